Source: an optimization exercise on an open RTL-to-GDS flow (aim: small area, a short achievable clock period and few clock cycles per item). Production flows keep margins and buffers that such runs may drop. At most, simulation tests tie the RTL to the original design; equivalence was not proved. Order is by start time. A run may have started before the one above it ended, and the first run may already hold edits. Some runs may be left out. An edit can pass the tests and still lose a function that they never use. The RTL of run 2 was laid out without a check of its function.

==> design.v <==
module seq_div #(
    parameter NW = 34,             
    parameter DW = 18              
) (
    input  wire          clk,
    input  wire          rst,
    input  wire          start,
    input  wire [NW-1:0] dividend,
    input  wire [DW-1:0] divisor,
    output reg           busy,
    output wire [NW-1:0] quotient
);
    localparam CW = $clog2(NW + 1);
    reg [NW-1:0] num;              
    reg [DW-1:0] den;
    reg [DW:0]   rem;
    reg [CW-1:0] count;
    wire [DW+1:0] trial = {rem, num[NW-1]};
    wire          fits  = trial >= {2'b00, den};
    wire [DW+1:0] diff  = trial - {2'b00, den};
    assign quotient = num;
    always @(posedge clk) begin
        if (rst) begin
            busy  <= 1'b0;
            count <= {CW{1'b0}};
        end else if (start) begin
            busy  <= 1'b1;
            num   <= dividend;
            den   <= divisor;
            rem   <= {(DW+1){1'b0}};
            count <= NW[CW-1:0];
        end else if (busy) begin
            rem   <= fits ? diff[DW:0] : trial[DW:0];
            num   <= {num[NW-2:0], fits};
            count <= count - 1'b1;
            if (count == 1) busy <= 1'b0;
        end
    end
endmodule
module plate_backend (
    input  wire        clk,
    input  wire        rst,           
    input  wire        in_valid,
    output wire        in_ready,
    input  wire [15:0] in_v,          
    input  wire [15:0] in_gain_f,     
    input  wire [15:0] in_gain_u,     
    input  wire [15:0] in_ofs_f,      
    input  wire [15:0] in_ofs_u,      
    input  wire [15:0] in_master,     
    input  wire [15:0] in_knee,       
    input  wire        in_split,      
    input  wire        in_dark,       
    input  wire [3:0]  in_depth,      
    input  wire [1:0]  in_dither,     
    input  wire [2:0]  in_px,         
    input  wire [2:0]  in_py,         
    input  wire [2:0]  in_t,          
    input  wire        in_lim_en,     
    input  wire [15:0] in_lim,        
    output wire        out_valid,
    input  wire        out_ready,
    output wire [13:0] out_code
);
    localparam [3:0] S_IDLE   = 4'd0,
                     S_PREP   = 4'd1,
                     S_CLDIV  = 4'd2,
                     S_EVAL   = 4'd3,
                     S_Y2     = 4'd4,
                     S_Y2DIV  = 4'd5,
                     S_Q      = 4'd6,
                     S_QDIV   = 4'd7,
                     S_CHECK  = 4'd8,
                     S_SEARCH = 4'd9,
                     S_DONE   = 4'd10;
    reg [3:0] state;
    reg [15:0] v, gain_f, gain_u, master, knee, lim;
    reg signed [15:0] ofs_f, ofs_u;
    reg        split, dark, lim_en;
    reg [3:0]  depth;
    reg [1:0]  dither;
    reg [2:0]  px, py, t;
    reg [15:0] g;                  
    reg signed [16:0] o;           
    reg [22:0] cl;                 
    reg [15:0] x;
    reg [15:0] yv;                 
    reg [15:0] y2;                 
    reg [13:0] code_x;             
    reg        searching;
    reg [15:0] lo, hi;
    reg [13:0] code_lo;
    reg [13:0] result;
    reg         div_start;
    reg  [33:0] div_num;
    reg  [17:0] div_den;
    wire        div_busy;
    wire [33:0] div_q;
    seq_div #(.NW(34), .DW(18)) u_div (
        .clk(clk), .rst(rst), .start(div_start),
        .dividend(div_num), .divisor(div_den),
        .busy(div_busy), .quotient(div_q)
    );
    assign in_ready  = (state == S_IDLE);
    assign out_valid = (state == S_DONE);
    assign out_code  = result;
    wire [32:0] gprod     = {gain_f, 1'b0} * gain_u + 33'd32768;
    wire [16:0] g_raw     = gprod[32:16];
    wire signed [16:0] o_sum = ofs_f + ofs_u;
    wire [16:0] cur = dark  ? 17'd0 :
                      split ? ((master >= knee) ? {1'b0, master} : {1'b0, knee}) :
                      17'h0FFFF;
    wire [13:0] top = (14'd1 << depth) - 14'd1;
    wire [2:0]  xy   = px ^ py;
    wire [5:0]  b8   = {xy[0], py[0], xy[1], py[1], xy[2], py[2]};
    wire [2:0]  rev_t = {t[0], t[1], t[2]};
    wire [8:0]  idx  = (dither == 2'd1) ? {b8, 3'b100} : {rev_t, b8};
    wire [26:0] th_n = ({idx, 1'b1} * 17'd65535);
    wire [15:0] theta = th_n[25:10];
    wire [33:0] xg     = {x, 1'b0} * g + 34'd32768;
    wire signed [18:0] y_lin = $signed({2'b00, xg[32:16]}) + o;
    wire [15:0] y_clamp = y_lin[18] ? 16'd0 :
                          (y_lin > 19'sd65535) ? 16'hFFFF : y_lin[15:0];
    wire [32:0] yb2 = {yv, 1'b0} * master;
    wire [29:0] q = y2 * top;
    wire [29:0] lim_top = lim * top;
    always @(posedge clk) begin
        div_start <= 1'b0;
        if (rst) begin
            state <= S_IDLE;
        end else begin
            case (state)
            S_IDLE: if (in_valid) begin
                v <= in_v;  gain_f <= in_gain_f;  gain_u <= in_gain_u;
                ofs_f <= in_ofs_f;  ofs_u <= in_ofs_u;
                master <= in_master;  knee <= in_knee;
                split <= in_split;  dark <= in_dark;
                depth <= in_depth;  dither <= in_dither;
                px <= in_px;  py <= in_py;  t <= in_t;
                lim_en <= in_lim_en;  lim <= in_lim;
                state <= S_PREP;
            end
            S_PREP: begin
                g <= g_raw[16] ? 16'hFFFF : g_raw[15:0];
                o <= (o_sum > 17'sd32767)  ? 17'sd32767 :
                     (o_sum < -17'sd32768) ? -17'sd32768 : o_sum;
                x         <= v;
                searching <= 1'b0;
                if (!lim_en || dark || cur == 17'd0) begin
                    cl    <= {9'd0, top};
                    state <= S_EVAL;
                end else begin
                    div_num   <= {4'd0, lim_top};
                    div_den   <= {1'b0, cur};
                    div_start <= 1'b1;
                    state     <= S_CLDIV;
                end
            end
            S_CLDIV: if (!div_start && !div_busy) begin
                cl    <= (div_q > {20'd0, top}) ? {9'd0, top} : div_q[22:0];
                state <= S_EVAL;
            end
            S_EVAL: begin
                if (x == 16'd0 || dark) begin
                    code_x <= 14'd0;
                    state  <= S_CHECK;
                end else begin
                    yv    <= y_clamp;
                    state <= S_Y2;
                end
            end
            S_Y2: begin
                if (split && master >= knee) begin
                    y2    <= yv;
                    state <= S_Q;
                end else begin
                    if (split) begin
                        div_num <= {1'b0, yb2} + {18'd0, knee};
                        div_den <= {1'b0, knee, 1'b0};
                    end else begin
                        div_num <= {1'b0, yb2} + 34'd65535;
                        div_den <= 18'd131070;
                    end
                    div_start <= 1'b1;
                    state     <= S_Y2DIV;
                end
            end
            S_Y2DIV: if (!div_start && !div_busy) begin
                y2    <= div_q[15:0];
                state <= S_Q;
            end
            S_Q: begin
                if (dither == 2'd0) begin
                    div_num <= {3'd0, q, 1'b0} + 34'd65535;
                    div_den <= 18'd131070;
                end else begin
                    div_num <= {4'd0, q} + {18'd0, theta};
                    div_den <= 18'd65535;
                end
                div_start <= 1'b1;
                state     <= S_QDIV;
            end
            S_QDIV: if (!div_start && !div_busy) begin
                code_x <= div_q[13:0];
                state  <= S_CHECK;
            end
            S_CHECK: begin
                if (!searching) begin
                    if ({9'd0, code_x} <= cl) begin
                        result <= code_x;
                        state  <= S_DONE;
                    end else begin
                        searching <= 1'b1;
                        lo      <= 16'd0;
                        code_lo <= 14'd0;
                        hi      <= v - 16'd1;
                        state   <= S_SEARCH;
                    end
                end else begin
                    if ({9'd0, code_x} <= cl) begin
                        lo      <= x;
                        code_lo <= code_x;
                    end else begin
                        hi <= x - 16'd1;
                    end
                    state <= S_SEARCH;
                end
            end
            S_SEARCH: begin
                if (lo < hi) begin
                    x     <= lo + ((hi - lo + 16'd1) >> 1);
                    state <= S_EVAL;
                end else begin
                    result <= code_lo;
                    state  <= S_DONE;
                end
            end
            S_DONE: if (out_ready) state <= S_IDLE;
            default: state <= S_IDLE;
            endcase
        end
    end
endmodule
==> run.sh <==
#!/bin/bash
# synth_recipe.tcl (not shown) runs the flow's synth.tcl, then flattens the netlist and writes it again
# the make line also repeats each setting of config.mk as NAME=value (left out here)
make -C /OpenROAD-flow-scripts/flow DESIGN_CONFIG=/design/flow/config.mk WORK_HOME=/design/flow/orfs CLKGATE_MAP_FILE= SYNTH_SCRIPT=/design/flow/synth_recipe.tcl finish
==> config.mk <==
export PLATFORM = sky130hd
export DESIGN_NAME = plate_backend
export DESIGN_NICKNAME = plate_backend
export VERILOG_FILES = /design/flow/design.v
export SDC_FILE = /design/flow/constraint.sdc
export NUM_CORES = 4
export LEC_CHECK = 0
export CAP_MARGIN = 20
export CORE_MARGIN = 2
export CORE_UTILIZATION = 40
export PLACE_DENSITY = 0.6
export SLEW_MARGIN = 20
==> constraint.sdc <==
create_clock -name core_clock -period 11.0 [get_ports {clk}]
set_input_delay 2.2000 -clock core_clock [delete_from_list [all_inputs] [get_ports {clk}]]
set_output_delay 2.2000 -clock core_clock [all_outputs]
set_load 0.01 [all_outputs]
==> flow_summary_export.csv, run 1 <==
group,metric,value,unit
status,status,"complete, no violations",
timing,fin_setup_tns,0,ns
clock_network,cts_sinks,458,
synth,synth_seq_cells,458,
synth,syn_area_per_cell,9.44,um2
global_routing,overflow,0,
worst_setup_path,critPathKind,"flip-flop to flip-flop",
synth,ys_seq_area_frac,0.200,
worst_setup_path,startpoint_type,"flip-flop",
timing,rsz0062_at_grt,"no",
place,dpl.cell_count,9383,
timing,hold_viol_final,0,
clock_network,post_cts_buffers,0,
drt,wl_per_cell,18.8,um
place,dp_hpwl,142000,um
clock_network,cts_tree,"done",
timing,setup_violations,0,
floorplan,dieArea,174000,um2
cells_and_area,fin_cells,9494,
clock_network,htreeDepth,2,
drt,vias_per_cell,5.29,
floorplan,core_area,169000,um2
floorplan,start_util,0.403,
clock_network,ctsResizeCount,0,
clock_network,cts-root-buf,"clkbuf_16",
floorplan,chipWidth,417,um
synth,async_flop_share,0,
clock_network,cts_hold_buf,0,
timing,holdWs,0.415,ns
synth,yosys_warnings,2,
drt,ant_nets,0,
global_routing,grt_max_degree,101,
floorplan,rows,151,
global_routing,antenna_found_initial,15,
drt,drcViolationCount,0,
cells_and_area,final_area,74100,um2
place,placed_cell_area,72100,um2
cells_and_area,nNetsFinal,9078,
timing,final-max-slew-violation-count,0,
hold_path,hold_class,"flip-flop to flip-flop",
place,port_buffers,165,
timing,fmax,102,MHz
timing,min_period_over_period,0.895,
worst_setup_path,cp_max_fo,19,
timing,tightest_slew,1.22,ns
clock_network,cts-buffers-inserted,57,
worst_setup_path,cp-end-kind,"flip-flop",
global_routing,grt_pass1_wl,289000,um
synth,synth.distinct_cells,100,
worst_setup_path,arrival,10.29,ns
worst_setup_path,cp_slowest_cell,"edfxtp_1",
drt,dr_total_vias,50200,
clock_network,clockBufferDepth,3,
cells_and_area,drive_above_1_share,0.0414,
clock_network,cts.clk_slew.worst_paths,0.07,ns
synth,synth_area,68200,um2
floorplan,die_h,417,um
drt,dr.pass1.iters,8,
synth,synth-edff-count,446,
timing,clock_skew,0.0433,ns
floorplan,ios,166,
place,gp_routability_congestion,0.901,
worst_setup_path,cp_common_cell,"fa_1",
worst_setup_path,required,11.45,ns
synth,syn_inst,7232,
drt,totalWireLength,178000,um
cells_and_area,syn_to_final_growth,8.59,%
timing,fin_crit,9.85,ns
run,drv_cap,0,
global_routing,grt_pass1_vias,51800,
drt,initialDrtViolationCount,3552,
worst_setup_path,critPathMaxStageDelay,0.74,ns
global_routing,track_usage,0.209,
clock_network,clock_latency,0.71,ns
synth,ys.flop_type,"edfxtp_1",
timing,slew_headroom,0.180,
-- cells by family after synthesis --
family / share of synthesized area
AO/OA/AOI/OAI: 0.0888
XOR/XNOR: 0.0404
adder cells (fa/ha/maj): 0.417
buffers and inverters: 0.0877
flip-flops: 0.200
multiplexers: 0.0136
other: 0.0000550
AND/OR/NAND/NOR: 0.153
-- placed cells by master (no fill, tap or decap), types with 14 or more instances in the layout --
cell type and instances:
nand2_1 891, o21ai_0 178, o21a_1 36, clkbuf_16 58, o21bai_1 38, o211ai_1 31
a21o_1 127, nand4_1 47, clkdlybuf4s50_1 164, and2_1 435, buf_4 58, or2_2 29
ha_1 751, a31oi_1 42, a221oi_1 20, a21oi_1 244, xnor2_1 189, inv_1 1292
a211oi_1 27, fa_1 951, mux2i_1 22, edfxtp_1 446, nor2b_1 71, and3_1 42
nand2b_1 47, nor2_1 254, nand3_1 142, or3_1 19, xor2_1 125, o31ai_1 14
nor4_1 34, o22ai_1 16, nor3_1 86, mux2_2 63
-- critical path: cells and delay by family, from the launching register on --
| family | cells | cell delay [ns] |
|---|---|---|
| adder cells (fa/ha/maj) | 8 | 3.78 |
| AO/OA/AOI/OAI | 11 | 2.77 |
| AND/OR/NAND/NOR | 4 | 1.16 |
| flip-flops | 1 | 0.74 |
| XOR/XNOR | 2 | 0.48 |
| buffers and inverters | 5 | 0.46 |
| multiplexers | 1 | 0.21 |
-- cell type report --
type                       instances  area, um2
fill                           16200      95400
antenna                            2       5.00
sequential                       458      13600
clock inverter                    42        479
clock buffer                      65       1480
tap                             2218       2780
timing repair buffer             224       2100
multi-input combinational       5192      48800
inverter                        1293       4850
-- metrics by stage --
step | worst slack, ns | util
finish | 1.15 | 0.437
global route | 0.582 | 0.437
global placement | 1.18 | 0.425
CTS | 1.03 | 0.437
floorplan | 1.78 | -
detailed placement | 1.08 | 0.425
-- cells in the mapped netlist, types with 29 or more instances --
master    instances  share of area
nor2b_1          71         0.0065
o211ai_1         31         0.0034
mux2_2           63          0.010
nand3_1         143          0.010
a31oi_1          42         0.0039
a21oi_1         245          0.018
nor4_1           36         0.0033
o21ai_0         178          0.013
inv_1          1292          0.071
or2_2            29         0.0027
fa_1            951           0.28
and3_1           42         0.0039
o21bai_1         38         0.0042
nand2_1         891          0.049
xor2_1          125          0.016
clkbuf_1        280          0.015
edfxtp_1        446           0.20
a21o_1          127          0.014
xnor2_1         190          0.024
nand4_1          47         0.0043
ha_1            751           0.14
and2_1          436          0.040
nand2b_1         47         0.0043
o21a_1           36         0.0040
nor2_1          259          0.014
nor3_1           90         0.0066
-- routing by layer --
| metal | global-route usage | up-vias | part of all wire |
|---|---|---|---|
| met5 | 0 | - | 0.00050 |
| met4 | 0.0540 | 6 | 0.027 |
| met3 | 0.0311 | 232 | 0.065 |
| met2 | 0.340 | 1415 | 0.46 |
| met1 | 0.292 | 25200 | 0.45 |
| li1 | - | 23400 | - |
-- worst paths after layout --
kind	from	endpoint	slack, ns	depth (start not counted)
worst min register to register	div_den[3]$_DFFE_PP_	u_div.den[3]$_DFFE_PP_	0.42	0
worst max register to register	x[8]$_DFFE_PP_	yv[14]$_SDFFCE_PN0P_	1.15	31
worst min-delay path	div_den[3]$_DFFE_PP_	u_div.den[3]$_DFFE_PP_	0.42	0
worst max-delay path	x[8]$_DFFE_PP_	yv[14]$_SDFFCE_PN0P_	1.15	31
-- sequential cells by signal, summed over array words and instances (netlist names), 17 cells and up --
register and count:
u_div.num 34, u_div.rem 19, div_num 34, u_div.den 17, div_den 17, cl 23, o 17
Testbench counts, summed over its fixed seeds: cycles 394,485, items 3,200.
Power of run 1 is left out: the tool's default activity adds up to more than one toggle a clock period on the data nets, which glitch-free logic cannot reach.
==> run 2: changes to the inputs <==
==> design.v (replaced) <==
module plate_backend (
    input  wire        clk,
    input  wire        rst,           
    input  wire        in_valid,
    output wire        in_ready,
    input  wire [15:0] in_v,          
    input  wire [15:0] in_gain_f,     
    input  wire [15:0] in_gain_u,     
    input  wire [15:0] in_ofs_f,      
    input  wire [15:0] in_ofs_u,      
    input  wire [15:0] in_master,     
    input  wire [15:0] in_knee,       
    input  wire        in_split,      
    input  wire        in_dark,       
    input  wire [3:0]  in_depth,      
    input  wire [1:0]  in_dither,     
    input  wire [2:0]  in_px,         
    input  wire [2:0]  in_py,         
    input  wire [2:0]  in_t,          
    input  wire        in_lim_en,     
    input  wire [15:0] in_lim,        
    output wire        out_valid,
    input  wire        out_ready,
    output wire [13:0] out_code
);
    localparam LAST = 25;
    localparam CAP  = 27;          
    localparam PW   = $clog2(CAP);
    localparam NW   = $clog2(CAP + 1);
    function [32:0] dstep16(input [16:0] r, input [15:0] q, input [16:0] dd);
        reg [17:0] tr, df;
        begin
            tr = {r, q[15]};
            df = tr - {1'b0, dd};
            dstep16 = df[17] ? {tr[16:0], q[14:0], 1'b0} : {df[16:0], q[14:0], 1'b1};
        end
    endfunction
    function [30:0] dstep14(input [16:0] r, input [13:0] q, input [16:0] dd);
        reg [17:0] tr, df;
        begin
            tr = {r, q[13]};
            df = tr - {1'b0, dd};
            dstep14 = df[17] ? {tr[16:0], q[12:0], 1'b0} : {df[16:0], q[12:0], 1'b1};
        end
    endfunction
    reg  [NW-1:0] cnt;                
    reg           rdy;
    wire          acc  = in_valid & rdy;
    wire          take;
    wire [NW-1:0] cnt_n = cnt + {{(NW-1){1'b0}}, acc} - {{(NW-1){1'b0}}, take};
    assign in_ready = rdy;
    always @(posedge clk) begin
        if (rst) begin
            cnt <= {NW{1'b0}};
            rdy <= 1'b0;
        end else begin
            cnt <= cnt_n;
            rdy <= (cnt_n < CAP);
        end
    end
    reg [LAST:1] ok;
    always @(posedge clk) begin
        if (rst) ok <= {LAST{1'b0}};
        else     ok <= {ok[LAST-1:1], acc};
    end
    reg  [15:0] gf_s1;
    reg  [15:0] gu_s1;
    reg  [15:0] of_s1;
    reg  [15:0] ou_s1;
    reg  [15:0] b_s1;
    reg  [15:0] k_s1;
    reg  [0:0] split_s1;
    reg  [0:0] dark_s1;
    reg  [15:0] v_s1;
    reg  [0:0] lim_en_s1;
    reg  [1:0] dith_s1;
    reg  [2:0] px_s1;
    reg  [2:0] py_s1;
    reg  [2:0] t_s1;
    reg  [15:0] lim_s1;
    reg  [3:0] d_s1;
    always @(posedge clk) begin
        gf_s1 <= in_gain_f;
        gu_s1 <= in_gain_u;
        of_s1 <= in_ofs_f;
        ou_s1 <= in_ofs_u;
        b_s1 <= in_master;
        k_s1 <= in_knee;
        split_s1 <= in_split;
        dark_s1 <= in_dark;
        v_s1 <= in_v;
        lim_en_s1 <= in_lim_en;
        dith_s1 <= in_dither;
        px_s1 <= in_px;
        py_s1 <= in_py;
        t_s1 <= in_t;
        lim_s1 <= in_lim;
        d_s1 <= in_depth;
    end
    wire [23:0] pgl = gf_s1 * gu_s1[7:0];
    wire [23:0] pgh = gf_s1 * gu_s1[15:8];
    reg  [23:0] pgl_s2;
    reg  [23:0] pgh_s2;
    reg  [15:0] of_s2;
    reg  [15:0] ou_s2;
    reg  [15:0] b_s2;
    reg  [15:0] k_s2;
    reg  [0:0] split_s2;
    reg  [0:0] dark_s2;
    reg  [15:0] v_s2;
    reg  [0:0] lim_en_s2;
    reg  [1:0] dith_s2;
    reg  [2:0] px_s2;
    reg  [2:0] py_s2;
    reg  [2:0] t_s2;
    reg  [15:0] lim_s2;
    reg  [3:0] d_s2;
    always @(posedge clk) begin
        pgl_s2 <= pgl;
        pgh_s2 <= pgh;
        of_s2 <= of_s1;
        ou_s2 <= ou_s1;
        b_s2 <= b_s1;
        k_s2 <= k_s1;
        split_s2 <= split_s1;
        dark_s2 <= dark_s1;
        v_s2 <= v_s1;
        lim_en_s2 <= lim_en_s1;
        dith_s2 <= dith_s1;
        px_s2 <= px_s1;
        py_s2 <= py_s1;
        t_s2 <= t_s1;
        lim_s2 <= lim_s1;
        d_s2 <= d_s1;
    end
    wire [31:0] pg = {8'd0, pgl_s2} + {pgh_s2, 8'd0} + 32'd16384;
    wire [15:0] g = pg[31] ? 16'hFFFF : pg[30:15];
    wire [16:0] osum = {of_s2[15], of_s2} + {ou_s2[15], ou_s2};
    wire [15:0] o = (osum[16] != osum[15]) ? {osum[16], {15{~osum[16]}}} : osum[15:0];
    wire [0:0] bgek = b_s2 >= k_s2;
    wire [0:0] dv = split_s2 & ~bgek;
    wire [0:0] ns = ~split_s2;
    wire [16:0] den = dv ? {k_s2, 1'b0} : split_s2 ? {1'b0, b_s2} : 17'd65535;
    wire [0:0] zero = dark_s2 | (v_s2 == 16'd0);
    wire [0:0] clen = lim_en_s2 & ~dark_s2;
    wire [0:0] off = dith_s2 == 2'd0;
    wire [2:0] xy = px_s2 ^ py_s2;
    wire [8:0] idx = (dith_s2 == 2'd1) ? {xy[0], py_s2[0], xy[1], py_s2[1], xy[2], py_s2[2], 3'b100} : {t_s2[0], t_s2[1], t_s2[2], xy[0], py_s2[0], xy[1], py_s2[1], xy[2], py_s2[2]};
    wire [29:0] nlim = ({14'd0, lim_s2} << d_s2) - {14'd0, lim_s2};
    wire [30:0] nl2 = dv ? {nlim, 1'b0} : {1'b0, nlim};
    wire [16:0] f_r0 = nl2[30:14];
    wire [13:0] f_q0 = nl2[13:0];
    wire [0:0] fovf = nl2[30:14] >= den;
    wire [30:0] f_x1 = dstep14(f_r0, f_q0, den);
    wire [16:0] f_r1 = f_x1[30:14];
    wire [13:0] f_q1 = f_x1[13:0];
    reg  [15:0] b_s3;
    reg  [15:0] v_s3;
    reg  [3:0] d_s3;
    reg  [15:0] g_s3;
    reg  [15:0] o_s3;
    reg  [0:0] dv_s3;
    reg  [16:0] den_s3;
    reg  [0:0] ns_s3;
    reg  [16:0] f_r1_s3;
    reg  [13:0] f_q1_s3;
    reg  [0:0] fovf_s3;
    reg  [0:0] off_s3;
    reg  [8:0] idx_s3;
    reg  [0:0] zero_s3;
    reg  [0:0] clen_s3;
    always @(posedge clk) begin
        b_s3 <= b_s2;
        v_s3 <= v_s2;
        d_s3 <= d_s2;
        g_s3 <= g;
        o_s3 <= o;
        dv_s3 <= dv;
        den_s3 <= den;
        ns_s3 <= ns;
        f_r1_s3 <= f_r1;
        f_q1_s3 <= f_q1;
        fovf_s3 <= fovf;
        off_s3 <= off;
        idx_s3 <= idx;
        zero_s3 <= zero;
        clen_s3 <= clen;
    end
    wire [23:0] yll = v_s3 * g_s3[7:0];
    wire [23:0] ylh = v_s3 * g_s3[15:8];
    wire [30:0] f_x2 = dstep14(f_r1_s3, f_q1_s3, den_s3);
    wire [16:0] f_r2 = f_x2[30:14];
    wire [13:0] f_q2 = f_x2[13:0];
    reg  [15:0] b_s4;
    reg  [3:0] d_s4;
    reg  [15:0] g_s4;
    reg  [23:0] yll_s4;
    reg  [23:0] ylh_s4;
    reg  [15:0] o_s4;
    reg  [0:0] dv_s4;
    reg  [16:0] den_s4;
    reg  [0:0] ns_s4;
    reg  [16:0] f_r2_s4;
    reg  [13:0] f_q2_s4;
    reg  [0:0] fovf_s4;
    reg  [0:0] off_s4;
    reg  [8:0] idx_s4;
    reg  [0:0] zero_s4;
    reg  [0:0] clen_s4;
    always @(posedge clk) begin
        b_s4 <= b_s3;
        d_s4 <= d_s3;
        g_s4 <= g_s3;
        yll_s4 <= yll;
        ylh_s4 <= ylh;
        o_s4 <= o_s3;
        dv_s4 <= dv_s3;
        den_s4 <= den_s3;
        ns_s4 <= ns_s3;
        f_r2_s4 <= f_r2;
        f_q2_s4 <= f_q2;
        fovf_s4 <= fovf_s3;
        off_s4 <= off_s3;
        idx_s4 <= idx_s3;
        zero_s4 <= zero_s3;
        clen_s4 <= clen_s3;
    end
    wire [33:0] yl = {10'd0, yll_s4} + {2'd0, ylh_s4, 8'd0} + {{3{o_s4[15]}}, o_s4, 15'd16384};
    wire [15:0] y = yl[33] ? 16'd0 : (yl[32:31] != 2'b00) ? 16'hFFFF : yl[30:15];
    wire [1:0] c1g = (g_s4 >= 16'd49152) ? 2'd2 : (g_s4 >= 16'd16384) ? 2'd1 : 2'd0;
    wire [16:0] y1s = {o_s4[15], o_s4} + {15'd0, c1g};
    wire [15:0] y1 = y1s[16] ? 16'd0 : y1s[15:0];
    wire [30:0] f_x3 = dstep14(f_r2_s4, f_q2_s4, den_s4);
    wire [16:0] f_r3 = f_x3[30:14];
    wire [13:0] f_q3 = f_x3[13:0];
    reg  [15:0] b_s5;
    reg  [3:0] d_s5;
    reg  [0:0] dv_s5;
    reg  [16:0] den_s5;
    reg  [0:0] ns_s5;
    reg  [15:0] y_s5;
    reg  [15:0] y1_s5;
    reg  [16:0] f_r3_s5;
    reg  [13:0] f_q3_s5;
    reg  [0:0] fovf_s5;
    reg  [0:0] off_s5;
    reg  [8:0] idx_s5;
    reg  [0:0] zero_s5;
    reg  [0:0] clen_s5;
    always @(posedge clk) begin
        b_s5 <= b_s4;
        d_s5 <= d_s4;
        dv_s5 <= dv_s4;
        den_s5 <= den_s4;
        ns_s5 <= ns_s4;
        y_s5 <= y;
        y1_s5 <= y1;
        f_r3_s5 <= f_r3;
        f_q3_s5 <= f_q3;
        fovf_s5 <= fovf_s4;
        off_s5 <= off_s4;
        idx_s5 <= idx_s4;
        zero_s5 <= zero_s4;
        clen_s5 <= clen_s4;
    end
    wire [16:0] madd = dv_s5 ? {1'b0, den_s5[16:1]} : ns_s5 ? 17'd32767 : 17'd0;
    wire [16:0] ma0 = dv_s5 ? {y_s5, 1'b0} : {1'b0, y_s5};
    wire [16:0] ma1 = dv_s5 ? {y1_s5, 1'b0} : {1'b0, y1_s5};
    wire [24:0] m0l = ma0 * b_s5[7:0];
    wire [24:0] m0h = ma0 * b_s5[15:8];
    wire [24:0] m1l = ma1 * b_s5[7:0];
    wire [24:0] m1h = ma1 * b_s5[15:8];
    wire [30:0] f_x4 = dstep14(f_r3_s5, f_q3_s5, den_s5);
    wire [16:0] f_r4 = f_x4[30:14];
    wire [13:0] f_q4 = f_x4[13:0];
    reg  [3:0] d_s6;
    reg  [16:0] den_s6;
    reg  [24:0] m0l_s6;
    reg  [24:0] m0h_s6;
    reg  [16:0] madd_s6;
    reg  [24:0] m1l_s6;
    reg  [24:0] m1h_s6;
    reg  [16:0] f_r4_s6;
    reg  [13:0] f_q4_s6;
    reg  [0:0] fovf_s6;
    reg  [0:0] off_s6;
    reg  [8:0] idx_s6;
    reg  [0:0] zero_s6;
    reg  [0:0] clen_s6;
    always @(posedge clk) begin
        d_s6 <= d_s5;
        den_s6 <= den_s5;
        m0l_s6 <= m0l;
        m0h_s6 <= m0h;
        madd_s6 <= madd;
        m1l_s6 <= m1l;
        m1h_s6 <= m1h;
        f_r4_s6 <= f_r4;
        f_q4_s6 <= f_q4;
        fovf_s6 <= fovf_s5;
        off_s6 <= off_s5;
        idx_s6 <= idx_s5;
        zero_s6 <= zero_s5;
        clen_s6 <= clen_s5;
    end
    wire [32:0] m0 = {8'd0, m0l_s6} + {m0h_s6, 8'd0} + {16'd0, madd_s6};
    wire [32:0] m1 = {8'd0, m1l_s6} + {m1h_s6, 8'd0} + {16'd0, madd_s6};
    wire [30:0] f_x5 = dstep14(f_r4_s6, f_q4_s6, den_s6);
    wire [16:0] f_r5 = f_x5[30:14];
    wire [13:0] f_q5 = f_x5[13:0];
    reg  [3:0] d_s7;
    reg  [16:0] den_s7;
    reg  [32:0] m0_s7;
    reg  [32:0] m1_s7;
    reg  [16:0] f_r5_s7;
    reg  [13:0] f_q5_s7;
    reg  [0:0] fovf_s7;
    reg  [0:0] off_s7;
    reg  [8:0] idx_s7;
    reg  [0:0] zero_s7;
    reg  [0:0] clen_s7;
    always @(posedge clk) begin
        d_s7 <= d_s6;
        den_s7 <= den_s6;
        m0_s7 <= m0;
        m1_s7 <= m1;
        f_r5_s7 <= f_r5;
        f_q5_s7 <= f_q5;
        fovf_s7 <= fovf_s6;
        off_s7 <= off_s6;
        idx_s7 <= idx_s6;
        zero_s7 <= zero_s6;
        clen_s7 <= clen_s6;
    end
    wire [16:0] a_r0 = m0_s7[32:16];
    wire [15:0] a_q0 = m0_s7[15:0];
    wire [16:0] b_r0 = m1_s7[32:16];
    wire [15:0] b_q0 = m1_s7[15:0];
    wire [30:0] f_x6 = dstep14(f_r5_s7, f_q5_s7, den_s7);
    wire [16:0] f_r6 = f_x6[30:14];
    wire [13:0] f_q6 = f_x6[13:0];
    wire [32:0] a_x1 = dstep16(a_r0, a_q0, den_s7);
    wire [16:0] a_r1 = a_x1[32:16];
    wire [15:0] a_q1 = a_x1[15:0];
    wire [32:0] b_x1 = dstep16(b_r0, b_q0, den_s7);
    wire [16:0] b_r1 = b_x1[32:16];
    wire [15:0] b_q1 = b_x1[15:0];
    reg  [3:0] d_s8;
    reg  [16:0] den_s8;
    reg  [16:0] f_r6_s8;
    reg  [13:0] f_q6_s8;
    reg  [0:0] fovf_s8;
    reg  [16:0] a_r1_s8;
    reg  [15:0] a_q1_s8;
    reg  [16:0] b_r1_s8;
    reg  [15:0] b_q1_s8;
    reg  [0:0] off_s8;
    reg  [8:0] idx_s8;
    reg  [0:0] zero_s8;
    reg  [0:0] clen_s8;
    always @(posedge clk) begin
        d_s8 <= d_s7;
        den_s8 <= den_s7;
        f_r6_s8 <= f_r6;
        f_q6_s8 <= f_q6;
        fovf_s8 <= fovf_s7;
        a_r1_s8 <= a_r1;
        a_q1_s8 <= a_q1;
        b_r1_s8 <= b_r1;
        b_q1_s8 <= b_q1;
        off_s8 <= off_s7;
        idx_s8 <= idx_s7;
        zero_s8 <= zero_s7;
        clen_s8 <= clen_s7;
    end
    wire [30:0] f_x7 = dstep14(f_r6_s8, f_q6_s8, den_s8);
    wire [16:0] f_r7 = f_x7[30:14];
    wire [13:0] f_q7 = f_x7[13:0];
    wire [32:0] a_x2 = dstep16(a_r1_s8, a_q1_s8, den_s8);
    wire [16:0] a_r2 = a_x2[32:16];
    wire [15:0] a_q2 = a_x2[15:0];
    wire [32:0] b_x2 = dstep16(b_r1_s8, b_q1_s8, den_s8);
    wire [16:0] b_r2 = b_x2[32:16];
    wire [15:0] b_q2 = b_x2[15:0];
    reg  [3:0] d_s9;
    reg  [16:0] den_s9;
    reg  [16:0] f_r7_s9;
    reg  [13:0] f_q7_s9;
    reg  [0:0] fovf_s9;
    reg  [16:0] a_r2_s9;
    reg  [15:0] a_q2_s9;
    reg  [16:0] b_r2_s9;
    reg  [15:0] b_q2_s9;
    reg  [0:0] off_s9;
    reg  [8:0] idx_s9;
    reg  [0:0] zero_s9;
    reg  [0:0] clen_s9;
    always @(posedge clk) begin
        d_s9 <= d_s8;
        den_s9 <= den_s8;
        f_r7_s9 <= f_r7;
        f_q7_s9 <= f_q7;
        fovf_s9 <= fovf_s8;
        a_r2_s9 <= a_r2;
        a_q2_s9 <= a_q2;
        b_r2_s9 <= b_r2;
        b_q2_s9 <= b_q2;
        off_s9 <= off_s8;
        idx_s9 <= idx_s8;
        zero_s9 <= zero_s8;
        clen_s9 <= clen_s8;
    end
    wire [30:0] f_x8 = dstep14(f_r7_s9, f_q7_s9, den_s9);
    wire [16:0] f_r8 = f_x8[30:14];
    wire [13:0] f_q8 = f_x8[13:0];
    wire [32:0] a_x3 = dstep16(a_r2_s9, a_q2_s9, den_s9);
    wire [16:0] a_r3 = a_x3[32:16];
    wire [15:0] a_q3 = a_x3[15:0];
    wire [32:0] b_x3 = dstep16(b_r2_s9, b_q2_s9, den_s9);
    wire [16:0] b_r3 = b_x3[32:16];
    wire [15:0] b_q3 = b_x3[15:0];
    reg  [3:0] d_s10;
    reg  [16:0] den_s10;
    reg  [16:0] f_r8_s10;
    reg  [13:0] f_q8_s10;
    reg  [0:0] fovf_s10;
    reg  [16:0] a_r3_s10;
    reg  [15:0] a_q3_s10;
    reg  [16:0] b_r3_s10;
    reg  [15:0] b_q3_s10;
    reg  [0:0] off_s10;
    reg  [8:0] idx_s10;
    reg  [0:0] zero_s10;
    reg  [0:0] clen_s10;
    always @(posedge clk) begin
        d_s10 <= d_s9;
        den_s10 <= den_s9;
        f_r8_s10 <= f_r8;
        f_q8_s10 <= f_q8;
        fovf_s10 <= fovf_s9;
        a_r3_s10 <= a_r3;
        a_q3_s10 <= a_q3;
        b_r3_s10 <= b_r3;
        b_q3_s10 <= b_q3;
        off_s10 <= off_s9;
        idx_s10 <= idx_s9;
        zero_s10 <= zero_s9;
        clen_s10 <= clen_s9;
    end
    wire [30:0] f_x9 = dstep14(f_r8_s10, f_q8_s10, den_s10);
    wire [16:0] f_r9 = f_x9[30:14];
    wire [13:0] f_q9 = f_x9[13:0];
    wire [32:0] a_x4 = dstep16(a_r3_s10, a_q3_s10, den_s10);
    wire [16:0] a_r4 = a_x4[32:16];
    wire [15:0] a_q4 = a_x4[15:0];
    wire [32:0] b_x4 = dstep16(b_r3_s10, b_q3_s10, den_s10);
    wire [16:0] b_r4 = b_x4[32:16];
    wire [15:0] b_q4 = b_x4[15:0];
    reg  [3:0] d_s11;
    reg  [16:0] den_s11;
    reg  [16:0] f_r9_s11;
    reg  [13:0] f_q9_s11;
    reg  [0:0] fovf_s11;
    reg  [16:0] a_r4_s11;
    reg  [15:0] a_q4_s11;
    reg  [16:0] b_r4_s11;
    reg  [15:0] b_q4_s11;
    reg  [0:0] off_s11;
    reg  [8:0] idx_s11;
    reg  [0:0] zero_s11;
    reg  [0:0] clen_s11;
    always @(posedge clk) begin
        d_s11 <= d_s10;
        den_s11 <= den_s10;
        f_r9_s11 <= f_r9;
        f_q9_s11 <= f_q9;
        fovf_s11 <= fovf_s10;
        a_r4_s11 <= a_r4;
        a_q4_s11 <= a_q4;
        b_r4_s11 <= b_r4;
        b_q4_s11 <= b_q4;
        off_s11 <= off_s10;
        idx_s11 <= idx_s10;
        zero_s11 <= zero_s10;
        clen_s11 <= clen_s10;
    end
    wire [30:0] f_x10 = dstep14(f_r9_s11, f_q9_s11, den_s11);
    wire [16:0] f_r10 = f_x10[30:14];
    wire [13:0] f_q10 = f_x10[13:0];
    wire [32:0] a_x5 = dstep16(a_r4_s11, a_q4_s11, den_s11);
    wire [16:0] a_r5 = a_x5[32:16];
    wire [15:0] a_q5 = a_x5[15:0];
    wire [32:0] b_x5 = dstep16(b_r4_s11, b_q4_s11, den_s11);
    wire [16:0] b_r5 = b_x5[32:16];
    wire [15:0] b_q5 = b_x5[15:0];
    reg  [3:0] d_s12;
    reg  [16:0] den_s12;
    reg  [16:0] f_r10_s12;
    reg  [13:0] f_q10_s12;
    reg  [0:0] fovf_s12;
    reg  [16:0] a_r5_s12;
    reg  [15:0] a_q5_s12;
    reg  [16:0] b_r5_s12;
    reg  [15:0] b_q5_s12;
    reg  [0:0] off_s12;
    reg  [8:0] idx_s12;
    reg  [0:0] zero_s12;
    reg  [0:0] clen_s12;
    always @(posedge clk) begin
        d_s12 <= d_s11;
        den_s12 <= den_s11;
        f_r10_s12 <= f_r10;
        f_q10_s12 <= f_q10;
        fovf_s12 <= fovf_s11;
        a_r5_s12 <= a_r5;
        a_q5_s12 <= a_q5;
        b_r5_s12 <= b_r5;
        b_q5_s12 <= b_q5;
        off_s12 <= off_s11;
        idx_s12 <= idx_s11;
        zero_s12 <= zero_s11;
        clen_s12 <= clen_s11;
    end
    wire [30:0] f_x11 = dstep14(f_r10_s12, f_q10_s12, den_s12);
    wire [16:0] f_r11 = f_x11[30:14];
    wire [13:0] f_q11 = f_x11[13:0];
    wire [32:0] a_x6 = dstep16(a_r5_s12, a_q5_s12, den_s12);
    wire [16:0] a_r6 = a_x6[32:16];
    wire [15:0] a_q6 = a_x6[15:0];
    wire [32:0] b_x6 = dstep16(b_r5_s12, b_q5_s12, den_s12);
    wire [16:0] b_r6 = b_x6[32:16];
    wire [15:0] b_q6 = b_x6[15:0];
    reg  [3:0] d_s13;
    reg  [16:0] den_s13;
    reg  [16:0] f_r11_s13;
    reg  [13:0] f_q11_s13;
    reg  [0:0] fovf_s13;
    reg  [16:0] a_r6_s13;
    reg  [15:0] a_q6_s13;
    reg  [16:0] b_r6_s13;
    reg  [15:0] b_q6_s13;
    reg  [0:0] off_s13;
    reg  [8:0] idx_s13;
    reg  [0:0] zero_s13;
    reg  [0:0] clen_s13;
    always @(posedge clk) begin
        d_s13 <= d_s12;
        den_s13 <= den_s12;
        f_r11_s13 <= f_r11;
        f_q11_s13 <= f_q11;
        fovf_s13 <= fovf_s12;
        a_r6_s13 <= a_r6;
        a_q6_s13 <= a_q6;
        b_r6_s13 <= b_r6;
        b_q6_s13 <= b_q6;
        off_s13 <= off_s12;
        idx_s13 <= idx_s12;
        zero_s13 <= zero_s12;
        clen_s13 <= clen_s12;
    end
    wire [30:0] f_x12 = dstep14(f_r11_s13, f_q11_s13, den_s13);
    wire [16:0] f_r12 = f_x12[30:14];
    wire [13:0] f_q12 = f_x12[13:0];
    wire [32:0] a_x7 = dstep16(a_r6_s13, a_q6_s13, den_s13);
    wire [16:0] a_r7 = a_x7[32:16];
    wire [15:0] a_q7 = a_x7[15:0];
    wire [32:0] b_x7 = dstep16(b_r6_s13, b_q6_s13, den_s13);
    wire [16:0] b_r7 = b_x7[32:16];
    wire [15:0] b_q7 = b_x7[15:0];
    reg  [3:0] d_s14;
    reg  [16:0] den_s14;
    reg  [16:0] f_r12_s14;
    reg  [13:0] f_q12_s14;
    reg  [0:0] fovf_s14;
    reg  [16:0] a_r7_s14;
    reg  [15:0] a_q7_s14;
    reg  [16:0] b_r7_s14;
    reg  [15:0] b_q7_s14;
    reg  [0:0] off_s14;
    reg  [8:0] idx_s14;
    reg  [0:0] zero_s14;
    reg  [0:0] clen_s14;
    always @(posedge clk) begin
        d_s14 <= d_s13;
        den_s14 <= den_s13;
        f_r12_s14 <= f_r12;
        f_q12_s14 <= f_q12;
        fovf_s14 <= fovf_s13;
        a_r7_s14 <= a_r7;
        a_q7_s14 <= a_q7;
        b_r7_s14 <= b_r7;
        b_q7_s14 <= b_q7;
        off_s14 <= off_s13;
        idx_s14 <= idx_s13;
        zero_s14 <= zero_s13;
        clen_s14 <= clen_s13;
    end
    wire [30:0] f_x13 = dstep14(f_r12_s14, f_q12_s14, den_s14);
    wire [16:0] f_r13 = f_x13[30:14];
    wire [13:0] f_q13 = f_x13[13:0];
    wire [32:0] a_x8 = dstep16(a_r7_s14, a_q7_s14, den_s14);
    wire [16:0] a_r8 = a_x8[32:16];
    wire [15:0] a_q8 = a_x8[15:0];
    wire [32:0] b_x8 = dstep16(b_r7_s14, b_q7_s14, den_s14);
    wire [16:0] b_r8 = b_x8[32:16];
    wire [15:0] b_q8 = b_x8[15:0];
    reg  [3:0] d_s15;
    reg  [16:0] den_s15;
    reg  [16:0] f_r13_s15;
    reg  [13:0] f_q13_s15;
    reg  [0:0] fovf_s15;
    reg  [16:0] a_r8_s15;
    reg  [15:0] a_q8_s15;
    reg  [16:0] b_r8_s15;
    reg  [15:0] b_q8_s15;
    reg  [0:0] off_s15;
    reg  [8:0] idx_s15;
    reg  [0:0] zero_s15;
    reg  [0:0] clen_s15;
    always @(posedge clk) begin
        d_s15 <= d_s14;
        den_s15 <= den_s14;
        f_r13_s15 <= f_r13;
        f_q13_s15 <= f_q13;
        fovf_s15 <= fovf_s14;
        a_r8_s15 <= a_r8;
        a_q8_s15 <= a_q8;
        b_r8_s15 <= b_r8;
        b_q8_s15 <= b_q8;
        off_s15 <= off_s14;
        idx_s15 <= idx_s14;
        zero_s15 <= zero_s14;
        clen_s15 <= clen_s14;
    end
    wire [30:0] f_x14 = dstep14(f_r13_s15, f_q13_s15, den_s15);
    wire [16:0] f_r14 = f_x14[30:14];
    wire [13:0] f_q14 = f_x14[13:0];
    wire [13:0] top = (14'd1 << d_s15) - 14'd1;
    wire [13:0] cl = (fovf_s15 || f_q14 > top) ? top : f_q14;
    wire [32:0] a_x9 = dstep16(a_r8_s15, a_q8_s15, den_s15);
    wire [16:0] a_r9 = a_x9[32:16];
    wire [15:0] a_q9 = a_x9[15:0];
    wire [32:0] b_x9 = dstep16(b_r8_s15, b_q8_s15, den_s15);
    wire [16:0] b_r9 = b_x9[32:16];
    wire [15:0] b_q9 = b_x9[15:0];
    reg  [3:0] d_s16;
    reg  [16:0] den_s16;
    reg  [16:0] a_r9_s16;
    reg  [15:0] a_q9_s16;
    reg  [16:0] b_r9_s16;
    reg  [15:0] b_q9_s16;
    reg  [0:0] off_s16;
    reg  [8:0] idx_s16;
    reg  [0:0] zero_s16;
    reg  [0:0] clen_s16;
    reg  [13:0] cl_s16;
    always @(posedge clk) begin
        d_s16 <= d_s15;
        den_s16 <= den_s15;
        a_r9_s16 <= a_r9;
        a_q9_s16 <= a_q9;
        b_r9_s16 <= b_r9;
        b_q9_s16 <= b_q9;
        off_s16 <= off_s15;
        idx_s16 <= idx_s15;
        zero_s16 <= zero_s15;
        clen_s16 <= clen_s15;
        cl_s16 <= cl;
    end
    wire [32:0] a_x10 = dstep16(a_r9_s16, a_q9_s16, den_s16);
    wire [16:0] a_r10 = a_x10[32:16];
    wire [15:0] a_q10 = a_x10[15:0];
    wire [32:0] b_x10 = dstep16(b_r9_s16, b_q9_s16, den_s16);
    wire [16:0] b_r10 = b_x10[32:16];
    wire [15:0] b_q10 = b_x10[15:0];
    reg  [3:0] d_s17;
    reg  [16:0] den_s17;
    reg  [16:0] a_r10_s17;
    reg  [15:0] a_q10_s17;
    reg  [16:0] b_r10_s17;
    reg  [15:0] b_q10_s17;
    reg  [0:0] off_s17;
    reg  [8:0] idx_s17;
    reg  [0:0] zero_s17;
    reg  [0:0] clen_s17;
    reg  [13:0] cl_s17;
    always @(posedge clk) begin
        d_s17 <= d_s16;
        den_s17 <= den_s16;
        a_r10_s17 <= a_r10;
        a_q10_s17 <= a_q10;
        b_r10_s17 <= b_r10;
        b_q10_s17 <= b_q10;
        off_s17 <= off_s16;
        idx_s17 <= idx_s16;
        zero_s17 <= zero_s16;
        clen_s17 <= clen_s16;
        cl_s17 <= cl_s16;
    end
    wire [32:0] a_x11 = dstep16(a_r10_s17, a_q10_s17, den_s17);
    wire [16:0] a_r11 = a_x11[32:16];
    wire [15:0] a_q11 = a_x11[15:0];
    wire [32:0] b_x11 = dstep16(b_r10_s17, b_q10_s17, den_s17);
    wire [16:0] b_r11 = b_x11[32:16];
    wire [15:0] b_q11 = b_x11[15:0];
    reg  [3:0] d_s18;
    reg  [16:0] den_s18;
    reg  [16:0] a_r11_s18;
    reg  [15:0] a_q11_s18;
    reg  [16:0] b_r11_s18;
    reg  [15:0] b_q11_s18;
    reg  [0:0] off_s18;
    reg  [8:0] idx_s18;
    reg  [0:0] zero_s18;
    reg  [0:0] clen_s18;
    reg  [13:0] cl_s18;
    always @(posedge clk) begin
        d_s18 <= d_s17;
        den_s18 <= den_s17;
        a_r11_s18 <= a_r11;
        a_q11_s18 <= a_q11;
        b_r11_s18 <= b_r11;
        b_q11_s18 <= b_q11;
        off_s18 <= off_s17;
        idx_s18 <= idx_s17;
        zero_s18 <= zero_s17;
        clen_s18 <= clen_s17;
        cl_s18 <= cl_s17;
    end
    wire [32:0] a_x12 = dstep16(a_r11_s18, a_q11_s18, den_s18);
    wire [16:0] a_r12 = a_x12[32:16];
    wire [15:0] a_q12 = a_x12[15:0];
    wire [32:0] b_x12 = dstep16(b_r11_s18, b_q11_s18, den_s18);
    wire [16:0] b_r12 = b_x12[32:16];
    wire [15:0] b_q12 = b_x12[15:0];
    reg  [3:0] d_s19;
    reg  [16:0] den_s19;
    reg  [16:0] a_r12_s19;
    reg  [15:0] a_q12_s19;
    reg  [16:0] b_r12_s19;
    reg  [15:0] b_q12_s19;
    reg  [0:0] off_s19;
    reg  [8:0] idx_s19;
    reg  [0:0] zero_s19;
    reg  [0:0] clen_s19;
    reg  [13:0] cl_s19;
    always @(posedge clk) begin
        d_s19 <= d_s18;
        den_s19 <= den_s18;
        a_r12_s19 <= a_r12;
        a_q12_s19 <= a_q12;
        b_r12_s19 <= b_r12;
        b_q12_s19 <= b_q12;
        off_s19 <= off_s18;
        idx_s19 <= idx_s18;
        zero_s19 <= zero_s18;
        clen_s19 <= clen_s18;
        cl_s19 <= cl_s18;
    end
    wire [32:0] a_x13 = dstep16(a_r12_s19, a_q12_s19, den_s19);
    wire [16:0] a_r13 = a_x13[32:16];
    wire [15:0] a_q13 = a_x13[15:0];
    wire [32:0] b_x13 = dstep16(b_r12_s19, b_q12_s19, den_s19);
    wire [16:0] b_r13 = b_x13[32:16];
    wire [15:0] b_q13 = b_x13[15:0];
    reg  [3:0] d_s20;
    reg  [16:0] den_s20;
    reg  [16:0] a_r13_s20;
    reg  [15:0] a_q13_s20;
    reg  [16:0] b_r13_s20;
    reg  [15:0] b_q13_s20;
    reg  [0:0] off_s20;
    reg  [8:0] idx_s20;
    reg  [0:0] zero_s20;
    reg  [0:0] clen_s20;
    reg  [13:0] cl_s20;
    always @(posedge clk) begin
        d_s20 <= d_s19;
        den_s20 <= den_s19;
        a_r13_s20 <= a_r13;
        a_q13_s20 <= a_q13;
        b_r13_s20 <= b_r13;
        b_q13_s20 <= b_q13;
        off_s20 <= off_s19;
        idx_s20 <= idx_s19;
        zero_s20 <= zero_s19;
        clen_s20 <= clen_s19;
        cl_s20 <= cl_s19;
    end
    wire [32:0] a_x14 = dstep16(a_r13_s20, a_q13_s20, den_s20);
    wire [16:0] a_r14 = a_x14[32:16];
    wire [15:0] a_q14 = a_x14[15:0];
    wire [32:0] b_x14 = dstep16(b_r13_s20, b_q13_s20, den_s20);
    wire [16:0] b_r14 = b_x14[32:16];
    wire [15:0] b_q14 = b_x14[15:0];
    reg  [3:0] d_s21;
    reg  [16:0] den_s21;
    reg  [16:0] a_r14_s21;
    reg  [15:0] a_q14_s21;
    reg  [16:0] b_r14_s21;
    reg  [15:0] b_q14_s21;
    reg  [0:0] off_s21;
    reg  [8:0] idx_s21;
    reg  [0:0] zero_s21;
    reg  [0:0] clen_s21;
    reg  [13:0] cl_s21;
    always @(posedge clk) begin
        d_s21 <= d_s20;
        den_s21 <= den_s20;
        a_r14_s21 <= a_r14;
        a_q14_s21 <= a_q14;
        b_r14_s21 <= b_r14;
        b_q14_s21 <= b_q14;
        off_s21 <= off_s20;
        idx_s21 <= idx_s20;
        zero_s21 <= zero_s20;
        clen_s21 <= clen_s20;
        cl_s21 <= cl_s20;
    end
    wire [32:0] a_x15 = dstep16(a_r14_s21, a_q14_s21, den_s21);
    wire [16:0] a_r15 = a_x15[32:16];
    wire [15:0] a_q15 = a_x15[15:0];
    wire [32:0] b_x15 = dstep16(b_r14_s21, b_q14_s21, den_s21);
    wire [16:0] b_r15 = b_x15[32:16];
    wire [15:0] b_q15 = b_x15[15:0];
    reg  [3:0] d_s22;
    reg  [16:0] den_s22;
    reg  [16:0] a_r15_s22;
    reg  [15:0] a_q15_s22;
    reg  [16:0] b_r15_s22;
    reg  [15:0] b_q15_s22;
    reg  [0:0] off_s22;
    reg  [8:0] idx_s22;
    reg  [0:0] zero_s22;
    reg  [0:0] clen_s22;
    reg  [13:0] cl_s22;
    always @(posedge clk) begin
        d_s22 <= d_s21;
        den_s22 <= den_s21;
        a_r15_s22 <= a_r15;
        a_q15_s22 <= a_q15;
        b_r15_s22 <= b_r15;
        b_q15_s22 <= b_q15;
        off_s22 <= off_s21;
        idx_s22 <= idx_s21;
        zero_s22 <= zero_s21;
        clen_s22 <= clen_s21;
        cl_s22 <= cl_s21;
    end
    wire [32:0] a_x16 = dstep16(a_r15_s22, a_q15_s22, den_s22);
    wire [16:0] a_r16 = a_x16[32:16];
    wire [15:0] a_q16 = a_x16[15:0];
    wire [32:0] b_x16 = dstep16(b_r15_s22, b_q15_s22, den_s22);
    wire [16:0] b_r16 = b_x16[32:16];
    wire [15:0] b_q16 = b_x16[15:0];
    reg  [3:0] d_s23;
    reg  [0:0] off_s23;
    reg  [8:0] idx_s23;
    reg  [15:0] a_q16_s23;
    reg  [15:0] b_q16_s23;
    reg  [0:0] zero_s23;
    reg  [0:0] clen_s23;
    reg  [13:0] cl_s23;
    always @(posedge clk) begin
        d_s23 <= d_s22;
        off_s23 <= off_s22;
        idx_s23 <= idx_s22;
        a_q16_s23 <= a_q16;
        b_q16_s23 <= b_q16;
        zero_s23 <= zero_s22;
        clen_s23 <= clen_s22;
        cl_s23 <= cl_s22;
    end
    wire [15:0] th = off_s23 ? 16'h7FFF : {idx_s23, 7'h3F};
    wire [29:0] n0 = ({14'd0, a_q16_s23} << d_s23) - {14'd0, a_q16_s23} + {14'd0, th};
    wire [29:0] n1 = ({14'd0, b_q16_s23} << d_s23) - {14'd0, b_q16_s23} + {14'd0, th};
    reg  [29:0] n0_s24;
    reg  [29:0] n1_s24;
    reg  [0:0] zero_s24;
    reg  [0:0] clen_s24;
    reg  [13:0] cl_s24;
    always @(posedge clk) begin
        n0_s24 <= n0;
        n1_s24 <= n1;
        zero_s24 <= zero_s23;
        clen_s24 <= clen_s23;
        cl_s24 <= cl_s23;
    end
    wire [13:0] code0 = n0_s24[29:16] + {13'd0, ({3'd0, n0_s24[29:16]} + {1'b0, n0_s24[15:0]}) >= 17'd65535};
    wire [13:0] code1 = n1_s24[29:16] + {13'd0, ({3'd0, n1_s24[29:16]} + {1'b0, n1_s24[15:0]}) >= 17'd65535};
    reg  [0:0] zero_s25;
    reg  [0:0] clen_s25;
    reg  [13:0] code0_s25;
    reg  [13:0] cl_s25;
    reg  [13:0] code1_s25;
    always @(posedge clk) begin
        zero_s25 <= zero_s24;
        clen_s25 <= clen_s24;
        code0_s25 <= code0;
        cl_s25 <= cl_s24;
        code1_s25 <= code1;
    end
    wire [13:0] res = zero_s25 ? 14'd0 : (clen_s25 && code0_s25 > cl_s25) ? ((code1_s25 <= cl_s25) ? cl_s25 : 14'd0) : code0_s25;
    reg [13:0]   oreg;
    reg          ovld;
    reg [13:0]   fifo [0:CAP-2];
    reg [PW-1:0] wp, rp;
    reg [NW-1:0] fcnt;
    wire         wr    = ok[LAST];
    wire         load  = ~ovld | out_ready;
    wire         fne   = (fcnt != {NW{1'b0}});
    wire         bypass = load & ~fne;
    wire         push  = wr & ~bypass;
    wire         pop   = load & fne;
    assign out_valid = ovld;
    assign out_code  = oreg;
    assign take      = ovld & out_ready;
    always @(posedge clk) begin
        if (push) fifo[wp] <= res;
        if (load) oreg <= fne ? fifo[rp] : res;
        if (rst) begin
            ovld <= 1'b0;
            wp   <= {PW{1'b0}};
            rp   <= {PW{1'b0}};
            fcnt <= {NW{1'b0}};
        end else begin
            if (load) ovld <= fne | wr;
            if (push) wp <= (wp == CAP - 2) ? {PW{1'b0}} : wp + 1'b1;
            if (pop)  rp <= (rp == CAP - 2) ? {PW{1'b0}} : rp + 1'b1;
            fcnt <= fcnt + {{(NW-1){1'b0}}, push} - {{(NW-1){1'b0}}, pop};
        end
    end
endmodule
==> flow/run.sh (new file) <==
#!/bin/bash
set -o pipefail
bash standard.sh SETUP_SLACK_MARGIN=7.5 finish > standard_flow.log 2>&1
==> standard.sh (new file) <==
#!/bin/bash
# synth_recipe.tcl (not shown) runs the flow's synth.tcl, then flattens the netlist and writes it again
# the make line also repeats each setting of config.mk as NAME=value (left out here)
make -C /OpenROAD-flow-scripts/flow DESIGN_CONFIG=/design/flow/config.mk WORK_HOME=/design/flow/orfs CLKGATE_MAP_FILE= SYNTH_SCRIPT=/design/flow/synth_recipe.tcl "${@:-finish}"
removed: run.sh
==> flow_summary_export.csv, run 2 <==
group,metric,value,unit
status,status,"complete, no violations",
timing,fin_crit,5.68,ns
worst_setup_path,cp_max_fo,8,
worst_setup_path,critPathLaunch,"d_s2[0]$_DFF_P_",
drt,wl_per_cell,17.6,um
timing,rsz0062_at_grt,"yes",
synth,synth.distinct_cells,96,
synth,syn_area_per_cell,10.7,um2
cells_and_area,regMostFlops,"fifo",
worst_setup_path,r2r_end,"f_r1_s3[6]$_DFF_P_",
timing,tightest_slew,1.12,ns
floorplan,ios,166,
global_routing,overflow,0,
synth,synth-edff-count,378,
timing,setup_violations,0,
clock_network,cts-root-buf,"clkbuf_16",
cells_and_area,syn_to_final_growth,20.4,%
worst_setup_path,arrival,6.49,ns
floorplan,rows,241,
drt,dr_total_vias,117000,
floorplan,chipWidth,660,um
clock_network,clockBufferDepth,4,
cells_and_area,nNetsFinal,19600,
place,port_buffers,165,
drt,initialDrtViolationCount,6176,
timing,final-max-slew-violation-count,0,
clock_network,cts_sinks,3450,
drt,vias_per_cell,5.07,
place,dp_hpwl,294000,um
worst_setup_path,reg2reg_from,"d_s2[0]$_DFF_P_",
floorplan,die_h,660,um
synth,ys_top_cells_by_area,"dfxtp_1 36%, ha_1 11%, fa_1 9.2%",
timing,min_period_over_period,0.516,
timing,slew_headroom,0.246,
floorplan,dieArea,436000,um2
synth,synth_area,172000,um2
global_routing,grt_max_degree,68,
global_routing,track_usage,0.182,
drt,drcViolationCount,0,
timing,fin_setup_tns,0,ns
hold_path,hold_start,"clen_s15$_DFF_P_",
cells_and_area,layout_common_cells,"2,964 x dfxtp_1, 1,440 x inv_1, 1,411 x ha_1",
synth,yosys_warnings,1,
global_routing,grt_pass1_wl,645000,um
cells_and_area,drive_above_1_share,0.201,
hold_path,hold_class,"flip-flop to flip-flop",
synth,ys_seq_area_frac,0.423,
floorplan,core_area,430000,um2
clock_network,cts_tree,"done",
worst_setup_path,startpoint_type,"flip-flop",
floorplan,start_util,0.401,
drt,totalWireLength,406000,um
synth,syn_inst,16200,
worst_setup_path,critPathKind,"flip-flop to flip-flop",
global_routing,grt_pass1_vias,120000,
clock_network,cts.clk_slew.worst_paths,0.06,ns
worst_setup_path,required,11.81,ns
timing,clock_skew,0.0893,ns
global_routing,antenna_found_initial,17,
timing,fmax,176,MHz
worst_setup_path,reg2reg_depth,24,
synth,yosysMostFrequentCell,"dfxtp_1",
timing,hold_viol_final,0,
worst_setup_path,cp-end-kind,"flip-flop",
synth,synth_commonest_cells,"3,072 x dfxtp_1, 1,564 x ha_1, 1,525 x inv_1",
clock_network,clock_latency,0.95,ns
worst_setup_path,endpoint,"f_r1_s3[6]$_DFF_P_",
cells_and_area,layout_commonest_cell,"dfxtp_1",
synth,ys.flop_type,"dfxtp_1",
clock_network,cts-buffers-inserted,355,
clock_network,htreeDepth,5,
drt,ant_nets,0,
place,gp_routability_congestion,0.865,
worst_setup_path,r2r_slack,5.32,ns
synth,synth_top_cell_area_share,0.357,
synth,async_flop_share,0,
cells_and_area,largest_reg_flops,364,
synth,synth_seq_cells,3450,
run,drv_cap,0,
cells_and_area,largestRegisters,"fifo (364), m0_s7 (33), m1_s7 (33)",
synth,yosys.area.top_type,"dfxtp_1",
clock_network,cts_hold_buf,0,
drt,dr.pass1.iters,5,
[run 2: timing repair]
| item | CTS | global route |
|---|---|---|
| resized for setup | 1041 | 648 |
| setup endpoints to repair | 1440 | 929 |
| gates cloned | 20 | 9 |
| pin swaps | 442 | 408 |
| setup buffers | 474 | 167 |
| hold endpoints to repair | 0 | 0 |
[run 2: worst min-delay path by stage]
stage | end | depth (start not counted)
after floorplan | d_s2[0]$_DFF_P_ | 0
after global placement | cl_s19[10]$_DFF_P_ | 0
after detailed placement | d_s23[0]$_DFF_P_ | 0
after CTS | f_q3_s5[13]$_DFF_P_ | 0
after global routing | clen_s16$_DFF_P_ | 0
final | clen_s16$_DFF_P_ | 0
[run 2: layout make-up]
class / instances / area [um2]
Clock buffer: 491 / 10100
Inverter: 1544 / 5860
Tap cell: 5710 / 7140
Timing Repair inverter: 4 / 30.0
Timing Repair Buffer: 883 / 8610
Multi-Input combinational cell: 10900 / 101000
Sequential cell: 3450 / 73200
Clock inverter: 155 / 2100
Fill cell: 38800 / 222000
Antenna cell: 2 / 5.00
[run 2: routing by layer]
metal | wire length [um] | track usage | up-vias | share of wire
met3 | 15300 | 0.0201 | 688 | 0.038
met2 | 199000 | 0.322 | 2104 | 0.49
li1 | - | - | 57400 | -
met1 | 180000 | 0.233 | 56800 | 0.44
met4 | 11700 | 0.0524 | 0 | 0.029
met5 | 0 | 0 | - | 0
[run 2: kinds of logic (layout without fill, tap and decap cells)]
logic type,count (synthesis),count (layout),share of synthesized area
flops,3450,3450,0.423
simple gates,4011,4012,0.114
other cells,0,2,0
buf+inv,1869,3077,0.0410
fa+ha+maj,2357,2357,0.206
xor+xnor,892,892,0.0454
mux,950,954,0.0679
compound gates,2636,2636,0.103
[run 2: critical path, stage by stage, from the launching register on]
cell and delay, ns:
dfxtp_4 0.42, mux4_2 0.57, mux2_4 0.31, nor2_4 0.12, a21oi_2 0.05, ha_1 0.35, and3_4 0.20, nand4_1 0.10
a311o_1 0.37, a21boi_2 0.24, o21a_1 0.21, nor2_2 0.07, xnor2_2 0.20, mux2i_2 0.12, ha_1 0.35, o21a_1 0.17
o31ai_4 0.09, a21oi_2 0.17, nor3b_4 0.24, nor2_2 0.08, a21boi_2 0.22, a211oi_4 0.12, xnor2_4 0.27, clkbuf_16 0.21
mux2_2 0.33
[run 2: metrics by stage]
step | setup slack (ns) | util | area [um2] | instances | hold slack (ns)
final | 5.32 | 0.483 | 208000 | 23100 | 0.273
after global routing | 5.06 | 0.483 | 208000 | 23100 | 0.263
after CTS | 5.42 | 0.473 | 203000 | 22900 | 0.258
after detailed placement | 4.40 | 0.425 | 183000 | 21800 | 0.312
after global placement | 4.41 | 0.425 | 183000 | 21800 | 0.310
after floorplan | 5.64 | - | 175000 | 16200 | 0.310
Power of run 2 is left out for the same reason.
==> run 3: changes to the inputs <==
==> design.v (replaced) <==
module plate_backend (
    input  wire        clk,
    input  wire        rst,           
    input  wire        in_valid,
    output wire        in_ready,
    input  wire [15:0] in_v,          
    input  wire [15:0] in_gain_f,     
    input  wire [15:0] in_gain_u,     
    input  wire [15:0] in_ofs_f,      
    input  wire [15:0] in_ofs_u,      
    input  wire [15:0] in_master,     
    input  wire [15:0] in_knee,       
    input  wire        in_split,      
    input  wire        in_dark,       
    input  wire [3:0]  in_depth,      
    input  wire [1:0]  in_dither,     
    input  wire [2:0]  in_px,         
    input  wire [2:0]  in_py,         
    input  wire [2:0]  in_t,          
    input  wire        in_lim_en,     
    input  wire [15:0] in_lim,        
    output wire        out_valid,
    input  wire        out_ready,
    output wire [13:0] out_code
);
    localparam LAST = 13;
    localparam CAP  = 15;          
    localparam PW   = $clog2(CAP);
    localparam NW   = $clog2(CAP + 1);
    function [32:0] dstep16(input [16:0] r, input [15:0] q, input [16:0] dd);
        reg [17:0] tr, df;
        begin
            tr = {r, q[15]};
            df = tr - {1'b0, dd};
            dstep16 = df[17] ? {tr[16:0], q[14:0], 1'b0} : {df[16:0], q[14:0], 1'b1};
        end
    endfunction
    function [30:0] dstep14(input [16:0] r, input [13:0] q, input [16:0] dd);
        reg [17:0] tr, df;
        begin
            tr = {r, q[13]};
            df = tr - {1'b0, dd};
            dstep14 = df[17] ? {tr[16:0], q[12:0], 1'b0} : {df[16:0], q[12:0], 1'b1};
        end
    endfunction
    reg  [NW-1:0] cnt;                
    reg           rdy;
    wire          acc  = in_valid & rdy;
    wire          take;
    wire [NW-1:0] cnt_n = cnt + {{(NW-1){1'b0}}, acc} - {{(NW-1){1'b0}}, take};
    assign in_ready = rdy;
    always @(posedge clk) begin
        if (rst) begin
            cnt <= {NW{1'b0}};
            rdy <= 1'b0;
        end else begin
            cnt <= cnt_n;
            rdy <= (cnt_n < CAP);
        end
    end
    reg [LAST:1] ok;
    always @(posedge clk) begin
        if (rst) ok <= {LAST{1'b0}};
        else     ok <= {ok[LAST-1:1], acc};
    end
    reg  [15:0] gf_s1;
    reg  [15:0] gu_s1;
    reg  [15:0] of_s1;
    reg  [15:0] ou_s1;
    reg  [15:0] b_s1;
    reg  [15:0] k_s1;
    reg  [0:0] split_s1;
    reg  [0:0] dark_s1;
    reg  [15:0] v_s1;
    reg  [0:0] lim_en_s1;
    reg  [1:0] dith_s1;
    reg  [2:0] px_s1;
    reg  [2:0] py_s1;
    reg  [2:0] t_s1;
    reg  [15:0] lim_s1;
    reg  [3:0] d_s1;
    always @(posedge clk) begin
        gf_s1 <= in_gain_f;
        gu_s1 <= in_gain_u;
        of_s1 <= in_ofs_f;
        ou_s1 <= in_ofs_u;
        b_s1 <= in_master;
        k_s1 <= in_knee;
        split_s1 <= in_split;
        dark_s1 <= in_dark;
        v_s1 <= in_v;
        lim_en_s1 <= in_lim_en;
        dith_s1 <= in_dither;
        px_s1 <= in_px;
        py_s1 <= in_py;
        t_s1 <= in_t;
        lim_s1 <= in_lim;
        d_s1 <= in_depth;
    end
    wire [31:0] pg = gf_s1 * gu_s1 + 32'd16384;
    wire [15:0] g = pg[31] ? 16'hFFFF : pg[30:15];
    wire [16:0] osum = {of_s1[15], of_s1} + {ou_s1[15], ou_s1};
    wire [15:0] o = (osum[16] != osum[15]) ? {osum[16], {15{~osum[16]}}} : osum[15:0];
    wire [0:0] bgek = b_s1 >= k_s1;
    wire [0:0] dv = split_s1 & ~bgek;
    wire [0:0] ns = ~split_s1;
    wire [16:0] den = dv ? {k_s1, 1'b0} : split_s1 ? {1'b0, b_s1} : 17'd65535;
    wire [0:0] zero = dark_s1 | (v_s1 == 16'd0);
    wire [0:0] clen = lim_en_s1 & ~dark_s1;
    wire [0:0] off = dith_s1 == 2'd0;
    wire [2:0] xy = px_s1 ^ py_s1;
    wire [8:0] idx = (dith_s1 == 2'd1) ? {xy[0], py_s1[0], xy[1], py_s1[1], xy[2], py_s1[2], 3'b100} : {t_s1[0], t_s1[1], t_s1[2], xy[0], py_s1[0], xy[1], py_s1[1], xy[2], py_s1[2]};
    wire [29:0] nlim = ({14'd0, lim_s1} << d_s1) - {14'd0, lim_s1};
    wire [30:0] nl2 = dv ? {nlim, 1'b0} : {1'b0, nlim};
    reg  [15:0] b_s2;
    reg  [15:0] k_s2;
    reg  [15:0] v_s2;
    reg  [3:0] d_s2;
    reg  [30:0] nl2_s2;
    reg  [16:0] den_s2;
    reg  [15:0] g_s2;
    reg  [15:0] o_s2;
    reg  [0:0] dv_s2;
    reg  [0:0] ns_s2;
    reg  [0:0] off_s2;
    reg  [8:0] idx_s2;
    reg  [0:0] zero_s2;
    reg  [0:0] clen_s2;
    always @(posedge clk) begin
        b_s2 <= b_s1;
        k_s2 <= k_s1;
        v_s2 <= v_s1;
        d_s2 <= d_s1;
        nl2_s2 <= nl2;
        den_s2 <= den;
        g_s2 <= g;
        o_s2 <= o;
        dv_s2 <= dv;
        ns_s2 <= ns;
        off_s2 <= off;
        idx_s2 <= idx;
        zero_s2 <= zero;
        clen_s2 <= clen;
    end
    wire [16:0] f_r0 = nl2_s2[30:14];
    wire [13:0] f_q0 = nl2_s2[13:0];
    wire [0:0] fovf = nl2_s2[30:14] >= den_s2;
    wire [33:0] yl = {2'b00, v_s2} * {2'b00, g_s2} + {{3{o_s2[15]}}, o_s2, 15'd16384};
    wire [15:0] y = yl[33] ? 16'd0 : (yl[32:31] != 2'b00) ? 16'hFFFF : yl[30:15];
    wire [1:0] c1g = (g_s2 >= 16'd49152) ? 2'd2 : (g_s2 >= 16'd16384) ? 2'd1 : 2'd0;
    wire [16:0] y1s = {o_s2[15], o_s2} + {15'd0, c1g};
    wire [15:0] y1 = y1s[16] ? 16'd0 : y1s[15:0];
    wire [30:0] f_x1 = dstep14(f_r0, f_q0, den_s2);
    wire [16:0] f_r1 = f_x1[30:14];
    wire [13:0] f_q1 = f_x1[13:0];
    wire [30:0] f_x2 = dstep14(f_r1, f_q1, den_s2);
    wire [16:0] f_r2 = f_x2[30:14];
    wire [13:0] f_q2 = f_x2[13:0];
    reg  [15:0] b_s3;
    reg  [15:0] k_s3;
    reg  [3:0] d_s3;
    reg  [16:0] den_s3;
    reg  [0:0] dv_s3;
    reg  [0:0] ns_s3;
    reg  [15:0] y_s3;
    reg  [15:0] y1_s3;
    reg  [16:0] f_r2_s3;
    reg  [13:0] f_q2_s3;
    reg  [0:0] fovf_s3;
    reg  [0:0] off_s3;
    reg  [8:0] idx_s3;
    reg  [0:0] zero_s3;
    reg  [0:0] clen_s3;
    always @(posedge clk) begin
        b_s3 <= b_s2;
        k_s3 <= k_s2;
        d_s3 <= d_s2;
        den_s3 <= den_s2;
        dv_s3 <= dv_s2;
        ns_s3 <= ns_s2;
        y_s3 <= y;
        y1_s3 <= y1;
        f_r2_s3 <= f_r2;
        f_q2_s3 <= f_q2;
        fovf_s3 <= fovf;
        off_s3 <= off_s2;
        idx_s3 <= idx_s2;
        zero_s3 <= zero_s2;
        clen_s3 <= clen_s2;
    end
    wire [16:0] madd = dv_s3 ? {1'b0, k_s3} : ns_s3 ? 17'd32767 : 17'd0;
    wire [32:0] m0 = (dv_s3 ? {y_s3, 1'b0} : {1'b0, y_s3}) * b_s3 + madd;
    wire [32:0] m1 = (dv_s3 ? {y1_s3, 1'b0} : {1'b0, y1_s3}) * b_s3 + madd;
    wire [30:0] f_x3 = dstep14(f_r2_s3, f_q2_s3, den_s3);
    wire [16:0] f_r3 = f_x3[30:14];
    wire [13:0] f_q3 = f_x3[13:0];
    wire [30:0] f_x4 = dstep14(f_r3, f_q3, den_s3);
    wire [16:0] f_r4 = f_x4[30:14];
    wire [13:0] f_q4 = f_x4[13:0];
    reg  [3:0] d_s4;
    reg  [16:0] den_s4;
    reg  [32:0] m0_s4;
    reg  [32:0] m1_s4;
    reg  [16:0] f_r4_s4;
    reg  [13:0] f_q4_s4;
    reg  [0:0] fovf_s4;
    reg  [0:0] off_s4;
    reg  [8:0] idx_s4;
    reg  [0:0] zero_s4;
    reg  [0:0] clen_s4;
    always @(posedge clk) begin
        d_s4 <= d_s3;
        den_s4 <= den_s3;
        m0_s4 <= m0;
        m1_s4 <= m1;
        f_r4_s4 <= f_r4;
        f_q4_s4 <= f_q4;
        fovf_s4 <= fovf_s3;
        off_s4 <= off_s3;
        idx_s4 <= idx_s3;
        zero_s4 <= zero_s3;
        clen_s4 <= clen_s3;
    end
    wire [16:0] a_r0 = m0_s4[32:16];
    wire [15:0] a_q0 = m0_s4[15:0];
    wire [16:0] b_r0 = m1_s4[32:16];
    wire [15:0] b_q0 = m1_s4[15:0];
    wire [30:0] f_x5 = dstep14(f_r4_s4, f_q4_s4, den_s4);
    wire [16:0] f_r5 = f_x5[30:14];
    wire [13:0] f_q5 = f_x5[13:0];
    wire [30:0] f_x6 = dstep14(f_r5, f_q5, den_s4);
    wire [16:0] f_r6 = f_x6[30:14];
    wire [13:0] f_q6 = f_x6[13:0];
    wire [32:0] a_x1 = dstep16(a_r0, a_q0, den_s4);
    wire [16:0] a_r1 = a_x1[32:16];
    wire [15:0] a_q1 = a_x1[15:0];
    wire [32:0] a_x2 = dstep16(a_r1, a_q1, den_s4);
    wire [16:0] a_r2 = a_x2[32:16];
    wire [15:0] a_q2 = a_x2[15:0];
    wire [32:0] b_x1 = dstep16(b_r0, b_q0, den_s4);
    wire [16:0] b_r1 = b_x1[32:16];
    wire [15:0] b_q1 = b_x1[15:0];
    wire [32:0] b_x2 = dstep16(b_r1, b_q1, den_s4);
    wire [16:0] b_r2 = b_x2[32:16];
    wire [15:0] b_q2 = b_x2[15:0];
    reg  [3:0] d_s5;
    reg  [16:0] den_s5;
    reg  [16:0] f_r6_s5;
    reg  [13:0] f_q6_s5;
    reg  [0:0] fovf_s5;
    reg  [16:0] a_r2_s5;
    reg  [15:0] a_q2_s5;
    reg  [16:0] b_r2_s5;
    reg  [15:0] b_q2_s5;
    reg  [0:0] off_s5;
    reg  [8:0] idx_s5;
    reg  [0:0] zero_s5;
    reg  [0:0] clen_s5;
    always @(posedge clk) begin
        d_s5 <= d_s4;
        den_s5 <= den_s4;
        f_r6_s5 <= f_r6;
        f_q6_s5 <= f_q6;
        fovf_s5 <= fovf_s4;
        a_r2_s5 <= a_r2;
        a_q2_s5 <= a_q2;
        b_r2_s5 <= b_r2;
        b_q2_s5 <= b_q2;
        off_s5 <= off_s4;
        idx_s5 <= idx_s4;
        zero_s5 <= zero_s4;
        clen_s5 <= clen_s4;
    end
    wire [30:0] f_x7 = dstep14(f_r6_s5, f_q6_s5, den_s5);
    wire [16:0] f_r7 = f_x7[30:14];
    wire [13:0] f_q7 = f_x7[13:0];
    wire [30:0] f_x8 = dstep14(f_r7, f_q7, den_s5);
    wire [16:0] f_r8 = f_x8[30:14];
    wire [13:0] f_q8 = f_x8[13:0];
    wire [32:0] a_x3 = dstep16(a_r2_s5, a_q2_s5, den_s5);
    wire [16:0] a_r3 = a_x3[32:16];
    wire [15:0] a_q3 = a_x3[15:0];
    wire [32:0] a_x4 = dstep16(a_r3, a_q3, den_s5);
    wire [16:0] a_r4 = a_x4[32:16];
    wire [15:0] a_q4 = a_x4[15:0];
    wire [32:0] b_x3 = dstep16(b_r2_s5, b_q2_s5, den_s5);
    wire [16:0] b_r3 = b_x3[32:16];
    wire [15:0] b_q3 = b_x3[15:0];
    wire [32:0] b_x4 = dstep16(b_r3, b_q3, den_s5);
    wire [16:0] b_r4 = b_x4[32:16];
    wire [15:0] b_q4 = b_x4[15:0];
    reg  [3:0] d_s6;
    reg  [16:0] den_s6;
    reg  [16:0] f_r8_s6;
    reg  [13:0] f_q8_s6;
    reg  [0:0] fovf_s6;
    reg  [16:0] a_r4_s6;
    reg  [15:0] a_q4_s6;
    reg  [16:0] b_r4_s6;
    reg  [15:0] b_q4_s6;
    reg  [0:0] off_s6;
    reg  [8:0] idx_s6;
    reg  [0:0] zero_s6;
    reg  [0:0] clen_s6;
    always @(posedge clk) begin
        d_s6 <= d_s5;
        den_s6 <= den_s5;
        f_r8_s6 <= f_r8;
        f_q8_s6 <= f_q8;
        fovf_s6 <= fovf_s5;
        a_r4_s6 <= a_r4;
        a_q4_s6 <= a_q4;
        b_r4_s6 <= b_r4;
        b_q4_s6 <= b_q4;
        off_s6 <= off_s5;
        idx_s6 <= idx_s5;
        zero_s6 <= zero_s5;
        clen_s6 <= clen_s5;
    end
    wire [30:0] f_x9 = dstep14(f_r8_s6, f_q8_s6, den_s6);
    wire [16:0] f_r9 = f_x9[30:14];
    wire [13:0] f_q9 = f_x9[13:0];
    wire [30:0] f_x10 = dstep14(f_r9, f_q9, den_s6);
    wire [16:0] f_r10 = f_x10[30:14];
    wire [13:0] f_q10 = f_x10[13:0];
    wire [32:0] a_x5 = dstep16(a_r4_s6, a_q4_s6, den_s6);
    wire [16:0] a_r5 = a_x5[32:16];
    wire [15:0] a_q5 = a_x5[15:0];
    wire [32:0] a_x6 = dstep16(a_r5, a_q5, den_s6);
    wire [16:0] a_r6 = a_x6[32:16];
    wire [15:0] a_q6 = a_x6[15:0];
    wire [32:0] b_x5 = dstep16(b_r4_s6, b_q4_s6, den_s6);
    wire [16:0] b_r5 = b_x5[32:16];
    wire [15:0] b_q5 = b_x5[15:0];
    wire [32:0] b_x6 = dstep16(b_r5, b_q5, den_s6);
    wire [16:0] b_r6 = b_x6[32:16];
    wire [15:0] b_q6 = b_x6[15:0];
    reg  [3:0] d_s7;
    reg  [16:0] den_s7;
    reg  [16:0] f_r10_s7;
    reg  [13:0] f_q10_s7;
    reg  [0:0] fovf_s7;
    reg  [16:0] a_r6_s7;
    reg  [15:0] a_q6_s7;
    reg  [16:0] b_r6_s7;
    reg  [15:0] b_q6_s7;
    reg  [0:0] off_s7;
    reg  [8:0] idx_s7;
    reg  [0:0] zero_s7;
    reg  [0:0] clen_s7;
    always @(posedge clk) begin
        d_s7 <= d_s6;
        den_s7 <= den_s6;
        f_r10_s7 <= f_r10;
        f_q10_s7 <= f_q10;
        fovf_s7 <= fovf_s6;
        a_r6_s7 <= a_r6;
        a_q6_s7 <= a_q6;
        b_r6_s7 <= b_r6;
        b_q6_s7 <= b_q6;
        off_s7 <= off_s6;
        idx_s7 <= idx_s6;
        zero_s7 <= zero_s6;
        clen_s7 <= clen_s6;
    end
    wire [30:0] f_x11 = dstep14(f_r10_s7, f_q10_s7, den_s7);
    wire [16:0] f_r11 = f_x11[30:14];
    wire [13:0] f_q11 = f_x11[13:0];
    wire [30:0] f_x12 = dstep14(f_r11, f_q11, den_s7);
    wire [16:0] f_r12 = f_x12[30:14];
    wire [13:0] f_q12 = f_x12[13:0];
    wire [32:0] a_x7 = dstep16(a_r6_s7, a_q6_s7, den_s7);
    wire [16:0] a_r7 = a_x7[32:16];
    wire [15:0] a_q7 = a_x7[15:0];
    wire [32:0] a_x8 = dstep16(a_r7, a_q7, den_s7);
    wire [16:0] a_r8 = a_x8[32:16];
    wire [15:0] a_q8 = a_x8[15:0];
    wire [32:0] b_x7 = dstep16(b_r6_s7, b_q6_s7, den_s7);
    wire [16:0] b_r7 = b_x7[32:16];
    wire [15:0] b_q7 = b_x7[15:0];
    wire [32:0] b_x8 = dstep16(b_r7, b_q7, den_s7);
    wire [16:0] b_r8 = b_x8[32:16];
    wire [15:0] b_q8 = b_x8[15:0];
    reg  [3:0] d_s8;
    reg  [16:0] den_s8;
    reg  [16:0] f_r12_s8;
    reg  [13:0] f_q12_s8;
    reg  [0:0] fovf_s8;
    reg  [16:0] a_r8_s8;
    reg  [15:0] a_q8_s8;
    reg  [16:0] b_r8_s8;
    reg  [15:0] b_q8_s8;
    reg  [0:0] off_s8;
    reg  [8:0] idx_s8;
    reg  [0:0] zero_s8;
    reg  [0:0] clen_s8;
    always @(posedge clk) begin
        d_s8 <= d_s7;
        den_s8 <= den_s7;
        f_r12_s8 <= f_r12;
        f_q12_s8 <= f_q12;
        fovf_s8 <= fovf_s7;
        a_r8_s8 <= a_r8;
        a_q8_s8 <= a_q8;
        b_r8_s8 <= b_r8;
        b_q8_s8 <= b_q8;
        off_s8 <= off_s7;
        idx_s8 <= idx_s7;
        zero_s8 <= zero_s7;
        clen_s8 <= clen_s7;
    end
    wire [30:0] f_x13 = dstep14(f_r12_s8, f_q12_s8, den_s8);
    wire [16:0] f_r13 = f_x13[30:14];
    wire [13:0] f_q13 = f_x13[13:0];
    wire [30:0] f_x14 = dstep14(f_r13, f_q13, den_s8);
    wire [16:0] f_r14 = f_x14[30:14];
    wire [13:0] f_q14 = f_x14[13:0];
    wire [13:0] top = (14'd1 << d_s8) - 14'd1;
    wire [13:0] cl = (fovf_s8 || f_q14 > top) ? top : f_q14;
    wire [32:0] a_x9 = dstep16(a_r8_s8, a_q8_s8, den_s8);
    wire [16:0] a_r9 = a_x9[32:16];
    wire [15:0] a_q9 = a_x9[15:0];
    wire [32:0] a_x10 = dstep16(a_r9, a_q9, den_s8);
    wire [16:0] a_r10 = a_x10[32:16];
    wire [15:0] a_q10 = a_x10[15:0];
    wire [32:0] b_x9 = dstep16(b_r8_s8, b_q8_s8, den_s8);
    wire [16:0] b_r9 = b_x9[32:16];
    wire [15:0] b_q9 = b_x9[15:0];
    wire [32:0] b_x10 = dstep16(b_r9, b_q9, den_s8);
    wire [16:0] b_r10 = b_x10[32:16];
    wire [15:0] b_q10 = b_x10[15:0];
    reg  [3:0] d_s9;
    reg  [16:0] den_s9;
    reg  [16:0] a_r10_s9;
    reg  [15:0] a_q10_s9;
    reg  [16:0] b_r10_s9;
    reg  [15:0] b_q10_s9;
    reg  [0:0] off_s9;
    reg  [8:0] idx_s9;
    reg  [0:0] zero_s9;
    reg  [0:0] clen_s9;
    reg  [13:0] cl_s9;
    always @(posedge clk) begin
        d_s9 <= d_s8;
        den_s9 <= den_s8;
        a_r10_s9 <= a_r10;
        a_q10_s9 <= a_q10;
        b_r10_s9 <= b_r10;
        b_q10_s9 <= b_q10;
        off_s9 <= off_s8;
        idx_s9 <= idx_s8;
        zero_s9 <= zero_s8;
        clen_s9 <= clen_s8;
        cl_s9 <= cl;
    end
    wire [32:0] a_x11 = dstep16(a_r10_s9, a_q10_s9, den_s9);
    wire [16:0] a_r11 = a_x11[32:16];
    wire [15:0] a_q11 = a_x11[15:0];
    wire [32:0] a_x12 = dstep16(a_r11, a_q11, den_s9);
    wire [16:0] a_r12 = a_x12[32:16];
    wire [15:0] a_q12 = a_x12[15:0];
    wire [32:0] b_x11 = dstep16(b_r10_s9, b_q10_s9, den_s9);
    wire [16:0] b_r11 = b_x11[32:16];
    wire [15:0] b_q11 = b_x11[15:0];
    wire [32:0] b_x12 = dstep16(b_r11, b_q11, den_s9);
    wire [16:0] b_r12 = b_x12[32:16];
    wire [15:0] b_q12 = b_x12[15:0];
    reg  [3:0] d_s10;
    reg  [16:0] den_s10;
    reg  [16:0] a_r12_s10;
    reg  [15:0] a_q12_s10;
    reg  [16:0] b_r12_s10;
    reg  [15:0] b_q12_s10;
    reg  [0:0] off_s10;
    reg  [8:0] idx_s10;
    reg  [0:0] zero_s10;
    reg  [0:0] clen_s10;
    reg  [13:0] cl_s10;
    always @(posedge clk) begin
        d_s10 <= d_s9;
        den_s10 <= den_s9;
        a_r12_s10 <= a_r12;
        a_q12_s10 <= a_q12;
        b_r12_s10 <= b_r12;
        b_q12_s10 <= b_q12;
        off_s10 <= off_s9;
        idx_s10 <= idx_s9;
        zero_s10 <= zero_s9;
        clen_s10 <= clen_s9;
        cl_s10 <= cl_s9;
    end
    wire [32:0] a_x13 = dstep16(a_r12_s10, a_q12_s10, den_s10);
    wire [16:0] a_r13 = a_x13[32:16];
    wire [15:0] a_q13 = a_x13[15:0];
    wire [32:0] a_x14 = dstep16(a_r13, a_q13, den_s10);
    wire [16:0] a_r14 = a_x14[32:16];
    wire [15:0] a_q14 = a_x14[15:0];
    wire [32:0] b_x13 = dstep16(b_r12_s10, b_q12_s10, den_s10);
    wire [16:0] b_r13 = b_x13[32:16];
    wire [15:0] b_q13 = b_x13[15:0];
    wire [32:0] b_x14 = dstep16(b_r13, b_q13, den_s10);
    wire [16:0] b_r14 = b_x14[32:16];
    wire [15:0] b_q14 = b_x14[15:0];
    reg  [3:0] d_s11;
    reg  [16:0] den_s11;
    reg  [16:0] a_r14_s11;
    reg  [15:0] a_q14_s11;
    reg  [16:0] b_r14_s11;
    reg  [15:0] b_q14_s11;
    reg  [0:0] off_s11;
    reg  [8:0] idx_s11;
    reg  [0:0] zero_s11;
    reg  [0:0] clen_s11;
    reg  [13:0] cl_s11;
    always @(posedge clk) begin
        d_s11 <= d_s10;
        den_s11 <= den_s10;
        a_r14_s11 <= a_r14;
        a_q14_s11 <= a_q14;
        b_r14_s11 <= b_r14;
        b_q14_s11 <= b_q14;
        off_s11 <= off_s10;
        idx_s11 <= idx_s10;
        zero_s11 <= zero_s10;
        clen_s11 <= clen_s10;
        cl_s11 <= cl_s10;
    end
    wire [32:0] a_x15 = dstep16(a_r14_s11, a_q14_s11, den_s11);
    wire [16:0] a_r15 = a_x15[32:16];
    wire [15:0] a_q15 = a_x15[15:0];
    wire [32:0] a_x16 = dstep16(a_r15, a_q15, den_s11);
    wire [16:0] a_r16 = a_x16[32:16];
    wire [15:0] a_q16 = a_x16[15:0];
    wire [32:0] b_x15 = dstep16(b_r14_s11, b_q14_s11, den_s11);
    wire [16:0] b_r15 = b_x15[32:16];
    wire [15:0] b_q15 = b_x15[15:0];
    wire [32:0] b_x16 = dstep16(b_r15, b_q15, den_s11);
    wire [16:0] b_r16 = b_x16[32:16];
    wire [15:0] b_q16 = b_x16[15:0];
    reg  [3:0] d_s12;
    reg  [0:0] off_s12;
    reg  [8:0] idx_s12;
    reg  [15:0] a_q16_s12;
    reg  [15:0] b_q16_s12;
    reg  [0:0] zero_s12;
    reg  [0:0] clen_s12;
    reg  [13:0] cl_s12;
    always @(posedge clk) begin
        d_s12 <= d_s11;
        off_s12 <= off_s11;
        idx_s12 <= idx_s11;
        a_q16_s12 <= a_q16;
        b_q16_s12 <= b_q16;
        zero_s12 <= zero_s11;
        clen_s12 <= clen_s11;
        cl_s12 <= cl_s11;
    end
    wire [15:0] th = off_s12 ? 16'h7FFF : {idx_s12, 7'h3F};
    wire [29:0] n0 = ({14'd0, a_q16_s12} << d_s12) - {14'd0, a_q16_s12} + {14'd0, th};
    wire [29:0] n1 = ({14'd0, b_q16_s12} << d_s12) - {14'd0, b_q16_s12} + {14'd0, th};
    reg  [29:0] n0_s13;
    reg  [29:0] n1_s13;
    reg  [0:0] zero_s13;
    reg  [0:0] clen_s13;
    reg  [13:0] cl_s13;
    always @(posedge clk) begin
        n0_s13 <= n0;
        n1_s13 <= n1;
        zero_s13 <= zero_s12;
        clen_s13 <= clen_s12;
        cl_s13 <= cl_s12;
    end
    wire [13:0] code0 = n0_s13[29:16] + {13'd0, ({3'd0, n0_s13[29:16]} + {1'b0, n0_s13[15:0]}) >= 17'd65535};
    wire [13:0] code1 = n1_s13[29:16] + {13'd0, ({3'd0, n1_s13[29:16]} + {1'b0, n1_s13[15:0]}) >= 17'd65535};
    wire [13:0] res = zero_s13 ? 14'd0 : (clen_s13 && code0 > cl_s13) ? ((code1 <= cl_s13) ? cl_s13 : 14'd0) : code0;
    reg [13:0]   oreg;
    reg          ovld;
    reg [13:0]   fifo [0:CAP-2];
    reg [PW-1:0] wp, rp;
    reg [NW-1:0] fcnt;
    wire         wr    = ok[LAST];
    wire         load  = ~ovld | out_ready;
    wire         fne   = (fcnt != {NW{1'b0}});
    wire         bypass = load & ~fne;
    wire         push  = wr & ~bypass;
    wire         pop   = load & fne;
    assign out_valid = ovld;
    assign out_code  = oreg;
    assign take      = ovld & out_ready;
    always @(posedge clk) begin
        if (push) fifo[wp] <= res;
        if (load) oreg <= fne ? fifo[rp] : res;
        if (rst) begin
            ovld <= 1'b0;
            wp   <= {PW{1'b0}};
            rp   <= {PW{1'b0}};
            fcnt <= {NW{1'b0}};
        end else begin
            if (load) ovld <= fne | wr;
            if (push) wp <= (wp == CAP - 2) ? {PW{1'b0}} : wp + 1'b1;
            if (pop)  rp <= (rp == CAP - 2) ? {PW{1'b0}} : rp + 1'b1;
            fcnt <= fcnt + {{(NW-1){1'b0}}, push} - {{(NW-1){1'b0}}, pop};
        end
    end
endmodule
==> run.sh (new file) <==
#!/bin/bash
# synth_recipe.tcl (not shown) runs the flow's synth.tcl, then flattens the netlist and writes it again
# the make line also repeats each setting of config.mk as NAME=value (left out here)
make -C /OpenROAD-flow-scripts/flow DESIGN_CONFIG=/design/flow/config.mk WORK_HOME=/design/flow/orfs CLKGATE_MAP_FILE= SYNTH_SCRIPT=/design/flow/synth_recipe.tcl finish
--- a/config.mk
+++ b/config.mk
@@ -9,4 +9,5 @@
 export CORE_MARGIN = 2
 export CORE_UTILIZATION = 40
 export PLACE_DENSITY = 0.6
+export SETUP_SLACK_MARGIN = 5
 export SLEW_MARGIN = 20
removed: flow/run.sh
removed: standard.sh
==> flow_summary_export.csv, run 3 <==
group,metric,value,unit
status,status,"complete, no violations",
global_routing,track_usage,0.207,
global_routing,grt_pass1_wl,545000,um
global_routing,antenna_found_initial,12,
timing,rsz0062_at_grt,"yes",
cells_and_area,regMostFlops,"fifo",
synth,synth-compound-area-share,0.121,
cells_and_area,nNetsFinal,16900,
synth,synth_top_cell_area_share,0.245,
clock_network,cts_hold_buf,0,
timing,final-max-slew-violation-count,0,
timing,fin_crit,7.96,ns
cells_and_area,fin_cells,18800,
synth,synth_commonest_cells,"1,629 x inv_1, 1,590 x dfxtp_1, 1,502 x ha_1",
floorplan,ios,166,
global_routing,grt_pass1_vias,96400,
timing,slew_headroom,0.243,
drt,wl_per_cell,18.7,um
synth,syn_area_per_cell,9.52,um2
global_routing,grt_max_degree,66,
cells_and_area,layout_common_cells,"1,549 x inv_1, 1,477 x dfxtp_1, 1,418 x ha_1",
clock_network,cts-buffers-inserted,201,
synth,synth_seq_cells,1800,
worst_setup_path,startpoint_type,"flip-flop",
floorplan,chipWidth,574,um
floorplan,dieArea,330000,um2
global_routing,overflow,0,
synth,yosys.area.top_type,"dfxtp_1",
synth,ys_top_cells_by_area,"dfxtp_1 24%, ha_1 14%, fa_1 14%",
synth,yosys_warnings,1,
floorplan,rows,209,
synth,syn_inst,13700,
worst_setup_path,cp_slowest_cell,"fa_1",
worst_setup_path,reg2reg_depth,39,
run,drv_cap,0,
clock_network,htreeDepth,4,
clock_network,cts_sinks,1800,
synth,yosysMostFrequentCell,"inv_1",
worst_setup_path,critPathMaxStageDelay,0.53,ns
clock_network,cts_tree,"done",
place,port_buffers,165,
timing,fmax,126,MHz
worst_setup_path,arrival,8.76,ns
worst_setup_path,cp_max_fo,8,
worst_setup_path,required,11.80,ns
synth,synth_fa_ha_area_frac,0.284,
drt,dr_total_vias,97500,
synth,synthXorXnorAreaFrac,0.0584,
synth,yosys.area_share.simple,0.127,
place,dpl.cell_count,17900,
place,dp_hpwl,260000,um
timing,min_period_over_period,0.723,
timing,tightest_slew,1.14,ns
synth,synth-edff-count,210,
hold_path,hold_class,"flip-flop to flip-flop",
clock_network,clock_latency,0.95,ns
synth,async_flop_share,0,
place,gp_routability_congestion,0.883,
synth,synth.distinct_cells,96,
drt,drcViolationCount,0,
drt,vias_per_cell,5.18,
synth,synth_area,130000,um2
timing,clock_skew,0.0801,ns
clock_network,cts-root-buf,"clkbuf_16",
timing,hold_viol_final,0,
floorplan,core_area,324000,um2
cells_and_area,syn_to_final_growth,19.2,%
floorplan,start_util,0.402,
timing,setup_violations,0,
cells_and_area,largestRegisters,"fifo (196), m0_s4 (33), m1_s4 (33)",
cells_and_area,drive_above_1_share,0.169,
synth,ys_seq_area_frac,0.293,
drt,dr.pass1.iters,6,
worst_setup_path,cp-end-kind,"flip-flop",
synth,synth_comb_area_leader,"adder cells",
floorplan,die_h,574,um
worst_setup_path,critPathKind,"flip-flop to flip-flop",
synth,muxShareOfSynthArea,0.0578,
clock_network,cts.clk_slew.worst_paths,0.07,ns
cells_and_area,layout_commonest_cell,"inv_1",
timing,fin_setup_tns,0,ns
drt,ant_nets,0,
hold_path,holdPathStages,0,
drt,totalWireLength,353000,um
synth,ys.flop_type,"dfxtp_1",
clock_network,clockBufferDepth,4,
worst_setup_path,cp_common_cell,"fa_1",
cells_and_area,largest_reg_flops,196,
drt,initialDrtViolationCount,6209,
run 3: kinds of logic (layout without fill, tap and decap cells):
family	count (synthesis)	count (layout)
AND/OR/NAND/NOR	3504	3505
AO/OA/AOI/OAI	2483	2486
adder cells (fa/ha/maj)	2410	2410
buffers and inverters	1988	2827
flip-flops	1800	1800
XOR/XNOR	858	860
multiplexers	612	617
other	0	1
run 3: critical path, delay by kind of cell, from the launching register on:
family	cells	cell delay [ns]
compound gates	11	1.75
xor+xnor	1	0.18
fa+ha+maj	8	3.52
buf+inv	9	0.90
flops	1	0.37
mux	1	0.09
simple gates	9	1.07
run 3: routing by layer:
metal,track usage,vias up,share of wire
li1,-,47500,-
met1,0.275,46900,0.44
met2,0.342,2464,0.46
met3,0.0309,557,0.056
met4,0.0710,6,0.036
met5,0,-,0.00016
run 3: cell type report:
class / instances / area, um2
timing repair buffer: 821 / 8480
multi-input combinational: 9878 / 89400
sequential: 1800 / 38400
clock inverter: 115 / 1480
antenna: 1 / 2.50
tap: 4325 / 5410
fill: 30300 / 169000
inverter: 1633 / 6270
clock buffer: 258 / 5610
run 3: metrics by stage:
stage,hold WS [ns],util,cell area [um2],setup WS (ns)
after floorplan,0.310,-,131000,3.39
after global placement,0.310,0.424,137000,2.25
after detailed placement,0.312,0.424,137000,2.13
after CTS,0.242,0.467,151000,3.11
after global routing,0.251,0.479,155000,2.60
final,0.250,0.479,155000,3.04
run 3: final timing paths:
path / to / slack (ns) / start
worst max-delay path: y_s3[3]$_SDFF_PP0_ / 3.04 / g_s2[4]$_SDFF_PP1_
worst min-delay path: cl_s13[10]$_DFF_P_ / 0.25 / cl_s12[10]$_DFF_P_
worst max register to register: y_s3[3]$_SDFF_PP0_ / 3.04 / g_s2[4]$_SDFF_PP1_
worst min register to register: cl_s13[10]$_DFF_P_ / 0.25 / cl_s12[10]$_DFF_P_
run 3: what timing repair did:
action / 4_1_cts / 5_1_grt
cloned: 35 / 12
setup endpoints to repair: 660 / 651
setup buffers: 357 / 177
pin swaps: 258 / 342
gates resized for setup: 781 / 532
Testbench counts for the RTL of run 3, summed over its fixed seeds: cycles 3,312, items 3,200.
Power of run 3 is left out for the same reason.
==> run 4: changes to the inputs <==
==> design.v (replaced) <==
module plate_backend (
    input  wire        clk,
    input  wire        rst,           
    input  wire        in_valid,
    output wire        in_ready,
    input  wire [15:0] in_v,          
    input  wire [15:0] in_gain_f,     
    input  wire [15:0] in_gain_u,     
    input  wire [15:0] in_ofs_f,      
    input  wire [15:0] in_ofs_u,      
    input  wire [15:0] in_master,     
    input  wire [15:0] in_knee,       
    input  wire        in_split,      
    input  wire        in_dark,       
    input  wire [3:0]  in_depth,      
    input  wire [1:0]  in_dither,     
    input  wire [2:0]  in_px,         
    input  wire [2:0]  in_py,         
    input  wire [2:0]  in_t,          
    input  wire        in_lim_en,     
    input  wire [15:0] in_lim,        
    output wire        out_valid,
    input  wire        out_ready,
    output wire [13:0] out_code
);
    localparam LAST = 18;
    localparam CAP  = 20;          
    localparam PW   = $clog2(CAP);
    localparam NW   = $clog2(CAP + 1);
    function [32:0] dstep16(input [16:0] r, input [15:0] q, input [16:0] dd);
        reg [17:0] tr, df;
        begin
            tr = {r, q[15]};
            df = tr - {1'b0, dd};
            dstep16 = df[17] ? {tr[16:0], q[14:0], 1'b0} : {df[16:0], q[14:0], 1'b1};
        end
    endfunction
    function [30:0] dstep14(input [16:0] r, input [13:0] q, input [16:0] dd);
        reg [17:0] tr, df;
        begin
            tr = {r, q[13]};
            df = tr - {1'b0, dd};
            dstep14 = df[17] ? {tr[16:0], q[12:0], 1'b0} : {df[16:0], q[12:0], 1'b1};
        end
    endfunction
    function [69:0] srt16(input [18:0] s, input [18:0] c, input [15:0] l,
                          input [15:0] n, input [16:0] dp);
        reg [19:0] ys, yc, x;
        reg [3:0]  e;
        reg        qp, qn;
        begin
            ys = {s, l[15]};
            yc = {c, 1'b0};
            e  = ys[19:16] + yc[19:16];
            qp = ~e[3];
            qn = e[3] & (e != 4'hF);
            x  = qp ? ~{3'b000, dp} : qn ? {3'b000, dp} : 20'd0;
            srt16 = {ys[18:0] ^ yc[18:0] ^ x[18:0],
                     (ys[17:0] & yc[17:0]) | (ys[17:0] & x[17:0]) | (yc[17:0] & x[17:0]), qp,
                     l[14:0], qp, n[14:0], qn};
        end
    endfunction
    function [65:0] srt14(input [18:0] s, input [18:0] c, input [13:0] l,
                          input [13:0] n, input [16:0] dp);
        reg [19:0] ys, yc, x;
        reg [3:0]  e;
        reg        qp, qn;
        begin
            ys = {s, l[13]};
            yc = {c, 1'b0};
            e  = ys[19:16] + yc[19:16];
            qp = ~e[3];
            qn = e[3] & (e != 4'hF);
            x  = qp ? ~{3'b000, dp} : qn ? {3'b000, dp} : 20'd0;
            srt14 = {ys[18:0] ^ yc[18:0] ^ x[18:0],
                     (ys[17:0] & yc[17:0]) | (ys[17:0] & x[17:0]) | (yc[17:0] & x[17:0]), qp,
                     l[12:0], qp, n[12:0], qn};
        end
    endfunction
    reg  [NW-1:0] cnt;                
    reg           rdy;
    wire          acc  = in_valid & rdy;
    wire          take;
    wire [NW-1:0] cnt_n = cnt + {{(NW-1){1'b0}}, acc} - {{(NW-1){1'b0}}, take};
    assign in_ready = rdy;
    always @(posedge clk) begin
        if (rst) begin
            cnt <= {NW{1'b0}};
            rdy <= 1'b0;
        end else begin
            cnt <= cnt_n;
            rdy <= (cnt_n < CAP);
        end
    end
    reg [LAST:1] ok;
    always @(posedge clk) begin
        if (rst) ok <= {LAST{1'b0}};
        else     ok <= {ok[LAST-1:1], acc};
    end
    reg  [15:0] gf_s1;
    reg  [15:0] gu_s1;
    reg  [15:0] of_s1;
    reg  [15:0] ou_s1;
    reg  [15:0] b_s1;
    reg  [15:0] k_s1;
    reg  [0:0] split_s1;
    reg  [0:0] dark_s1;
    reg  [15:0] v_s1;
    reg  [0:0] lim_en_s1;
    reg  [1:0] dith_s1;
    reg  [2:0] px_s1;
    reg  [2:0] py_s1;
    reg  [2:0] t_s1;
    reg  [15:0] lim_s1;
    reg  [3:0] d_s1;
    always @(posedge clk) begin
        gf_s1 <= in_gain_f;
        gu_s1 <= in_gain_u;
        of_s1 <= in_ofs_f;
        ou_s1 <= in_ofs_u;
        b_s1 <= in_master;
        k_s1 <= in_knee;
        split_s1 <= in_split;
        dark_s1 <= in_dark;
        v_s1 <= in_v;
        lim_en_s1 <= in_lim_en;
        dith_s1 <= in_dither;
        px_s1 <= in_px;
        py_s1 <= in_py;
        t_s1 <= in_t;
        lim_s1 <= in_lim;
        d_s1 <= in_depth;
    end
    wire [23:0] pgl = gf_s1 * gu_s1[7:0];
    wire [23:0] pgh = gf_s1 * gu_s1[15:8];
    wire [16:0] osum = {of_s1[15], of_s1} + {ou_s1[15], ou_s1};
    wire [15:0] o = (osum[16] != osum[15]) ? {osum[16], {15{~osum[16]}}} : osum[15:0];
    wire [0:0] bgek = b_s1 >= k_s1;
    wire [0:0] dv = split_s1 & ~bgek;
    wire [0:0] ns = ~split_s1;
    wire [16:0] den = dv ? {k_s1, 1'b0} : split_s1 ? {1'b0, b_s1} : 17'd65535;
    wire [0:0] zero = dark_s1 | (v_s1 == 16'd0);
    wire [0:0] clen = lim_en_s1 & ~dark_s1;
    wire [0:0] off = dith_s1 == 2'd0;
    wire [2:0] xy = px_s1 ^ py_s1;
    wire [8:0] idx = (dith_s1 == 2'd1) ? {xy[0], py_s1[0], xy[1], py_s1[1], xy[2], py_s1[2], 3'b100} : {t_s1[0], t_s1[1], t_s1[2], xy[0], py_s1[0], xy[1], py_s1[1], xy[2], py_s1[2]};
    wire [29:0] nlim = ({14'd0, lim_s1} << d_s1) - {14'd0, lim_s1};
    wire [30:0] nl2 = dv ? {nlim, 1'b0} : {1'b0, nlim};
    reg  [23:0] pgl_s2;
    reg  [23:0] pgh_s2;
    reg  [15:0] b_s2;
    reg  [15:0] v_s2;
    reg  [3:0] d_s2;
    reg  [30:0] nl2_s2;
    reg  [16:0] den_s2;
    reg  [15:0] o_s2;
    reg  [0:0] dv_s2;
    reg  [0:0] ns_s2;
    reg  [0:0] off_s2;
    reg  [8:0] idx_s2;
    reg  [0:0] zero_s2;
    reg  [0:0] clen_s2;
    always @(posedge clk) begin
        pgl_s2 <= pgl;
        pgh_s2 <= pgh;
        b_s2 <= b_s1;
        v_s2 <= v_s1;
        d_s2 <= d_s1;
        nl2_s2 <= nl2;
        den_s2 <= den;
        o_s2 <= o;
        dv_s2 <= dv;
        ns_s2 <= ns;
        off_s2 <= off;
        idx_s2 <= idx;
        zero_s2 <= zero;
        clen_s2 <= clen;
    end
    wire [31:0] pg = {8'd0, pgl_s2} + {pgh_s2, 8'd0} + 32'd16384;
    wire [15:0] g = pg[31] ? 16'hFFFF : pg[30:15];
    wire [0:0] fovf = nl2_s2[30:14] >= den_s2;
    wire [3:0] sh = den_s2[16] ? 4'd0 : den_s2[15] ? 4'd1 : den_s2[14] ? 4'd2 : den_s2[13] ? 4'd3 : den_s2[12] ? 4'd4 : den_s2[11] ? 4'd5 : den_s2[10] ? 4'd6 : den_s2[9] ? 4'd7 : 4'd8;
    wire [16:0] denp = den_s2 << sh;
    wire [30:0] nls = nl2_s2 << sh;
    reg  [15:0] b_s3;
    reg  [15:0] v_s3;
    reg  [3:0] d_s3;
    reg  [16:0] den_s3;
    reg  [30:0] nls_s3;
    reg  [15:0] g_s3;
    reg  [15:0] o_s3;
    reg  [0:0] dv_s3;
    reg  [0:0] ns_s3;
    reg  [3:0] sh_s3;
    reg  [16:0] denp_s3;
    reg  [0:0] fovf_s3;
    reg  [0:0] off_s3;
    reg  [8:0] idx_s3;
    reg  [0:0] zero_s3;
    reg  [0:0] clen_s3;
    always @(posedge clk) begin
        b_s3 <= b_s2;
        v_s3 <= v_s2;
        d_s3 <= d_s2;
        den_s3 <= den_s2;
        nls_s3 <= nls;
        g_s3 <= g;
        o_s3 <= o_s2;
        dv_s3 <= dv_s2;
        ns_s3 <= ns_s2;
        sh_s3 <= sh;
        denp_s3 <= denp;
        fovf_s3 <= fovf;
        off_s3 <= off_s2;
        idx_s3 <= idx_s2;
        zero_s3 <= zero_s2;
        clen_s3 <= clen_s2;
    end
    wire [18:0] f_S0 = {2'b00, nls_s3[30:14]};
    wire [18:0] f_C0 = 19'd0;
    wire [13:0] f_L0 = nls_s3[13:0];
    wire [13:0] f_N0 = 14'd0;
    wire [23:0] yll = v_s3 * g_s3[7:0];
    wire [23:0] ylh = v_s3 * g_s3[15:8];
    wire [65:0] f_x1 = srt14(f_S0, f_C0, f_L0, f_N0, denp_s3);
    wire [18:0] f_S1 = f_x1[65:47];
    wire [18:0] f_C1 = f_x1[46:28];
    wire [13:0] f_L1 = f_x1[27:14];
    wire [13:0] f_N1 = f_x1[13:0];
    wire [65:0] f_x2 = srt14(f_S1, f_C1, f_L1, f_N1, denp_s3);
    wire [18:0] f_S2 = f_x2[65:47];
    wire [18:0] f_C2 = f_x2[46:28];
    wire [13:0] f_L2 = f_x2[27:14];
    wire [13:0] f_N2 = f_x2[13:0];
    reg  [15:0] b_s4;
    reg  [3:0] d_s4;
    reg  [16:0] den_s4;
    reg  [15:0] g_s4;
    reg  [23:0] yll_s4;
    reg  [23:0] ylh_s4;
    reg  [15:0] o_s4;
    reg  [0:0] dv_s4;
    reg  [0:0] ns_s4;
    reg  [3:0] sh_s4;
    reg  [16:0] denp_s4;
    reg  [18:0] f_S2_s4;
    reg  [18:0] f_C2_s4;
    reg  [13:0] f_L2_s4;
    reg  [13:0] f_N2_s4;
    reg  [0:0] fovf_s4;
    reg  [0:0] off_s4;
    reg  [8:0] idx_s4;
    reg  [0:0] zero_s4;
    reg  [0:0] clen_s4;
    always @(posedge clk) begin
        b_s4 <= b_s3;
        d_s4 <= d_s3;
        den_s4 <= den_s3;
        g_s4 <= g_s3;
        yll_s4 <= yll;
        ylh_s4 <= ylh;
        o_s4 <= o_s3;
        dv_s4 <= dv_s3;
        ns_s4 <= ns_s3;
        sh_s4 <= sh_s3;
        denp_s4 <= denp_s3;
        f_S2_s4 <= f_S2;
        f_C2_s4 <= f_C2;
        f_L2_s4 <= f_L2;
        f_N2_s4 <= f_N2;
        fovf_s4 <= fovf_s3;
        off_s4 <= off_s3;
        idx_s4 <= idx_s3;
        zero_s4 <= zero_s3;
        clen_s4 <= clen_s3;
    end
    wire [33:0] yl = {10'd0, yll_s4} + {2'd0, ylh_s4, 8'd0} + {{3{o_s4[15]}}, o_s4, 15'd16384};
    wire [15:0] y = yl[33] ? 16'd0 : (yl[32:31] != 2'b00) ? 16'hFFFF : yl[30:15];
    wire [1:0] c1g = (g_s4 >= 16'd49152) ? 2'd2 : (g_s4 >= 16'd16384) ? 2'd1 : 2'd0;
    wire [16:0] y1s = {o_s4[15], o_s4} + {15'd0, c1g};
    wire [15:0] y1 = y1s[16] ? 16'd0 : y1s[15:0];
    wire [16:0] ma0 = dv_s4 ? {y, 1'b0} : {1'b0, y};
    wire [16:0] ma1 = dv_s4 ? {y1, 1'b0} : {1'b0, y1};
    wire [65:0] f_x3 = srt14(f_S2_s4, f_C2_s4, f_L2_s4, f_N2_s4, denp_s4);
    wire [18:0] f_S3 = f_x3[65:47];
    wire [18:0] f_C3 = f_x3[46:28];
    wire [13:0] f_L3 = f_x3[27:14];
    wire [13:0] f_N3 = f_x3[13:0];
    wire [65:0] f_x4 = srt14(f_S3, f_C3, f_L3, f_N3, denp_s4);
    wire [18:0] f_S4 = f_x4[65:47];
    wire [18:0] f_C4 = f_x4[46:28];
    wire [13:0] f_L4 = f_x4[27:14];
    wire [13:0] f_N4 = f_x4[13:0];
    reg  [15:0] b_s5;
    reg  [3:0] d_s5;
    reg  [16:0] den_s5;
    reg  [0:0] dv_s5;
    reg  [0:0] ns_s5;
    reg  [16:0] ma0_s5;
    reg  [16:0] ma1_s5;
    reg  [3:0] sh_s5;
    reg  [16:0] denp_s5;
    reg  [18:0] f_S4_s5;
    reg  [18:0] f_C4_s5;
    reg  [13:0] f_L4_s5;
    reg  [13:0] f_N4_s5;
    reg  [0:0] fovf_s5;
    reg  [0:0] off_s5;
    reg  [8:0] idx_s5;
    reg  [0:0] zero_s5;
    reg  [0:0] clen_s5;
    always @(posedge clk) begin
        b_s5 <= b_s4;
        d_s5 <= d_s4;
        den_s5 <= den_s4;
        dv_s5 <= dv_s4;
        ns_s5 <= ns_s4;
        ma0_s5 <= ma0;
        ma1_s5 <= ma1;
        sh_s5 <= sh_s4;
        denp_s5 <= denp_s4;
        f_S4_s5 <= f_S4;
        f_C4_s5 <= f_C4;
        f_L4_s5 <= f_L4;
        f_N4_s5 <= f_N4;
        fovf_s5 <= fovf_s4;
        off_s5 <= off_s4;
        idx_s5 <= idx_s4;
        zero_s5 <= zero_s4;
        clen_s5 <= clen_s4;
    end
    wire [16:0] madd = dv_s5 ? {1'b0, den_s5[16:1]} : ns_s5 ? 17'd32767 : 17'd0;
    wire [24:0] m0l = ma0_s5 * b_s5[7:0];
    wire [24:0] m0h = ma0_s5 * b_s5[15:8];
    wire [24:0] m1l = ma1_s5 * b_s5[7:0];
    wire [24:0] m1h = ma1_s5 * b_s5[15:8];
    wire [65:0] f_x5 = srt14(f_S4_s5, f_C4_s5, f_L4_s5, f_N4_s5, denp_s5);
    wire [18:0] f_S5 = f_x5[65:47];
    wire [18:0] f_C5 = f_x5[46:28];
    wire [13:0] f_L5 = f_x5[27:14];
    wire [13:0] f_N5 = f_x5[13:0];
    wire [65:0] f_x6 = srt14(f_S5, f_C5, f_L5, f_N5, denp_s5);
    wire [18:0] f_S6 = f_x6[65:47];
    wire [18:0] f_C6 = f_x6[46:28];
    wire [13:0] f_L6 = f_x6[27:14];
    wire [13:0] f_N6 = f_x6[13:0];
    reg  [3:0] d_s6;
    reg  [24:0] m0l_s6;
    reg  [24:0] m0h_s6;
    reg  [16:0] madd_s6;
    reg  [24:0] m1l_s6;
    reg  [24:0] m1h_s6;
    reg  [3:0] sh_s6;
    reg  [16:0] denp_s6;
    reg  [18:0] f_S6_s6;
    reg  [18:0] f_C6_s6;
    reg  [13:0] f_L6_s6;
    reg  [13:0] f_N6_s6;
    reg  [0:0] fovf_s6;
    reg  [0:0] off_s6;
    reg  [8:0] idx_s6;
    reg  [0:0] zero_s6;
    reg  [0:0] clen_s6;
    always @(posedge clk) begin
        d_s6 <= d_s5;
        m0l_s6 <= m0l;
        m0h_s6 <= m0h;
        madd_s6 <= madd;
        m1l_s6 <= m1l;
        m1h_s6 <= m1h;
        sh_s6 <= sh_s5;
        denp_s6 <= denp_s5;
        f_S6_s6 <= f_S6;
        f_C6_s6 <= f_C6;
        f_L6_s6 <= f_L6;
        f_N6_s6 <= f_N6;
        fovf_s6 <= fovf_s5;
        off_s6 <= off_s5;
        idx_s6 <= idx_s5;
        zero_s6 <= zero_s5;
        clen_s6 <= clen_s5;
    end
    wire [32:0] m0 = {8'd0, m0l_s6} + {m0h_s6, 8'd0} + {16'd0, madd_s6};
    wire [32:0] m1 = {8'd0, m1l_s6} + {m1h_s6, 8'd0} + {16'd0, madd_s6};
    wire [32:0] ms0 = m0 << sh_s6;
    wire [32:0] ms1 = m1 << sh_s6;
    wire [65:0] f_x7 = srt14(f_S6_s6, f_C6_s6, f_L6_s6, f_N6_s6, denp_s6);
    wire [18:0] f_S7 = f_x7[65:47];
    wire [18:0] f_C7 = f_x7[46:28];
    wire [13:0] f_L7 = f_x7[27:14];
    wire [13:0] f_N7 = f_x7[13:0];
    wire [65:0] f_x8 = srt14(f_S7, f_C7, f_L7, f_N7, denp_s6);
    wire [18:0] f_S8 = f_x8[65:47];
    wire [18:0] f_C8 = f_x8[46:28];
    wire [13:0] f_L8 = f_x8[27:14];
    wire [13:0] f_N8 = f_x8[13:0];
    reg  [3:0] d_s7;
    reg  [32:0] ms0_s7;
    reg  [32:0] ms1_s7;
    reg  [16:0] denp_s7;
    reg  [18:0] f_S8_s7;
    reg  [18:0] f_C8_s7;
    reg  [13:0] f_L8_s7;
    reg  [13:0] f_N8_s7;
    reg  [0:0] fovf_s7;
    reg  [0:0] off_s7;
    reg  [8:0] idx_s7;
    reg  [0:0] zero_s7;
    reg  [0:0] clen_s7;
    always @(posedge clk) begin
        d_s7 <= d_s6;
        ms0_s7 <= ms0;
        ms1_s7 <= ms1;
        denp_s7 <= denp_s6;
        f_S8_s7 <= f_S8;
        f_C8_s7 <= f_C8;
        f_L8_s7 <= f_L8;
        f_N8_s7 <= f_N8;
        fovf_s7 <= fovf_s6;
        off_s7 <= off_s6;
        idx_s7 <= idx_s6;
        zero_s7 <= zero_s6;
        clen_s7 <= clen_s6;
    end
    wire [18:0] a_S0 = {2'b00, ms0_s7[32:16]};
    wire [18:0] a_C0 = 19'd0;
    wire [15:0] a_L0 = ms0_s7[15:0];
    wire [15:0] a_N0 = 16'd0;
    wire [18:0] b_S0 = {2'b00, ms1_s7[32:16]};
    wire [18:0] b_C0 = 19'd0;
    wire [15:0] b_L0 = ms1_s7[15:0];
    wire [15:0] b_N0 = 16'd0;
    wire [65:0] f_x9 = srt14(f_S8_s7, f_C8_s7, f_L8_s7, f_N8_s7, denp_s7);
    wire [18:0] f_S9 = f_x9[65:47];
    wire [18:0] f_C9 = f_x9[46:28];
    wire [13:0] f_L9 = f_x9[27:14];
    wire [13:0] f_N9 = f_x9[13:0];
    wire [65:0] f_x10 = srt14(f_S9, f_C9, f_L9, f_N9, denp_s7);
    wire [18:0] f_S10 = f_x10[65:47];
    wire [18:0] f_C10 = f_x10[46:28];
    wire [13:0] f_L10 = f_x10[27:14];
    wire [13:0] f_N10 = f_x10[13:0];
    wire [69:0] a_x1 = srt16(a_S0, a_C0, a_L0, a_N0, denp_s7);
    wire [18:0] a_S1 = a_x1[69:51];
    wire [18:0] a_C1 = a_x1[50:32];
    wire [15:0] a_L1 = a_x1[31:16];
    wire [15:0] a_N1 = a_x1[15:0];
    wire [69:0] a_x2 = srt16(a_S1, a_C1, a_L1, a_N1, denp_s7);
    wire [18:0] a_S2 = a_x2[69:51];
    wire [18:0] a_C2 = a_x2[50:32];
    wire [15:0] a_L2 = a_x2[31:16];
    wire [15:0] a_N2 = a_x2[15:0];
    wire [69:0] b_x1 = srt16(b_S0, b_C0, b_L0, b_N0, denp_s7);
    wire [18:0] b_S1 = b_x1[69:51];
    wire [18:0] b_C1 = b_x1[50:32];
    wire [15:0] b_L1 = b_x1[31:16];
    wire [15:0] b_N1 = b_x1[15:0];
    wire [69:0] b_x2 = srt16(b_S1, b_C1, b_L1, b_N1, denp_s7);
    wire [18:0] b_S2 = b_x2[69:51];
    wire [18:0] b_C2 = b_x2[50:32];
    wire [15:0] b_L2 = b_x2[31:16];
    wire [15:0] b_N2 = b_x2[15:0];
    reg  [3:0] d_s8;
    reg  [16:0] denp_s8;
    reg  [18:0] f_S10_s8;
    reg  [18:0] f_C10_s8;
    reg  [13:0] f_L10_s8;
    reg  [13:0] f_N10_s8;
    reg  [18:0] a_S2_s8;
    reg  [18:0] a_C2_s8;
    reg  [15:0] a_L2_s8;
    reg  [15:0] a_N2_s8;
    reg  [18:0] b_S2_s8;
    reg  [18:0] b_C2_s8;
    reg  [15:0] b_L2_s8;
    reg  [15:0] b_N2_s8;
    reg  [0:0] fovf_s8;
    reg  [0:0] off_s8;
    reg  [8:0] idx_s8;
    reg  [0:0] zero_s8;
    reg  [0:0] clen_s8;
    always @(posedge clk) begin
        d_s8 <= d_s7;
        denp_s8 <= denp_s7;
        f_S10_s8 <= f_S10;
        f_C10_s8 <= f_C10;
        f_L10_s8 <= f_L10;
        f_N10_s8 <= f_N10;
        a_S2_s8 <= a_S2;
        a_C2_s8 <= a_C2;
        a_L2_s8 <= a_L2;
        a_N2_s8 <= a_N2;
        b_S2_s8 <= b_S2;
        b_C2_s8 <= b_C2;
        b_L2_s8 <= b_L2;
        b_N2_s8 <= b_N2;
        fovf_s8 <= fovf_s7;
        off_s8 <= off_s7;
        idx_s8 <= idx_s7;
        zero_s8 <= zero_s7;
        clen_s8 <= clen_s7;
    end
    wire [65:0] f_x11 = srt14(f_S10_s8, f_C10_s8, f_L10_s8, f_N10_s8, denp_s8);
    wire [18:0] f_S11 = f_x11[65:47];
    wire [18:0] f_C11 = f_x11[46:28];
    wire [13:0] f_L11 = f_x11[27:14];
    wire [13:0] f_N11 = f_x11[13:0];
    wire [65:0] f_x12 = srt14(f_S11, f_C11, f_L11, f_N11, denp_s8);
    wire [18:0] f_S12 = f_x12[65:47];
    wire [18:0] f_C12 = f_x12[46:28];
    wire [13:0] f_L12 = f_x12[27:14];
    wire [13:0] f_N12 = f_x12[13:0];
    wire [69:0] a_x3 = srt16(a_S2_s8, a_C2_s8, a_L2_s8, a_N2_s8, denp_s8);
    wire [18:0] a_S3 = a_x3[69:51];
    wire [18:0] a_C3 = a_x3[50:32];
    wire [15:0] a_L3 = a_x3[31:16];
    wire [15:0] a_N3 = a_x3[15:0];
    wire [69:0] a_x4 = srt16(a_S3, a_C3, a_L3, a_N3, denp_s8);
    wire [18:0] a_S4 = a_x4[69:51];
    wire [18:0] a_C4 = a_x4[50:32];
    wire [15:0] a_L4 = a_x4[31:16];
    wire [15:0] a_N4 = a_x4[15:0];
    wire [69:0] b_x3 = srt16(b_S2_s8, b_C2_s8, b_L2_s8, b_N2_s8, denp_s8);
    wire [18:0] b_S3 = b_x3[69:51];
    wire [18:0] b_C3 = b_x3[50:32];
    wire [15:0] b_L3 = b_x3[31:16];
    wire [15:0] b_N3 = b_x3[15:0];
    wire [69:0] b_x4 = srt16(b_S3, b_C3, b_L3, b_N3, denp_s8);
    wire [18:0] b_S4 = b_x4[69:51];
    wire [18:0] b_C4 = b_x4[50:32];
    wire [15:0] b_L4 = b_x4[31:16];
    wire [15:0] b_N4 = b_x4[15:0];
    reg  [3:0] d_s9;
    reg  [16:0] denp_s9;
    reg  [18:0] f_S12_s9;
    reg  [18:0] f_C12_s9;
    reg  [13:0] f_L12_s9;
    reg  [13:0] f_N12_s9;
    reg  [18:0] a_S4_s9;
    reg  [18:0] a_C4_s9;
    reg  [15:0] a_L4_s9;
    reg  [15:0] a_N4_s9;
    reg  [18:0] b_S4_s9;
    reg  [18:0] b_C4_s9;
    reg  [15:0] b_L4_s9;
    reg  [15:0] b_N4_s9;
    reg  [0:0] fovf_s9;
    reg  [0:0] off_s9;
    reg  [8:0] idx_s9;
    reg  [0:0] zero_s9;
    reg  [0:0] clen_s9;
    always @(posedge clk) begin
        d_s9 <= d_s8;
        denp_s9 <= denp_s8;
        f_S12_s9 <= f_S12;
        f_C12_s9 <= f_C12;
        f_L12_s9 <= f_L12;
        f_N12_s9 <= f_N12;
        a_S4_s9 <= a_S4;
        a_C4_s9 <= a_C4;
        a_L4_s9 <= a_L4;
        a_N4_s9 <= a_N4;
        b_S4_s9 <= b_S4;
        b_C4_s9 <= b_C4;
        b_L4_s9 <= b_L4;
        b_N4_s9 <= b_N4;
        fovf_s9 <= fovf_s8;
        off_s9 <= off_s8;
        idx_s9 <= idx_s8;
        zero_s9 <= zero_s8;
        clen_s9 <= clen_s8;
    end
    wire [65:0] f_x13 = srt14(f_S12_s9, f_C12_s9, f_L12_s9, f_N12_s9, denp_s9);
    wire [18:0] f_S13 = f_x13[65:47];
    wire [18:0] f_C13 = f_x13[46:28];
    wire [13:0] f_L13 = f_x13[27:14];
    wire [13:0] f_N13 = f_x13[13:0];
    wire [65:0] f_x14 = srt14(f_S13, f_C13, f_L13, f_N13, denp_s9);
    wire [18:0] f_S14 = f_x14[65:47];
    wire [18:0] f_C14 = f_x14[46:28];
    wire [13:0] f_L14 = f_x14[27:14];
    wire [13:0] f_N14 = f_x14[13:0];
    wire [69:0] a_x5 = srt16(a_S4_s9, a_C4_s9, a_L4_s9, a_N4_s9, denp_s9);
    wire [18:0] a_S5 = a_x5[69:51];
    wire [18:0] a_C5 = a_x5[50:32];
    wire [15:0] a_L5 = a_x5[31:16];
    wire [15:0] a_N5 = a_x5[15:0];
    wire [69:0] a_x6 = srt16(a_S5, a_C5, a_L5, a_N5, denp_s9);
    wire [18:0] a_S6 = a_x6[69:51];
    wire [18:0] a_C6 = a_x6[50:32];
    wire [15:0] a_L6 = a_x6[31:16];
    wire [15:0] a_N6 = a_x6[15:0];
    wire [69:0] b_x5 = srt16(b_S4_s9, b_C4_s9, b_L4_s9, b_N4_s9, denp_s9);
    wire [18:0] b_S5 = b_x5[69:51];
    wire [18:0] b_C5 = b_x5[50:32];
    wire [15:0] b_L5 = b_x5[31:16];
    wire [15:0] b_N5 = b_x5[15:0];
    wire [69:0] b_x6 = srt16(b_S5, b_C5, b_L5, b_N5, denp_s9);
    wire [18:0] b_S6 = b_x6[69:51];
    wire [18:0] b_C6 = b_x6[50:32];
    wire [15:0] b_L6 = b_x6[31:16];
    wire [15:0] b_N6 = b_x6[15:0];
    reg  [3:0] d_s10;
    reg  [16:0] denp_s10;
    reg  [18:0] f_S14_s10;
    reg  [18:0] f_C14_s10;
    reg  [13:0] f_L14_s10;
    reg  [13:0] f_N14_s10;
    reg  [18:0] a_S6_s10;
    reg  [18:0] a_C6_s10;
    reg  [15:0] a_L6_s10;
    reg  [15:0] a_N6_s10;
    reg  [18:0] b_S6_s10;
    reg  [18:0] b_C6_s10;
    reg  [15:0] b_L6_s10;
    reg  [15:0] b_N6_s10;
    reg  [0:0] fovf_s10;
    reg  [0:0] off_s10;
    reg  [8:0] idx_s10;
    reg  [0:0] zero_s10;
    reg  [0:0] clen_s10;
    always @(posedge clk) begin
        d_s10 <= d_s9;
        denp_s10 <= denp_s9;
        f_S14_s10 <= f_S14;
        f_C14_s10 <= f_C14;
        f_L14_s10 <= f_L14;
        f_N14_s10 <= f_N14;
        a_S6_s10 <= a_S6;
        a_C6_s10 <= a_C6;
        a_L6_s10 <= a_L6;
        a_N6_s10 <= a_N6;
        b_S6_s10 <= b_S6;
        b_C6_s10 <= b_C6;
        b_L6_s10 <= b_L6;
        b_N6_s10 <= b_N6;
        fovf_s10 <= fovf_s9;
        off_s10 <= off_s9;
        idx_s10 <= idx_s9;
        zero_s10 <= zero_s9;
        clen_s10 <= clen_s9;
    end
    wire [18:0] f_R = f_S14_s10 + f_C14_s10;
    wire [13:0] f_qa = f_L14_s10 - f_N14_s10;
    wire [13:0] f_qb = f_L14_s10 + ~f_N14_s10;
    wire [13:0] f_q14 = f_R[18] ? f_qb : f_qa;
    wire [69:0] a_x7 = srt16(a_S6_s10, a_C6_s10, a_L6_s10, a_N6_s10, denp_s10);
    wire [18:0] a_S7 = a_x7[69:51];
    wire [18:0] a_C7 = a_x7[50:32];
    wire [15:0] a_L7 = a_x7[31:16];
    wire [15:0] a_N7 = a_x7[15:0];
    wire [69:0] a_x8 = srt16(a_S7, a_C7, a_L7, a_N7, denp_s10);
    wire [18:0] a_S8 = a_x8[69:51];
    wire [18:0] a_C8 = a_x8[50:32];
    wire [15:0] a_L8 = a_x8[31:16];
    wire [15:0] a_N8 = a_x8[15:0];
    wire [69:0] b_x7 = srt16(b_S6_s10, b_C6_s10, b_L6_s10, b_N6_s10, denp_s10);
    wire [18:0] b_S7 = b_x7[69:51];
    wire [18:0] b_C7 = b_x7[50:32];
    wire [15:0] b_L7 = b_x7[31:16];
    wire [15:0] b_N7 = b_x7[15:0];
    wire [69:0] b_x8 = srt16(b_S7, b_C7, b_L7, b_N7, denp_s10);
    wire [18:0] b_S8 = b_x8[69:51];
    wire [18:0] b_C8 = b_x8[50:32];
    wire [15:0] b_L8 = b_x8[31:16];
    wire [15:0] b_N8 = b_x8[15:0];
    reg  [3:0] d_s11;
    reg  [16:0] denp_s11;
    reg  [18:0] a_S8_s11;
    reg  [18:0] a_C8_s11;
    reg  [15:0] a_L8_s11;
    reg  [15:0] a_N8_s11;
    reg  [18:0] b_S8_s11;
    reg  [18:0] b_C8_s11;
    reg  [15:0] b_L8_s11;
    reg  [15:0] b_N8_s11;
    reg  [0:0] fovf_s11;
    reg  [13:0] f_q14_s11;
    reg  [0:0] off_s11;
    reg  [8:0] idx_s11;
    reg  [0:0] zero_s11;
    reg  [0:0] clen_s11;
    always @(posedge clk) begin
        d_s11 <= d_s10;
        denp_s11 <= denp_s10;
        a_S8_s11 <= a_S8;
        a_C8_s11 <= a_C8;
        a_L8_s11 <= a_L8;
        a_N8_s11 <= a_N8;
        b_S8_s11 <= b_S8;
        b_C8_s11 <= b_C8;
        b_L8_s11 <= b_L8;
        b_N8_s11 <= b_N8;
        fovf_s11 <= fovf_s10;
        f_q14_s11 <= f_q14;
        off_s11 <= off_s10;
        idx_s11 <= idx_s10;
        zero_s11 <= zero_s10;
        clen_s11 <= clen_s10;
    end
    wire [69:0] a_x9 = srt16(a_S8_s11, a_C8_s11, a_L8_s11, a_N8_s11, denp_s11);
    wire [18:0] a_S9 = a_x9[69:51];
    wire [18:0] a_C9 = a_x9[50:32];
    wire [15:0] a_L9 = a_x9[31:16];
    wire [15:0] a_N9 = a_x9[15:0];
    wire [69:0] a_x10 = srt16(a_S9, a_C9, a_L9, a_N9, denp_s11);
    wire [18:0] a_S10 = a_x10[69:51];
    wire [18:0] a_C10 = a_x10[50:32];
    wire [15:0] a_L10 = a_x10[31:16];
    wire [15:0] a_N10 = a_x10[15:0];
    wire [69:0] b_x9 = srt16(b_S8_s11, b_C8_s11, b_L8_s11, b_N8_s11, denp_s11);
    wire [18:0] b_S9 = b_x9[69:51];
    wire [18:0] b_C9 = b_x9[50:32];
    wire [15:0] b_L9 = b_x9[31:16];
    wire [15:0] b_N9 = b_x9[15:0];
    wire [69:0] b_x10 = srt16(b_S9, b_C9, b_L9, b_N9, denp_s11);
    wire [18:0] b_S10 = b_x10[69:51];
    wire [18:0] b_C10 = b_x10[50:32];
    wire [15:0] b_L10 = b_x10[31:16];
    wire [15:0] b_N10 = b_x10[15:0];
    wire [13:0] top = (14'd1 << d_s11) - 14'd1;
    wire [13:0] cl = (fovf_s11 || f_q14_s11 > top) ? top : f_q14_s11;
    reg  [3:0] d_s12;
    reg  [16:0] denp_s12;
    reg  [18:0] a_S10_s12;
    reg  [18:0] a_C10_s12;
    reg  [15:0] a_L10_s12;
    reg  [15:0] a_N10_s12;
    reg  [18:0] b_S10_s12;
    reg  [18:0] b_C10_s12;
    reg  [15:0] b_L10_s12;
    reg  [15:0] b_N10_s12;
    reg  [0:0] off_s12;
    reg  [8:0] idx_s12;
    reg  [0:0] zero_s12;
    reg  [0:0] clen_s12;
    reg  [13:0] cl_s12;
    always @(posedge clk) begin
        d_s12 <= d_s11;
        denp_s12 <= denp_s11;
        a_S10_s12 <= a_S10;
        a_C10_s12 <= a_C10;
        a_L10_s12 <= a_L10;
        a_N10_s12 <= a_N10;
        b_S10_s12 <= b_S10;
        b_C10_s12 <= b_C10;
        b_L10_s12 <= b_L10;
        b_N10_s12 <= b_N10;
        off_s12 <= off_s11;
        idx_s12 <= idx_s11;
        zero_s12 <= zero_s11;
        clen_s12 <= clen_s11;
        cl_s12 <= cl;
    end
    wire [69:0] a_x11 = srt16(a_S10_s12, a_C10_s12, a_L10_s12, a_N10_s12, denp_s12);
    wire [18:0] a_S11 = a_x11[69:51];
    wire [18:0] a_C11 = a_x11[50:32];
    wire [15:0] a_L11 = a_x11[31:16];
    wire [15:0] a_N11 = a_x11[15:0];
    wire [69:0] a_x12 = srt16(a_S11, a_C11, a_L11, a_N11, denp_s12);
    wire [18:0] a_S12 = a_x12[69:51];
    wire [18:0] a_C12 = a_x12[50:32];
    wire [15:0] a_L12 = a_x12[31:16];
    wire [15:0] a_N12 = a_x12[15:0];
    wire [69:0] b_x11 = srt16(b_S10_s12, b_C10_s12, b_L10_s12, b_N10_s12, denp_s12);
    wire [18:0] b_S11 = b_x11[69:51];
    wire [18:0] b_C11 = b_x11[50:32];
    wire [15:0] b_L11 = b_x11[31:16];
    wire [15:0] b_N11 = b_x11[15:0];
    wire [69:0] b_x12 = srt16(b_S11, b_C11, b_L11, b_N11, denp_s12);
    wire [18:0] b_S12 = b_x12[69:51];
    wire [18:0] b_C12 = b_x12[50:32];
    wire [15:0] b_L12 = b_x12[31:16];
    wire [15:0] b_N12 = b_x12[15:0];
    reg  [3:0] d_s13;
    reg  [16:0] denp_s13;
    reg  [18:0] a_S12_s13;
    reg  [18:0] a_C12_s13;
    reg  [15:0] a_L12_s13;
    reg  [15:0] a_N12_s13;
    reg  [18:0] b_S12_s13;
    reg  [18:0] b_C12_s13;
    reg  [15:0] b_L12_s13;
    reg  [15:0] b_N12_s13;
    reg  [0:0] off_s13;
    reg  [8:0] idx_s13;
    reg  [0:0] zero_s13;
    reg  [0:0] clen_s13;
    reg  [13:0] cl_s13;
    always @(posedge clk) begin
        d_s13 <= d_s12;
        denp_s13 <= denp_s12;
        a_S12_s13 <= a_S12;
        a_C12_s13 <= a_C12;
        a_L12_s13 <= a_L12;
        a_N12_s13 <= a_N12;
        b_S12_s13 <= b_S12;
        b_C12_s13 <= b_C12;
        b_L12_s13 <= b_L12;
        b_N12_s13 <= b_N12;
        off_s13 <= off_s12;
        idx_s13 <= idx_s12;
        zero_s13 <= zero_s12;
        clen_s13 <= clen_s12;
        cl_s13 <= cl_s12;
    end
    wire [69:0] a_x13 = srt16(a_S12_s13, a_C12_s13, a_L12_s13, a_N12_s13, denp_s13);
    wire [18:0] a_S13 = a_x13[69:51];
    wire [18:0] a_C13 = a_x13[50:32];
    wire [15:0] a_L13 = a_x13[31:16];
    wire [15:0] a_N13 = a_x13[15:0];
    wire [69:0] a_x14 = srt16(a_S13, a_C13, a_L13, a_N13, denp_s13);
    wire [18:0] a_S14 = a_x14[69:51];
    wire [18:0] a_C14 = a_x14[50:32];
    wire [15:0] a_L14 = a_x14[31:16];
    wire [15:0] a_N14 = a_x14[15:0];
    wire [69:0] b_x13 = srt16(b_S12_s13, b_C12_s13, b_L12_s13, b_N12_s13, denp_s13);
    wire [18:0] b_S13 = b_x13[69:51];
    wire [18:0] b_C13 = b_x13[50:32];
    wire [15:0] b_L13 = b_x13[31:16];
    wire [15:0] b_N13 = b_x13[15:0];
    wire [69:0] b_x14 = srt16(b_S13, b_C13, b_L13, b_N13, denp_s13);
    wire [18:0] b_S14 = b_x14[69:51];
    wire [18:0] b_C14 = b_x14[50:32];
    wire [15:0] b_L14 = b_x14[31:16];
    wire [15:0] b_N14 = b_x14[15:0];
    reg  [3:0] d_s14;
    reg  [16:0] denp_s14;
    reg  [18:0] a_S14_s14;
    reg  [18:0] a_C14_s14;
    reg  [15:0] a_L14_s14;
    reg  [15:0] a_N14_s14;
    reg  [18:0] b_S14_s14;
    reg  [18:0] b_C14_s14;
    reg  [15:0] b_L14_s14;
    reg  [15:0] b_N14_s14;
    reg  [0:0] off_s14;
    reg  [8:0] idx_s14;
    reg  [0:0] zero_s14;
    reg  [0:0] clen_s14;
    reg  [13:0] cl_s14;
    always @(posedge clk) begin
        d_s14 <= d_s13;
        denp_s14 <= denp_s13;
        a_S14_s14 <= a_S14;
        a_C14_s14 <= a_C14;
        a_L14_s14 <= a_L14;
        a_N14_s14 <= a_N14;
        b_S14_s14 <= b_S14;
        b_C14_s14 <= b_C14;
        b_L14_s14 <= b_L14;
        b_N14_s14 <= b_N14;
        off_s14 <= off_s13;
        idx_s14 <= idx_s13;
        zero_s14 <= zero_s13;
        clen_s14 <= clen_s13;
        cl_s14 <= cl_s13;
    end
    wire [69:0] a_x15 = srt16(a_S14_s14, a_C14_s14, a_L14_s14, a_N14_s14, denp_s14);
    wire [18:0] a_S15 = a_x15[69:51];
    wire [18:0] a_C15 = a_x15[50:32];
    wire [15:0] a_L15 = a_x15[31:16];
    wire [15:0] a_N15 = a_x15[15:0];
    wire [69:0] a_x16 = srt16(a_S15, a_C15, a_L15, a_N15, denp_s14);
    wire [18:0] a_S16 = a_x16[69:51];
    wire [18:0] a_C16 = a_x16[50:32];
    wire [15:0] a_L16 = a_x16[31:16];
    wire [15:0] a_N16 = a_x16[15:0];
    wire [69:0] b_x15 = srt16(b_S14_s14, b_C14_s14, b_L14_s14, b_N14_s14, denp_s14);
    wire [18:0] b_S15 = b_x15[69:51];
    wire [18:0] b_C15 = b_x15[50:32];
    wire [15:0] b_L15 = b_x15[31:16];
    wire [15:0] b_N15 = b_x15[15:0];
    wire [69:0] b_x16 = srt16(b_S15, b_C15, b_L15, b_N15, denp_s14);
    wire [18:0] b_S16 = b_x16[69:51];
    wire [18:0] b_C16 = b_x16[50:32];
    wire [15:0] b_L16 = b_x16[31:16];
    wire [15:0] b_N16 = b_x16[15:0];
    reg  [3:0] d_s15;
    reg  [18:0] a_S16_s15;
    reg  [18:0] a_C16_s15;
    reg  [15:0] a_L16_s15;
    reg  [15:0] a_N16_s15;
    reg  [18:0] b_S16_s15;
    reg  [18:0] b_C16_s15;
    reg  [15:0] b_L16_s15;
    reg  [15:0] b_N16_s15;
    reg  [0:0] off_s15;
    reg  [8:0] idx_s15;
    reg  [0:0] zero_s15;
    reg  [0:0] clen_s15;
    reg  [13:0] cl_s15;
    always @(posedge clk) begin
        d_s15 <= d_s14;
        a_S16_s15 <= a_S16;
        a_C16_s15 <= a_C16;
        a_L16_s15 <= a_L16;
        a_N16_s15 <= a_N16;
        b_S16_s15 <= b_S16;
        b_C16_s15 <= b_C16;
        b_L16_s15 <= b_L16;
        b_N16_s15 <= b_N16;
        off_s15 <= off_s14;
        idx_s15 <= idx_s14;
        zero_s15 <= zero_s14;
        clen_s15 <= clen_s14;
        cl_s15 <= cl_s14;
    end
    wire [18:0] a_R = a_S16_s15 + a_C16_s15;
    wire [15:0] a_qa = a_L16_s15 - a_N16_s15;
    wire [15:0] a_qb = a_L16_s15 + ~a_N16_s15;
    wire [15:0] a_q16 = a_R[18] ? a_qb : a_qa;
    wire [18:0] b_R = b_S16_s15 + b_C16_s15;
    wire [15:0] b_qa = b_L16_s15 - b_N16_s15;
    wire [15:0] b_qb = b_L16_s15 + ~b_N16_s15;
    wire [15:0] b_q16 = b_R[18] ? b_qb : b_qa;
    reg  [3:0] d_s16;
    reg  [0:0] off_s16;
    reg  [8:0] idx_s16;
    reg  [15:0] a_q16_s16;
    reg  [15:0] b_q16_s16;
    reg  [0:0] zero_s16;
    reg  [0:0] clen_s16;
    reg  [13:0] cl_s16;
    always @(posedge clk) begin
        d_s16 <= d_s15;
        off_s16 <= off_s15;
        idx_s16 <= idx_s15;
        a_q16_s16 <= a_q16;
        b_q16_s16 <= b_q16;
        zero_s16 <= zero_s15;
        clen_s16 <= clen_s15;
        cl_s16 <= cl_s15;
    end
    wire [15:0] th = off_s16 ? 16'h7FFF : {idx_s16, 7'h3F};
    wire [29:0] n0 = ({14'd0, a_q16_s16} << d_s16) - {14'd0, a_q16_s16} + {14'd0, th};
    wire [29:0] n1 = ({14'd0, b_q16_s16} << d_s16) - {14'd0, b_q16_s16} + {14'd0, th};
    reg  [29:0] n0_s17;
    reg  [29:0] n1_s17;
    reg  [0:0] zero_s17;
    reg  [0:0] clen_s17;
    reg  [13:0] cl_s17;
    always @(posedge clk) begin
        n0_s17 <= n0;
        n1_s17 <= n1;
        zero_s17 <= zero_s16;
        clen_s17 <= clen_s16;
        cl_s17 <= cl_s16;
    end
    wire [13:0] code0 = n0_s17[29:16] + {13'd0, ({3'd0, n0_s17[29:16]} + {1'b0, n0_s17[15:0]}) >= 17'd65535};
    wire [13:0] code1 = n1_s17[29:16] + {13'd0, ({3'd0, n1_s17[29:16]} + {1'b0, n1_s17[15:0]}) >= 17'd65535};
    reg  [0:0] zero_s18;
    reg  [0:0] clen_s18;
    reg  [13:0] code0_s18;
    reg  [13:0] cl_s18;
    reg  [13:0] code1_s18;
    always @(posedge clk) begin
        zero_s18 <= zero_s17;
        clen_s18 <= clen_s17;
        code0_s18 <= code0;
        cl_s18 <= cl_s17;
        code1_s18 <= code1;
    end
    wire [13:0] res = zero_s18 ? 14'd0 : (clen_s18 && code0_s18 > cl_s18) ? ((code1_s18 <= cl_s18) ? cl_s18 : 14'd0) : code0_s18;
    reg [13:0]   oreg;
    reg          ovld;
    reg [13:0]   fifo [0:CAP-2];
    reg [PW-1:0] wp, rp;
    reg [NW-1:0] fcnt;
    wire         wr    = ok[LAST];
    wire         load  = ~ovld | out_ready;
    wire         fne   = (fcnt != {NW{1'b0}});
    wire         bypass = load & ~fne;
    wire         push  = wr & ~bypass;
    wire         pop   = load & fne;
    assign out_valid = ovld;
    assign out_code  = oreg;
    assign take      = ovld & out_ready;
    always @(posedge clk) begin
        if (push) fifo[wp] <= res;
        if (load) oreg <= fne ? fifo[rp] : res;
        if (rst) begin
            ovld <= 1'b0;
            wp   <= {PW{1'b0}};
            rp   <= {PW{1'b0}};
            fcnt <= {NW{1'b0}};
        end else begin
            if (load) ovld <= fne | wr;
            if (push) wp <= (wp == CAP - 2) ? {PW{1'b0}} : wp + 1'b1;
            if (pop)  rp <= (rp == CAP - 2) ? {PW{1'b0}} : rp + 1'b1;
            fcnt <= fcnt + {{(NW-1){1'b0}}, push} - {{(NW-1){1'b0}}, pop};
        end
    end
endmodule
==> flow_summary_export.csv, run 4 <==
group,metric,value,unit
global_routing,overflow,0,
timing,tightest_slew,1.09,ns
worst_setup_path,reg2reg_depth,21,
synth,yosysMostFrequentCell,"dfxtp_1",
synth,synth_seq_cells,3128,
cells_and_area,multi_input_area,83600,um2
timing,holdWs,0.243,ns
synth,yosys_warnings,1,
cells_and_area,layout_commonest_cell,"dfxtp_1",
worst_setup_path,cp_max_fo,20,
cells_and_area,nNetsFinal,17200,
timing,setup_violations,0,
synth,synth_area,156000,um2
drt,dr_total_vias,95500,
timing,min_period_over_period,0.509,
synth,synth-edff-count,280,
clock_network,cts-buffers-inserted,330,
synth,syn_area_per_cell,10.9,um2
status,status,"complete, no violations",
timing,fin_crit,5.60,ns
synth,synth_commonest_cells,"2,848 x dfxtp_1, 1,524 x fa_1, 1,376 x inv_1",
floorplan,ios,166,
timing,final-max-slew-violation-count,0,
run,drv_cap,0,
clock_network,htreeDepth,5,
floorplan,rows,229,
cells_and_area,post-route-util,0.450,
synth,ys_top_cells_by_area,"dfxtp_1 36%, fa_1 20%, ha_1 8.9%",
cells_and_area,fillers,36400,
hold_path,hold_start,"o_s2[1]$_DFF_P_",
global_routing,grt_pass1_wl,552000,um
worst_setup_path,startpoint_type,"flip-flop",
global_routing,track_usage,0.174,
floorplan,die_h,629,um
clock_network,clockBufferDepth,4,
timing,fin_setup_tns,0,ns
drt,totalWireLength,343000,um
place,dp_hpwl,263000,um
timing,rsz0062_at_grt,"yes",
worst_setup_path,arrival,6.36,ns
clock_network,clock_latency,0.95,ns
worst_setup_path,critPathKind,"flip-flop to flip-flop",
floorplan,dieArea,396000,um2
worst_setup_path,endpoint,"a_S12_s13[4]$_DFF_P_",
cells_and_area,regArea,65500,um2
global_routing,grt_pass1_vias,98700,
cells_and_area,syn_to_final_growth,12.1,%
synth,ys.flop_type,"dfxtp_1",
clock_network,cts_hold_buf,0,
global_routing,antenna_found_initial,22,
floorplan,core_area,389000,um2
worst_setup_path,cp-end-kind,"flip-flop",
clock_network,cts_sinks,3128,
synth,ys_seq_area_frac,0.419,
drt,initialDrtViolationCount,5459,
synth,async_flop_share,0,
floorplan,start_util,0.402,
synth,synth.distinct_cells,96,
synth,synth_top_cell_area_share,0.365,
cells_and_area,drive_above_1_share,0.0645,
cells_and_area,largestRegisters,"fifo (266), ms0_s7 (33), ms1_s7 (33)",
worst_setup_path,r2r_end,"a_S12_s13[4]$_DFF_P_",
cells_and_area,regMostFlops,"fifo",
drt,drcViolationCount,0,
synth,syn_inst,14300,
clock_network,cts-root-buf,"clkbuf_16",
synth,yosys.area.top_type,"dfxtp_1",
timing,slew_headroom,0.270,
worst_setup_path,reg2reg_from,"a_S10_s12[16]$_DFF_P_",
place,gp_routability_congestion,0.840,
floorplan,chipWidth,629,um
global_routing,grt_max_degree,88,
cells_and_area,layout_common_cells,"2,828 x dfxtp_1, 1,524 x fa_1, 1,373 x inv_1",
drt,dr.pass1.iters,8,
worst_setup_path,r2r_slack,5.40,ns
worst_setup_path,required,11.76,ns
hold_path,hold_class,"flip-flop to flip-flop",
timing,clock_skew,0.112,ns
clock_network,cts_tree,"done",
drt,ant_nets,0,
place,port_buffers,165,
cells_and_area,largest_reg_flops,266,
timing,hold_viol_final,0,
drt,vias_per_cell,4.81,
clock_network,cts.clk_slew.worst_paths,0.06,ns
drt,wl_per_cell,17.3,um
worst_setup_path,critPathLaunch,"a_S10_s12[16]$_DFF_P_",
timing,fmax,178,MHz
[run 4: cell types whose count changed after synthesis, moves of 180 or more]
cell	previous run	this run
inv_1	1629	1376
dfxtp_1	1590	2848
fa_1	908	1524
clkbuf_1	302	482
mux2_2	389	40
ha_1	1502	1107
xnor2_1	599	413
and2_1	409	644
[run 4: worst max-delay path, cell delays in order (launching register included)]
cell	delay [ns]
dfxtp_1	0.45
ha_1	0.28
a21o_1	0.17
a21oi_1	0.17
xnor2_1	0.13
buf_4	0.24
inv_1	0.19
a31oi_1	0.19
buf_4	0.27
nand2_1	0.07
o21ai_0	0.11
fa_1	0.50
ha_1	0.30
a21o_1	0.16
a21oi_1	0.20
xnor2_1	0.17
xnor2_1	0.15
buf_4	0.29
inv_1	0.12
nand2_1	0.56
a21oi_1	0.20
fa_1	0.51
[run 4: worst min path at each step]
stage                                        to  slack (ns)  depth (start not counted)
after floorplan           a_L10_s12[10]$_DFF_P_        0.31                          0
after global placement     b_L12_s13[7]$_DFF_P_        0.31                          0
after detailed placement   a_L16_s15[6]$_DFF_P_        0.31                          0
after CTS                       o_s3[1]$_DFF_P_        0.25                          0
after global routing            o_s3[1]$_DFF_P_        0.27                          0
final                           o_s3[1]$_DFF_P_        0.24                          0
[run 4: metrics by stage]
stage / std cells / setup WS, ns / area, um2
2_1_floorplan: 14300 / 5.87 / 156000
3_3_place_gp: 19200 / 4.34 / 163000
3_5_place_dp: 19200 / 4.60 / 163000
4_1_cts: 19800 / 5.15 / 175000
5_1_grt: 19800 / 4.99 / 175000
6_report: 19800 / 5.40 / 175000
[run 4: cells by family (layout without fill, tap and decap cells)]
kind of cell	count (synthesis)	after routing	synth area share
flip-flops	3128	3128	0.419
other	0	2	0
multiplexers	373	373	0.0314
buffers and inverters	1946	2289	0.0469
adder cells (fa/ha/maj)	2632	2632	0.284
AND/OR/NAND/NOR	3384	3384	0.0998
AO/OA/AOI/OAI	2210	2210	0.0839
XOR/XNOR	626	626	0.0352
[run 4: cell type report]
class                      instances  area share
antenna                            2   0.0000286
clock buffer                     427      0.0523
clock inverter                   176      0.0144
inverter                        1379      0.0296
multi-input combinational       9225       0.477
sequential                      3128       0.374
tap                             5197      0.0371
timing repair buffer             306      0.0155
timing repair inverter             1   0.0000286
[run 4: what timing repair did]
item,in CTS,in global routing
gates cloned,0,1
resized for setup,2,19
pin swaps,0,0
setup buffers,0,1
setup endpoints to repair,34,75
[run 4: per-layer routing]
metal | vias to the layer above | part of all wire | GRT usage
li1 | 46900 | - | -
met1 | 46100 | 0.46 | 0.234
met2 | 1962 | 0.47 | 0.292
met3 | 532 | 0.047 | 0.0243
met4 | 4 | 0.027 | 0.0477
met5 | - | 0.000079 | 0
Testbench counts for the RTL of run 4, summed over its fixed seeds: cycles 3,352, items 3,200.
Power of run 4 is left out for the same reason.
==> run 5: changes to the inputs <==
--- a/config.mk
+++ b/config.mk
@@ -7,7 +7,7 @@
 export LEC_CHECK = 0
 export CAP_MARGIN = 20
 export CORE_MARGIN = 2
-export CORE_UTILIZATION = 40
-export PLACE_DENSITY = 0.6
+export CORE_UTILIZATION = 60
+export PLACE_DENSITY = 0.72
 export SETUP_SLACK_MARGIN = 5
 export SLEW_MARGIN = 20
==> flow_summary_export.csv, run 5 <==
group,metric,value,unit
timing,fin_crit,5.87,ns
worst_setup_path,critPathKind,"flip-flop to flip-flop",
timing,setup_violations,0,
global_routing,track_usage,0.266,
floorplan,rows,187,
synth,ys_top_cells_by_area,"dfxtp_1 36%, fa_1 20%, ha_1 8.9%",
floorplan,die_h,514,um
synth,syn_inst,14300,
synth,ys.flop_type,"dfxtp_1",
global_routing,antenna_found_initial,12,
floorplan,core_area,259000,um2
cells_and_area,largestRegisters,"fifo (266), ms0_s7 (33), ms1_s7 (33)",
worst_setup_path,cp_slowest_cell,"a2111oi_0",
global_routing,grt_max_degree,88,
worst_setup_path,cp_max_fo,52,
synth,syn_area_per_cell,10.9,um2
global_routing,grt_pass1_vias,104000,
synth,synth_area,156000,um2
clock_network,htreeDepth,5,
drt,wl_per_cell,19.5,um
cells_and_area,largest_reg_flops,266,
clock_network,cts-buffers-inserted,316,
drt,dr_total_vias,98800,
cells_and_area,fin_cells,18000,
place,dpl.cell_count,17400,
worst_setup_path,cp_common_cell,"nor2_1",
synth,yosysMostFrequentCell,"dfxtp_1",
synth,synth.distinct_cells,96,
place,gp_routability_congestion,0.916,
place,dp_hpwl,267000,um
synth,synth_seq_cells,3128,
cells_and_area,regArea,65400,um2
worst_setup_path,required,11.84,ns
timing,tightest_slew,1.13,ns
cells_and_area,fillers,19300,
floorplan,ios,166,
place,port_buffers,165,
worst_setup_path,arrival,6.70,ns
synth,async_flop_share,0,
clock_network,cts_sinks,3128,
timing,fin_setup_tns,0,ns
clock_network,cts.clk_slew.worst_paths,0.06,ns
synth,synth_commonest_cells,"2,848 x dfxtp_1, 1,524 x fa_1, 1,376 x inv_1",
cells_and_area,drive_above_1_share,0.0611,
floorplan,chipWidth,514,um
drt,vias_per_cell,5.49,
status,status,"complete, no violations",
clock_network,cts-root-buf,"clkbuf_16",
timing,slew_headroom,0.246,
drt,ant_nets,0,
timing,min_period_over_period,0.533,
cells_and_area,regMostFlops,"fifo",
cells_and_area,layout_commonest_cell,"dfxtp_1",
cells_and_area,multi_input_area,83600,um2
clock_network,clock_latency,0.93,ns
synth,synth-edff-count,280,
clock_network,clockBufferDepth,4,
synth,synth_top_cell_area_share,0.365,
timing,fmax,170,MHz
floorplan,start_util,0.603,
worst_setup_path,cp-end-kind,"flip-flop",
worst_setup_path,startpoint_type,"flip-flop",
drt,totalWireLength,350000,um
timing,hold_viol_final,0,
synth,yosys_warnings,1,
drt,drcViolationCount,0,
worst_setup_path,critPathMaxStageDelay,0.51,ns
synth,yosys.area.top_type,"dfxtp_1",
run,drv_cap,0,
global_routing,grt_pass1_wl,561000,um
drt,initialDrtViolationCount,6400,
hold_path,hold_class,"flip-flop to flip-flop",
drt,dr.pass1.iters,6,
timing,rsz0062_at_grt,"yes",
floorplan,dieArea,265000,um2
cells_and_area,layout_common_cells,"2,832 x dfxtp_1, 1,524 x fa_1, 1,374 x inv_1",
timing,final-max-slew-violation-count,0,
clock_network,post_cts_buffers,0,
cells_and_area,nNetsFinal,17100,
timing,clock_skew,0.0951,ns
global_routing,overflow,0,
worst_setup_path,cp.buffers_inverters,2,
cells_and_area,syn_to_final_growth,10.2,%
synth,ys_seq_area_frac,0.419,
clock_network,cts_tree,"done",
worst_setup_path,path_cells,"buf_4, inv_1, nor2_1, a21oi_1, nor2_1, ha_1, ha_1, ha_1, fa_1, a21o_1, a21oi_1, o21ai_0, o31ai_1, o21ai_0, nand4_1, a31oi_1, a2111oi_0, nor2_1, o21a_1, nor2_1, xnor2_1",
worst_setup_path,worst_path_dominant_cell_family,"compound AO/OA/AOI/OAI gates",
-- run 5: cell counts after synthesis --
No cell type changed its count.
-- run 5: final cells by class --
| class | instances | area share |
|---|---|---|
| Antenna cell | 5 | 0.0000727 |
| Clock buffer | 425 | 0.0517 |
| Clock inverter | 145 | 0.0122 |
| Inverter | 1379 | 0.0301 |
| Multi-Input combinational cell | 9225 | 0.486 |
| Sequential cell | 3128 | 0.380 |
| Tap cell | 3402 | 0.0247 |
| Timing Repair Buffer | 291 | 0.0151 |
-- run 5: worst register-to-register path: cells and delay by family, from the launching register on --
family,cells,cell delay (ns)
xor+xnor,1,0.13
simple gates,5,0.88
buf+inv,2,0.84
flops,1,0.31
fa+ha+maj,4,1.20
compound gates,9,2.42
-- run 5: what timing repair did --
| item | 4_1_cts | 5_1_grt |
|---|---|---|
| endpoints found under the hold margin | 0 | 0 |
| setup endpoints to repair | 0 | 122 |
| resized for setup | 0 | 20 |
| hold buffers | 0 | 0 |
-- run 5: stage by stage --
step	setup slack, ns	area [um2]	hold WS, ns	utilization
floorplan	5.87	156000	0.310	-
global placement	5.23	161000	0.310	0.621
detailed placement	5.11	161000	0.312	0.621
CTS	5.05	172000	0.301	0.664
global route	4.76	172000	0.317	0.664
finish	5.13	172000	0.305	0.664
-- run 5: logic make-up after synthesis --
group	count (synthesis)	synth area share
AO/OA/AOI/OAI	2210	0.0839
XOR/XNOR	626	0.0352
adder cells (fa/ha/maj)	2632	0.284
buffers and inverters	1946	0.0469
flip-flops	3128	0.419
multiplexers	373	0.0314
AND/OR/NAND/NOR	3384	0.0998
-- run 5: path summary, 6_finish.rpt --
kind / slack (ns) / depth (start not counted) / to / start
setup reg to reg: 5.13 / 21 / n1_s17[28]$_DFF_P_ / d_s16[1]$_DFF_P_
hold reg to reg: 0.30 / 0 / a_L10_s12[4]$_DFF_P_ / a_L8_s11[2]$_DFF_P_
setup / recovery: 5.13 / 21 / n1_s17[28]$_DFF_P_ / d_s16[1]$_DFF_P_
hold / removal: 0.30 / 0 / a_L10_s12[4]$_DFF_P_ / a_L8_s11[2]$_DFF_P_
-- run 5: routing by layer --
metal | global-route usage | wire length [um] | vias up
li1 | - | - | 46800
met3 | 0.0346 | 16800 | 724
met5 | 0 | 21 | -
met2 | 0.468 | 175000 | 2724
met1 | 0.335 | 145000 | 48600
met4 | 0.100 | 13800 | 4
Power of run 5 is left out for the same reason.
==> run 6: changes to the inputs <==
--- a/config.mk
+++ b/config.mk
@@ -7,7 +7,10 @@
 export LEC_CHECK = 0
 export CAP_MARGIN = 20
 export CORE_MARGIN = 2
-export CORE_UTILIZATION = 60
-export PLACE_DENSITY = 0.72
+export CORE_UTILIZATION = 40
+export CTS_BUF_LIST = sky130_fd_sc_hd__clkbuf_4 sky130_fd_sc_hd__clkbuf_8 sky130_fd_sc_hd__clkbuf_16
+export CTS_CLUSTER_DIAMETER = 100
+export CTS_CLUSTER_SIZE = 32
+export PLACE_DENSITY = 0.6
 export SETUP_SLACK_MARGIN = 5
 export SLEW_MARGIN = 20
==> flow_summary_export.csv, run 6 <==
group,metric,value,unit
timing,fin_setup_tns,0,ns
worst_setup_path,critPathKind,"flip-flop to flip-flop",
drt,initialDrtViolationCount,5715,
worst_setup_path,cp_slowest_cell,"dfxtp_1",
worst_setup_path,critPathMaxStageDelay,0.86,ns
global_routing,grt_pass1_vias,96100,
place,dpl.cell_count,19200,
floorplan,rows,229,
synth,async_flop_share,0,
timing,slew_headroom,0.268,
hold_path,hold_class,"flip-flop to flip-flop",
synth,yosys_warnings,1,
drt,dr_total_vias,93800,
cells_and_area,layout_common_cells,"2,826 x dfxtp_1, 1,524 x fa_1, 1,373 x inv_1",
floorplan,chipWidth,629,um
run,drv_cap,0,
timing,final-max-slew-violation-count,0,
worst_setup_path,cp-end-kind,"flip-flop",
global_routing,overflow,0,
clock_network,cts_tree,"done",
cells_and_area,largest_reg_flops,266,
cells_and_area,regArea,65500,um2
synth,ys.flop_type,"dfxtp_1",
worst_setup_path,reg2reg_depth,17,
worst_setup_path,worst_path_dominant_cell_family,"adder cells",
timing,setup_violations,0,
floorplan,core_area,389000,um2
cells_and_area,fillers,37000,
synth,synth_seq_cells,3128,
clock_network,clockBufferDepth,4,
floorplan,start_util,0.402,
status,status,"complete, no violations",
synth,synth.distinct_cells,96,
place,port_buffers,165,
timing,tightest_slew,1.10,ns
drt,dr.pass1.iters,5,
cells_and_area,drive_above_1_share,0.0429,
drt,vias_per_cell,4.82,
clock_network,cts-root-buf,"clkbuf_16",
synth,ys_seq_area_frac,0.419,
cells_and_area,layout_commonest_cell,"dfxtp_1",
timing,fin_crit,5.59,ns
worst_setup_path,cp.buffers_inverters,1,
place,gp_routability_congestion,0.840,
synth,synth_area,156000,um2
timing,clock_skew,0.0872,ns
drt,totalWireLength,337000,um
worst_setup_path,cp_max_fo,16,
place,dp_hpwl,263000,um
synth,synth_top_cell_area_share,0.365,
synth,synth_commonest_cells,"2,848 x dfxtp_1, 1,524 x fa_1, 1,376 x inv_1",
clock_network,htreeDepth,4,
clock_network,clock_latency,0.91,ns
drt,wl_per_cell,17.3,um
global_routing,grt_pass1_wl,541000,um
synth,ys_top_cells_by_area,"dfxtp_1 36%, fa_1 20%, ha_1 8.9%",
cells_and_area,multi_input_area,83600,um2
cells_and_area,largestRegisters,"fifo (266), ms0_s7 (33), ms1_s7 (33)",
worst_setup_path,startpoint_type,"flip-flop",
global_routing,grt_max_degree,88,
worst_setup_path,cp_common_cell,"fa_1",
timing,fmax,179,MHz
timing,rsz0062_at_grt,"no",
drt,drcViolationCount,0,
worst_setup_path,critical_path_depth,17,
cells_and_area,nNetsFinal,17000,
worst_setup_path,path_cells,"nand2_1, fa_1, fa_1, fa_1, fa_1, inv_1, ha_1, a21boi_0, o21ai_0, a21boi_0, o21ai_0, a21oi_1, o221ai_1, o21ai_0, a21o_1, a21oi_1, xnor2_1",
synth,synth-edff-count,280,
synth,syn_inst,14300,
drt,ant_nets,0,
worst_setup_path,arrival,6.30,ns
synth,syn_area_per_cell,10.9,um2
cells_and_area,regMostFlops,"fifo",
floorplan,ios,166,
clock_network,cts.clk_slew.worst_paths,0.11,ns
floorplan,dieArea,396000,um2
worst_setup_path,required,11.71,ns
cells_and_area,fin_cells,19500,
floorplan,die_h,629,um
hold_path,holdPathStages,0,
global_routing,track_usage,0.170,
global_routing,antenna_found_initial,18,
synth,yosysMostFrequentCell,"dfxtp_1",
timing,hold_viol_final,0,
clock_network,cts-buffers-inserted,140,
clock_network,cts_sinks,3128,
synth,yosys.area.top_type,"dfxtp_1",
timing,min_period_over_period,0.509,
cells_and_area,syn_to_final_growth,7.58,%
-- run 6: cell count changes in the layout (fill, tap and decap cells not counted), sizes merged --
cell / before / now
buf: 126 / 142
clkinvlp: 22 / 6
inv: 1398 / 1400
clkbuf: 425 / 160
bufinv: 40 / 0
clkinv: 64 / 31
diode: 5 / 1
-- run 6: layout make-up --
class / instances / share of cell area
clock inverters: 57 / 0.00526
repair inverters: 1 / 0.0000298
diodes: 1 / 0.0000149
repair buffers: 307 / 0.0163
multi-input cells: 9225 / 0.497
well taps: 5197 / 0.0387
flip-flops and latches: 3128 / 0.389
clock buffers: 160 / 0.0220
inverters: 1379 / 0.0308
-- run 6: layer usage --
metal | track usage | share of wire | vias to the layer above
met2 | 0.289 | 0.47 | 1598
met4 | 0.0415 | 0.025 | 4
li1 | - | - | 46200
met5 | 0 | 0.000080 | -
met3 | 0.0173 | 0.038 | 404
met1 | 0.233 | 0.47 | 45500
-- run 6: worst paths after layout --
check / startpoint / endpoint / slack, ns
worst min-delay path: a_L2_s8[9]$_DFF_P_ / a_L4_s9[11]$_DFF_P_ / 0.29
worst max-delay path: ma0_s5[4]$_DFF_P_ / m0h_s6[23]$_DFF_P_ / 5.41
worst min register to register: a_L2_s8[9]$_DFF_P_ / a_L4_s9[11]$_DFF_P_ / 0.29
worst max register to register: ma0_s5[4]$_DFF_P_ / m0h_s6[23]$_DFF_P_ / 5.41
-- run 6: logic make-up (layout without fill, tap and decap cells) --
logic type | Yosys count | count (layout) | synth area share
AOI/OAI and AO/OA | 2210 | 2210 | 0.0839
xor gates and xnor gates | 626 | 626 | 0.0352
adders and majority gates | 2632 | 2632 | 0.284
buffers and inverters | 1946 | 1904 | 0.0469
DFF | 3128 | 3128 | 0.419
muxes | 373 | 373 | 0.0314
other | 0 | 1 | 0
and+or+nand+nor | 3384 | 3384 | 0.0998
-- run 6: through the flow --
stage / setup slack, ns / hold WS, ns / area (um2) / utilization
after global routing: 5.03 / 0.292 / 168000 / 0.432
after global placement: 4.34 / 0.310 / 163000 / 0.420
after floorplan: 5.87 / 0.310 / 156000 / -
after detailed placement: 4.60 / 0.312 / 163000 / 0.420
final: 5.41 / 0.285 / 168000 / 0.432
after CTS: 5.05 / 0.286 / 168000 / 0.432
-- run 6: what timing repair did --
action                     4_1_cts  5_1_grt
gates resized for setup          1       23
hold buffers                     0        0
pin swaps                        0        0
gates cloned                     0        1
setup endpoints to repair       34       76
setup buffers                    0        2
Power of run 6 is left out for the same reason.
==> run 7: changes to the inputs <==
--- a/config.mk
+++ b/config.mk
@@ -9,8 +9,8 @@
 export CORE_MARGIN = 2
 export CORE_UTILIZATION = 40
 export CTS_BUF_LIST = sky130_fd_sc_hd__clkbuf_4 sky130_fd_sc_hd__clkbuf_8 sky130_fd_sc_hd__clkbuf_16
-export CTS_CLUSTER_DIAMETER = 100
-export CTS_CLUSTER_SIZE = 32
+export CTS_CLUSTER_DIAMETER = 80
+export CTS_CLUSTER_SIZE = 24
 export PLACE_DENSITY = 0.6
 export SETUP_SLACK_MARGIN = 5
 export SLEW_MARGIN = 20
==> flow_summary_export.csv, run 7 <==
group,metric,value,unit
synth,synth_top_cell_area_share,0.365,
timing,setup_violations,0,
floorplan,dieArea,396000,um2
synth,yosys.area.top_type,"dfxtp_1",
global_routing,grt_max_degree,88,
timing,fin_crit,5.61,ns
status,status,"complete, no violations",
cells_and_area,regMostFlops,"fifo",
synth,syn_inst,14300,
synth,synth_seq_cells,3128,
drt,vias_per_cell,4.83,
worst_setup_path,cp.buffers_inverters,4,
drt,dr_total_vias,94200,
cells_and_area,multi_input_area,83600,um2
timing,slew_headroom,0.280,
worst_setup_path,cp_slowest_cell,"dfxtp_1",
worst_setup_path,required,11.74,ns
clock_network,cts-buffers-inserted,179,
synth,muxShareOfSynthArea,0.0314,
cells_and_area,fin_cells,19500,
place,port_buffers,165,
worst_setup_path,startpoint_type,"flip-flop",
timing,fin_setup_tns,0,ns
synth,synth.distinct_cells,96,
place,placed_cell_area,163000,um2
timing,final-max-slew-violation-count,0,
synth,async_flop_share,0,
hold_path,hold_class,"flip-flop to flip-flop",
floorplan,core_area,389000,um2
worst_setup_path,arrival,6.35,ns
place,dp_hpwl,263000,um
synth,synth_commonest_cells,"2,848 x dfxtp_1, 1,524 x fa_1, 1,376 x inv_1",
global_routing,overflow,0,
floorplan,rows,229,
synth,yosys_warnings,1,
clock_network,htreeDepth,4,
global_routing,antenna_found_initial,19,
place,gp_routability_congestion,0.840,
timing,min_period_over_period,0.510,
synth,ys.flop_type,"dfxtp_1",
clock_network,cts_sinks,3128,
synth,synthXorXnorAreaFrac,0.0352,
cells_and_area,layout_commonest_cell,"dfxtp_1",
timing,rsz0062_at_grt,"no",
timing,clock_skew,0.130,ns
place,dpl.cell_count,19200,
synth,ys_top_cells_by_area,"dfxtp_1 36%, fa_1 20%, ha_1 8.9%",
drt,dr.pass1.iters,8,
cells_and_area,layout_common_cells,"2,829 x dfxtp_1, 1,524 x fa_1, 1,373 x inv_1",
cells_and_area,syn_to_final_growth,8.27,%
synth,synth_area,156000,um2
clock_network,cts_tree,"done",
floorplan,start_util,0.402,
synth,synth_fa_ha_area_frac,0.284,
cells_and_area,final_area,169000,um2
clock_network,clockBufferDepth,4,
cells_and_area,largest_reg_flops,266,
timing,hold_viol_final,0,
synth,synth_comb_area_leader,"adder cells",
worst_setup_path,worst_path_dominant_cell_family,"adder cells",
timing,tightest_slew,1.08,ns
clock_network,clock_latency,0.94,ns
global_routing,grt_pass1_wl,544000,um
synth,ys_seq_area_frac,0.419,
global_routing,grt_pass1_vias,96600,
global_routing,track_usage,0.171,
timing,holdWs,0.202,ns
worst_setup_path,cp-end-kind,"flip-flop",
synth,synth-compound-area-share,0.0839,
synth,syn_area_per_cell,10.9,um2
clock_network,cts-root-buf,"clkbuf_16",
worst_setup_path,critPathMaxStageDelay,0.55,ns
timing,fmax,178,MHz
synth,yosysMostFrequentCell,"dfxtp_1",
clock_network,cts.clk_slew.worst_paths,0.09,ns
worst_setup_path,cp_max_fo,16,
worst_setup_path,critPathKind,"flip-flop to flip-flop",
drt,ant_nets,0,
cells_and_area,largestRegisters,"fifo (266), ms0_s7 (33), ms1_s7 (33)",
drt,totalWireLength,338000,um
floorplan,die_h,629,um
clock_network,cts_hold_buf,0,
floorplan,ios,166,
synth,yosys.area_share.simple,0.0998,
run,drv_cap,0,
cells_and_area,regArea,65500,um2
drt,drcViolationCount,0,
cells_and_area,fillers,36900,
drt,initialDrtViolationCount,5426,
cells_and_area,drive_above_1_share,0.0461,
worst_setup_path,path_cells,"and2_1, fa_1, inv_1, fa_1, inv_1, fa_1, inv_1, fa_1, inv_1, ha_1, o21a_1, o31ai_1, a2111oi_2, o2111ai_1, a31oi_1, nor4_1, o41ai_1, a21oi_1, xnor2_1",
floorplan,chipWidth,629,um
cells_and_area,nNetsFinal,17000,
drt,wl_per_cell,17.3,um
synth,synth-edff-count,280,
run 7: what timing repair did:
item / CTS / global route
setup endpoints to repair: 34 / 77
cloned: 0 / 1
hold endpoints to repair: 0 / 0
setup buffers: 0 / 2
gates resized for setup: 1 / 20
run 7: per-stage QoR:
stage	utilization	setup WS (ns)
global placement	0.420	4.34
finish	0.435	5.39
CTS	0.435	5.01
floorplan	-	5.87
global route	0.435	5.00
detailed placement	0.420	4.60
run 7: final timing paths:
kind	cells past startpoint	slack, ns	from	end
max reg2reg	19	5.39	v_s3[6]$_DFF_P_	yll_s4[23]$_DFF_P_
min reg2reg	0	0.20	o_s2[1]$_DFF_P_	o_s3[1]$_DFF_P_
max	19	5.39	v_s3[6]$_DFF_P_	yll_s4[23]$_DFF_P_
min	0	0.20	o_s2[1]$_DFF_P_	o_s3[1]$_DFF_P_
run 7: logic make-up (layout without fill, tap and decap cells):
kind of cell | Yosys count | after routing
AND/OR/NAND/NOR | 3384 | 3384
flip-flops | 3128 | 3128
adder cells (fa/ha/maj) | 2632 | 2632
AO/OA/AOI/OAI | 2210 | 2210
buffers and inverters | 1946 | 1954
XOR/XNOR | 626 | 626
multiplexers | 373 | 373
other | 0 | 3
run 7: routing by layer:
layer,up-vias,GRT usage,routed length [um]
met5,-,0,27
met4,4,0.0416,8610
met2,1702,0.291,159000
met3,420,0.0188,13300
li1,46400,-,-
met1,45700,0.234,158000
run 7: worst register-to-register path, cell delays in order (launching register included):
cell and delay [ns]:
dfxtp_1 0.55, and2_1 0.31, fa_1 0.53, inv_1 0.05
fa_1 0.52, inv_1 0.05, fa_1 0.47, inv_1 0.05
fa_1 0.47, inv_1 0.04, ha_1 0.28, o21a_1 0.14
o31ai_1 0.11, a2111oi_2 0.40, o2111ai_1 0.28, a31oi_1 0.37
nor4_1 0.11, o41ai_1 0.49, a21oi_1 0.15, xnor2_1 0.14
run 7: layout make-up:
class / count / share of cell area
Antenna cell: 3 / 0.0000444
Clock buffer: 203 / 0.0278
Clock inverter: 65 / 0.00581
Inverter: 1379 / 0.0306
Multi-Input combinational cell: 9225 / 0.494
Sequential cell: 3128 / 0.387
Tap cell: 5197 / 0.0384
Timing Repair Buffer: 306 / 0.0161
Timing Repair inverter: 1 / 0.0000296
Power of run 7 is left out for the same reason.
==> run 8: changes to the inputs <==
--- a/config.mk
+++ b/config.mk
@@ -14,3 +14,4 @@
 export PLACE_DENSITY = 0.6
 export SETUP_SLACK_MARGIN = 5
 export SLEW_MARGIN = 20
+export TNS_END_PERCENT = 5
==> flow_summary_export.csv, run 8 <==
group,metric,value,unit
status,status,"complete, no violations",
drt,dr.pass1.iters,6,
clock_network,cts_sinks,3128,
synth,yosys_warnings,1,
floorplan,core_area,389000,um2
synth,synth_top_cell_area_share,0.365,
synth,yosys.area.top_type,"dfxtp_1",
synth,synth_seq_cells,3128,
clock_network,clockBufferDepth,4,
global_routing,grt_pass1_vias,96600,
cells_and_area,largestRegisters,"fifo (266), ms0_s7 (33), ms1_s7 (33)",
timing,setup_violations,0,
drt,wl_per_cell,17.3,um
global_routing,antenna_found_initial,19,
place,gp_routability_congestion,0.840,
synth,syn_inst,14300,
worst_setup_path,cp-end-kind,"flip-flop",
floorplan,dieArea,396000,um2
place,port_buffers,165,
floorplan,rows,229,
drt,totalWireLength,338000,um
timing,slew_headroom,0.277,
synth,syn_area_per_cell,10.9,um2
synth,synth-edff-count,280,
timing,fmax,177,MHz
synth,ys.flop_type,"dfxtp_1",
drt,ant_nets,0,
floorplan,chipWidth,629,um
timing,final-max-slew-violation-count,0,
clock_network,htreeDepth,4,
hold_path,hold_start,"o_s2[1]$_DFF_P_",
timing,fin_setup_tns,0,ns
timing,clock_skew,0.129,ns
cells_and_area,layout_commonest_cell,"dfxtp_1",
place,placed_cell_area,163000,um2
cells_and_area,post-route-util,0.435,
drt,dr_total_vias,94200,
floorplan,ios,166,
drt,vias_per_cell,4.83,
clock_network,cts-buffers-inserted,179,
cells_and_area,regMostFlops,"fifo",
synth,synth_commonest_cells,"2,848 x dfxtp_1, 1,524 x fa_1, 1,376 x inv_1",
cells_and_area,syn_to_final_growth,8.26,%
clock_network,cts-root-buf,"clkbuf_16",
synth,async_flop_share,0,
cells_and_area,fin_cells,19500,
drt,initialDrtViolationCount,5494,
timing,tightest_slew,1.09,ns
drt,drcViolationCount,0,
worst_setup_path,reg2reg_from,"g_s3[2]$_SDFF_PP1_",
global_routing,grt_pass1_wl,544000,um
worst_setup_path,cp_max_fo,16,
synth,ys_top_cells_by_area,"dfxtp_1 36%, fa_1 20%, ha_1 8.9%",
clock_network,cts.clk_slew.worst_paths,0.09,ns
hold_path,hold_class,"flip-flop to flip-flop",
timing,rsz0062_at_grt,"yes",
timing,min_period_over_period,0.514,
clock_network,clock_latency,0.94,ns
cells_and_area,layout_common_cells,"2,832 x dfxtp_1, 1,524 x fa_1, 1,373 x inv_1",
run,drv_cap,0,
cells_and_area,final_area,169000,um2
synth,ys_seq_area_frac,0.419,
synth,yosysMostFrequentCell,"dfxtp_1",
timing,fin_crit,5.65,ns
worst_setup_path,arrival,6.39,ns
global_routing,overflow,0,
global_routing,track_usage,0.171,
place,dp_hpwl,263000,um
floorplan,start_util,0.402,
synth,synth.distinct_cells,96,
cells_and_area,largest_reg_flops,266,
floorplan,die_h,629,um
synth,synth_area,156000,um2
worst_setup_path,startpoint_type,"flip-flop",
place,dpl.cell_count,19200,
clock_network,cts_tree,"done",
cells_and_area,drive_above_1_share,0.0458,
worst_setup_path,required,11.74,ns
global_routing,grt_max_degree,88,
worst_setup_path,critPathLaunch,"g_s3[2]$_SDFF_PP1_",
worst_setup_path,critPathKind,"flip-flop to flip-flop",
timing,hold_viol_final,0,
cells_and_area,nNetsFinal,17000,
==> run 8: cell counts after synthesis <==
No cell type changed its count.
==> run 8: routing by layer <==
| metal | GRT usage | part of all wire |
|---|---|---|
| met3 | 0.0188 | 0.040 |
| met1 | 0.234 | 0.47 |
| met4 | 0.0416 | 0.025 |
| met5 | 0 | 0.000080 |
| met2 | 0.291 | 0.47 |
==> run 8: logic make-up after synthesis <==
kind of cell	Yosys count	share of synthesized area
multiplexers	373	0.0314
AND/OR/NAND/NOR	3384	0.0998
XOR/XNOR	626	0.0352
flip-flops	3128	0.419
AO/OA/AOI/OAI	2210	0.0839
adder cells (fa/ha/maj)	2632	0.284
buffers and inverters	1946	0.0469
==> run 8: critical path: stages, from the launching register on <==
cell       delay (ns)
dfxtp_1          0.74
nand2_1          0.18
fa_1             0.54
fa_1             0.55
inv_1            0.05
fa_1             0.47
inv_1            0.05
fa_1             0.47
inv_1            0.04
ha_1             0.28
o21a_1           0.15
o31ai_1          0.11
a2111oi_2        0.40
o2111ai_1        0.28
a31oi_1          0.37
nor4_1           0.11
o41ai_1          0.49
a21oi_1          0.15
xnor2_1          0.14
==> run 8: through the flow <==
step,setup slack (ns),hold WS (ns)
2_1_floorplan,5.87,0.310
3_3_place_gp,4.34,0.310
3_5_place_dp,4.60,0.312
4_1_cts,5.01,0.203
5_1_grt,4.92,0.212
6_report,5.35,0.202
==> run 8: area by class of cell <==
type	count	area, um2
diodes	4	10.0
clock buffers	203	4700
clock inverters	65	983
fillers	36900	220000
inverters	1379	5180
multi-input cells	9225	83600
flip-flops and latches	3128	65400
well taps	5197	6500
repair buffers	306	2710
repair inverters	1	5.00
==> run 8: path summary, 6_finish.rpt <==
path	to	slack (ns)	cells after the start
setup / recovery	yll_s4[23]$_DFF_P_	5.35	18
hold / removal	o_s3[1]$_DFF_P_	0.20	0
setup reg to reg	yll_s4[23]$_DFF_P_	5.35	18
hold reg to reg	o_s3[1]$_DFF_P_	0.20	0
==> run 8: what timing repair did <==
item / in CTS / in global routing
resized for setup: 1 / 14
setup endpoints to repair: 34 / 77
setup buffers: 0 / 2
hold buffers: 0 / 0
gates cloned: 0 / 1
Power of run 8 is left out for the same reason.
==> run 9: changes to the inputs <==
--- a/config.mk
+++ b/config.mk
@@ -12,6 +12,5 @@
 export CTS_CLUSTER_DIAMETER = 80
 export CTS_CLUSTER_SIZE = 24
 export PLACE_DENSITY = 0.6
-export SETUP_SLACK_MARGIN = 5
+export SETUP_SLACK_MARGIN = 4
 export SLEW_MARGIN = 20
-export TNS_END_PERCENT = 5
==> flow_summary_export.csv, run 9 <==
group,metric,value,unit
status,status,"complete, no violations",
clock_network,clock_latency,0.94,ns
place,dp_hpwl,263000,um
run,drv_cap,0,
timing,clock_skew,0.129,ns
synth,yosysMostFrequentCell,"dfxtp_1",
clock_network,cts-root-buf,"clkbuf_16",
worst_setup_path,required,11.77,ns
timing,rsz0062_at_grt,"no",
worst_setup_path,critPathKind,"flip-flop to flip-flop",
timing,final-max-slew-violation-count,0,
global_routing,grt_max_degree,88,
synth,yosys_warnings,1,
drt,totalWireLength,338000,um
synth,synth_top_cell_area_share,0.365,
floorplan,core_area,389000,um2
synth,syn_area_per_cell,10.9,um2
synth,async_flop_share,0,
timing,fin_setup_tns,0,ns
clock_network,htreeDepth,4,
clock_network,cts-buffers-inserted,179,
cells_and_area,fillers,36900,
cells_and_area,largest_reg_flops,266,
timing,slew_headroom,0.277,
synth,ys.flop_type,"dfxtp_1",
synth,synth_commonest_cells,"2,848 x dfxtp_1, 1,524 x fa_1, 1,376 x inv_1",
clock_network,cts.clk_slew.worst_paths,0.09,ns
timing,setup_violations,0,
worst_setup_path,path_cells,"ha_1, a21o_1, a21oi_1, xnor2_2, inv_1, a31oi_2, nand2_1, o21ai_0, fa_1, ha_1, a21o_1, a21oi_1, xnor2_1, xnor2_1, buf_4, inv_1, nand2_1, a21oi_1, fa_1",
clock_network,post_cts_buffers,0,
drt,dr_total_vias,94100,
clock_network,cts_hold_buf,0,
global_routing,antenna_found_initial,19,
worst_setup_path,cp_common_cell,"a21oi_1",
worst_setup_path,cp_max_fo,20,
timing,fmax,167,MHz
cells_and_area,layout_commonest_cell,"dfxtp_1",
cells_and_area,largestRegisters,"fifo (266), ms0_s7 (33), ms1_s7 (33)",
synth,ys_top_cells_by_area,"dfxtp_1 36%, fa_1 20%, ha_1 8.9%",
drt,dr.pass1.iters,6,
clock_network,cts_tree,"done",
worst_setup_path,cp_slowest_cell,"a31oi_2",
cells_and_area,syn_to_final_growth,8.21,%
drt,vias_per_cell,4.83,
synth,synth_area,156000,um2
cells_and_area,drive_above_1_share,0.0448,
drt,initialDrtViolationCount,5386,
synth,yosys.area.top_type,"dfxtp_1",
floorplan,die_h,629,um
floorplan,ios,166,
cells_and_area,nNetsFinal,17000,
synth,ys_seq_area_frac,0.419,
synth,synth_seq_cells,3128,
place,gp_routability_congestion,0.840,
floorplan,start_util,0.402,
clock_network,clockBufferDepth,4,
worst_setup_path,cp-end-kind,"flip-flop",
floorplan,dieArea,396000,um2
global_routing,track_usage,0.171,
global_routing,overflow,0,
timing,hold_viol_final,0,
clock_network,ctsResizeCount,0,
floorplan,chipWidth,629,um
synth,synth-edff-count,280,
place,port_buffers,165,
hold_path,hold_class,"flip-flop to flip-flop",
cells_and_area,regMostFlops,"fifo",
synth,synth.distinct_cells,96,
worst_setup_path,critPathMaxStageDelay,0.70,ns
synth,syn_inst,14300,
timing,min_period_over_period,0.543,
drt,ant_nets,0,
global_routing,grt_pass1_wl,544000,um
drt,drcViolationCount,0,
worst_setup_path,startpoint_type,"flip-flop",
clock_network,cts_sinks,3128,
global_routing,grt_pass1_vias,96500,
timing,fin_crit,5.97,ns
cells_and_area,layout_common_cells,"2,839 x dfxtp_1, 1,524 x fa_1, 1,375 x inv_1",
drt,wl_per_cell,17.4,um
floorplan,rows,229,
worst_setup_path,arrival,6.74,ns
timing,tightest_slew,1.08,ns
run 9: worst paths after layout:
path / start / endpoint / slack [ns] / depth (start not counted)
max: b_S2_s8[16]$_DFF_P_ / b_S4_s9[9]$_DFF_P_ / 5.03 / 19
min: o_s2[1]$_DFF_P_ / o_s3[1]$_DFF_P_ / 0.20 / 0
max reg2reg: b_S2_s8[16]$_DFF_P_ / b_S4_s9[9]$_DFF_P_ / 5.03 / 19
min reg2reg: o_s2[1]$_DFF_P_ / o_s3[1]$_DFF_P_ / 0.20 / 0
run 9: layout make-up:
cell class	instances	area (um2)	share of cell area
clock inverter	65	983	0.00582
clock buffer	203	4700	0.0278
timing repair buffer	304	2700	0.0160
tap	5197	6500	0.0385
sequential	3128	65400	0.387
multi-input combinational	9225	83600	0.494
inverter	1379	5180	0.0306
antenna	2	5.00	0.0000296
run 9: critical path, delay by kind of cell, from the launching register on:
kind / cells / cell delay (ns)
xor gates and xnor gates: 3 / 0.90
AOI/OAI and AO/OA: 7 / 1.58
and+or+nand+nor: 2 / 0.60
adders and majority gates: 4 / 1.66
buffers and inverters: 3 / 0.71
DFF: 1 / 0.35
run 9: kinds of logic (layout without fill, tap and decap cells):
| logic type | Yosys count | after routing | synth area share |
|---|---|---|---|
| multiplexers | 373 | 373 | 0.0314 |
| AND/OR/NAND/NOR | 3384 | 3384 | 0.0998 |
| other | 0 | 2 | 0 |
| AO/OA/AOI/OAI | 2210 | 2210 | 0.0839 |
| adder cells (fa/ha/maj) | 2632 | 2632 | 0.284 |
| flip-flops | 3128 | 3128 | 0.419 |
| XOR/XNOR | 626 | 626 | 0.0352 |
| buffers and inverters | 1946 | 1951 | 0.0469 |
run 9: metal layers:
metal | vias to the layer above | wire [um] | share of wire | global-route usage
met2 | 1652 | 159000 | 0.47 | 0.291
met4 | 4 | 8550 | 0.025 | 0.0414
met1 | 45700 | 158000 | 0.47 | 0.234
li1 | 46300 | - | - | -
met3 | 417 | 13200 | 0.039 | 0.0188
met5 | - | 27 | 0.000080 | 0
run 9: stage by stage:
| stage | instances | hold WS (ns) | worst slack [ns] | util | cell area [um2] |
|---|---|---|---|---|---|
| 4_1_cts | 19500 | 0.203 | 4.53 | 0.434 | 169000 |
| 6_report | 19500 | 0.201 | 5.03 | 0.435 | 169000 |
| 2_1_floorplan | 14300 | 0.310 | 5.87 | - | 156000 |
| 5_1_grt | 19500 | 0.212 | 4.57 | 0.435 | 169000 |
| 3_5_place_dp | 19200 | 0.312 | 4.60 | 0.420 | 163000 |
| 3_3_place_gp | 19200 | 0.310 | 4.34 | 0.420 | 163000 |
Power of run 9 is left out for the same reason.

separate check: timing with driven ports:
No port has a modelled driver above. Below, the same layouts with a new extraction and two added sets of constraints.
Step 1 (the two cells are an assumption about what drives the block):
set clk [get_ports {clk}]
set_driving_cell -lib_cell sky130_fd_sc_hd__clkbuf_16 $clk
set_driving_cell -lib_cell sky130_fd_sc_hd__buf_2 [delete_from_list [all_inputs] $clk]
Step 2 also shifts input and output timing later by t, the mid clock arrival at the registers, as if the neighbouring blocks saw the same clock.
Slacks: ideal ports / drivers / drivers and shift; pairs: ideal ports / drivers.
run | t, ns | setup WS [ns] | worst slew at a driven data input, ns
run 1 | 0.764 | 1.153 / 1.153 / 1.153 | 0.11
run 2 | 1.032 | 5.319 / 5.319 / 5.319 | 0.07
run 3 | 1.000 | 3.044 / 3.044 / 3.044 | 0.09
run 4 | 1.003 | 5.397 / 5.397 / 5.397 | 0.13
run 5 | 0.978 | 5.134 / 5.134 / 5.134 | 0.04
run 6 | 0.983 | 5.406 / 5.406 / 5.406 | 0.13
run 7 | 0.996 | 5.387 / 5.387 / 5.387 | 0.13
run 8 | 0.994 | 5.348 / 5.348 / 5.348 | 0.13
run 9 | 0.993 | 5.026 / 5.026 / 5.026 | 0.13
After both steps setup and hold are still met in every run listed.
